Source: an optimization exercise on an open RTL-to-GDS flow (aim: small area, a short achievable clock period and few clock cycles per item). Production flows keep margins and buffers that such runs may drop. Where RTL was checked, it was by simulation tests only, not by an equivalence proof against the original. The runs stand in the order in which they began. Some may have run side by side, so a run need not build on the results above it, and the first need not be the original design. The series may have gaps, and a smaller design here may also do less where the tests do not look. For runs 1, 3 and 4, only the layout was checked, not whether the RTL still works. No activity file was given, so power comes from the tool's default toggle rates.

<file path="flow/run.sh">
#!/bin/bash
# synth_recipe.tcl (not shown) runs the flow's synth.tcl, then flattens the netlist and writes it again
# the make line also repeats each setting of config.mk as NAME=value (left out here)
make -C /OpenROAD-flow-scripts/flow DESIGN_CONFIG=/design/flow/config.mk WORK_HOME=/design/flow/orfs CLKGATE_MAP_FILE= SYNTH_SCRIPT=/design/flow/synth_recipe.tcl finish
</file>
<file path="flow/config.mk">
export PLATFORM = sky130hd
export DESIGN_NAME = bq_cascade
export DESIGN_NICKNAME = bq_cascade
export VERILOG_FILES = /design/flow/design.v
export SDC_FILE = /design/flow/constraint.sdc
export NUM_CORES = 8
export LEC_CHECK = 0
export CAP_MARGIN = 20
export CORE_MARGIN = 2
export CORE_UTILIZATION = 30
export SLEW_MARGIN = 20
</file>
<file path="flow/constraint.sdc">
create_clock -name core_clock -period 16.0 [get_ports {clk}]
set_input_delay 3.2000 -clock core_clock [delete_from_list [all_inputs] [get_ports {clk}]]
set_output_delay 3.2000 -clock core_clock [all_outputs]
set_load 0.01 [all_outputs]
</file>
<file path="flow/design.v">
module bq_cascade (
    input             clk,
    input             rst,         
    input             cfg_we,
    input      [2:0]  cfg_sec,
    input      [2:0]  cfg_idx,
    input      [35:0] cfg_data,
    input             in_valid,
    output            in_ready,
    input      [35:0] in_data,
    output reg        out_valid,
    output reg [35:0] out_data,
    output reg        out_sat
);
    localparam NSEC = 8;
    localparam [35:0] ONE = 36'sd1 << 32;    
    localparam S_IDLE   = 2'd0;
    localparam S_MAC    = 2'd1;
    localparam S_NARROW = 2'd2;
    reg signed [35:0] coef [0:NSEC*5-1];
    reg signed [35:0] hx1 [0:NSEC-1];
    reg signed [35:0] hx2 [0:NSEC-1];
    reg signed [35:0] hy1 [0:NSEC-1];
    reg signed [35:0] hy2 [0:NSEC-1];
    reg signed [35:0] res [0:NSEC-1];
    reg [1:0]         state;
    reg [2:0]         sec;
    reg [2:0]         tap;
    reg signed [35:0] xin;        
    reg signed [95:0] acc;
    reg               sat_any;
    integer i;
    assign in_ready = (state == S_IDLE);
    reg signed [35:0] op;
    reg signed [35:0] cf;
    always @(*) begin
        case (tap)
            3'd0:    op = xin;
            3'd1:    op = hx1[sec];
            3'd2:    op = hx2[sec];
            3'd3:    op = hy1[sec];
            default: op = hy2[sec];
        endcase
        cf = coef[sec*5 + tap];
    end
    wire signed [71:0] prod     = op * cf;
    wire signed [95:0] prod_ext = {{24{prod[71]}}, prod};
    wire signed [95:0] res_ext  = {{60{res[sec][35]}}, res[sec]};
    wire signed [63:0] q_floor = acc[95:32];
    wire               q_inc   = acc[31] & ((|acc[30:0]) | q_floor[0]);
    wire signed [63:0] q_full  = q_floor + {63'd0, q_inc};
    wire signed [95:0] r_full  = acc - {q_full, 32'd0};
    wire q_hi = (q_full > 64'sh0000_0007_FFFF_FFFF);
    wire q_lo = (q_full < -64'sh0000_0008_0000_0000);
    wire q_sat = q_hi | q_lo;
    wire signed [35:0] q_out = q_hi ? 36'sh7_FFFF_FFFF :
                               q_lo ? 36'sh8_0000_0000 :
                                      q_full[35:0];
    always @(posedge clk) begin
        if (rst) begin
            state     <= S_IDLE;
            sec       <= 3'd0;
            tap       <= 3'd0;
            xin       <= 36'sd0;
            acc       <= 96'sd0;
            sat_any   <= 1'b0;
            out_valid <= 1'b0;
            out_data  <= 36'sd0;
            out_sat   <= 1'b0;
            for (i = 0; i < NSEC; i = i + 1) begin
                coef[i*5 + 0] <= ONE;
                coef[i*5 + 1] <= 36'sd0;
                coef[i*5 + 2] <= 36'sd0;
                coef[i*5 + 3] <= 36'sd0;
                coef[i*5 + 4] <= 36'sd0;
                hx1[i] <= 36'sd0;
                hx2[i] <= 36'sd0;
                hy1[i] <= 36'sd0;
                hy2[i] <= 36'sd0;
                res[i] <= 36'sd0;
            end
        end else begin
            out_valid <= 1'b0;
            if (cfg_we && cfg_idx < 3'd5)
                coef[cfg_sec*5 + cfg_idx] <= cfg_data;
            case (state)
                S_IDLE: begin
                    if (in_valid) begin
                        xin     <= in_data;
                        sec     <= 3'd0;
                        tap     <= 3'd0;
                        sat_any <= 1'b0;
                        state   <= S_MAC;
                    end
                end
                S_MAC: begin
                    if (tap == 3'd0)
                        acc <= res_ext + prod_ext;
                    else if (tap < 3'd3)
                        acc <= acc + prod_ext;
                    else
                        acc <= acc - prod_ext;
                    if (tap == 3'd4) begin
                        tap   <= 3'd0;
                        state <= S_NARROW;
                    end else begin
                        tap <= tap + 3'd1;
                    end
                end
                S_NARROW: begin
                    hx2[sec] <= hx1[sec];
                    hx1[sec] <= xin;
                    hy2[sec] <= hy1[sec];
                    hy1[sec] <= q_out;
                    res[sec] <= q_sat ? 36'sd0 : r_full[35:0];
                    xin      <= q_out;
                    if (sec == NSEC - 1) begin
                        out_valid <= 1'b1;
                        out_data  <= q_out;
                        out_sat   <= sat_any | q_sat;
                        state     <= S_IDLE;
                    end else begin
                        sat_any <= sat_any | q_sat;
                        sec     <= sec + 3'd1;
                        state   <= S_MAC;
                    end
                end
                default: state <= S_IDLE;
            endcase
        end
    end
endmodule
</file>
==> flow_metrics.py, run 1 <==
metrics = {
    "run_status": {
        "outcome": "finished clean",
    },
    "sta": {
        "timing.hold.ws_ns": 0.503,
        "rsz0062_at_grt": "true",
        "worst_pin_slew_ns": 1.27,
        "slew_headroom": 0.151,
        "fin_worst_skew_ns": 0.121,
        "finalSetupViolations": 0,
        "finalHoldViolCount": 0,
        "fin_crit_ns": 15.51,
        "fmax_mhz": 64.5,
        "drv_slew": 0,
        "fin_crit_sh": 0.969,
    },
    "synth": {
        "synth_top_area_cell": "edfxtp_1",
        "synth.avg_cell_area_sq_um": 13.1,
        "yosys-top-cells-area": "edfxtp_1 (49%), fa_1 (12%), mux4_2 (11%)",
        "yosys_warnings": 1,
        "syn_inst": 17302,
        "ys_types": 98,
        "synth_area_sq_mm": 0.227,
        "synth-edff-count": 3744,
        "ys_ff_latch": 3926,
        "synthFlopType": "edfxtp_1",
        "ys_async_sr_fraction": 0,
        "synth_fp_nets": 19182,
        "synth_top_area_share": 0.495,
        "ys_seq_area_frac": 0.511,
    },
    "floorplanning": {
        "initial_core_util": 0.301,
        "io-pin-count": 121,
        "die_x_um": 874,
        "die_y_um": 874,
        "core_area_sq_mm": 0.755,
        "fp.dieArea_sq_mm": 0.764,
        "rows": 319,
    },
    "cts": {
        "clk_latency_ns": 1.05,
        "cts_buffers": 405,
        "cts_sinks": 3926,
        "path_clk_slew_ns": 0.06,
        "tritoncts": "done",
        "postCtsHoldBufs": 0,
        "root_buffer": "clkbuf_16",
        "htreeDepth": 5,
        "clk_path_buf_depth": 4,
    },
    "worst_setup_path": {
        "worstSetupPathType": "flip-flop to flip-flop",
        "startpoint_type": "flip-flop",
        "cp_top_family": "compound AO/OA/AOI/OAI gates",
        "cpMaxStageDelayCell": "a2111oi_1",
        "worst-path-max-fanout": 24,
        "rrSetupSlack_ns": 0.49,
        "critPathBufInv": 10,
        "crit_path_max_incr_delay_ns": 0.83,
        "end_kind": "flip-flop",
        "cpMostUsedCell": "fa_1",
        "worstPathRequired_ns": 16.88,
        "crit_arrival_ns": 16.39,
    },
    "routing": {
        "ant_nets": 0,
        "drt_iter0_drc": 15283,
        "maxUsedRoutingLayer": "met5",
        "drc": 0,
        "avgRoutedWirePerCell_um": 25.9,
        "vias": 145369,
        "wl_met2_mm": 348,
        "firstDrtPassIters": 9,
        "dr_wl_met3_mm": 63.2,
        "viasPerCell": 5.21,
        "finalWirelength_mm": 723,
        "wl_met1_mm": 281,
    },
    "global_routing": {
        "grt_overflow": 0,
        "grt_start_max_net_pins": 257,
        "grt_usage": 0.182,
        "grt_pass1_vias": 150110,
        "grt_pass1_wl_mm": 1040,
        "antenna_found_initial": 48,
    },
    "placed_design": {
        "gp_congestion": 0.911,
        "io_buffers": 120,
        "dp_hpwl_mm": 456,
    },
    "run": {
        "drv_cap": 0,
    },
    "worst_hold_path": {
        "min_from": "out_data[23]",
        "hp-class": "flip-flop to flip-flop",
    },
    "cells_and_area": {
        "nNetsFinal": 19298,
        "nFillCells": 72773,
        "drive_above_1_share": 0.160,
        "syn_to_final_growth_pct": 14.1,
    },
}
## registers in the layout, summed over array words and instances (netlist names), named ones only
signal     cells
coef        2304
hx1          288
hx2          288
hy1          288
hy2          288
res          288
acc           96
out_data      36
xin           36
sec            3
tap            3
state          2
out_sat        1
out_valid      1
sat_any        1
## final timing paths
path,end,depth (start not counted)
setup / recovery,acc[94],50
hold reg to reg,out_data[23],2
setup reg to reg,acc[94],50
hold / removal,out_data[23],2
## routing by layer
layer / global-route usage / vias to the layer above
li1: - / 61279
met3: 0.0300 / 1261
met4: 0.0619 / 18
met2: 0.308 / 6661
met5: 0 / -
met1: 0.239 / 76150
## worst register-to-register path: cells and delay by family, from the launching register on
kind / cells / cell delay (ns)
buffers and inverters: 10 / 1.73
adder cells (fa/ha/maj): 10 / 4.75
multiplexers: 2 / 1.26
XOR/XNOR: 2 / 0.27
AND/OR/NAND/NOR: 6 / 1.72
AO/OA/AOI/OAI: 20 / 5.08
flip-flops: 1 / 0.67
## Yosys cell counts, types with 37 or more instances
cell,count
inv_1,1438
a21oi_1,397
dfxtp_1,182
nor4_1,45
edfxtp_1,3744
nand2b_1,63
mux2i_1,104
buf_1,110
o21bai_1,42
buf_2,55
nand2_1,1286
o211ai_1,37
nor3_1,172
xnor2_1,219
xor2_1,120
o22ai_1,74
and3_1,514
nor2_1,1506
a211oi_1,84
mux4_2,1101
clkbuf_1,1057
fa_1,1384
a2111oi_0,40
nand4_1,97
ha_1,414
a21o_1,141
or3_1,41
nand3_1,106
nor2b_1,117
mux2_2,40
o21ai_0,295
a31oi_1,101
and2_1,1820
## layout make-up
type / count / area, sq um / share of cell area
well taps: 10111 / 12700 / 0.0488
multi-input cells: 10716 / 103000 / 0.398
inverters: 1443 / 5440 / 0.0210
clock buffers: 513 / 10600 / 0.0410
diodes: 37 / 92.6 / 0.000357
clock inverters: 227 / 2430 / 0.00939
flip-flops and latches: 3926 / 116000 / 0.448
repair buffers: 926 / 8650 / 0.0334
## stage by stage
step / cells / instance area, sq um / setup WS, ns / utilization / TNS, ns
global placement: 27063 / 245000 / -0.0171 / 0.324 / -0.0171
floorplan: 17302 / 227000 / 0.445 / - / 0
global route: 27886 / 259000 / -0.0839 / 0.343 / -0.0839
CTS: 27808 / 258000 / 0.0926 / 0.342 / 0
detailed placement: 27068 / 245000 / 0.152 / 0.325 / 0
finish: 27899 / 259000 / 0.489 / 0.344 / 0
## kinds of logic (layout without fill, tap and decap cells)
| family | after synthesis | count (layout) | share of synthesized area |
|---|---|---|---|
| buffers and inverters | 2668 | 3109 | 0.0445 |
| adder cells (fa/ha/maj) | 1798 | 1798 | 0.145 |
| AND/OR/NAND/NOR | 5854 | 5854 | 0.130 |
| XOR/XNOR | 339 | 339 | 0.0131 |
| flip-flops | 3926 | 3926 | 0.511 |
| multiplexers | 1245 | 1252 | 0.116 |
| other | 0 | 37 | 0 |
| AO/OA/AOI/OAI | 1472 | 1473 | 0.0413 |
## placed cells by master, fill, tap and decap left out, types with 41 or more instances in the layout
cell type / instances
clkbuf_16: 406
nor2b_1: 112
clkinv_1: 97
buf_12: 112
a211oi_1: 83
or3_1: 41
xnor2_1: 216
o21bai_1: 42
and3_1: 513
nor2_4: 50
nand3_1: 104
and2_1: 1819
clkbuf_1: 99
o22ai_1: 73
a21o_1: 141
a21oi_1: 389
clkdlybuf4s50_1: 83
mux2i_1: 103
nor3_1: 165
inv_1: 1434
clkinv_2: 51
buf_4: 682
o21ai_4: 44
fa_1: 1381
nand2_1: 1270
ha_1: 410
a31oi_1: 61
nand2b_1: 60
o21ai_0: 247
nand4_1: 97
dfxtp_1: 178
edfxtp_1: 3744
xor2_1: 118
nor2_1: 1431
mux4_2: 1103
## what timing repair did
action | 4_1_cts | 5_1_grt
endpoints found under the hold margin | 0 | 0
setup buffers | 0 | 40
endpoints found under the setup margin | 0 | 29
gates resized for setup | 0 | 58
Power of run 1 is not shown: default switching activity piles up to over one toggle a cycle in this logic, so the estimate is an artifact.
==> run 2: too many edits to list; what changed since run 1 <==
flow/design.v: 132 -> 3379 lines; modules unchanged: 0
  bq_cascade: edited, 132 -> 378 lines
  bq_fa: new, 4 lines
  bq_ha: new, 4 lines
  bq_sqa: new, 655 lines, not shown
  bq_smp: new, 768 lines, not shown
  bq_smn: new, 768 lines, not shown
  bq_sz: new, 802 lines, shown in part
==> module bq_cascade as of run 2 <==
module bq_cascade (
    input             clk,
    input             rst,
    input             cfg_we,
    input      [2:0]  cfg_sec,
    input      [2:0]  cfg_idx,
    input      [35:0] cfg_data,
    input             in_valid,
    output reg        in_ready,
    input      [35:0] in_data,
    output reg        out_valid,
    output reg [35:0] out_data,
    output reg        out_sat
);
    localparam [35:0] ONE = 36'h1_0000_0000;
    reg  [1:0]  ph;              
    reg  [1:0]  st;              
    reg         cw_we;           
    reg  [2:0]  cw_sec;
    reg  [2:0]  cw_idx;
    reg  [35:0] cw_data;
    reg  [35:0] cap;             
    reg         capv;            
    reg  [35:0] h1, h2;          
    reg         hf1, hf2;        
    wire [1:0] ph_n = ph + 2'd1;
    wire [1:0] st_n = rst ? 2'd2 : cfg_we ? 2'd3 : (st != 2'd0) ? st - 2'd1 : 2'd0;
    always @(posedge clk) begin
        ph       <= rst ? 2'd0 : ph_n;
        st       <= st_n;
        in_ready <= ~rst & (ph_n == 2'd2) & (st_n == 2'd0);
        cw_we    <= cfg_we & ~rst & (cfg_idx < 3'd5);
        cw_sec   <= cfg_sec;
        cw_idx   <= cfg_idx;
        cw_data  <= cfg_data;
        cap      <= in_data;
        capv     <= in_valid & in_ready & ~rst;
        if (rst) begin
            hf1 <= 1'b0;
            hf2 <= 1'b0;
        end else if (capv) begin
            hf1 <= 1'b1;
            hf2 <= hf1;
        end
        if (capv) begin
            h1 <= cap;
            h2 <= h1;
        end
    end
    reg [35:0] c0_b0_0, c0_b0_1, c0_b0_2, c0_b0_3;
    reg        d0_b0_0, d0_b0_1, d0_b0_2, d0_b0_3;    
    reg [35:0] c0_b1_0, c0_b1_1, c0_b1_2, c0_b1_3;
    reg        d0_b1_0, d0_b1_1, d0_b1_2, d0_b1_3;    
    reg [35:0] c0_b2_0, c0_b2_1, c0_b2_2, c0_b2_3;
    reg        d0_b2_0, d0_b2_1, d0_b2_2, d0_b2_3;    
    reg [35:0] c0_a1_0, c0_a1_1, c0_a1_2, c0_a1_3;
    reg        d0_a1_0, d0_a1_1, d0_a1_2, d0_a1_3;    
    reg [35:0] c0_a2_0, c0_a2_1, c0_a2_2, c0_a2_3;
    reg        d0_a2_0, d0_a2_1, d0_a2_2, d0_a2_3;    
    reg [35:0] hy1_0_0, hy1_0_1, hy1_0_2, hy1_0_3;    
    reg [35:0] hy2_0_0, hy2_0_1, hy2_0_2, hy2_0_3;    
    reg [32:0] hu_0_0, hu_0_1, hu_0_2, hu_0_3;    
    reg        hf1_0_0, hf1_0_1, hf1_0_2, hf1_0_3;    
    reg        hf2_0_0, hf2_0_1, hf2_0_2, hf2_0_3;    
    wire [3:0] cwe0_pos;
    wire [1:0] cws0_0 = 2'd3 * (ph_n - 2'd0);
    assign cwe0_pos[0] = cw_we & (cw_sec[2] == 1'b0) & (cw_sec[1:0] == cws0_0);
    wire [1:0] cws0_1 = 2'd3 * (ph_n - 2'd1);
    assign cwe0_pos[1] = cw_we & (cw_sec[2] == 1'b0) & (cw_sec[1:0] == cws0_1);
    wire [1:0] cws0_2 = 2'd3 * (ph_n - 2'd2);
    assign cwe0_pos[2] = cw_we & (cw_sec[2] == 1'b0) & (cw_sec[1:0] == cws0_2);
    wire [1:0] cws0_3 = 2'd3 * (ph_n - 2'd3);
    assign cwe0_pos[3] = cw_we & (cw_sec[2] == 1'b0) & (cw_sec[1:0] == cws0_3);
    integer i0;
    always @(posedge clk) begin
        c0_b0_0 <= (cwe0_pos[0] & (cw_idx == 3'd0)) ? cw_data : c0_b0_3;
        d0_b0_0 <= rst | (~(cwe0_pos[0] & (cw_idx == 3'd0)) & d0_b0_3);
        c0_b0_1 <= (cwe0_pos[1] & (cw_idx == 3'd0)) ? cw_data : c0_b0_0;
        d0_b0_1 <= rst | (~(cwe0_pos[1] & (cw_idx == 3'd0)) & d0_b0_0);
        c0_b0_2 <= (cwe0_pos[2] & (cw_idx == 3'd0)) ? cw_data : c0_b0_1;
        d0_b0_2 <= rst | (~(cwe0_pos[2] & (cw_idx == 3'd0)) & d0_b0_1);
        c0_b0_3 <= (cwe0_pos[3] & (cw_idx == 3'd0)) ? cw_data : c0_b0_2;
        d0_b0_3 <= rst | (~(cwe0_pos[3] & (cw_idx == 3'd0)) & d0_b0_2);
        c0_b1_0 <= (cwe0_pos[0] & (cw_idx == 3'd1)) ? cw_data : c0_b1_3;
        d0_b1_0 <= rst | (~(cwe0_pos[0] & (cw_idx == 3'd1)) & d0_b1_3);
        c0_b1_1 <= (cwe0_pos[1] & (cw_idx == 3'd1)) ? cw_data : c0_b1_0;
        d0_b1_1 <= rst | (~(cwe0_pos[1] & (cw_idx == 3'd1)) & d0_b1_0);
        c0_b1_2 <= (cwe0_pos[2] & (cw_idx == 3'd1)) ? cw_data : c0_b1_1;
        d0_b1_2 <= rst | (~(cwe0_pos[2] & (cw_idx == 3'd1)) & d0_b1_1);
        c0_b1_3 <= (cwe0_pos[3] & (cw_idx == 3'd1)) ? cw_data : c0_b1_2;
        d0_b1_3 <= rst | (~(cwe0_pos[3] & (cw_idx == 3'd1)) & d0_b1_2);
        c0_b2_0 <= (cwe0_pos[0] & (cw_idx == 3'd2)) ? cw_data : c0_b2_3;
        d0_b2_0 <= rst | (~(cwe0_pos[0] & (cw_idx == 3'd2)) & d0_b2_3);
        c0_b2_1 <= (cwe0_pos[1] & (cw_idx == 3'd2)) ? cw_data : c0_b2_0;
        d0_b2_1 <= rst | (~(cwe0_pos[1] & (cw_idx == 3'd2)) & d0_b2_0);
        c0_b2_2 <= (cwe0_pos[2] & (cw_idx == 3'd2)) ? cw_data : c0_b2_1;
        d0_b2_2 <= rst | (~(cwe0_pos[2] & (cw_idx == 3'd2)) & d0_b2_1);
        c0_b2_3 <= (cwe0_pos[3] & (cw_idx == 3'd2)) ? cw_data : c0_b2_2;
        d0_b2_3 <= rst | (~(cwe0_pos[3] & (cw_idx == 3'd2)) & d0_b2_2);
        c0_a1_0 <= (cwe0_pos[0] & (cw_idx == 3'd3)) ? cw_data : c0_a1_3;
        d0_a1_0 <= rst | (~(cwe0_pos[0] & (cw_idx == 3'd3)) & d0_a1_3);
        c0_a1_1 <= (cwe0_pos[1] & (cw_idx == 3'd3)) ? cw_data : c0_a1_0;
        d0_a1_1 <= rst | (~(cwe0_pos[1] & (cw_idx == 3'd3)) & d0_a1_0);
        c0_a1_2 <= (cwe0_pos[2] & (cw_idx == 3'd3)) ? cw_data : c0_a1_1;
        d0_a1_2 <= rst | (~(cwe0_pos[2] & (cw_idx == 3'd3)) & d0_a1_1);
        c0_a1_3 <= (cwe0_pos[3] & (cw_idx == 3'd3)) ? cw_data : c0_a1_2;
        d0_a1_3 <= rst | (~(cwe0_pos[3] & (cw_idx == 3'd3)) & d0_a1_2);
        c0_a2_0 <= (cwe0_pos[0] & (cw_idx == 3'd4)) ? cw_data : c0_a2_3;
        d0_a2_0 <= rst | (~(cwe0_pos[0] & (cw_idx == 3'd4)) & d0_a2_3);
        c0_a2_1 <= (cwe0_pos[1] & (cw_idx == 3'd4)) ? cw_data : c0_a2_0;
        d0_a2_1 <= rst | (~(cwe0_pos[1] & (cw_idx == 3'd4)) & d0_a2_0);
        c0_a2_2 <= (cwe0_pos[2] & (cw_idx == 3'd4)) ? cw_data : c0_a2_1;
        d0_a2_2 <= rst | (~(cwe0_pos[2] & (cw_idx == 3'd4)) & d0_a2_1);
        c0_a2_3 <= (cwe0_pos[3] & (cw_idx == 3'd4)) ? cw_data : c0_a2_2;
        d0_a2_3 <= rst | (~(cwe0_pos[3] & (cw_idx == 3'd4)) & d0_a2_2);
    end
    reg [35:0] c1_b0_0, c1_b0_1, c1_b0_2, c1_b0_3;
    reg        d1_b0_0, d1_b0_1, d1_b0_2, d1_b0_3;    
    reg [35:0] c1_b1_0, c1_b1_1, c1_b1_2, c1_b1_3;
    reg        d1_b1_0, d1_b1_1, d1_b1_2, d1_b1_3;    
    reg [35:0] c1_b2_0, c1_b2_1, c1_b2_2, c1_b2_3;
    reg        d1_b2_0, d1_b2_1, d1_b2_2, d1_b2_3;    
    reg [35:0] c1_a1_0, c1_a1_1, c1_a1_2, c1_a1_3;
    reg        d1_a1_0, d1_a1_1, d1_a1_2, d1_a1_3;    
    reg [35:0] c1_a2_0, c1_a2_1, c1_a2_2, c1_a2_3;
    reg        d1_a2_0, d1_a2_1, d1_a2_2, d1_a2_3;    
    reg [35:0] hy1_1_0, hy1_1_1, hy1_1_2, hy1_1_3;    
    reg [35:0] hy2_1_0, hy2_1_1, hy2_1_2, hy2_1_3;    
    reg [32:0] hu_1_0, hu_1_1, hu_1_2, hu_1_3;    
    reg        hf1_1_0, hf1_1_1, hf1_1_2, hf1_1_3;    
    reg        hf2_1_0, hf2_1_1, hf2_1_2, hf2_1_3;    
    wire [3:0] cwe1_pos;
    wire [1:0] cws1_0 = 2'd3 * (ph_n - 2'd0);
    assign cwe1_pos[0] = cw_we & (cw_sec[2] == 1'b1) & (cw_sec[1:0] == cws1_0);
    wire [1:0] cws1_1 = 2'd3 * (ph_n - 2'd1);
    assign cwe1_pos[1] = cw_we & (cw_sec[2] == 1'b1) & (cw_sec[1:0] == cws1_1);
    wire [1:0] cws1_2 = 2'd3 * (ph_n - 2'd2);
    assign cwe1_pos[2] = cw_we & (cw_sec[2] == 1'b1) & (cw_sec[1:0] == cws1_2);
    wire [1:0] cws1_3 = 2'd3 * (ph_n - 2'd3);
    assign cwe1_pos[3] = cw_we & (cw_sec[2] == 1'b1) & (cw_sec[1:0] == cws1_3);
    integer i1;
    always @(posedge clk) begin
        c1_b0_0 <= (cwe1_pos[0] & (cw_idx == 3'd0)) ? cw_data : c1_b0_3;
        d1_b0_0 <= rst | (~(cwe1_pos[0] & (cw_idx == 3'd0)) & d1_b0_3);
        c1_b0_1 <= (cwe1_pos[1] & (cw_idx == 3'd0)) ? cw_data : c1_b0_0;
        d1_b0_1 <= rst | (~(cwe1_pos[1] & (cw_idx == 3'd0)) & d1_b0_0);
        c1_b0_2 <= (cwe1_pos[2] & (cw_idx == 3'd0)) ? cw_data : c1_b0_1;
        d1_b0_2 <= rst | (~(cwe1_pos[2] & (cw_idx == 3'd0)) & d1_b0_1);
        c1_b0_3 <= (cwe1_pos[3] & (cw_idx == 3'd0)) ? cw_data : c1_b0_2;
        d1_b0_3 <= rst | (~(cwe1_pos[3] & (cw_idx == 3'd0)) & d1_b0_2);
        c1_b1_0 <= (cwe1_pos[0] & (cw_idx == 3'd1)) ? cw_data : c1_b1_3;
        d1_b1_0 <= rst | (~(cwe1_pos[0] & (cw_idx == 3'd1)) & d1_b1_3);
        c1_b1_1 <= (cwe1_pos[1] & (cw_idx == 3'd1)) ? cw_data : c1_b1_0;
        d1_b1_1 <= rst | (~(cwe1_pos[1] & (cw_idx == 3'd1)) & d1_b1_0);
        c1_b1_2 <= (cwe1_pos[2] & (cw_idx == 3'd1)) ? cw_data : c1_b1_1;
        d1_b1_2 <= rst | (~(cwe1_pos[2] & (cw_idx == 3'd1)) & d1_b1_1);
        c1_b1_3 <= (cwe1_pos[3] & (cw_idx == 3'd1)) ? cw_data : c1_b1_2;
        d1_b1_3 <= rst | (~(cwe1_pos[3] & (cw_idx == 3'd1)) & d1_b1_2);
        c1_b2_0 <= (cwe1_pos[0] & (cw_idx == 3'd2)) ? cw_data : c1_b2_3;
        d1_b2_0 <= rst | (~(cwe1_pos[0] & (cw_idx == 3'd2)) & d1_b2_3);
        c1_b2_1 <= (cwe1_pos[1] & (cw_idx == 3'd2)) ? cw_data : c1_b2_0;
        d1_b2_1 <= rst | (~(cwe1_pos[1] & (cw_idx == 3'd2)) & d1_b2_0);
        c1_b2_2 <= (cwe1_pos[2] & (cw_idx == 3'd2)) ? cw_data : c1_b2_1;
        d1_b2_2 <= rst | (~(cwe1_pos[2] & (cw_idx == 3'd2)) & d1_b2_1);
        c1_b2_3 <= (cwe1_pos[3] & (cw_idx == 3'd2)) ? cw_data : c1_b2_2;
        d1_b2_3 <= rst | (~(cwe1_pos[3] & (cw_idx == 3'd2)) & d1_b2_2);
        c1_a1_0 <= (cwe1_pos[0] & (cw_idx == 3'd3)) ? cw_data : c1_a1_3;
        d1_a1_0 <= rst | (~(cwe1_pos[0] & (cw_idx == 3'd3)) & d1_a1_3);
        c1_a1_1 <= (cwe1_pos[1] & (cw_idx == 3'd3)) ? cw_data : c1_a1_0;
        d1_a1_1 <= rst | (~(cwe1_pos[1] & (cw_idx == 3'd3)) & d1_a1_0);
        c1_a1_2 <= (cwe1_pos[2] & (cw_idx == 3'd3)) ? cw_data : c1_a1_1;
        d1_a1_2 <= rst | (~(cwe1_pos[2] & (cw_idx == 3'd3)) & d1_a1_1);
        c1_a1_3 <= (cwe1_pos[3] & (cw_idx == 3'd3)) ? cw_data : c1_a1_2;
        d1_a1_3 <= rst | (~(cwe1_pos[3] & (cw_idx == 3'd3)) & d1_a1_2);
        c1_a2_0 <= (cwe1_pos[0] & (cw_idx == 3'd4)) ? cw_data : c1_a2_3;
        d1_a2_0 <= rst | (~(cwe1_pos[0] & (cw_idx == 3'd4)) & d1_a2_3);
        c1_a2_1 <= (cwe1_pos[1] & (cw_idx == 3'd4)) ? cw_data : c1_a2_0;
        d1_a2_1 <= rst | (~(cwe1_pos[1] & (cw_idx == 3'd4)) & d1_a2_0);
        c1_a2_2 <= (cwe1_pos[2] & (cw_idx == 3'd4)) ? cw_data : c1_a2_1;
        d1_a2_2 <= rst | (~(cwe1_pos[2] & (cw_idx == 3'd4)) & d1_a2_1);
        c1_a2_3 <= (cwe1_pos[3] & (cw_idx == 3'd4)) ? cw_data : c1_a2_2;
        d1_a2_3 <= rst | (~(cwe1_pos[3] & (cw_idx == 3'd4)) & d1_a2_2);
    end
    reg  [35:0] rx0;         
    reg         rxv0, rxs0;   
    reg  [73:0] qa0_0, qa0_1, qb0_0, qb0_1, qc0_0, qc0_1, z0_0, z0_1, r20_0, r20_1;
    reg         r2v0, r2s0, r3v0, r3s0;
    reg  [73:0] s0;
    reg  [35:0] x2r0, y2r0;    
    reg         y2f0;
    reg         x2f0;
    wire        first0 = (ph == 2'd0);    
    wire [35:0] x1_0 = first0 ? h1 : hy1_0_3;
    wire        x1f_0 = first0 ? hf1 : hf1_0_3;
    wire [35:0] x2_0 = first0 ? h2 : hy2_0_3;
    wire        x2f_0 = first0 ? hf2 : hf2_0_3;
    wire [35:0] kqa0 = ({36{x1f_0}} & (d0_b1_0 ? 36'd0 : c0_b1_0));
    wire [35:0] kqb0 = ({36{x2f0}} & (d0_b2_1 ? 36'd0 : c0_b2_1));
    wire [35:0] kqc0 = ({36{y2f0}} & (d0_a2_2 ? 36'd0 : c0_a2_2));
    wire [35:0] kz0  = ({36{hf1_0_3}} & (d0_a1_3 ? 36'd0 : c0_a1_3));
    wire [35:0] ka0  = ({36{1'b1}} & (d0_b0_0 ? ONE : c0_b0_0));
    wire [35:0] yqc0 = y2r0;
    wire [35:0] yz0  = hy1_0_3;
    wire [32:0] uz0  = hf1_0_3 ? hu_0_3 : 33'h0_8000_0000;
    wire [73:0] qa0_n0, qa0_n1;
    bq_sqa u_qa0 (.a(x1_0), .b(kqa0), .o0(qa0_n0), .o1(qa0_n1));
    always @(posedge clk) begin
        qa0_0 <= qa0_n0;
        qa0_1 <= qa0_n1;
    end
    wire [73:0] qb0_n0, qb0_n1;
    bq_smp u_qb0 (.a(x2r0), .b(kqb0), .r0(qa0_0), .r1(qa0_1), .o0(qb0_n0), .o1(qb0_n1));
    always @(posedge clk) begin
        qb0_0 <= qb0_n0;
        qb0_1 <= qb0_n1;
    end
    wire [73:0] qc0_n0, qc0_n1;
    bq_smn u_qc0 (.a(yqc0), .b(kqc0), .r0(qb0_0), .r1(qb0_1), .o0(qc0_n0), .o1(qc0_n1));
    always @(posedge clk) begin
        qc0_0 <= qc0_n0;
        qc0_1 <= qc0_n1;
    end
    wire [73:0] z0_n0, z0_n1;
    bq_sz u_z0 (.a(yz0), .b(kz0), .r0(qc0_0), .r1(qc0_1), .u(uz0), .o0(z0_n0), .o1(z0_n1));
    always @(posedge clk) begin
        z0_0 <= z0_n0;
        z0_1 <= z0_n1;
    end
    wire [73:0] r20_n0, r20_n1;
    bq_smp u_r20 (.a(rx0), .b(ka0), .r0(z0_0), .r1(z0_1), .o0(r20_n0), .o1(r20_n1));
    always @(posedge clk) begin
        r20_0 <= r20_n0;
        r20_1 <= r20_n1;
    end
    always @(posedge clk) begin
        x2r0 <= x2_0;
        y2r0 <= r2v0 ? hy1_0_1 : hy2_0_1;
        y2f0 <= r2v0 ? hf1_0_1 : hf2_0_1;
        x2f0 <= x2f_0;
        r2v0 <= rxv0 & ~rst;
        r2s0 <= rxs0;
        s0   <= r20_0 + r20_1;
        r3v0 <= r2v0 & ~rst;
        r3s0 <= r2s0;
    end
    wire        tie0  = (s0[31:0] == 32'd0);
    wire        sat0  = ~(&s0[73:67]) & (|s0[73:67]);
    wire [35:0] y0    = sat0 ? (s0[73] ? 36'h8_0000_0000 : 36'h7_FFFF_FFFF)
                                 : {s0[67:33], s0[32] & ~tie0};
    wire [32:0] un0   = sat0 ? 33'h0_8000_0000 : {tie0 & s0[32], s0[31:0]};
    wire        wb0   = r3v0 & ~rst;
    wire        ys0   = r3s0 | sat0;
    always @(posedge clk) begin
        hy1_0_0 <= hy1_0_3;
        hy2_0_0 <= hy2_0_3;
        hu_0_0  <= hu_0_3;
        hf1_0_0 <= ~rst & hf1_0_3;
        hf2_0_0 <= ~rst & hf2_0_3;
        hy1_0_1 <= hy1_0_0;
        hy2_0_1 <= hy2_0_0;
        hu_0_1  <= hu_0_0;
        hf1_0_1 <= ~rst & hf1_0_0;
        hf2_0_1 <= ~rst & hf2_0_0;
        hy1_0_2 <= hy1_0_1;
        hy2_0_2 <= hy2_0_1;
        hu_0_2  <= hu_0_1;
        hf1_0_2 <= ~rst & hf1_0_1;
        hf2_0_2 <= ~rst & hf2_0_1;
        hy1_0_3 <= wb0 ? y0 : hy1_0_2;
        hy2_0_3 <= wb0 ? hy1_0_2 : hy2_0_2;
        hu_0_3  <= wb0 ? un0 : hu_0_2;
        hf1_0_3 <= ~rst & (wb0 | hf1_0_2);
        hf2_0_3 <= ~rst & (wb0 ? hf1_0_2 : hf2_0_2);
    end
    reg  [35:0] rx1;         
    reg         rxv1, rxs1;   
    reg  [73:0] qa1_0, qa1_1, qb1_0, qb1_1, qc1_0, qc1_1, z1_0, z1_1, r21_0, r21_1;
    reg         r2v1, r2s1, r3v1, r3s1;
    reg  [73:0] s1;
    reg  [35:0] x2r1, y2r1;    
    reg         y2f1;
    reg         x2f1;
    wire        first1 = (ph == 2'd0);
    wire [35:0] x1_1 = first1 ? hy1_0_3 : hy1_1_3;
    wire        x1f_1 = first1 ? hf1_0_3 : hf1_1_3;
    wire [35:0] x2_1 = first1 ? hy2_0_3 : hy2_1_3;
    wire        x2f_1 = first1 ? hf2_0_3 : hf2_1_3;
    wire [35:0] kqa1 = ({36{x1f_1}} & (d1_b1_0 ? 36'd0 : c1_b1_0));
    wire [35:0] kqb1 = ({36{x2f1}} & (d1_b2_1 ? 36'd0 : c1_b2_1));
    wire [35:0] kqc1 = ({36{y2f1}} & (d1_a2_2 ? 36'd0 : c1_a2_2));
    wire [35:0] kz1  = ({36{hf1_1_3}} & (d1_a1_3 ? 36'd0 : c1_a1_3));
    wire [35:0] ka1  = ({36{1'b1}} & (d1_b0_0 ? ONE : c1_b0_0));
    wire [35:0] yqc1 = y2r1;
    wire [35:0] yz1  = hy1_1_3;
    wire [32:0] uz1  = hf1_1_3 ? hu_1_3 : 33'h0_8000_0000;
    wire [73:0] qa1_n0, qa1_n1;
    bq_sqa u_qa1 (.a(x1_1), .b(kqa1), .o0(qa1_n0), .o1(qa1_n1));
    always @(posedge clk) begin
        qa1_0 <= qa1_n0;
        qa1_1 <= qa1_n1;
    end
    wire [73:0] qb1_n0, qb1_n1;
    bq_smp u_qb1 (.a(x2r1), .b(kqb1), .r0(qa1_0), .r1(qa1_1), .o0(qb1_n0), .o1(qb1_n1));
    always @(posedge clk) begin
        qb1_0 <= qb1_n0;
        qb1_1 <= qb1_n1;
    end
    wire [73:0] qc1_n0, qc1_n1;
    bq_smn u_qc1 (.a(yqc1), .b(kqc1), .r0(qb1_0), .r1(qb1_1), .o0(qc1_n0), .o1(qc1_n1));
    always @(posedge clk) begin
        qc1_0 <= qc1_n0;
        qc1_1 <= qc1_n1;
    end
    wire [73:0] z1_n0, z1_n1;
    bq_sz u_z1 (.a(yz1), .b(kz1), .r0(qc1_0), .r1(qc1_1), .u(uz1), .o0(z1_n0), .o1(z1_n1));
    always @(posedge clk) begin
        z1_0 <= z1_n0;
        z1_1 <= z1_n1;
    end
    wire [73:0] r21_n0, r21_n1;
    bq_smp u_r21 (.a(rx1), .b(ka1), .r0(z1_0), .r1(z1_1), .o0(r21_n0), .o1(r21_n1));
    always @(posedge clk) begin
        r21_0 <= r21_n0;
        r21_1 <= r21_n1;
    end
    always @(posedge clk) begin
        x2r1 <= x2_1;
        y2r1 <= r2v1 ? hy1_1_1 : hy2_1_1;
        y2f1 <= r2v1 ? hf1_1_1 : hf2_1_1;
        x2f1 <= x2f_1;
        r2v1 <= rxv1 & ~rst;
        r2s1 <= rxs1;
        s1   <= r21_0 + r21_1;
        r3v1 <= r2v1 & ~rst;
        r3s1 <= r2s1;
    end
    wire        tie1  = (s1[31:0] == 32'd0);
    wire        sat1  = ~(&s1[73:67]) & (|s1[73:67]);
    wire [35:0] y1    = sat1 ? (s1[73] ? 36'h8_0000_0000 : 36'h7_FFFF_FFFF)
                                 : {s1[67:33], s1[32] & ~tie1};
    wire [32:0] un1   = sat1 ? 33'h0_8000_0000 : {tie1 & s1[32], s1[31:0]};
    wire        wb1   = r3v1 & ~rst;
    wire        ys1   = r3s1 | sat1;
    always @(posedge clk) begin
        hy1_1_0 <= hy1_1_3;
        hy2_1_0 <= hy2_1_3;
        hu_1_0  <= hu_1_3;
        hf1_1_0 <= ~rst & hf1_1_3;
        hf2_1_0 <= ~rst & hf2_1_3;
        hy1_1_1 <= hy1_1_0;
        hy2_1_1 <= hy2_1_0;
        hu_1_1  <= hu_1_0;
        hf1_1_1 <= ~rst & hf1_1_0;
        hf2_1_1 <= ~rst & hf2_1_0;
        hy1_1_2 <= hy1_1_1;
        hy2_1_2 <= hy2_1_1;
        hu_1_2  <= hu_1_1;
        hf1_1_2 <= ~rst & hf1_1_1;
        hf2_1_2 <= ~rst & hf2_1_1;
        hy1_1_3 <= wb1 ? y1 : hy1_1_2;
        hy2_1_3 <= wb1 ? hy1_1_2 : hy2_1_2;
        hu_1_3  <= wb1 ? un1 : hu_1_2;
        hf1_1_3 <= ~rst & (wb1 | hf1_1_2);
        hf2_1_3 <= ~rst & (wb1 ? hf1_1_2 : hf2_1_2);
    end
    wire last = (ph == 2'd3);
    always @(posedge clk) begin
        rx0  <= last ? cap : y0;
        rxv0 <= ~rst & (last ? capv : wb0);
        rxs0 <= last ? 1'b0 : ys0;
        rx1  <= last ? y0 : y1;
        rxv1 <= ~rst & (last ? wb0 : wb1);
        rxs1 <= last ? ys0 : ys1;
        out_data  <= y1;
        out_sat   <= ys1;
        out_valid <= last & wb1;
    end
endmodule
==> module bq_fa as of run 2 <==
module bq_fa (input a, input b, input c, output s, output co);
    assign s = a ^ b ^ c;
    assign co = (a & b) | (a & c) | (b & c);
endmodule
==> module bq_ha as of run 2 <==
module bq_ha (input a, input b, output s, output co);
    assign s = a ^ b;
    assign co = a & b;
endmodule
==> module bq_sz as of run 2, first 41 of 802 lines <==
module bq_sz (input [35:0] a, input [35:0] b, input [73:0] r0, input [73:0] r1, input [32:0] u, output [73:0] o0, output [73:0] o1);
    wire [2412:0] w;
    wire [37:0] aa = {a[35], a, 1'b0};
    wire [36:0] bb = {b, 1'b0};
    genvar i, j;
    generate for (i = 0; i < 18; i = i + 1) begin : g
        wire one = bb[2*i+1] ^ bb[2*i];
        wire two = (bb[2*i+2] & ~bb[2*i+1] & ~bb[2*i]) | (~bb[2*i+2] & bb[2*i+1] & bb[2*i]);
        wire neg = ~bb[2*i+2] & (bb[2*i+1] | bb[2*i]);
        assign w[666 + i] = neg;
        for (j = 0; j < 37; j = j + 1) begin : r
            wire p = ((one & aa[j+1]) | (two & aa[j])) ^ neg;
            if (2*i + j < 74) begin : k
                if (j == 36) begin : s
                    assign w[i*37 + j] = ~p;
                end else begin : n
                    assign w[i*37 + j] = p;
                end
            end
        end
    end endgenerate
    assign w[757:684] = r0;
    assign w[831:758] = r1;
    assign w[864:832] = u;
    assign w[865] = 1'b1;
    assign w[866] = 1'b0;
    bq_ha c867(w[30], w[65], w[867], w[868]);
    bq_ha c869(w[31], w[66], w[869], w[870]);
    bq_fa c871(w[32], w[67], w[102], w[871], w[872]);
    bq_ha c873(w[137], w[172], w[873], w[874]);
    bq_fa c875(w[33], w[68], w[103], w[875], w[876]);
    bq_fa c877(w[34], w[69], w[104], w[877], w[878]);
    bq_ha c879(w[139], w[174], w[879], w[880]);
    bq_fa c881(w[35], w[70], w[105], w[881], w[882]);
    bq_ha c883(w[140], w[175], w[883], w[884]);
    bq_fa c885(w[36], w[71], w[106], w[885], w[886]);
    bq_ha c887(w[141], w[176], w[887], w[888]);
    bq_fa c889(w[72], w[107], w[142], w[889], w[890]);
    bq_ha c891(w[73], w[108], w[891], w[892]);
    bq_ha c893(w[18], w[53], w[893], w[894]);
    bq_ha c895(w[19], w[54], w[895], w[896]);
==> flow_metrics.py, run 2 <==
metrics = {
    "run_status": {
        "outcome": "finished clean",
    },
    "synth": {
        "synthFlopType": "dfxtp_1",
        "synth_area_sq_mm": 0.422,
        "yosys-top-cells-area": "fa_1 (31%), dfxtp_1 (20%), a22oi_1 (11%)",
        "synth.avg_cell_area_sq_um": 9.92,
        "synth-edff-count": 72,
        "synth_common_cells": "inv_1 (7917), fa_1 (6550), a22oi_1 (6114)",
        "ys_types": 86,
        "ys_seq_area_frac": 0.209,
        "synth_most_common_cell": "inv_1",
        "syn_inst": 42557,
        "synth_top_area_share": 0.311,
        "ys_async_sr_fraction": 0,
        "ys_ff_latch": 4369,
        "yosys_warnings": 1,
        "synth_top_area_cell": "fa_1",
        "synth_fp_nets": 50102,
    },
    "pwr": {
        "p_int_mw": 20.5,
        "netSwitchingPower_mw": 10.8,
        "swShare": 0.345,
        "report.power.total_mw": 31.2,
        "cellPowerDensity_mw_per_mm2": 67.8,
        "sequentialPowerShare": 0.391,
        "clkPwrFrac": 0.388,
        "worst_ir_drop_vdd_v": 0.000167,
        "combPwrFrac": 0.221,
        "p_leak_nw": 179,
    },
    "global_routing": {
        "grt_overflow": 0,
        "antenna_found_initial": 188,
        "grt_usage": 0.228,
        "grt_start_max_net_pins": 94,
        "grt_pass1_wl_mm": 2380,
        "grt_pass1_vias": 325372,
    },
    "floorplanning": {
        "initial_core_util": 0.301,
        "rows": 435,
        "die_y_mm": 1.19,
        "io-pin-count": 121,
        "die_x_mm": 1.19,
        "fp.dieArea_sq_mm": 1.42,
        "core_area_sq_mm": 1.40,
    },
    "sta": {
        "tns_ns": 0,
        "fin_worst_skew_ns": 0.164,
        "fin_crit_ns": 7.68,
        "fin_crit_sh": 0.480,
        "drv_slew": 0,
        "finalSetupViolations": 0,
        "finalHoldViolCount": 0,
        "fmax_mhz": 130,
        "slew_headroom": 0.132,
        "worst_pin_slew_ns": 1.30,
        "rsz0062_at_grt": "false",
    },
    "routing": {
        "firstDrtPassIters": 9,
        "wl_met2_mm": 682,
        "ant_nets": 0,
        "wl_met1_mm": 618,
        "avgRoutedWirePerCell_um": 28.0,
        "maxUsedRoutingLayer": "met5",
        "finalWirelength_mm": 1670,
        "viasPerCell": 5.36,
        "drt_iter0_drc": 41280,
        "vias": 318882,
        "drc": 0,
        "dr_wl_met3_mm": 241,
    },
    "worst_setup_path": {
        "crit_arrival_ns": 8.71,
        "worstSetupPathType": "flip-flop to flip-flop",
        "end_kind": "flip-flop",
        "worst-path-max-fanout": 35,
        "worstPathRequired_ns": 17.04,
        "startpoint_type": "flip-flop",
    },
    "cells_and_area": {
        "final_common_cell": "inv_1",
        "syn_to_final_growth_pct": 9.11,
        "drive_above_1_share": 0.109,
        "final_cell_mix": "inv_1 (7917), fa_1 (6550), a22oi_1 (6114), dfxtp_1 (4166), xor2_1 (3437)",
        "nNetsFinal": 47842,
        "nFillCells": 142423,
    },
    "cts": {
        "tritoncts": "done",
        "root_buffer": "clkbuf_16",
        "clk_latency_ns": 1.27,
        "htreeDepth": 5,
        "clk_path_buf_depth": 5,
        "postCtsHoldBufs": 0,
        "cts_sinks": 4369,
        "cts_resized": 0,
        "path_clk_slew_ns": 0.07,
        "cts_buffers": 491,
        "cts_setup_buffers": 0,
    },
    "placed_design": {
        "dp_hpwl_mm": 1120,
        "gp_congestion": 0.934,
        "io_buffers": 120,
    },
    "worst_hold_path": {
        "hp-class": "flip-flop to flip-flop",
    },
    "run": {
        "drv_cap": 0,
    },
}
## run 2: through the flow
| step | hold WS (ns) | instance area [sq um] | cells | worst slack, ns | utilization |
|---|---|---|---|---|---|
| 5_1_grt | 0.215 | 460000 | 59388 | 7.99 | 0.328 |
| 2_1_floorplan | 0.310 | 422000 | 42557 | 9.40 | - |
| 3_3_place_gp | 0.310 | 443000 | 58372 | 8.55 | 0.316 |
| 4_1_cts | 0.204 | 460000 | 59272 | 8.42 | 0.328 |
| 6_report | 0.193 | 460000 | 59484 | 8.32 | 0.328 |
| 3_5_place_dp | 0.312 | 443000 | 58374 | 8.53 | 0.316 |
## run 2: final cells by class
type | count | area [sq um] | share of cell area
Tap cell | 18572 | 23200 | 0.0505
Clock buffer | 635 | 13600 | 0.0296
Sequential cell | 4369 | 88500 | 0.192
Timing Repair Buffer | 1224 | 9540 | 0.0207
Clock inverter | 263 | 3430 | 0.00745
Antenna cell | 210 | 526 | 0.00114
Multi-Input combinational cell | 26269 | 292000 | 0.634
Inverter | 7942 | 29800 | 0.0647
## run 2: power by group through the flow
stage	registers (mW)	clock network [mW]	logic [mW]
after detailed placement	12.4	0	6.56
after global routing	12.3	12.7	7.12
final	12.2	12.1	6.91
after global placement	12.4	0	6.51
after floorplan	12.1	0	3.67
after CTS	12.2	12.3	6.59
## run 2: metal layers
| layer | global-route usage | vias up |
|---|---|---|
| met5 | 0.00575 | - |
| met4 | 0.143 | 132 |
| met3 | 0.0925 | 6168 |
| met2 | 0.327 | 23283 |
| met1 | 0.285 | 159605 |
| li1 | - | 129694 |
## run 2: worst paths after layout
| path | from | to | slack (ns) | cells past startpoint |
|---|---|---|---|---|
| setup reg to reg | ph[0] | qa0_1[32] | 8.32 | 20 |
| setup / recovery | ph[0] | qa0_1[32] | 8.32 | 20 |
| hold reg to reg | hy2_1_0[32] | hy2_1_1[32] | 0.19 | 0 |
| hold / removal | hy2_1_0[32] | hy2_1_1[32] | 0.19 | 0 |
## run 2: critical path, cell delays in order, from the launching register on
cell     delay, ns
dfxtp_1       0.38
inv_1         0.12
ha_4          0.50
mux2i_1       0.86
nor2_2        0.15
buf_4         0.30
and2_1        0.23
ha_1          0.19
nor2b_2       0.45
buf_4         0.34
inv_2         0.44
xnor2_1       0.35
fa_1          0.49
fa_1          0.55
inv_1         0.06
fa_1          0.55
inv_1         0.06
fa_1          0.41
fa_1          0.52
inv_1         0.05
fa_1          0.45
## run 2: cell families (layout without fill, tap and decap cells)
kind of cell,after synthesis,after routing,synth area share
multiplexers,1945,1945,0.0514
AO/OA/AOI/OAI,7543,7543,0.129
other,0,210,0
buffers and inverters,11919,10064,0.106
flip-flops,4369,4369,0.209
XOR/XNOR,6677,6677,0.139
AND/OR/NAND/NOR,2641,2641,0.0284
adder cells (fa/ha/maj),7463,7463,0.338
Testbench counts for the RTL of run 2, summed over its fixed seeds: cycles 8,408, items 2,048.
==> inputs of run 3 (changes only) <==
--- a/flow/design.v
+++ b/flow/design.v
@@ -14,7 +14,7 @@
 );
     localparam [35:0] ONE = 36'h1_0000_0000;
     reg  [1:0]  ph;              
-    reg  [1:0]  st;              
+    reg  [2:0]  st;              
     reg         cw_we;           
     reg  [2:0]  cw_sec;
     reg  [2:0]  cw_idx;
@@ -24,11 +24,12 @@
     reg  [35:0] h1, h2;          
     reg         hf1, hf2;        
     wire [1:0] ph_n = ph + 2'd1;
-    wire [1:0] st_n = rst ? 2'd2 : cfg_we ? 2'd3 : (st != 2'd0) ? st - 2'd1 : 2'd0;
+    wire [2:0] st_n = rst ? 3'd3 : cfg_we ? 3'd4 : (st != 3'd0) ? st - 3'd1 : 3'd0;
+    wire       hf1m = capv | hf1;               
     always @(posedge clk) begin
         ph       <= rst ? 2'd0 : ph_n;
         st       <= st_n;
-        in_ready <= ~rst & (ph_n == 2'd2) & (st_n == 2'd0);
+        in_ready <= ~rst & (ph_n == 2'd2) & (st_n == 3'd0);
         cw_we    <= cfg_we & ~rst & (cfg_idx < 3'd5);
         cw_sec   <= cfg_sec;
         cw_idx   <= cfg_idx;
@@ -189,45 +190,64 @@
     reg  [35:0] x2r0, y2r0;    
     reg         y2f0;
     reg         x2f0;
+    wire        wb0;           
+    wire        hf1m_0 = r3v0 | hf1_0_2;    
+    wire        hf1n_0 = ~rst & hf1m_0;
     wire        first0 = (ph == 2'd0);    
-    wire [35:0] x1_0 = first0 ? h1 : hy1_0_3;
-    wire        x1f_0 = first0 ? hf1 : hf1_0_3;
+    wire        firstp0 = (ph == 2'd3);   
+    wire        x1fn_0 = firstp0 ? hf1m : hf1m_0;    
     wire [35:0] x2_0 = first0 ? h2 : hy2_0_3;
     wire        x2f_0 = first0 ? hf2 : hf2_0_3;
-    wire [35:0] kqa0 = ({36{x1f_0}} & (d0_b1_0 ? 36'd0 : c0_b1_0));
-    wire [35:0] kqb0 = ({36{x2f0}} & (d0_b2_1 ? 36'd0 : c0_b2_1));
-    wire [35:0] kqc0 = ({36{y2f0}} & (d0_a2_2 ? 36'd0 : c0_a2_2));
-    wire [35:0] kz0  = ({36{hf1_0_3}} & (d0_a1_3 ? 36'd0 : c0_a1_3));
-    wire [35:0] ka0  = ({36{1'b1}} & (d0_b0_0 ? ONE : c0_b0_0));
+    wire        y2fn0 = r2v0 ? hf1_0_1 : hf2_0_1;    
+    wire [53:0] en_qa0;
+    reg  [53:0] e_qa0;
+    bq_enc #(.NEG(0)) u_enc_qa0 (.b(({36{x1fn_0}} & (d0_b1_3 ? 36'd0 : c0_b1_3))), .e(en_qa0));
+    always @(posedge clk) e_qa0 <= en_qa0;
+    wire [53:0] en_qb0;
+    reg  [53:0] e_qb0;
+    bq_enc #(.NEG(0)) u_enc_qb0 (.b(({36{x2f_0}} & (d0_b2_0 ? 36'd0 : c0_b2_0))), .e(en_qb0));
+    always @(posedge clk) e_qb0 <= en_qb0;
+    wire [53:0] en_qc0;
+    reg  [53:0] e_qc0;
+    bq_enc #(.NEG(1)) u_enc_qc0 (.b(({36{y2fn0}} & (d0_a2_1 ? 36'd0 : c0_a2_1))), .e(en_qc0));
+    always @(posedge clk) e_qc0 <= en_qc0;
+    wire [53:0] en_z0;
+    reg  [53:0] e_z0;
+    bq_enc #(.NEG(1)) u_enc_z0 (.b(({36{hf1m_0}} & (d0_a1_2 ? 36'd0 : c0_a1_2))), .e(en_z0));
+    always @(posedge clk) e_z0 <= en_z0;
+    wire [53:0] en_r20;
+    reg  [53:0] e_r20;
+    bq_enc #(.NEG(0)) u_enc_r20 (.b(({36{1'b1}} & (d0_b0_3 ? ONE : c0_b0_3))), .e(en_r20));
+    always @(posedge clk) e_r20 <= en_r20;
     wire [35:0] yqc0 = y2r0;
     wire [35:0] yz0  = hy1_0_3;
     wire [32:0] uz0  = hf1_0_3 ? hu_0_3 : 33'h0_8000_0000;
     wire [73:0] qa0_n0, qa0_n1;
-    bq_sqa u_qa0 (.a(x1_0), .b(kqa0), .o0(qa0_n0), .o1(qa0_n1));
+    bq_sqa u_qa0 (.a(rx0), .e(e_qa0), .o0(qa0_n0), .o1(qa0_n1));
     always @(posedge clk) begin
         qa0_0 <= qa0_n0;
         qa0_1 <= qa0_n1;
     end
     wire [73:0] qb0_n0, qb0_n1;
-    bq_smp u_qb0 (.a(x2r0), .b(kqb0), .r0(qa0_0), .r1(qa0_1), .o0(qb0_n0), .o1(qb0_n1));
+    bq_smac u_qb0 (.a(x2r0), .e(e_qb0), .r0(qa0_0), .r1(qa0_1), .o0(qb0_n0), .o1(qb0_n1));
     always @(posedge clk) begin
         qb0_0 <= qb0_n0;
         qb0_1 <= qb0_n1;
     end
     wire [73:0] qc0_n0, qc0_n1;
-    bq_smn u_qc0 (.a(yqc0), .b(kqc0), .r0(qb0_0), .r1(qb0_1), .o0(qc0_n0), .o1(qc0_n1));
+    bq_smac u_qc0 (.a(yqc0), .e(e_qc0), .r0(qb0_0), .r1(qb0_1), .o0(qc0_n0), .o1(qc0_n1));
     always @(posedge clk) begin
         qc0_0 <= qc0_n0;
         qc0_1 <= qc0_n1;
     end
     wire [73:0] z0_n0, z0_n1;
-    bq_sz u_z0 (.a(yz0), .b(kz0), .r0(qc0_0), .r1(qc0_1), .u(uz0), .o0(z0_n0), .o1(z0_n1));
+    bq_sz u_z0 (.a(yz0), .e(e_z0), .r0(qc0_0), .r1(qc0_1), .u(uz0), .o0(z0_n0), .o1(z0_n1));
     always @(posedge clk) begin
         z0_0 <= z0_n0;
         z0_1 <= z0_n1;
     end
     wire [73:0] r20_n0, r20_n1;
-    bq_smp u_r20 (.a(rx0), .b(ka0), .r0(z0_0), .r1(z0_1), .o0(r20_n0), .o1(r20_n1));
+    bq_smac u_r20 (.a(rx0), .e(e_r20), .r0(z0_0), .r1(z0_1), .o0(r20_n0), .o1(r20_n1));
     always @(posedge clk) begin
         r20_0 <= r20_n0;
         r20_1 <= r20_n1;
@@ -248,7 +268,7 @@
     wire [35:0] y0    = sat0 ? (s0[73] ? 36'h8_0000_0000 : 36'h7_FFFF_FFFF)
                                  : {s0[67:33], s0[32] & ~tie0};
     wire [32:0] un0   = sat0 ? 33'h0_8000_0000 : {tie0 & s0[32], s0[31:0]};
-    wire        wb0   = r3v0 & ~rst;
+    assign      wb0   = r3v0 & ~rst;
     wire        ys0   = r3s0 | sat0;
     always @(posedge clk) begin
         hy1_0_0 <= hy1_0_3;
@@ -269,7 +289,7 @@
         hy1_0_3 <= wb0 ? y0 : hy1_0_2;
         hy2_0_3 <= wb0 ? hy1_0_2 : hy2_0_2;
         hu_0_3  <= wb0 ? un0 : hu_0_2;
-        hf1_0_3 <= ~rst & (wb0 | hf1_0_2);
+        hf1_0_3 <= hf1n_0;
         hf2_0_3 <= ~rst & (wb0 ? hf1_0_2 : hf2_0_2);
     end
     reg  [35:0] rx1;         
@@ -280,45 +300,64 @@
     reg  [35:0] x2r1, y2r1;    
     reg         y2f1;
     reg         x2f1;
-    wire        first1 = (ph == 2'd0);
-    wire [35:0] x1_1 = first1 ? hy1_0_3 : hy1_1_3;
-    wire        x1f_1 = first1 ? hf1_0_3 : hf1_1_3;
+    wire        wb1;           
+    wire        hf1m_1 = r3v1 | hf1_1_2;    
+    wire        hf1n_1 = ~rst & hf1m_1;
+    wire        first1 = (ph == 2'd0);    
+    wire        firstp1 = (ph == 2'd3);   
+    wire        x1fn_1 = firstp1 ? hf1m_0 : hf1m_1;
     wire [35:0] x2_1 = first1 ? hy2_0_3 : hy2_1_3;
     wire        x2f_1 = first1 ? hf2_0_3 : hf2_1_3;
-    wire [35:0] kqa1 = ({36{x1f_1}} & (d1_b1_0 ? 36'd0 : c1_b1_0));
-    wire [35:0] kqb1 = ({36{x2f1}} & (d1_b2_1 ? 36'd0 : c1_b2_1));
-    wire [35:0] kqc1 = ({36{y2f1}} & (d1_a2_2 ? 36'd0 : c1_a2_2));
-    wire [35:0] kz1  = ({36{hf1_1_3}} & (d1_a1_3 ? 36'd0 : c1_a1_3));
-    wire [35:0] ka1  = ({36{1'b1}} & (d1_b0_0 ? ONE : c1_b0_0));
+    wire        y2fn1 = r2v1 ? hf1_1_1 : hf2_1_1;    
+    wire [53:0] en_qa1;
+    reg  [53:0] e_qa1;
+    bq_enc #(.NEG(0)) u_enc_qa1 (.b(({36{x1fn_1}} & (d1_b1_3 ? 36'd0 : c1_b1_3))), .e(en_qa1));
+    always @(posedge clk) e_qa1 <= en_qa1;
+    wire [53:0] en_qb1;
+    reg  [53:0] e_qb1;
+    bq_enc #(.NEG(0)) u_enc_qb1 (.b(({36{x2f_1}} & (d1_b2_0 ? 36'd0 : c1_b2_0))), .e(en_qb1));
+    always @(posedge clk) e_qb1 <= en_qb1;
+    wire [53:0] en_qc1;
+    reg  [53:0] e_qc1;
+    bq_enc #(.NEG(1)) u_enc_qc1 (.b(({36{y2fn1}} & (d1_a2_1 ? 36'd0 : c1_a2_1))), .e(en_qc1));
+    always @(posedge clk) e_qc1 <= en_qc1;
+    wire [53:0] en_z1;
+    reg  [53:0] e_z1;
+    bq_enc #(.NEG(1)) u_enc_z1 (.b(({36{hf1m_1}} & (d1_a1_2 ? 36'd0 : c1_a1_2))), .e(en_z1));
+    always @(posedge clk) e_z1 <= en_z1;
+    wire [53:0] en_r21;
+    reg  [53:0] e_r21;
+    bq_enc #(.NEG(0)) u_enc_r21 (.b(({36{1'b1}} & (d1_b0_3 ? ONE : c1_b0_3))), .e(en_r21));
+    always @(posedge clk) e_r21 <= en_r21;
     wire [35:0] yqc1 = y2r1;
     wire [35:0] yz1  = hy1_1_3;
     wire [32:0] uz1  = hf1_1_3 ? hu_1_3 : 33'h0_8000_0000;
     wire [73:0] qa1_n0, qa1_n1;
-    bq_sqa u_qa1 (.a(x1_1), .b(kqa1), .o0(qa1_n0), .o1(qa1_n1));
+    bq_sqa u_qa1 (.a(rx1), .e(e_qa1), .o0(qa1_n0), .o1(qa1_n1));
     always @(posedge clk) begin
         qa1_0 <= qa1_n0;
         qa1_1 <= qa1_n1;
     end
     wire [73:0] qb1_n0, qb1_n1;
-    bq_smp u_qb1 (.a(x2r1), .b(kqb1), .r0(qa1_0), .r1(qa1_1), .o0(qb1_n0), .o1(qb1_n1));
+    bq_smac u_qb1 (.a(x2r1), .e(e_qb1), .r0(qa1_0), .r1(qa1_1), .o0(qb1_n0), .o1(qb1_n1));
     always @(posedge clk) begin
         qb1_0 <= qb1_n0;
         qb1_1 <= qb1_n1;
     end
     wire [73:0] qc1_n0, qc1_n1;
-    bq_smn u_qc1 (.a(yqc1), .b(kqc1), .r0(qb1_0), .r1(qb1_1), .o0(qc1_n0), .o1(qc1_n1));
+    bq_smac u_qc1 (.a(yqc1), .e(e_qc1), .r0(qb1_0), .r1(qb1_1), .o0(qc1_n0), .o1(qc1_n1));
     always @(posedge clk) begin
         qc1_0 <= qc1_n0;
         qc1_1 <= qc1_n1;
     end
     wire [73:0] z1_n0, z1_n1;
-    bq_sz u_z1 (.a(yz1), .b(kz1), .r0(qc1_0), .r1(qc1_1), .u(uz1), .o0(z1_n0), .o1(z1_n1));
+    bq_sz u_z1 (.a(yz1), .e(e_z1), .r0(qc1_0), .r1(qc1_1), .u(uz1), .o0(z1_n0), .o1(z1_n1));
     always @(posedge clk) begin
         z1_0 <= z1_n0;
         z1_1 <= z1_n1;
     end
     wire [73:0] r21_n0, r21_n1;
-    bq_smp u_r21 (.a(rx1), .b(ka1), .r0(z1_0), .r1(z1_1), .o0(r21_n0), .o1(r21_n1));
+    bq_smac u_r21 (.a(rx1), .e(e_r21), .r0(z1_0), .r1(z1_1), .o0(r21_n0), .o1(r21_n1));
     always @(posedge clk) begin
         r21_0 <= r21_n0;
         r21_1 <= r21_n1;
@@ -339,7 +378,7 @@
     wire [35:0] y1    = sat1 ? (s1[73] ? 36'h8_0000_0000 : 36'h7_FFFF_FFFF)
                                  : {s1[67:33], s1[32] & ~tie1};
     wire [32:0] un1   = sat1 ? 33'h0_8000_0000 : {tie1 & s1[32], s1[31:0]};
-    wire        wb1   = r3v1 & ~rst;
+    assign      wb1   = r3v1 & ~rst;
     wire        ys1   = r3s1 | sat1;
     always @(posedge clk) begin
         hy1_1_0 <= hy1_1_3;
@@ -360,15 +399,15 @@
         hy1_1_3 <= wb1 ? y1 : hy1_1_2;
         hy2_1_3 <= wb1 ? hy1_1_2 : hy2_1_2;
         hu_1_3  <= wb1 ? un1 : hu_1_2;
-        hf1_1_3 <= ~rst & (wb1 | hf1_1_2);
+        hf1_1_3 <= hf1n_1;
         hf2_1_3 <= ~rst & (wb1 ? hf1_1_2 : hf2_1_2);
     end
     wire last = (ph == 2'd3);
     always @(posedge clk) begin
-        rx0  <= last ? cap : y0;
+        rx0  <= last ? (capv ? cap : h1) : (wb0 ? y0 : hy1_0_2);
         rxv0 <= ~rst & (last ? capv : wb0);
         rxs0 <= last ? 1'b0 : ys0;
-        rx1  <= last ? y0 : y1;
+        rx1  <= last ? (wb0 ? y0 : hy1_0_2) : (wb1 ? y1 : hy1_1_2);
         rxv1 <= ~rst & (last ? wb0 : wb1);
         rxs1 <= last ? ys0 : ys1;
         out_data  <= y1;
@@ -376,6 +415,19 @@
         out_valid <= last & wb1;
     end
 endmodule
+module bq_enc #(parameter NEG = 0) (input [35:0] b, output [53:0] e);
+    wire [36:0] bb = {b, 1'b0};
+    genvar i;
+    generate for (i = 0; i < 18; i = i + 1) begin : g
+        assign e[i] = bb[2*i+1] ^ bb[2*i];
+        assign e[18+i] = (bb[2*i+2] & ~bb[2*i+1] & ~bb[2*i]) | (~bb[2*i+2] & bb[2*i+1] & bb[2*i]);
+        if (NEG) begin : n
+            assign e[36+i] = ~bb[2*i+2] & (bb[2*i+1] | bb[2*i]);
+        end else begin : p
+            assign e[36+i] = bb[2*i+2] & ~(bb[2*i+1] & bb[2*i]);
+        end
+    end endgenerate
+endmodule
 module bq_fa (input a, input b, input c, output s, output co);
     assign s = a ^ b ^ c;
     assign co = (a & b) | (a & c) | (b & c);
@@ -384,15 +436,14 @@
     assign s = a ^ b;
     assign co = a & b;
 endmodule
-module bq_sqa (input [35:0] a, input [35:0] b, output [73:0] o0, output [73:0] o1);
+module bq_sqa (input [35:0] a, input [53:0] e, output [73:0] o0, output [73:0] o1);
     wire [1943:0] w;
     wire [37:0] aa = {a[35], a, 1'b0};
-    wire [36:0] bb = {b, 1'b0};
     genvar i, j;
     generate for (i = 0; i < 18; i = i + 1) begin : g
-        wire one = bb[2*i+1] ^ bb[2*i];
-        wire two = (bb[2*i+2] & ~bb[2*i+1] & ~bb[2*i]) | (~bb[2*i+2] & bb[2*i+1] & bb[2*i]);
-        wire neg = bb[2*i+2] & ~(bb[2*i+1] & bb[2*i]);
+        wire one = e[i];
+        wire two = e[18+i];
+        wire neg = e[36+i];
         assign w[666 + i] = neg;
         for (j = 0; j < 37; j = j + 1) begin : r
             wire p = ((one & aa[j+1]) | (two & aa[j])) ^ neg;
@@ -1039,783 +1090,14 @@
     assign o0 = {w[684], w[685], w[1943], w[1941], w[1939], w[1937], w[1935], w[1933], w[1931], w[1929], w[1927], w[1925], w[1923], w[1921], w[1919], w[1917], w[1915], w[1913], w[1911], w[1909], w[1907], w[1905], w[1903], w[1901], w[1899], w[1897], w[1895], w[1893], w[1891], w[1889], w[1887], w[1885], w[1883], w[1881], w[1879], w[1877], w[1875], w[1873], w[1871], w[1869], w[1867], w[1865], w[1863], w[1861], w[1859], w[1857], w[1855], w[1853], w[1851], w[1849], w[1847], w[1845], w[1843], w[1841], w[1839], w[1837], w[1835], w[1833], w[1831], w[1829], w[1827], w[1825], w[1823], w[1821], w[1819], w[1817], w[1815], w[1813], w[1811], w[1809], w[1807], w[1806], w[1], w[0]};
     assign o1 = {w[685], w[685], w[685], w[1942], w[1940], w[1938], w[1936], w[1934], w[1932], w[1930], w[1928], w[1926], w[1924], w[1922], w[1920], w[1918], w[1916], w[1914], w[1912], w[1910], w[1908], w[1906], w[1904], w[1902], w[1900], w[1898], w[1896], w[1894], w[1892], w[1890], w[1888], w[1886], w[1884], w[1882], w[1880], w[1878], w[1876], w[1874], w[1872], w[1870], w[1868], w[1866], w[1864], w[1862], w[1860], w[1858], w[1856], w[1854], w[1852], w[1850], w[1848], w[1846], w[1844], w[1842], w[1840], w[1838], w[1836], w[1834], w[1832], w[1830], w[1828], w[1826], w[1824], w[1822], w[1820], w[1818], w[1816], w[1814], w[1812], w[1810], w[1808], w[667], w[685], w[666]};
 endmodule
-module bq_smp (input [35:0] a, input [35:0] b, input [73:0] r0, input [73:0] r1, output [73:0] o0, output [73:0] o1);
-    wire [2313:0] w;
-    wire [37:0] aa = {a[35], a, 1'b0};
-    wire [36:0] bb = {b, 1'b0};
-    genvar i, j;
-    generate for (i = 0; i < 18; i = i + 1) begin : g
-        wire one = bb[2*i+1] ^ bb[2*i];
-        wire two = (bb[2*i+2] & ~bb[2*i+1] & ~bb[2*i]) | (~bb[2*i+2] & bb[2*i+1] & bb[2*i]);
-        wire neg = bb[2*i+2] & ~(bb[2*i+1] & bb[2*i]);
-        assign w[666 + i] = neg;
-        for (j = 0; j < 37; j = j + 1) begin : r
-            wire p = ((one & aa[j+1]) | (two & aa[j])) ^ neg;
-            if (2*i + j < 74) begin : k
-                if (j == 36) begin : s
-                    assign w[i*37 + j] = ~p;
-                end else begin : n
-                    assign w[i*37 + j] = p;
-                end
-            end
-        end
-    end endgenerate
-    assign w[757:684] = r0;
-    assign w[831:758] = r1;
-    assign w[832] = 1'b1;
-    assign w[833] = 1'b0;
-    bq_ha c834(w[32], w[67], w[834], w[835]);
-    bq_ha c836(w[33], w[68], w[836], w[837]);
-    bq_fa c838(w[34], w[69], w[104], w[838], w[839]);
-    bq_ha c840(w[139], w[174], w[840], w[841]);
-    bq_fa c842(w[35], w[70], w[105], w[842], w[843]);
-    bq_ha c844(w[140], w[175], w[844], w[845]);
-    bq_fa c846(w[36], w[71], w[106], w[846], w[847]);
-    bq_ha c848(w[141], w[176], w[848], w[849]);
-    bq_fa c850(w[72], w[107], w[142], w[850], w[851]);
-    bq_ha c852(w[73], w[108], w[852], w[853]);
-    bq_ha c854(w[20], w[55], w[854], w[855]);
-    bq_ha c856(w[21], w[56], w[856], w[857]);
-    bq_fa c858(w[22], w[57], w[92], w[858], w[859]);
-    bq_ha c860(w[127], w[162], w[860], w[861]);
-    bq_fa c862(w[23], w[58], w[93], w[862], w[863]);
-    bq_ha c864(w[128], w[163], w[864], w[865]);
-    bq_fa c866(w[24], w[59], w[94], w[866], w[867]);
-    bq_fa c868(w[129], w[164], w[199], w[868], w[869]);
-    bq_ha c870(w[234], w[269], w[870], w[871]);
-    bq_fa c872(w[25], w[60], w[95], w[872], w[873]);
-    bq_fa c874(w[130], w[165], w[200], w[874], w[875]);
-    bq_ha c876(w[235], w[270], w[876], w[877]);
-    bq_fa c878(w[26], w[61], w[96], w[878], w[879]);
-    bq_fa c880(w[131], w[166], w[201], w[880], w[881]);
-    bq_fa c882(w[236], w[271], w[306], w[882], w[883]);
-    bq_ha c884(w[341], w[376], w[884], w[885]);
-    bq_fa c886(w[27], w[62], w[97], w[886], w[887]);
-    bq_fa c888(w[132], w[167], w[202], w[888], w[889]);
-    bq_fa c890(w[237], w[272], w[307], w[890], w[891]);
-    bq_ha c892(w[342], w[377], w[892], w[893]);
-    bq_fa c894(w[28], w[63], w[98], w[894], w[895]);
-    bq_fa c896(w[133], w[168], w[203], w[896], w[897]);
-    bq_fa c898(w[238], w[273], w[308], w[898], w[899]);
-    bq_fa c900(w[343], w[378], w[413], w[900], w[901]);
-    bq_ha c902(w[448], w[483], w[902], w[903]);
-    bq_fa c904(w[29], w[64], w[99], w[904], w[905]);
-    bq_fa c906(w[134], w[169], w[204], w[906], w[907]);
-    bq_fa c908(w[239], w[274], w[309], w[908], w[909]);
-    bq_fa c910(w[344], w[379], w[414], w[910], w[911]);
-    bq_ha c912(w[449], w[484], w[912], w[913]);
-    bq_fa c914(w[30], w[65], w[100], w[914], w[915]);
-    bq_fa c916(w[135], w[170], w[205], w[916], w[917]);
-    bq_fa c918(w[240], w[275], w[310], w[918], w[919]);
-    bq_fa c920(w[345], w[380], w[415], w[920], w[921]);
-    bq_fa c922(w[450], w[485], w[520], w[922], w[923]);
-    bq_ha c924(w[555], w[681], w[924], w[925]);
-    bq_fa c926(w[31], w[66], w[101], w[926], w[927]);
-    bq_fa c928(w[136], w[171], w[206], w[928], w[929]);
-    bq_fa c930(w[241], w[276], w[311], w[930], w[931]);
-    bq_fa c932(w[346], w[381], w[416], w[932], w[933]);
-    bq_fa c934(w[451], w[486], w[521], w[934], w[935]);
-    bq_ha c936(w[556], w[715], w[936], w[937]);
-    bq_fa c938(w[834], w[102], w[137], w[938], w[939]);
-    bq_fa c940(w[172], w[207], w[242], w[940], w[941]);
-    bq_fa c942(w[277], w[312], w[347], w[942], w[943]);
-    bq_fa c944(w[382], w[417], w[452], w[944], w[945]);
-    bq_fa c946(w[487], w[522], w[557], w[946], w[947]);
-    bq_fa c948(w[592], w[682], w[716], w[948], w[949]);
-    bq_fa c950(w[835], w[836], w[103], w[950], w[951]);
-    bq_fa c952(w[138], w[173], w[208], w[952], w[953]);
-    bq_fa c954(w[243], w[278], w[313], w[954], w[955]);
-    bq_fa c956(w[348], w[383], w[418], w[956], w[957]);
-    bq_fa c958(w[453], w[488], w[523], w[958], w[959]);
-    bq_fa c960(w[558], w[593], w[717], w[960], w[961]);
-    bq_fa c962(w[837], w[838], w[840], w[962], w[963]);
-    bq_fa c964(w[209], w[244], w[279], w[964], w[965]);
-    bq_fa c966(w[314], w[349], w[384], w[966], w[967]);
-    bq_fa c968(w[419], w[454], w[489], w[968], w[969]);
-    bq_fa c970(w[524], w[559], w[594], w[970], w[971]);
-    bq_fa c972(w[629], w[683], w[718], w[972], w[973]);
-    bq_fa c974(w[839], w[841], w[842], w[974], w[975]);
-    bq_fa c976(w[844], w[210], w[245], w[976], w[977]);
-    bq_fa c978(w[280], w[315], w[350], w[978], w[979]);
-    bq_fa c980(w[385], w[420], w[455], w[980], w[981]);
-    bq_fa c982(w[490], w[525], w[560], w[982], w[983]);
-    bq_fa c984(w[595], w[630], w[719], w[984], w[985]);
-    bq_fa c986(w[843], w[845], w[846], w[986], w[987]);
-    bq_fa c988(w[848], w[211], w[246], w[988], w[989]);
-    bq_fa c990(w[281], w[316], w[351], w[990], w[991]);
-    bq_fa c992(w[386], w[421], w[456], w[992], w[993]);
-    bq_fa c994(w[491], w[526], w[561], w[994], w[995]);
-    bq_fa c996(w[596], w[631], w[720], w[996], w[997]);
-    bq_fa c998(w[847], w[849], w[850], w[998], w[999]);
-    bq_fa c1000(w[177], w[212], w[247], w[1000], w[1001]);
-    bq_fa c1002(w[282], w[317], w[352], w[1002], w[1003]);
-    bq_fa c1004(w[387], w[422], w[457], w[1004], w[1005]);
-    bq_fa c1006(w[492], w[527], w[562], w[1006], w[1007]);
-    bq_fa c1008(w[597], w[632], w[721], w[1008], w[1009]);
-    bq_fa c1010(w[851], w[852], w[143], w[1010], w[1011]);
-    bq_fa c1012(w[178], w[213], w[248], w[1012], w[1013]);
-    bq_fa c1014(w[283], w[318], w[353], w[1014], w[1015]);
-    bq_fa c1016(w[388], w[423], w[458], w[1016], w[1017]);
-    bq_fa c1018(w[493], w[528], w[563], w[1018], w[1019]);
-    bq_fa c1020(w[598], w[633], w[722], w[1020], w[1021]);
-    bq_fa c1022(w[853], w[109], w[144], w[1022], w[1023]);
-    bq_fa c1024(w[179], w[214], w[249], w[1024], w[1025]);
-    bq_fa c1026(w[284], w[319], w[354], w[1026], w[1027]);
-    bq_fa c1028(w[389], w[424], w[459], w[1028], w[1029]);
-    bq_fa c1030(w[494], w[529], w[564], w[1030], w[1031]);
-    bq_fa c1032(w[599], w[634], w[723], w[1032], w[1033]);
-    bq_fa c1034(w[110], w[145], w[180], w[1034], w[1035]);
-    bq_fa c1036(w[215], w[250], w[285], w[1036], w[1037]);
-    bq_fa c1038(w[320], w[355], w[390], w[1038], w[1039]);
-    bq_fa c1040(w[425], w[460], w[495], w[1040], w[1041]);
-    bq_fa c1042(w[530], w[565], w[600], w[1042], w[1043]);
-    bq_ha c1044(w[635], w[724], w[1044], w[1045]);
-    bq_fa c1046(w[146], w[181], w[216], w[1046], w[1047]);
-    bq_fa c1048(w[251], w[286], w[321], w[1048], w[1049]);
-    bq_fa c1050(w[356], w[391], w[426], w[1050], w[1051]);
-    bq_fa c1052(w[461], w[496], w[531], w[1052], w[1053]);
-    bq_fa c1054(w[566], w[601], w[636], w[1054], w[1055]);
-    bq_fa c1056(w[147], w[182], w[217], w[1056], w[1057]);
-    bq_fa c1058(w[252], w[287], w[322], w[1058], w[1059]);
-    bq_fa c1060(w[357], w[392], w[427], w[1060], w[1061]);
-    bq_fa c1062(w[462], w[497], w[532], w[1062], w[1063]);
-    bq_ha c1064(w[567], w[602], w[1064], w[1065]);
-    bq_fa c1066(w[183], w[218], w[253], w[1066], w[1067]);
-    bq_fa c1068(w[288], w[323], w[358], w[1068], w[1069]);
-    bq_fa c1070(w[393], w[428], w[463], w[1070], w[1071]);
-    bq_fa c1072(w[498], w[533], w[568], w[1072], w[1073]);
-    bq_fa c1074(w[184], w[219], w[254], w[1074], w[1075]);
-    bq_fa c1076(w[289], w[324], w[359], w[1076], w[1077]);
-    bq_fa c1078(w[394], w[429], w[464], w[1078], w[1079]);
-    bq_ha c1080(w[499], w[534], w[1080], w[1081]);
-    bq_fa c1082(w[220], w[255], w[290], w[1082], w[1083]);
-    bq_fa c1084(w[325], w[360], w[395], w[1084], w[1085]);
-    bq_fa c1086(w[430], w[465], w[500], w[1086], w[1087]);
-    bq_fa c1088(w[221], w[256], w[291], w[1088], w[1089]);
-    bq_fa c1090(w[326], w[361], w[396], w[1090], w[1091]);
-    bq_ha c1092(w[431], w[466], w[1092], w[1093]);
-    bq_fa c1094(w[257], w[292], w[327], w[1094], w[1095]);
-    bq_fa c1096(w[362], w[397], w[432], w[1096], w[1097]);
-    bq_fa c1098(w[258], w[293], w[328], w[1098], w[1099]);
-    bq_ha c1100(w[363], w[398], w[1100], w[1101]);
-    bq_fa c1102(w[294], w[329], w[364], w[1102], w[1103]);
-    bq_ha c1104(w[295], w[330], w[1104], w[1105]);
-    bq_ha c1106(w[12], w[47], w[1106], w[1107]);
-    bq_ha c1108(w[13], w[48], w[1108], w[1109]);
-    bq_fa c1110(w[14], w[49], w[84], w[1110], w[1111]);
-    bq_ha c1112(w[119], w[154], w[1112], w[1113]);
-    bq_fa c1114(w[15], w[50], w[85], w[1114], w[1115]);
-    bq_ha c1116(w[120], w[155], w[1116], w[1117]);
-    bq_fa c1118(w[16], w[51], w[86], w[1118], w[1119]);
-    bq_fa c1120(w[121], w[156], w[191], w[1120], w[1121]);
-    bq_ha c1122(w[226], w[261], w[1122], w[1123]);
-    bq_fa c1124(w[17], w[52], w[87], w[1124], w[1125]);
-    bq_fa c1126(w[122], w[157], w[192], w[1126], w[1127]);
-    bq_ha c1128(w[227], w[262], w[1128], w[1129]);
-    bq_fa c1130(w[18], w[53], w[88], w[1130], w[1131]);
-    bq_fa c1132(w[123], w[158], w[193], w[1132], w[1133]);
-    bq_fa c1134(w[228], w[263], w[298], w[1134], w[1135]);
-    bq_ha c1136(w[333], w[675], w[1136], w[1137]);
-    bq_fa c1138(w[19], w[54], w[89], w[1138], w[1139]);
-    bq_fa c1140(w[124], w[159], w[194], w[1140], w[1141]);
-    bq_fa c1142(w[229], w[264], w[299], w[1142], w[1143]);
-    bq_ha c1144(w[334], w[703], w[1144], w[1145]);
-    bq_fa c1146(w[854], w[90], w[125], w[1146], w[1147]);
-    bq_fa c1148(w[160], w[195], w[230], w[1148], w[1149]);
-    bq_fa c1150(w[265], w[300], w[335], w[1150], w[1151]);
-    bq_fa c1152(w[370], w[676], w[704], w[1152], w[1153]);
-    bq_fa c1154(w[855], w[856], w[91], w[1154], w[1155]);
-    bq_fa c1156(w[126], w[161], w[196], w[1156], w[1157]);
-    bq_fa c1158(w[231], w[266], w[301], w[1158], w[1159]);
-    bq_fa c1160(w[336], w[371], w[705], w[1160], w[1161]);
-    bq_fa c1162(w[857], w[858], w[860], w[1162], w[1163]);
-    bq_fa c1164(w[197], w[232], w[267], w[1164], w[1165]);
-    bq_fa c1166(w[302], w[337], w[372], w[1166], w[1167]);
-    bq_fa c1168(w[407], w[677], w[706], w[1168], w[1169]);
-    bq_fa c1170(w[859], w[861], w[862], w[1170], w[1171]);
-    bq_fa c1172(w[864], w[198], w[233], w[1172], w[1173]);
-    bq_fa c1174(w[268], w[303], w[338], w[1174], w[1175]);
-    bq_fa c1176(w[373], w[408], w[707], w[1176], w[1177]);
-    bq_fa c1178(w[863], w[865], w[866], w[1178], w[1179]);
-    bq_fa c1180(w[868], w[870], w[304], w[1180], w[1181]);
-    bq_fa c1182(w[339], w[374], w[409], w[1182], w[1183]);
-    bq_fa c1184(w[444], w[678], w[708], w[1184], w[1185]);
-    bq_fa c1186(w[867], w[869], w[871], w[1186], w[1187]);
-    bq_fa c1188(w[872], w[874], w[876], w[1188], w[1189]);
-    bq_fa c1190(w[305], w[340], w[375], w[1190], w[1191]);
-    bq_fa c1192(w[410], w[445], w[709], w[1192], w[1193]);
-    bq_fa c1194(w[873], w[875], w[877], w[1194], w[1195]);
-    bq_fa c1196(w[878], w[880], w[882], w[1196], w[1197]);
-    bq_fa c1198(w[884], w[411], w[446], w[1198], w[1199]);
-    bq_fa c1200(w[481], w[679], w[710], w[1200], w[1201]);
-    bq_fa c1202(w[879], w[881], w[883], w[1202], w[1203]);
-    bq_fa c1204(w[885], w[886], w[888], w[1204], w[1205]);
-    bq_fa c1206(w[890], w[892], w[412], w[1206], w[1207]);
-    bq_fa c1208(w[447], w[482], w[711], w[1208], w[1209]);
-    bq_fa c1210(w[887], w[889], w[891], w[1210], w[1211]);
-    bq_fa c1212(w[893], w[894], w[896], w[1212], w[1213]);
-    bq_fa c1214(w[898], w[900], w[902], w[1214], w[1215]);
-    bq_fa c1216(w[518], w[680], w[712], w[1216], w[1217]);
-    bq_fa c1218(w[895], w[897], w[899], w[1218], w[1219]);
-    bq_fa c1220(w[901], w[903], w[904], w[1220], w[1221]);
-    bq_fa c1222(w[906], w[908], w[910], w[1222], w[1223]);
-    bq_fa c1224(w[912], w[519], w[713], w[1224], w[1225]);
-    bq_fa c1226(w[905], w[907], w[909], w[1226], w[1227]);
-    bq_fa c1228(w[911], w[913], w[914], w[1228], w[1229]);
-    bq_fa c1230(w[916], w[918], w[920], w[1230], w[1231]);
-    bq_fa c1232(w[922], w[924], w[714], w[1232], w[1233]);
-    bq_fa c1234(w[915], w[917], w[919], w[1234], w[1235]);
-    bq_fa c1236(w[921], w[923], w[925], w[1236], w[1237]);
-    bq_fa c1238(w[926], w[928], w[930], w[1238], w[1239]);
-    bq_fa c1240(w[932], w[934], w[936], w[1240], w[1241]);
-    bq_fa c1242(w[927], w[929], w[931], w[1242], w[1243]);
-    bq_fa c1244(w[933], w[935], w[937], w[1244], w[1245]);
-    bq_fa c1246(w[938], w[940], w[942], w[1246], w[1247]);
-    bq_fa c1248(w[944], w[946], w[948], w[1248], w[1249]);
-    bq_fa c1250(w[939], w[941], w[943], w[1250], w[1251]);
-    bq_fa c1252(w[945], w[947], w[949], w[1252], w[1253]);
-    bq_fa c1254(w[950], w[952], w[954], w[1254], w[1255]);
-    bq_fa c1256(w[956], w[958], w[960], w[1256], w[1257]);
-    bq_fa c1258(w[951], w[953], w[955], w[1258], w[1259]);
-    bq_fa c1260(w[957], w[959], w[961], w[1260], w[1261]);
-    bq_fa c1262(w[962], w[964], w[966], w[1262], w[1263]);
-    bq_fa c1264(w[968], w[970], w[972], w[1264], w[1265]);
-    bq_fa c1266(w[963], w[965], w[967], w[1266], w[1267]);
-    bq_fa c1268(w[969], w[971], w[973], w[1268], w[1269]);
-    bq_fa c1270(w[974], w[976], w[978], w[1270], w[1271]);
-    bq_fa c1272(w[980], w[982], w[984], w[1272], w[1273]);
-    bq_fa c1274(w[975], w[977], w[979], w[1274], w[1275]);
-    bq_fa c1276(w[981], w[983], w[985], w[1276], w[1277]);
-    bq_fa c1278(w[986], w[988], w[990], w[1278], w[1279]);
-    bq_fa c1280(w[992], w[994], w[996], w[1280], w[1281]);
-    bq_fa c1282(w[987], w[989], w[991], w[1282], w[1283]);
-    bq_fa c1284(w[993], w[995], w[997], w[1284], w[1285]);
-    bq_fa c1286(w[998], w[1000], w[1002], w[1286], w[1287]);
-    bq_fa c1288(w[1004], w[1006], w[1008], w[1288], w[1289]);
-    bq_fa c1290(w[999], w[1001], w[1003], w[1290], w[1291]);
-    bq_fa c1292(w[1005], w[1007], w[1009], w[1292], w[1293]);
-    bq_fa c1294(w[1010], w[1012], w[1014], w[1294], w[1295]);
-    bq_fa c1296(w[1016], w[1018], w[1020], w[1296], w[1297]);
-    bq_fa c1298(w[1011], w[1013], w[1015], w[1298], w[1299]);
-    bq_fa c1300(w[1017], w[1019], w[1021], w[1300], w[1301]);
-    bq_fa c1302(w[1022], w[1024], w[1026], w[1302], w[1303]);
-    bq_fa c1304(w[1028], w[1030], w[1032], w[1304], w[1305]);
-    bq_fa c1306(w[1023], w[1025], w[1027], w[1306], w[1307]);
-    bq_fa c1308(w[1029], w[1031], w[1033], w[1308], w[1309]);
-    bq_fa c1310(w[1034], w[1036], w[1038], w[1310], w[1311]);
-    bq_fa c1312(w[1040], w[1042], w[1044], w[1312], w[1313]);
-    bq_fa c1314(w[1035], w[1037], w[1039], w[1314], w[1315]);
-    bq_fa c1316(w[1041], w[1043], w[1045], w[1316], w[1317]);
-    bq_fa c1318(w[1046], w[1048], w[1050], w[1318], w[1319]);
-    bq_fa c1320(w[1052], w[1054], w[725], w[1320], w[1321]);
-    bq_fa c1322(w[1047], w[1049], w[1051], w[1322], w[1323]);
-    bq_fa c1324(w[1053], w[1055], w[1056], w[1324], w[1325]);
-    bq_fa c1326(w[1058], w[1060], w[1062], w[1326], w[1327]);
-    bq_fa c1328(w[1064], w[637], w[726], w[1328], w[1329]);
-    bq_fa c1330(w[1057], w[1059], w[1061], w[1330], w[1331]);
-    bq_fa c1332(w[1063], w[1065], w[1066], w[1332], w[1333]);
-    bq_fa c1334(w[1068], w[1070], w[1072], w[1334], w[1335]);
-    bq_fa c1336(w[603], w[638], w[727], w[1336], w[1337]);
-    bq_fa c1338(w[1067], w[1069], w[1071], w[1338], w[1339]);
-    bq_fa c1340(w[1073], w[1074], w[1076], w[1340], w[1341]);
-    bq_fa c1342(w[1078], w[1080], w[569], w[1342], w[1343]);
-    bq_fa c1344(w[604], w[639], w[728], w[1344], w[1345]);
-    bq_fa c1346(w[1075], w[1077], w[1079], w[1346], w[1347]);
-    bq_fa c1348(w[1081], w[1082], w[1084], w[1348], w[1349]);
-    bq_fa c1350(w[1086], w[535], w[570], w[1350], w[1351]);
-    bq_fa c1352(w[605], w[640], w[729], w[1352], w[1353]);
-    bq_fa c1354(w[1083], w[1085], w[1087], w[1354], w[1355]);
-    bq_fa c1356(w[1088], w[1090], w[1092], w[1356], w[1357]);
-    bq_fa c1358(w[501], w[536], w[571], w[1358], w[1359]);
-    bq_fa c1360(w[606], w[641], w[730], w[1360], w[1361]);
-    bq_fa c1362(w[1089], w[1091], w[1093], w[1362], w[1363]);
-    bq_fa c1364(w[1094], w[1096], w[467], w[1364], w[1365]);
-    bq_fa c1366(w[502], w[537], w[572], w[1366], w[1367]);
-    bq_fa c1368(w[607], w[642], w[731], w[1368], w[1369]);
-    bq_fa c1370(w[1095], w[1097], w[1098], w[1370], w[1371]);
-    bq_fa c1372(w[1100], w[433], w[468], w[1372], w[1373]);
-    bq_fa c1374(w[503], w[538], w[573], w[1374], w[1375]);
-    bq_fa c1376(w[608], w[643], w[732], w[1376], w[1377]);
-    bq_fa c1378(w[1099], w[1101], w[1102], w[1378], w[1379]);
-    bq_fa c1380(w[399], w[434], w[469], w[1380], w[1381]);
-    bq_fa c1382(w[504], w[539], w[574], w[1382], w[1383]);
-    bq_fa c1384(w[609], w[644], w[733], w[1384], w[1385]);
-    bq_fa c1386(w[1103], w[1104], w[365], w[1386], w[1387]);
-    bq_fa c1388(w[400], w[435], w[470], w[1388], w[1389]);
-    bq_fa c1390(w[505], w[540], w[575], w[1390], w[1391]);
-    bq_fa c1392(w[610], w[645], w[734], w[1392], w[1393]);
-    bq_fa c1394(w[1105], w[331], w[366], w[1394], w[1395]);
-    bq_fa c1396(w[401], w[436], w[471], w[1396], w[1397]);
-    bq_fa c1398(w[506], w[541], w[576], w[1398], w[1399]);
-    bq_fa c1400(w[611], w[646], w[735], w[1400], w[1401]);
-    bq_fa c1402(w[332], w[367], w[402], w[1402], w[1403]);
-    bq_fa c1404(w[437], w[472], w[507], w[1404], w[1405]);
-    bq_fa c1406(w[542], w[577], w[612], w[1406], w[1407]);
-    bq_ha c1408(w[647], w[736], w[1408], w[1409]);
-    bq_fa c1410(w[368], w[403], w[438], w[1410], w[1411]);
-    bq_fa c1412(w[473], w[508], w[543], w[1412], w[1413]);
-    bq_fa c1414(w[578], w[613], w[648], w[1414], w[1415]);
-    bq_fa c1416(w[369], w[404], w[439], w[1416], w[1417]);
-    bq_fa c1418(w[474], w[509], w[544], w[1418], w[1419]);
-    bq_ha c1420(w[579], w[614], w[1420], w[1421]);
-    bq_fa c1422(w[405], w[440], w[475], w[1422], w[1423]);
-    bq_fa c1424(w[510], w[545], w[580], w[1424], w[1425]);
-    bq_fa c1426(w[406], w[441], w[476], w[1426], w[1427]);
-    bq_ha c1428(w[511], w[546], w[1428], w[1429]);
-    bq_fa c1430(w[442], w[477], w[512], w[1430], w[1431]);
-    bq_ha c1432(w[443], w[478], w[1432], w[1433]);
-    bq_ha c1434(w[6], w[41], w[1434], w[1435]);
-    bq_ha c1436(w[7], w[42], w[1436], w[1437]);
-    bq_fa c1438(w[8], w[43], w[78], w[1438], w[1439]);
-    bq_ha c1440(w[113], w[148], w[1440], w[1441]);
-    bq_fa c1442(w[9], w[44], w[79], w[1442], w[1443]);
-    bq_ha c1444(w[114], w[149], w[1444], w[1445]);
-    bq_fa c1446(w[10], w[45], w[80], w[1446], w[1447]);
-    bq_fa c1448(w[115], w[150], w[185], w[1448], w[1449]);
-    bq_ha c1450(w[671], w[694], w[1450], w[1451]);
-    bq_fa c1452(w[11], w[46], w[81], w[1452], w[1453]);
-    bq_fa c1454(w[116], w[151], w[186], w[1454], w[1455]);
-    bq_ha c1456(w[695], w[769], w[1456], w[1457]);
-    bq_fa c1458(w[1106], w[82], w[117], w[1458], w[1459]);
-    bq_fa c1460(w[152], w[187], w[222], w[1460], w[1461]);
-    bq_fa c1462(w[672], w[696], w[770], w[1462], w[1463]);
-    bq_fa c1464(w[1107], w[1108], w[83], w[1464], w[1465]);
-    bq_fa c1466(w[118], w[153], w[188], w[1466], w[1467]);
-    bq_fa c1468(w[223], w[697], w[771], w[1468], w[1469]);
-    bq_fa c1470(w[1109], w[1110], w[1112], w[1470], w[1471]);
-    bq_fa c1472(w[189], w[224], w[259], w[1472], w[1473]);
-    bq_fa c1474(w[673], w[698], w[772], w[1474], w[1475]);
-    bq_fa c1476(w[1111], w[1113], w[1114], w[1476], w[1477]);
-    bq_fa c1478(w[1116], w[190], w[225], w[1478], w[1479]);
-    bq_fa c1480(w[260], w[699], w[773], w[1480], w[1481]);
-    bq_fa c1482(w[1115], w[1117], w[1118], w[1482], w[1483]);
-    bq_fa c1484(w[1120], w[1122], w[296], w[1484], w[1485]);
-    bq_fa c1486(w[674], w[700], w[774], w[1486], w[1487]);
-    bq_fa c1488(w[1119], w[1121], w[1123], w[1488], w[1489]);
-    bq_fa c1490(w[1124], w[1126], w[1128], w[1490], w[1491]);
-    bq_fa c1492(w[297], w[701], w[775], w[1492], w[1493]);
-    bq_fa c1494(w[1125], w[1127], w[1129], w[1494], w[1495]);
-    bq_fa c1496(w[1130], w[1132], w[1134], w[1496], w[1497]);
-    bq_fa c1498(w[1136], w[702], w[776], w[1498], w[1499]);
-    bq_fa c1500(w[1131], w[1133], w[1135], w[1500], w[1501]);
-    bq_fa c1502(w[1137], w[1138], w[1140], w[1502], w[1503]);
-    bq_fa c1504(w[1142], w[1144], w[777], w[1504], w[1505]);
-    bq_fa c1506(w[1139], w[1141], w[1143], w[1506], w[1507]);
-    bq_fa c1508(w[1145], w[1146], w[1148], w[1508], w[1509]);
-    bq_fa c1510(w[1150], w[1152], w[778], w[1510], w[1511]);
-    bq_fa c1512(w[1147], w[1149], w[1151], w[1512], w[1513]);
-    bq_fa c1514(w[1153], w[1154], w[1156], w[1514], w[1515]);
-    bq_fa c1516(w[1158], w[1160], w[779], w[1516], w[1517]);
-    bq_fa c1518(w[1155], w[1157], w[1159], w[1518], w[1519]);
-    bq_fa c1520(w[1161], w[1162], w[1164], w[1520], w[1521]);
-    bq_fa c1522(w[1166], w[1168], w[780], w[1522], w[1523]);
-    bq_fa c1524(w[1163], w[1165], w[1167], w[1524], w[1525]);
-    bq_fa c1526(w[1169], w[1170], w[1172], w[1526], w[1527]);
-    bq_fa c1528(w[1174], w[1176], w[781], w[1528], w[1529]);
-    bq_fa c1530(w[1171], w[1173], w[1175], w[1530], w[1531]);
-    bq_fa c1532(w[1177], w[1178], w[1180], w[1532], w[1533]);
-    bq_fa c1534(w[1182], w[1184], w[782], w[1534], w[1535]);
-    bq_fa c1536(w[1179], w[1181], w[1183], w[1536], w[1537]);
-    bq_fa c1538(w[1185], w[1186], w[1188], w[1538], w[1539]);
-    bq_fa c1540(w[1190], w[1192], w[783], w[1540], w[1541]);
-    bq_fa c1542(w[1187], w[1189], w[1191], w[1542], w[1543]);
-    bq_fa c1544(w[1193], w[1194], w[1196], w[1544], w[1545]);
-    bq_fa c1546(w[1198], w[1200], w[784], w[1546], w[1547]);
-    bq_fa c1548(w[1195], w[1197], w[1199], w[1548], w[1549]);
-    bq_fa c1550(w[1201], w[1202], w[1204], w[1550], w[1551]);
-    bq_fa c1552(w[1206], w[1208], w[785], w[1552], w[1553]);
-    bq_fa c1554(w[1203], w[1205], w[1207], w[1554], w[1555]);
-    bq_fa c1556(w[1209], w[1210], w[1212], w[1556], w[1557]);
-    bq_fa c1558(w[1214], w[1216], w[786], w[1558], w[1559]);
-    bq_fa c1560(w[1211], w[1213], w[1215], w[1560], w[1561]);
-    bq_fa c1562(w[1217], w[1218], w[1220], w[1562], w[1563]);
-    bq_fa c1564(w[1222], w[1224], w[787], w[1564], w[1565]);
-    bq_fa c1566(w[1219], w[1221], w[1223], w[1566], w[1567]);
-    bq_fa c1568(w[1225], w[1226], w[1228], w[1568], w[1569]);
-    bq_fa c1570(w[1230], w[1232], w[788], w[1570], w[1571]);
-    bq_fa c1572(w[1227], w[1229], w[1231], w[1572], w[1573]);
-    bq_fa c1574(w[1233], w[1234], w[1236], w[1574], w[1575]);
-    bq_fa c1576(w[1238], w[1240], w[789], w[1576], w[1577]);
-    bq_fa c1578(w[1235], w[1237], w[1239], w[1578], w[1579]);
-    bq_fa c1580(w[1241], w[1242], w[1244], w[1580], w[1581]);
-    bq_fa c1582(w[1246], w[1248], w[790], w[1582], w[1583]);
-    bq_fa c1584(w[1243], w[1245], w[1247], w[1584], w[1585]);
-    bq_fa c1586(w[1249], w[1250], w[1252], w[1586], w[1587]);
-    bq_fa c1588(w[1254], w[1256], w[791], w[1588], w[1589]);
-    bq_fa c1590(w[1251], w[1253], w[1255], w[1590], w[1591]);
-    bq_fa c1592(w[1257], w[1258], w[1260], w[1592], w[1593]);
-    bq_fa c1594(w[1262], w[1264], w[792], w[1594], w[1595]);
-    bq_fa c1596(w[1259], w[1261], w[1263], w[1596], w[1597]);
-    bq_fa c1598(w[1265], w[1266], w[1268], w[1598], w[1599]);
-    bq_fa c1600(w[1270], w[1272], w[793], w[1600], w[1601]);
-    bq_fa c1602(w[1267], w[1269], w[1271], w[1602], w[1603]);
-    bq_fa c1604(w[1273], w[1274], w[1276], w[1604], w[1605]);
-    bq_fa c1606(w[1278], w[1280], w[794], w[1606], w[1607]);
-    bq_fa c1608(w[1275], w[1277], w[1279], w[1608], w[1609]);
-    bq_fa c1610(w[1281], w[1282], w[1284], w[1610], w[1611]);
-    bq_fa c1612(w[1286], w[1288], w[795], w[1612], w[1613]);
-    bq_fa c1614(w[1283], w[1285], w[1287], w[1614], w[1615]);
-    bq_fa c1616(w[1289], w[1290], w[1292], w[1616], w[1617]);
-    bq_fa c1618(w[1294], w[1296], w[796], w[1618], w[1619]);
-    bq_fa c1620(w[1291], w[1293], w[1295], w[1620], w[1621]);
-    bq_fa c1622(w[1297], w[1298], w[1300], w[1622], w[1623]);
-    bq_fa c1624(w[1302], w[1304], w[797], w[1624], w[1625]);
-    bq_fa c1626(w[1299], w[1301], w[1303], w[1626], w[1627]);
-    bq_fa c1628(w[1305], w[1306], w[1308], w[1628], w[1629]);
-    bq_fa c1630(w[1310], w[1312], w[798], w[1630], w[1631]);
-    bq_fa c1632(w[1307], w[1309], w[1311], w[1632], w[1633]);
-    bq_fa c1634(w[1313], w[1314], w[1316], w[1634], w[1635]);
-    bq_fa c1636(w[1318], w[1320], w[799], w[1636], w[1637]);
-    bq_fa c1638(w[1315], w[1317], w[1319], w[1638], w[1639]);
-    bq_fa c1640(w[1321], w[1322], w[1324], w[1640], w[1641]);
-    bq_fa c1642(w[1326], w[1328], w[800], w[1642], w[1643]);
-    bq_fa c1644(w[1323], w[1325], w[1327], w[1644], w[1645]);
-    bq_fa c1646(w[1329], w[1330], w[1332], w[1646], w[1647]);
-    bq_fa c1648(w[1334], w[1336], w[801], w[1648], w[1649]);
-    bq_fa c1650(w[1331], w[1333], w[1335], w[1650], w[1651]);
-    bq_fa c1652(w[1337], w[1338], w[1340], w[1652], w[1653]);
-    bq_fa c1654(w[1342], w[1344], w[802], w[1654], w[1655]);
-    bq_fa c1656(w[1339], w[1341], w[1343], w[1656], w[1657]);
-    bq_fa c1658(w[1345], w[1346], w[1348], w[1658], w[1659]);
-    bq_fa c1660(w[1350], w[1352], w[803], w[1660], w[1661]);
-    bq_fa c1662(w[1347], w[1349], w[1351], w[1662], w[1663]);
-    bq_fa c1664(w[1353], w[1354], w[1356], w[1664], w[1665]);
-    bq_fa c1666(w[1358], w[1360], w[804], w[1666], w[1667]);
-    bq_fa c1668(w[1355], w[1357], w[1359], w[1668], w[1669]);
-    bq_fa c1670(w[1361], w[1362], w[1364], w[1670], w[1671]);
-    bq_fa c1672(w[1366], w[1368], w[805], w[1672], w[1673]);
-    bq_fa c1674(w[1363], w[1365], w[1367], w[1674], w[1675]);
-    bq_fa c1676(w[1369], w[1370], w[1372], w[1676], w[1677]);
-    bq_fa c1678(w[1374], w[1376], w[806], w[1678], w[1679]);
-    bq_fa c1680(w[1371], w[1373], w[1375], w[1680], w[1681]);
-    bq_fa c1682(w[1377], w[1378], w[1380], w[1682], w[1683]);
-    bq_fa c1684(w[1382], w[1384], w[807], w[1684], w[1685]);
-    bq_fa c1686(w[1379], w[1381], w[1383], w[1686], w[1687]);
-    bq_fa c1688(w[1385], w[1386], w[1388], w[1688], w[1689]);
-    bq_fa c1690(w[1390], w[1392], w[808], w[1690], w[1691]);
-    bq_fa c1692(w[1387], w[1389], w[1391], w[1692], w[1693]);
-    bq_fa c1694(w[1393], w[1394], w[1396], w[1694], w[1695]);
-    bq_fa c1696(w[1398], w[1400], w[809], w[1696], w[1697]);
-    bq_fa c1698(w[1395], w[1397], w[1399], w[1698], w[1699]);
-    bq_fa c1700(w[1401], w[1402], w[1404], w[1700], w[1701]);
-    bq_fa c1702(w[1406], w[1408], w[810], w[1702], w[1703]);
-    bq_fa c1704(w[1403], w[1405], w[1407], w[1704], w[1705]);
-    bq_fa c1706(w[1409], w[1410], w[1412], w[1706], w[1707]);
-    bq_fa c1708(w[1414], w[737], w[811], w[1708], w[1709]);
-    bq_fa c1710(w[1411], w[1413], w[1415], w[1710], w[1711]);
-    bq_fa c1712(w[1416], w[1418], w[1420], w[1712], w[1713]);
-    bq_fa c1714(w[649], w[738], w[812], w[1714], w[1715]);
-    bq_fa c1716(w[1417], w[1419], w[1421], w[1716], w[1717]);
-    bq_fa c1718(w[1422], w[1424], w[615], w[1718], w[1719]);
-    bq_fa c1720(w[650], w[739], w[813], w[1720], w[1721]);
-    bq_fa c1722(w[1423], w[1425], w[1426], w[1722], w[1723]);
-    bq_fa c1724(w[1428], w[581], w[616], w[1724], w[1725]);
-    bq_fa c1726(w[651], w[740], w[814], w[1726], w[1727]);
-    bq_fa c1728(w[1427], w[1429], w[1430], w[1728], w[1729]);
-    bq_fa c1730(w[547], w[582], w[617], w[1730], w[1731]);
-    bq_fa c1732(w[652], w[741], w[815], w[1732], w[1733]);
-    bq_fa c1734(w[1431], w[1432], w[513], w[1734], w[1735]);
-    bq_fa c1736(w[548], w[583], w[618], w[1736], w[1737]);
-    bq_fa c1738(w[653], w[742], w[816], w[1738], w[1739]);
-    bq_fa c1740(w[1433], w[479], w[514], w[1740], w[1741]);
-    bq_fa c1742(w[549], w[584], w[619], w[1742], w[1743]);
-    bq_fa c1744(w[654], w[743], w[817], w[1744], w[1745]);
-    bq_fa c1746(w[480], w[515], w[550], w[1746], w[1747]);
-    bq_fa c1748(w[585], w[620], w[655], w[1748], w[1749]);
-    bq_ha c1750(w[744], w[818], w[1750], w[1751]);
-    bq_fa c1752(w[516], w[551], w[586], w[1752], w[1753]);
-    bq_fa c1754(w[621], w[656], w[745], w[1754], w[1755]);
-    bq_fa c1756(w[517], w[552], w[587], w[1756], w[1757]);
-    bq_ha c1758(w[622], w[657], w[1758], w[1759]);
-    bq_fa c1760(w[553], w[588], w[623], w[1760], w[1761]);
-    bq_ha c1762(w[554], w[589], w[1762], w[1763]);
-    bq_ha c1764(w[2], w[37], w[1764], w[1765]);
-    bq_ha c1766(w[3], w[38], w[1766], w[1767]);
-    bq_fa c1768(w[4], w[39], w[74], w[1768], w[1769]);
-    bq_ha c1770(w[668], w[688], w[1770], w[1771]);
-    bq_fa c1772(w[5], w[40], w[75], w[1772], w[1773]);
-    bq_ha c1774(w[689], w[763], w[1774], w[1775]);
-    bq_fa c1776(w[1434], w[76], w[111], w[1776], w[1777]);
-    bq_fa c1778(w[669], w[690], w[764], w[1778], w[1779]);
-    bq_fa c1780(w[1435], w[1436], w[77], w[1780], w[1781]);
-    bq_fa c1782(w[112], w[691], w[765], w[1782], w[1783]);
-    bq_fa c1784(w[1437], w[1438], w[1440], w[1784], w[1785]);
-    bq_fa c1786(w[670], w[692], w[766], w[1786], w[1787]);
-    bq_fa c1788(w[1439], w[1441], w[1442], w[1788], w[1789]);
-    bq_fa c1790(w[1444], w[693], w[767], w[1790], w[1791]);
-    bq_fa c1792(w[1443], w[1445], w[1446], w[1792], w[1793]);
-    bq_fa c1794(w[1448], w[1450], w[768], w[1794], w[1795]);
-    bq_fa c1796(w[1447], w[1449], w[1451], w[1796], w[1797]);
-    bq_fa c1798(w[1452], w[1454], w[1456], w[1798], w[1799]);
-    bq_fa c1800(w[1453], w[1455], w[1457], w[1800], w[1801]);
-    bq_fa c1802(w[1458], w[1460], w[1462], w[1802], w[1803]);
-    bq_fa c1804(w[1459], w[1461], w[1463], w[1804], w[1805]);
-    bq_fa c1806(w[1464], w[1466], w[1468], w[1806], w[1807]);
-    bq_fa c1808(w[1465], w[1467], w[1469], w[1808], w[1809]);
-    bq_fa c1810(w[1470], w[1472], w[1474], w[1810], w[1811]);
-    bq_fa c1812(w[1471], w[1473], w[1475], w[1812], w[1813]);
-    bq_fa c1814(w[1476], w[1478], w[1480], w[1814], w[1815]);
-    bq_fa c1816(w[1477], w[1479], w[1481], w[1816], w[1817]);
-    bq_fa c1818(w[1482], w[1484], w[1486], w[1818], w[1819]);
-    bq_fa c1820(w[1483], w[1485], w[1487], w[1820], w[1821]);
-    bq_fa c1822(w[1488], w[1490], w[1492], w[1822], w[1823]);
-    bq_fa c1824(w[1489], w[1491], w[1493], w[1824], w[1825]);
-    bq_fa c1826(w[1494], w[1496], w[1498], w[1826], w[1827]);
-    bq_fa c1828(w[1495], w[1497], w[1499], w[1828], w[1829]);
-    bq_fa c1830(w[1500], w[1502], w[1504], w[1830], w[1831]);
-    bq_fa c1832(w[1501], w[1503], w[1505], w[1832], w[1833]);
-    bq_fa c1834(w[1506], w[1508], w[1510], w[1834], w[1835]);
-    bq_fa c1836(w[1507], w[1509], w[1511], w[1836], w[1837]);
-    bq_fa c1838(w[1512], w[1514], w[1516], w[1838], w[1839]);
-    bq_fa c1840(w[1513], w[1515], w[1517], w[1840], w[1841]);
-    bq_fa c1842(w[1518], w[1520], w[1522], w[1842], w[1843]);
-    bq_fa c1844(w[1519], w[1521], w[1523], w[1844], w[1845]);
-    bq_fa c1846(w[1524], w[1526], w[1528], w[1846], w[1847]);
-    bq_fa c1848(w[1525], w[1527], w[1529], w[1848], w[1849]);
-    bq_fa c1850(w[1530], w[1532], w[1534], w[1850], w[1851]);
-    bq_fa c1852(w[1531], w[1533], w[1535], w[1852], w[1853]);
-    bq_fa c1854(w[1536], w[1538], w[1540], w[1854], w[1855]);
-    bq_fa c1856(w[1537], w[1539], w[1541], w[1856], w[1857]);
-    bq_fa c1858(w[1542], w[1544], w[1546], w[1858], w[1859]);
-    bq_fa c1860(w[1543], w[1545], w[1547], w[1860], w[1861]);
-    bq_fa c1862(w[1548], w[1550], w[1552], w[1862], w[1863]);
-    bq_fa c1864(w[1549], w[1551], w[1553], w[1864], w[1865]);
-    bq_fa c1866(w[1554], w[1556], w[1558], w[1866], w[1867]);
-    bq_fa c1868(w[1555], w[1557], w[1559], w[1868], w[1869]);
-    bq_fa c1870(w[1560], w[1562], w[1564], w[1870], w[1871]);
-    bq_fa c1872(w[1561], w[1563], w[1565], w[1872], w[1873]);
-    bq_fa c1874(w[1566], w[1568], w[1570], w[1874], w[1875]);
-    bq_fa c1876(w[1567], w[1569], w[1571], w[1876], w[1877]);
-    bq_fa c1878(w[1572], w[1574], w[1576], w[1878], w[1879]);
-    bq_fa c1880(w[1573], w[1575], w[1577], w[1880], w[1881]);
-    bq_fa c1882(w[1578], w[1580], w[1582], w[1882], w[1883]);
-    bq_fa c1884(w[1579], w[1581], w[1583], w[1884], w[1885]);
-    bq_fa c1886(w[1584], w[1586], w[1588], w[1886], w[1887]);
-    bq_fa c1888(w[1585], w[1587], w[1589], w[1888], w[1889]);
-    bq_fa c1890(w[1590], w[1592], w[1594], w[1890], w[1891]);
-    bq_fa c1892(w[1591], w[1593], w[1595], w[1892], w[1893]);
-    bq_fa c1894(w[1596], w[1598], w[1600], w[1894], w[1895]);
-    bq_fa c1896(w[1597], w[1599], w[1601], w[1896], w[1897]);
-    bq_fa c1898(w[1602], w[1604], w[1606], w[1898], w[1899]);
-    bq_fa c1900(w[1603], w[1605], w[1607], w[1900], w[1901]);
-    bq_fa c1902(w[1608], w[1610], w[1612], w[1902], w[1903]);
-    bq_fa c1904(w[1609], w[1611], w[1613], w[1904], w[1905]);
-    bq_fa c1906(w[1614], w[1616], w[1618], w[1906], w[1907]);
-    bq_fa c1908(w[1615], w[1617], w[1619], w[1908], w[1909]);
-    bq_fa c1910(w[1620], w[1622], w[1624], w[1910], w[1911]);
-    bq_fa c1912(w[1621], w[1623], w[1625], w[1912], w[1913]);
-    bq_fa c1914(w[1626], w[1628], w[1630], w[1914], w[1915]);
-    bq_fa c1916(w[1627], w[1629], w[1631], w[1916], w[1917]);
-    bq_fa c1918(w[1632], w[1634], w[1636], w[1918], w[1919]);
-    bq_fa c1920(w[1633], w[1635], w[1637], w[1920], w[1921]);
-    bq_fa c1922(w[1638], w[1640], w[1642], w[1922], w[1923]);
-    bq_fa c1924(w[1639], w[1641], w[1643], w[1924], w[1925]);
-    bq_fa c1926(w[1644], w[1646], w[1648], w[1926], w[1927]);
-    bq_fa c1928(w[1645], w[1647], w[1649], w[1928], w[1929]);
-    bq_fa c1930(w[1650], w[1652], w[1654], w[1930], w[1931]);
-    bq_fa c1932(w[1651], w[1653], w[1655], w[1932], w[1933]);
-    bq_fa c1934(w[1656], w[1658], w[1660], w[1934], w[1935]);
-    bq_fa c1936(w[1657], w[1659], w[1661], w[1936], w[1937]);
-    bq_fa c1938(w[1662], w[1664], w[1666], w[1938], w[1939]);
-    bq_fa c1940(w[1663], w[1665], w[1667], w[1940], w[1941]);
-    bq_fa c1942(w[1668], w[1670], w[1672], w[1942], w[1943]);
-    bq_fa c1944(w[1669], w[1671], w[1673], w[1944], w[1945]);
-    bq_fa c1946(w[1674], w[1676], w[1678], w[1946], w[1947]);
-    bq_fa c1948(w[1675], w[1677], w[1679], w[1948], w[1949]);
-    bq_fa c1950(w[1680], w[1682], w[1684], w[1950], w[1951]);
-    bq_fa c1952(w[1681], w[1683], w[1685], w[1952], w[1953]);
-    bq_fa c1954(w[1686], w[1688], w[1690], w[1954], w[1955]);
-    bq_fa c1956(w[1687], w[1689], w[1691], w[1956], w[1957]);
-    bq_fa c1958(w[1692], w[1694], w[1696], w[1958], w[1959]);
-    bq_fa c1960(w[1693], w[1695], w[1697], w[1960], w[1961]);
-    bq_fa c1962(w[1698], w[1700], w[1702], w[1962], w[1963]);
-    bq_fa c1964(w[1699], w[1701], w[1703], w[1964], w[1965]);
-    bq_fa c1966(w[1704], w[1706], w[1708], w[1966], w[1967]);
-    bq_fa c1968(w[1705], w[1707], w[1709], w[1968], w[1969]);
-    bq_fa c1970(w[1710], w[1712], w[1714], w[1970], w[1971]);
-    bq_fa c1972(w[1711], w[1713], w[1715], w[1972], w[1973]);
-    bq_fa c1974(w[1716], w[1718], w[1720], w[1974], w[1975]);
-    bq_fa c1976(w[1717], w[1719], w[1721], w[1976], w[1977]);
-    bq_fa c1978(w[1722], w[1724], w[1726], w[1978], w[1979]);
-    bq_fa c1980(w[1723], w[1725], w[1727], w[1980], w[1981]);
-    bq_fa c1982(w[1728], w[1730], w[1732], w[1982], w[1983]);
-    bq_fa c1984(w[1729], w[1731], w[1733], w[1984], w[1985]);
-    bq_fa c1986(w[1734], w[1736], w[1738], w[1986], w[1987]);
-    bq_fa c1988(w[1735], w[1737], w[1739], w[1988], w[1989]);
-    bq_fa c1990(w[1740], w[1742], w[1744], w[1990], w[1991]);
-    bq_fa c1992(w[1741], w[1743], w[1745], w[1992], w[1993]);
-    bq_fa c1994(w[1746], w[1748], w[1750], w[1994], w[1995]);
-    bq_fa c1996(w[1747], w[1749], w[1751], w[1996], w[1997]);
-    bq_fa c1998(w[1752], w[1754], w[819], w[1998], w[1999]);
-    bq_fa c2000(w[1753], w[1755], w[1756], w[2000], w[2001]);
-    bq_fa c2002(w[1758], w[746], w[820], w[2002], w[2003]);
-    bq_fa c2004(w[1757], w[1759], w[1760], w[2004], w[2005]);
-    bq_fa c2006(w[658], w[747], w[821], w[2006], w[2007]);
-    bq_fa c2008(w[1761], w[1762], w[624], w[2008], w[2009]);
-    bq_fa c2010(w[659], w[748], w[822], w[2010], w[2011]);
-    bq_fa c2012(w[1763], w[590], w[625], w[2012], w[2013]);
-    bq_fa c2014(w[660], w[749], w[823], w[2014], w[2015]);
-    bq_fa c2016(w[591], w[626], w[661], w[2016], w[2017]);
-    bq_ha c2018(w[750], w[824], w[2018], w[2019]);
-    bq_fa c2020(w[627], w[662], w[751], w[2020], w[2021]);
-    bq_ha c2022(w[628], w[663], w[2022], w[2023]);
-    bq_ha c2024(w[0], w[666], w[2024], w[2025]);
-    bq_ha c2026(w[1], w[685], w[2026], w[2027]);
-    bq_fa c2028(w[1764], w[667], w[686], w[2028], w[2029]);
-    bq_fa c2030(w[1765], w[1766], w[687], w[2030], w[2031]);
-    bq_fa c2032(w[1767], w[1768], w[1770], w[2032], w[2033]);
-    bq_fa c2034(w[1769], w[1771], w[1772], w[2034], w[2035]);
-    bq_fa c2036(w[1773], w[1775], w[1776], w[2036], w[2037]);
-    bq_fa c2038(w[1777], w[1779], w[1780], w[2038], w[2039]);
-    bq_fa c2040(w[1781], w[1783], w[1784], w[2040], w[2041]);
-    bq_fa c2042(w[1785], w[1787], w[1788], w[2042], w[2043]);
-    bq_fa c2044(w[1789], w[1791], w[1792], w[2044], w[2045]);
-    bq_fa c2046(w[1793], w[1795], w[1796], w[2046], w[2047]);
-    bq_fa c2048(w[1797], w[1799], w[1800], w[2048], w[2049]);
-    bq_fa c2050(w[1801], w[1803], w[1804], w[2050], w[2051]);
-    bq_fa c2052(w[1805], w[1807], w[1808], w[2052], w[2053]);
-    bq_fa c2054(w[1809], w[1811], w[1812], w[2054], w[2055]);
-    bq_fa c2056(w[1813], w[1815], w[1816], w[2056], w[2057]);
-    bq_fa c2058(w[1817], w[1819], w[1820], w[2058], w[2059]);
-    bq_fa c2060(w[1821], w[1823], w[1824], w[2060], w[2061]);
-    bq_fa c2062(w[1825], w[1827], w[1828], w[2062], w[2063]);
-    bq_fa c2064(w[1829], w[1831], w[1832], w[2064], w[2065]);
-    bq_fa c2066(w[1833], w[1835], w[1836], w[2066], w[2067]);
-    bq_fa c2068(w[1837], w[1839], w[1840], w[2068], w[2069]);
-    bq_fa c2070(w[1841], w[1843], w[1844], w[2070], w[2071]);
-    bq_fa c2072(w[1845], w[1847], w[1848], w[2072], w[2073]);
-    bq_fa c2074(w[1849], w[1851], w[1852], w[2074], w[2075]);
-    bq_fa c2076(w[1853], w[1855], w[1856], w[2076], w[2077]);
-    bq_fa c2078(w[1857], w[1859], w[1860], w[2078], w[2079]);
-    bq_fa c2080(w[1861], w[1863], w[1864], w[2080], w[2081]);
-    bq_fa c2082(w[1865], w[1867], w[1868], w[2082], w[2083]);
-    bq_fa c2084(w[1869], w[1871], w[1872], w[2084], w[2085]);
-    bq_fa c2086(w[1873], w[1875], w[1876], w[2086], w[2087]);
-    bq_fa c2088(w[1877], w[1879], w[1880], w[2088], w[2089]);
-    bq_fa c2090(w[1881], w[1883], w[1884], w[2090], w[2091]);
-    bq_fa c2092(w[1885], w[1887], w[1888], w[2092], w[2093]);
-    bq_fa c2094(w[1889], w[1891], w[1892], w[2094], w[2095]);
-    bq_fa c2096(w[1893], w[1895], w[1896], w[2096], w[2097]);
-    bq_fa c2098(w[1897], w[1899], w[1900], w[2098], w[2099]);
-    bq_fa c2100(w[1901], w[1903], w[1904], w[2100], w[2101]);
-    bq_fa c2102(w[1905], w[1907], w[1908], w[2102], w[2103]);
-    bq_fa c2104(w[1909], w[1911], w[1912], w[2104], w[2105]);
-    bq_fa c2106(w[1913], w[1915], w[1916], w[2106], w[2107]);
-    bq_fa c2108(w[1917], w[1919], w[1920], w[2108], w[2109]);
-    bq_fa c2110(w[1921], w[1923], w[1924], w[2110], w[2111]);
-    bq_fa c2112(w[1925], w[1927], w[1928], w[2112], w[2113]);
-    bq_fa c2114(w[1929], w[1931], w[1932], w[2114], w[2115]);
-    bq_fa c2116(w[1933], w[1935], w[1936], w[2116], w[2117]);
-    bq_fa c2118(w[1937], w[1939], w[1940], w[2118], w[2119]);
-    bq_fa c2120(w[1941], w[1943], w[1944], w[2120], w[2121]);
-    bq_fa c2122(w[1945], w[1947], w[1948], w[2122], w[2123]);
-    bq_fa c2124(w[1949], w[1951], w[1952], w[2124], w[2125]);
-    bq_fa c2126(w[1953], w[1955], w[1956], w[2126], w[2127]);
-    bq_fa c2128(w[1957], w[1959], w[1960], w[2128], w[2129]);
-    bq_fa c2130(w[1961], w[1963], w[1964], w[2130], w[2131]);
-    bq_fa c2132(w[1965], w[1967], w[1968], w[2132], w[2133]);
-    bq_fa c2134(w[1969], w[1971], w[1972], w[2134], w[2135]);
-    bq_fa c2136(w[1973], w[1975], w[1976], w[2136], w[2137]);
-    bq_fa c2138(w[1977], w[1979], w[1980], w[2138], w[2139]);
-    bq_fa c2140(w[1981], w[1983], w[1984], w[2140], w[2141]);
-    bq_fa c2142(w[1985], w[1987], w[1988], w[2142], w[2143]);
-    bq_fa c2144(w[1989], w[1991], w[1992], w[2144], w[2145]);
-    bq_fa c2146(w[1993], w[1995], w[1996], w[2146], w[2147]);
-    bq_fa c2148(w[1997], w[1999], w[2000], w[2148], w[2149]);
-    bq_fa c2150(w[2001], w[2003], w[2004], w[2150], w[2151]);
-    bq_fa c2152(w[2005], w[2007], w[2008], w[2152], w[2153]);
-    bq_fa c2154(w[2009], w[2011], w[2012], w[2154], w[2155]);
-    bq_fa c2156(w[2013], w[2015], w[2016], w[2156], w[2157]);
-    bq_fa c2158(w[2017], w[2019], w[2020], w[2158], w[2159]);
-    bq_fa c2160(w[2021], w[2022], w[752], w[2160], w[2161]);
-    bq_fa c2162(w[2023], w[664], w[753], w[2162], w[2163]);
-    bq_ha c2164(w[665], w[754], w[2164], w[2165]);
-    bq_ha c2166(w[2024], w[684], w[2166], w[2167]);
-    bq_fa c2168(w[2025], w[2026], w[759], w[2168], w[2169]);
-    bq_fa c2170(w[2027], w[2028], w[760], w[2170], w[2171]);
-    bq_fa c2172(w[2029], w[2030], w[761], w[2172], w[2173]);
-    bq_fa c2174(w[2031], w[2032], w[762], w[2174], w[2175]);
-    bq_fa c2176(w[2033], w[2034], w[1774], w[2176], w[2177]);
-    bq_fa c2178(w[2035], w[2036], w[1778], w[2178], w[2179]);
-    bq_fa c2180(w[2037], w[2038], w[1782], w[2180], w[2181]);
-    bq_fa c2182(w[2039], w[2040], w[1786], w[2182], w[2183]);
-    bq_fa c2184(w[2041], w[2042], w[1790], w[2184], w[2185]);
-    bq_fa c2186(w[2043], w[2044], w[1794], w[2186], w[2187]);
-    bq_fa c2188(w[2045], w[2046], w[1798], w[2188], w[2189]);
-    bq_fa c2190(w[2047], w[2048], w[1802], w[2190], w[2191]);
-    bq_fa c2192(w[2049], w[2050], w[1806], w[2192], w[2193]);
-    bq_fa c2194(w[2051], w[2052], w[1810], w[2194], w[2195]);
-    bq_fa c2196(w[2053], w[2054], w[1814], w[2196], w[2197]);
-    bq_fa c2198(w[2055], w[2056], w[1818], w[2198], w[2199]);
-    bq_fa c2200(w[2057], w[2058], w[1822], w[2200], w[2201]);
-    bq_fa c2202(w[2059], w[2060], w[1826], w[2202], w[2203]);
-    bq_fa c2204(w[2061], w[2062], w[1830], w[2204], w[2205]);
-    bq_fa c2206(w[2063], w[2064], w[1834], w[2206], w[2207]);
-    bq_fa c2208(w[2065], w[2066], w[1838], w[2208], w[2209]);
-    bq_fa c2210(w[2067], w[2068], w[1842], w[2210], w[2211]);
-    bq_fa c2212(w[2069], w[2070], w[1846], w[2212], w[2213]);
-    bq_fa c2214(w[2071], w[2072], w[1850], w[2214], w[2215]);
-    bq_fa c2216(w[2073], w[2074], w[1854], w[2216], w[2217]);
-    bq_fa c2218(w[2075], w[2076], w[1858], w[2218], w[2219]);
-    bq_fa c2220(w[2077], w[2078], w[1862], w[2220], w[2221]);
-    bq_fa c2222(w[2079], w[2080], w[1866], w[2222], w[2223]);
-    bq_fa c2224(w[2081], w[2082], w[1870], w[2224], w[2225]);
-    bq_fa c2226(w[2083], w[2084], w[1874], w[2226], w[2227]);
-    bq_fa c2228(w[2085], w[2086], w[1878], w[2228], w[2229]);
-    bq_fa c2230(w[2087], w[2088], w[1882], w[2230], w[2231]);
-    bq_fa c2232(w[2089], w[2090], w[1886], w[2232], w[2233]);
-    bq_fa c2234(w[2091], w[2092], w[1890], w[2234], w[2235]);
-    bq_fa c2236(w[2093], w[2094], w[1894], w[2236], w[2237]);
-    bq_fa c2238(w[2095], w[2096], w[1898], w[2238], w[2239]);
-    bq_fa c2240(w[2097], w[2098], w[1902], w[2240], w[2241]);
-    bq_fa c2242(w[2099], w[2100], w[1906], w[2242], w[2243]);
-    bq_fa c2244(w[2101], w[2102], w[1910], w[2244], w[2245]);
-    bq_fa c2246(w[2103], w[2104], w[1914], w[2246], w[2247]);
-    bq_fa c2248(w[2105], w[2106], w[1918], w[2248], w[2249]);
-    bq_fa c2250(w[2107], w[2108], w[1922], w[2250], w[2251]);
-    bq_fa c2252(w[2109], w[2110], w[1926], w[2252], w[2253]);
-    bq_fa c2254(w[2111], w[2112], w[1930], w[2254], w[2255]);
-    bq_fa c2256(w[2113], w[2114], w[1934], w[2256], w[2257]);
-    bq_fa c2258(w[2115], w[2116], w[1938], w[2258], w[2259]);
-    bq_fa c2260(w[2117], w[2118], w[1942], w[2260], w[2261]);
-    bq_fa c2262(w[2119], w[2120], w[1946], w[2262], w[2263]);
-    bq_fa c2264(w[2121], w[2122], w[1950], w[2264], w[2265]);
-    bq_fa c2266(w[2123], w[2124], w[1954], w[2266], w[2267]);
-    bq_fa c2268(w[2125], w[2126], w[1958], w[2268], w[2269]);
-    bq_fa c2270(w[2127], w[2128], w[1962], w[2270], w[2271]);
-    bq_fa c2272(w[2129], w[2130], w[1966], w[2272], w[2273]);
-    bq_fa c2274(w[2131], w[2132], w[1970], w[2274], w[2275]);
-    bq_fa c2276(w[2133], w[2134], w[1974], w[2276], w[2277]);
-    bq_fa c2278(w[2135], w[2136], w[1978], w[2278], w[2279]);
-    bq_fa c2280(w[2137], w[2138], w[1982], w[2280], w[2281]);
-    bq_fa c2282(w[2139], w[2140], w[1986], w[2282], w[2283]);
-    bq_fa c2284(w[2141], w[2142], w[1990], w[2284], w[2285]);
-    bq_fa c2286(w[2143], w[2144], w[1994], w[2286], w[2287]);
-    bq_fa c2288(w[2145], w[2146], w[1998], w[2288], w[2289]);
-    bq_fa c2290(w[2147], w[2148], w[2002], w[2290], w[2291]);
-    bq_fa c2292(w[2149], w[2150], w[2006], w[2292], w[2293]);
-    bq_fa c2294(w[2151], w[2152], w[2010], w[2294], w[2295]);
-    bq_fa c2296(w[2153], w[2154], w[2014], w[2296], w[2297]);
-    bq_fa c2298(w[2155], w[2156], w[2018], w[2298], w[2299]);
-    bq_fa c2300(w[2157], w[2158], w[825], w[2300], w[2301]);
-    bq_fa c2302(w[2159], w[2160], w[826], w[2302], w[2303]);
-    bq_fa c2304(w[2161], w[2162], w[827], w[2304], w[2305]);
-    bq_fa c2306(w[2163], w[2164], w[828], w[2306], w[2307]);
-    bq_fa c2308(w[2165], w[755], w[829], w[2308], w[2309]);
-    bq_ha c2310(w[756], w[830], w[2310], w[2311]);
-    bq_ha c2312(w[757], w[831], w[2312], w[2313]);
-    assign o0 = {w[2311], w[2309], w[2307], w[2305], w[2303], w[2301], w[2299], w[2297], w[2295], w[2293], w[2291], w[2289], w[2287], w[2285], w[2283], w[2281], w[2279], w[2277], w[2275], w[2273], w[2271], w[2269], w[2267], w[2265], w[2263], w[2261], w[2259], w[2257], w[2255], w[2253], w[2251], w[2249], w[2247], w[2245], w[2243], w[2241], w[2239], w[2237], w[2235], w[2233], w[2231], w[2229], w[2227], w[2225], w[2223], w[2221], w[2219], w[2217], w[2215], w[2213], w[2211], w[2209], w[2207], w[2205], w[2203], w[2201], w[2199], w[2197], w[2195], w[2193], w[2191], w[2189], w[2187], w[2185], w[2183], w[2181], w[2179], w[2177], w[2175], w[2173], w[2171], w[2169], w[2167], w[2166]};
-    assign o1 = {w[2312], w[2310], w[2308], w[2306], w[2304], w[2302], w[2300], w[2298], w[2296], w[2294], w[2292], w[2290], w[2288], w[2286], w[2284], w[2282], w[2280], w[2278], w[2276], w[2274], w[2272], w[2270], w[2268], w[2266], w[2264], w[2262], w[2260], w[2258], w[2256], w[2254], w[2252], w[2250], w[2248], w[2246], w[2244], w[2242], w[2240], w[2238], w[2236], w[2234], w[2232], w[2230], w[2228], w[2226], w[2224], w[2222], w[2220], w[2218], w[2216], w[2214], w[2212], w[2210], w[2208], w[2206], w[2204], w[2202], w[2200], w[2198], w[2196], w[2194], w[2192], w[2190], w[2188], w[2186], w[2184], w[2182], w[2180], w[2178], w[2176], w[2174], w[2172], w[2170], w[2168], w[758]};
-endmodule
-module bq_smn (input [35:0] a, input [35:0] b, input [73:0] r0, input [73:0] r1, output [73:0] o0, output [73:0] o1);
+module bq_smac (input [35:0] a, input [53:0] e, input [73:0] r0, input [73:0] r1, output [73:0] o0, output [73:0] o1);
     wire [2313:0] w;
     wire [37:0] aa = {a[35], a, 1'b0};
-    wire [36:0] bb = {b, 1'b0};
     genvar i, j;
     generate for (i = 0; i < 18; i = i + 1) begin : g
-        wire one = bb[2*i+1] ^ bb[2*i];
-        wire two = (bb[2*i+2] & ~bb[2*i+1] & ~bb[2*i]) | (~bb[2*i+2] & bb[2*i+1] & bb[2*i]);
-        wire neg = ~bb[2*i+2] & (bb[2*i+1] | bb[2*i]);
+        wire one = e[i];
+        wire two = e[18+i];
+        wire neg = e[36+i];
         assign w[666 + i] = neg;
         for (j = 0; j < 37; j = j + 1) begin : r
             wire p = ((one & aa[j+1]) | (two & aa[j])) ^ neg;
@@ -2575,15 +1857,14 @@
     assign o0 = {w[2311], w[2309], w[2307], w[2305], w[2303], w[2301], w[2299], w[2297], w[2295], w[2293], w[2291], w[2289], w[2287], w[2285], w[2283], w[2281], w[2279], w[2277], w[2275], w[2273], w[2271], w[2269], w[2267], w[2265], w[2263], w[2261], w[2259], w[2257], w[2255], w[2253], w[2251], w[2249], w[2247], w[2245], w[2243], w[2241], w[2239], w[2237], w[2235], w[2233], w[2231], w[2229], w[2227], w[2225], w[2223], w[2221], w[2219], w[2217], w[2215], w[2213], w[2211], w[2209], w[2207], w[2205], w[2203], w[2201], w[2199], w[2197], w[2195], w[2193], w[2191], w[2189], w[2187], w[2185], w[2183], w[2181], w[2179], w[2177], w[2175], w[2173], w[2171], w[2169], w[2167], w[2166]};
     assign o1 = {w[2312], w[2310], w[2308], w[2306], w[2304], w[2302], w[2300], w[2298], w[2296], w[2294], w[2292], w[2290], w[2288], w[2286], w[2284], w[2282], w[2280], w[2278], w[2276], w[2274], w[2272], w[2270], w[2268], w[2266], w[2264], w[2262], w[2260], w[2258], w[2256], w[2254], w[2252], w[2250], w[2248], w[2246], w[2244], w[2242], w[2240], w[2238], w[2236], w[2234], w[2232], w[2230], w[2228], w[2226], w[2224], w[2222], w[2220], w[2218], w[2216], w[2214], w[2212], w[2210], w[2208], w[2206], w[2204], w[2202], w[2200], w[2198], w[2196], w[2194], w[2192], w[2190], w[2188], w[2186], w[2184], w[2182], w[2180], w[2178], w[2176], w[2174], w[2172], w[2170], w[2168], w[758]};
 endmodule
-module bq_sz (input [35:0] a, input [35:0] b, input [73:0] r0, input [73:0] r1, input [32:0] u, output [73:0] o0, output [73:0] o1);
+module bq_sz (input [35:0] a, input [53:0] e, input [73:0] r0, input [73:0] r1, input [32:0] u, output [73:0] o0, output [73:0] o1);
     wire [2412:0] w;
     wire [37:0] aa = {a[35], a, 1'b0};
-    wire [36:0] bb = {b, 1'b0};
     genvar i, j;
     generate for (i = 0; i < 18; i = i + 1) begin : g
-        wire one = bb[2*i+1] ^ bb[2*i];
-        wire two = (bb[2*i+2] & ~bb[2*i+1] & ~bb[2*i]) | (~bb[2*i+2] & bb[2*i+1] & bb[2*i]);
-        wire neg = ~bb[2*i+2] & (bb[2*i+1] | bb[2*i]);
+        wire one = e[i];
+        wire two = e[18+i];
+        wire neg = e[36+i];
         assign w[666 + i] = neg;
         for (j = 0; j < 37; j = j + 1) begin : r
             wire p = ((one & aa[j+1]) | (two & aa[j])) ^ neg;
==> flow/flow/run.sh (new file) <==
#!/bin/bash
# Layout flow: the standard synthesis, then a clean-up of the full adders' polarity
# (flow/fapol.py: flips full adders so that the inverters Yosys left between them go away;
# registers and ports are untouched), then the standard ORFS flow from floorplan on, with
# its timing repair aimed at a period below the clock's (SETUP_SLACK_MARGIN).
set -euo pipefail
R=orfs/results/${FLOW_PLATFORM}/bq_cascade/base
MARGIN=${MARGIN:-11}
bash standard.sh synth > synth.log 2>&1
cp "$R/1_2_yosys.v" "$R/1_2_yosys_std.v"
python3 flow/fapol.py "$R/1_2_yosys_std.v" "$R/1_2_yosys.v" > fapol.log 2>&1
rm -f "$R/1_synth.odb"
bash standard.sh SETUP_SLACK_MARGIN=$MARGIN finish > finish.log 2>&1
==> flow/flow/fapol.py (new file) <==
#!/usr/bin/env python3
"""Remove inverters between full adders in a Yosys gate netlist by flipping full adders.

A full adder is self-dual: FA(~a, ~b, ~c) = (~sum, ~cout). Flipping an adder (inverting all its
inputs and outputs) therefore leaves the circuit's function unchanged; this pass picks a set of
adders to flip so that as few inverters as possible remain on the wires between adders, and
absorbs the inversions it can into xor2/xnor2 gates (swapping one for the other).

usage: fapol.py in.v out.v
Only nets inside the top module are touched; flip-flops, ports and every other cell keep their
names, types and connections (apart from which net an adder or xor pin reads).
"""
import re
import sys
import collections
import random

P = 'sky130_fd_sc_hd__'
CELL_RE = re.compile(r'^\s*(' + P + r'\w+)\s+(\S+)\s*\($')
PIN_RE = re.compile(r'^\s*\.(\w+)\((.*)\)(,?)\s*$')
OUTPINS = {'X', 'Y', 'Q', 'Q_N', 'SUM', 'COUT', 'HI', 'LO'}


def parse(lines):
    """Return list of cells: dict(type, name, pins {pin: net}, start, end) (line indices)."""
    cells = []
    i = 0
    n = len(lines)
    while i < n:
        m = CELL_RE.match(lines[i])
        if m:
            typ, name = m.group(1), m.group(2)
            pins = {}
            j = i + 1
            while not lines[j].strip().startswith(');'):
                pm = PIN_RE.match(lines[j])
                assert pm, lines[j]
                pins[pm.group(1)] = pm.group(2).strip()
                j += 1
            cells.append({'type': typ[len(P):], 'name': name, 'pins': pins, 'start': i, 'end': j})
            i = j + 1
        else:
            i += 1
    return cells


def esc(net):
    # an escaped identifier ends at white space
    return net + ' ' if net.startswith('\\') else net


def kind(t):
    if t.startswith('fa_'):
        return 'fa'
    if t.startswith('inv_') or t.startswith('clkinv_'):
        return 'inv'
    if t.startswith('buf_') or t.startswith('clkbuf_'):
        return 'buf'
    if t.startswith('xor2_'):
        return 'xor'
    if t.startswith('xnor2_'):
        return 'xnor'
    return 'other'


def main():
    src, dst = sys.argv[1], sys.argv[2]
    lines = open(src).read().split('\n')
    cells = parse(lines)
    drv = {}
    loads = collections.defaultdict(list)
    for ci, c in enumerate(cells):
        for p, net in c['pins'].items():
            if p in OUTPINS:
                drv[net] = (ci, p)
            else:
                loads[net].append((ci, p))
    # top-level port / register boundary nets are fine: we only move adder / xor input pins
    fa = [ci for ci, c in enumerate(cells) if kind(c['type']) == 'fa']
    fa_set = set(fa)
    # For each adder input pin: its logical source (net driven by a non-inverter) and parity.
    def root(net):
        par = 0
        seen = 0
        while net in drv and kind(cells[drv[net][0]]['type']) in ('inv', 'buf') and seen < 12:
            if kind(cells[drv[net][0]]['type']) == 'inv':
                par ^= 1
            net = cells[drv[net][0]]['pins']['A']
            seen += 1
        return net, par
    # edges: (src_net, parity, sink (ci, pin))
    fa_in = []
    for ci in fa:
        for p in ('A', 'B', 'CIN'):
            net = cells[ci]['pins'][p]
            r, par = root(net)
            fa_in.append((r, par, ci, p))
    # consumers of adder outputs that are not adders (need original polarity unless xor/xnor)
    def src_fa(r):
        if r in drv and drv[r][0] in fa_set:
            return drv[r][0]
        return None
    # Nets sourced by adders: every consumer (through inverter chains) with parity
    consumers = collections.defaultdict(list)   # root net -> list of (parity, ci, pin)
    def collect(net, par, r):
        for (ci, p) in loads[net]:
            k = kind(cells[ci]['type'])
            if k == 'inv':
                collect(cells[ci]['pins']['Y'], par ^ 1, r)
            elif k == 'buf':
                collect(cells[ci]['pins']['X'], par, r)
            else:
                consumers[r].append((par, ci, p))
    roots = set()
    for ci in fa:
        for p in ('SUM', 'COUT'):
            roots.add(cells[ci]['pins'][p])
    for (r, par, ci, p) in fa_in:
        roots.add(r)
    port_nets = set()
    for l in lines:
        mm = re.match(r'\s*(output|input)\s+(\[[^\]]*\]\s*)?(\S+);', l)
        if mm:
            port_nets.add(mm.group(3))
    def is_port(net):
        return net in port_nets or net.split('[')[0].strip() in port_nets
    frozen_roots = set()
    def reach_port(net):
        if is_port(net):
            return True
        for (ci, p) in loads[net]:
            k = kind(cells[ci]['type'])
            if k == 'inv' and reach_port(cells[ci]['pins']['Y']):
                return True
            if k == 'buf' and reach_port(cells[ci]['pins']['X']):
                return True
        return False
    for r in roots:
        collect(r, 0, r)
        if reach_port(r):
            frozen_roots.add(r)
    # xor/xnor cells whose polarity can change freely (all their output consumers are adders or
    # other cells reached through the same net)
    x = {}          # flip variable per adder, and per swappable xor (output inversion)
    for ci in fa:
        x[ci] = 0
    swappable = set()
    for r in roots:
        if r in drv:
            ci, p = drv[r]
            if kind(cells[ci]['type']) in ('xor', 'xnor'):
                swappable.add(ci)
                x[ci] = 0
    root_list = list(roots)
    root_drv = {}
    for r in root_list:
        if r in drv and drv[r][0] in x:
            root_drv[r] = drv[r][0]
        else:
            root_drv[r] = None
    cons_of = {r: consumers[r] for r in root_list}
    # which roots each variable touches
    touch = collections.defaultdict(set)
    for r in root_list:
        if root_drv[r] is not None:
            touch[root_drv[r]].add(r)
        for (par, ci, p) in cons_of[r]:
            if ci in fa_set:
                touch[ci].add(r)

    def needs(r):
        xs = x[root_drv[r]] if root_drv[r] is not None else 0
        need_inv = False
        need_pos = False
        for (par, ci, p) in cons_of[r]:
            xd = x[ci] if ci in fa_set else 0
            if par ^ xs ^ xd:
                need_inv = True
            else:
                need_pos = True
        return need_inv

    def cost_of(rs):
        return sum(1 for r in rs if needs(r))

    total0 = sum(1 for r in root_list if needs(r))
    ninv0 = sum(1 for c in cells if kind(c['type']) == 'inv')
    print(f'adders {len(fa)}, inverters {ninv0}, root nets needing an inverter now {total0}', file=sys.stderr)
    frozen = set(root_drv[r] for r in frozen_roots if root_drv[r] is not None)
    vars_ = [v for v in x.keys() if v not in frozen]
    print(f'frozen {len(frozen)}', file=sys.stderr)
    # 2-colour the adder-to-adder graph so every adder-to-adder wire needs no inverter (the
    # original adder tree had none), then orient each connected part for the fewest inverters
    # at its boundary.
    adj = collections.defaultdict(list)
    for r in root_list:
        s_ = root_drv[r]
        if s_ is None or s_ not in fa_set:
            continue
        for (par, ci, p) in cons_of[r]:
            if ci in fa_set:
                adj[s_].append((ci, par))
                adj[ci].append((s_, par))
    comp = {}
    comps = []
    for s0 in fa:
        if s0 in comp or s0 in frozen:
            continue
        members = [s0]
        comp[s0] = len(comps)
        x[s0] = 0
        stack = [s0]
        while stack:
            a_ = stack.pop()
            for b_, par in adj[a_]:
                if b_ not in comp and b_ not in frozen:
                    comp[b_] = len(comps)
                    x[b_] = x[a_] ^ par
                    members.append(b_)
                    stack.append(b_)
        comps.append(members)
    for members in comps:
        rs = set()
        for m in members:
            rs |= touch[m]
        c0 = cost_of(rs)
        for m in members:
            x[m] ^= 1
        c1 = cost_of(rs)
        if c1 >= c0:
            for m in members:
                x[m] ^= 1
    total = sum(1 for r in root_list if needs(r))
    print(f'after colouring ({len(comps)} parts): roots needing inverters {total}', file=sys.stderr)
    rng = random.Random(1)
    for it in range(30):
        improved = 0
        rng.shuffle(vars_)
        for v in vars_:
            rs = touch[v]
            before = cost_of(rs)
            x[v] ^= 1
            after = cost_of(rs)
            if after < before:
                if after < before:
                    improved += 1
            else:
                x[v] ^= 1
        total = sum(1 for r in root_list if needs(r))
        print(f'pass {it}: improved {improved}, roots needing inverters {total}', file=sys.stderr)
        if improved == 0 and it > 3:
            break
    if len(sys.argv) > 3 and sys.argv[3] == '--dry':
        return
    # ---------------------------------------------------------------- rewrite
    # new inverter per root that needs one: name fapol_inv_N, net fapol_n_N
    out_lines = list(lines)
    pin_edits = {}      # (ci, pin) -> new net
    new_cells = []
    inv_net = {}
    k = 0
    for r in root_list:
        xs = x[root_drv[r]] if root_drv[r] is not None else 0
        for (par, ci, p) in cons_of[r]:
            xd = x[ci] if ci in fa_set else 0
            if par ^ xs ^ xd:
                if r not in inv_net:
                    k += 1
                    nn = f'fapol_n{k}'
                    inv_net[r] = nn
                    new_cells.append((f'fapol_i{k}', r, nn))
                pin_edits[(ci, p)] = inv_net[r]
            else:
                pin_edits[(ci, p)] = r
    # swap xor/xnor types that flipped
    type_edits = {}
    for ci in swappable:
        if x[ci]:
            t = cells[ci]['type']
            type_edits[ci] = t.replace('xor2_', 'xnor2_') if t.startswith('xor2_') else t.replace('xnor2_', 'xor2_')
    # apply pin edits
    for (ci, p), net in pin_edits.items():
        c = cells[ci]
        for li in range(c['start'] + 1, c['end']):
            pm = PIN_RE.match(out_lines[li])
            if pm and pm.group(1) == p:
                out_lines[li] = f'    .{p}({esc(net)}){pm.group(3)}'
                break
    for ci, t in type_edits.items():
        c = cells[ci]
        out_lines[c['start']] = out_lines[c['start']].replace(P + cells[ci]['type'], P + t, 1)
        # xor2 drives X, xnor2 drives Y
        old_pin, new_pin = ('X', 'Y') if t.startswith('xnor2_') else ('Y', 'X')
        for li in range(c['start'] + 1, c['end']):
            pm = PIN_RE.match(out_lines[li])
            if pm and pm.group(1) == old_pin:
                out_lines[li] = f'    .{new_pin}({pm.group(2).strip()}{" " if pm.group(2).strip().startswith(chr(92)) else ""}){pm.group(3)}'
    # delete inverters whose outputs no longer have loads (iteratively)
    used = collections.Counter()
    for ci, c in enumerate(cells):
        for p, net in c['pins'].items():
            if p not in OUTPINS:
                used[pin_edits.get((ci, p), net)] += 1
    # port nets: assume outputs of the module are in 'output' declarations
    dead = set()
    changed = True
    while changed:
        changed = False
        for ci, c in enumerate(cells):
            if ci in dead or kind(c['type']) not in ('inv', 'buf'):
                continue
            y = c['pins']['Y'] if kind(c['type']) == 'inv' else c['pins']['X']
            if used[y] == 0 and not is_port(y):
                dead.add(ci)
                used[c['pins']['A']] -= 1
                changed = True
    for ci in dead:
        c = cells[ci]
        for li in range(c['start'], c['end'] + 1):
            out_lines[li] = None
    # insert new inverters and wire declarations before endmodule
    end_idx = max(i for i, l in enumerate(out_lines) if l is not None and l.strip() == 'endmodule')
    # declare the new nets before the first cell (ahead of any use)
    first_cell = min(c['start'] for c in cells)
    decl = [f'  wire {y};' for (name, a, y) in new_cells]
    add = []
    for (name, a, y) in new_cells:
        add.append(f'  {P}inv_1 {name} (\n    .A({esc(a)}),\n    .Y({y})\n  );')
    out_lines = out_lines[:first_cell] + decl + out_lines[first_cell:end_idx] + add + out_lines[end_idx:]
    open(dst, 'w').write('\n'.join(l for l in out_lines if l is not None))
    print(f'removed {len(dead)} inverters, added {len(new_cells)}, swapped {len(type_edits)} xor/xnor; '
          f'flipped {sum(1 for ci in fa if x[ci])} adders', file=sys.stderr)


if __name__ == '__main__':
    main()
==> flow/standard.sh (new file) <==
#!/bin/bash
# synth_recipe.tcl (not shown) runs the flow's synth.tcl, then flattens the netlist and writes it again
# the make line also repeats each setting of config.mk as NAME=value (left out here)
make -C /OpenROAD-flow-scripts/flow DESIGN_CONFIG=/design/flow/config.mk WORK_HOME=/design/flow/orfs CLKGATE_MAP_FILE= SYNTH_SCRIPT=/design/flow/synth_recipe.tcl "${@:-finish}"
removed: flow/run.sh
==> flow_metrics.py, run 3 <==
metrics = {
    "run_status": {
        "outcome": "finished clean",
    },
    "worst_setup_path": {
        "timing.rr.start": "e_qc1[42]",
        "path_cells": "buf_4 -> xor2_1 -> fa_1 -> fa_1 -> fa_1 -> fa_1 -> fa_1 -> fa_1",
        "startpoint_type": "flip-flop",
        "crit_path_max_incr_delay_ns": 0.96,
        "rr_worst_depth": 8,
        "end_kind": "flip-flop",
        "worstPathRequired_ns": 16.99,
        "rrSetupSlack_ns": 10.95,
        "crit_arrival_ns": 6.04,
        "cp_top_family": "adder cells",
        "cpMaxStageDelayCell": "fa_1",
        "timing.rr.end": "qc1_1[51]",
        "critPathBufInv": 1,
        "worstSetupPathType": "flip-flop to flip-flop",
        "cpMostUsedCell": "fa_1",
        "worst-path-max-fanout": 38,
    },
    "sta": {
        "tns_ns": 0,
        "fin_worst_skew_ns": 0.111,
        "finalSetupViolations": 0,
        "finalHoldViolCount": 0,
        "fmax_mhz": 198,
        "slew_headroom": 0.105,
        "rsz0062_at_grt": "true",
        "fin_crit_sh": 0.315,
        "drv_slew": 0,
        "worst_pin_slew_ns": 1.34,
        "fin_crit_ns": 5.05,
        "timing.hold.ws_ns": 0.268,
    },
    "cells_and_area": {
        "nNetsFinal": 41015,
        "final_area_sq_mm": 0.445,
        "final_common_cell": "fa_1",
        "nFillCells": 132802,
        "drive_above_1_share": 0.125,
        "fin_cells": 52133,
        "post-route-util": 0.332,
        "final_cell_mix": "fa_1 (6545), a22oi_1 (6301), xnor2_1 (5665), dfxtp_1 (4568), mux2_2 (1737)",
        "syn_to_final_growth_pct": 10.3,
    },
    "cts": {
        "cts_sinks": 4906,
        "postCtsHoldBufs": 0,
        "cts_buffers": 574,
        "clk_latency_ns": 1.21,
        "clk_path_buf_depth": 5,
        "tritoncts": "done",
        "root_buffer": "clkbuf_16",
        "htreeDepth": 6,
        "path_clk_slew_ns": 0.06,
    },
    "synth": {
        "yosys_warnings": 1,
        "synth.avg_cell_area_sq_um": 11.4,
        "syn_inst": 35476,
        "synth_area_sq_mm": 0.403,
        "synth_fp_nets": 43017,
    },
    "pwr": {
        "cellPowerDensity_mw_per_mm2": 66.8,
        "worst_ir_drop_vdd_v": 0.000117,
        "p_leak_nw": 180,
    },
    "placed_design": {
        "placed_area_sq_mm": 0.421,
        "io_buffers": 120,
        "dp.cells": 50519,
        "dp_hpwl_mm": 1210,
        "gp_congestion": 0.993,
    },
    "routing": {
        "finalWirelength_mm": 1830,
        "wl_met1_mm": 646,
        "firstDrtPassIters": 9,
        "vias": 307712,
        "drc": 0,
        "avgRoutedWirePerCell_um": 35.2,
        "drt_iter0_drc": 43745,
        "wl_met2_mm": 747,
        "ant_nets": 0,
        "viasPerCell": 5.90,
        "dr_wl_met3_mm": 262,
        "maxUsedRoutingLayer": "met5",
    },
    "global_routing": {
        "grt_pass1_vias": 325197,
        "grt_overflow": 0,
        "grt_usage": 0.262,
        "antenna_found_initial": 291,
        "grt_start_max_net_pins": 94,
        "grt_pass1_wl_mm": 2530,
    },
    "worst_hold_path": {
        "min_from": "hy2_0_0[1]",
        "hp-class": "flip-flop to flip-flop",
        "min_to": "hy2_0_1[1]",
        "min_path_cells": 0,
    },
    "floorplanning": {
        "rows": 425,
        "fp.dieArea_sq_mm": 1.35,
        "io-pin-count": 121,
        "initial_core_util": 0.301,
        "die_x_mm": 1.16,
        "core_area_sq_mm": 1.34,
        "die_y_mm": 1.16,
    },
    "run": {
        "drv_cap": 0,
    },
}
## run 3: how the worst max path moves through the flow
stage	cells after the start	start	end
after detailed placement	6	rst	rx1[1]
after CTS	1	out_valid	out_valid
after global routing	6	rst	rx0[24]
final	8	e_qc1[42]	qc1_1[51]
after global placement	7	rst	rx0[0]
after floorplan	8	e_qb0[40]	qb0_1[35]
## run 3: layout make-up
cell class	instances	area (sq um)	area share
clock inverters	282	3630	0.00816
multi-input cells	25955	288000	0.647
inverters	794	3000	0.00674
flip-flops and latches	4906	99200	0.223
clock buffers	754	16000	0.0360
diodes	479	1200	0.00270
repair buffers	1243	11800	0.0266
well taps	17720	22200	0.0499
## run 3: through the flow
step / worst slack [ns] / total power, mW
floorplan: 11.06 / 14.2
global placement: 9.49 / 15.8
detailed placement: 9.54 / 15.8
CTS: 10.79 / 29.6
global route: 10.90 / 30.4
finish: 10.95 / 29.7
## run 3: where the power goes
| group | switching (mW) | leakage, nW | total, mW | internal (mW) |
|---|---|---|---|---|
| logic | 1.86 | 130 | 2.61 | 0.745 |
| registers | 0.455 | 39.9 | 13.2 | 12.7 |
| clock network | 5.97 | 9.56 | 13.9 | 7.93 |
## run 3: layer usage
| metal | GRT usage | up-vias |
|---|---|---|
| li1 | - | 116336 |
| met1 | 0.311 | 158239 |
| met2 | 0.371 | 25745 |
| met3 | 0.108 | 7292 |
| met4 | 0.206 | 100 |
| met5 | 0.00119 | - |
## run 3: what timing repair did
action                                  4_1_cts  5_1_grt
setup buffers                                31       65
cloned                                        0        2
pin swaps                                     0        1
resized for setup                           216      265
endpoints found under the setup margin      326      259
==> inputs of run 4 (changes only) <==
--- a/flow/design.v
+++ b/flow/design.v
@@ -286,9 +286,9 @@
         hu_0_2  <= hu_0_1;
         hf1_0_2 <= ~rst & hf1_0_1;
         hf2_0_2 <= ~rst & hf2_0_1;
-        hy1_0_3 <= wb0 ? y0 : hy1_0_2;
-        hy2_0_3 <= wb0 ? hy1_0_2 : hy2_0_2;
-        hu_0_3  <= wb0 ? un0 : hu_0_2;
+        hy1_0_3 <= r3v0 ? y0 : hy1_0_2;
+        hy2_0_3 <= r3v0 ? hy1_0_2 : hy2_0_2;
+        hu_0_3  <= r3v0 ? un0 : hu_0_2;
         hf1_0_3 <= hf1n_0;
         hf2_0_3 <= ~rst & (wb0 ? hf1_0_2 : hf2_0_2);
     end
@@ -396,18 +396,18 @@
         hu_1_2  <= hu_1_1;
         hf1_1_2 <= ~rst & hf1_1_1;
         hf2_1_2 <= ~rst & hf2_1_1;
-        hy1_1_3 <= wb1 ? y1 : hy1_1_2;
-        hy2_1_3 <= wb1 ? hy1_1_2 : hy2_1_2;
-        hu_1_3  <= wb1 ? un1 : hu_1_2;
+        hy1_1_3 <= r3v1 ? y1 : hy1_1_2;
+        hy2_1_3 <= r3v1 ? hy1_1_2 : hy2_1_2;
+        hu_1_3  <= r3v1 ? un1 : hu_1_2;
         hf1_1_3 <= hf1n_1;
         hf2_1_3 <= ~rst & (wb1 ? hf1_1_2 : hf2_1_2);
     end
     wire last = (ph == 2'd3);
     always @(posedge clk) begin
-        rx0  <= last ? (capv ? cap : h1) : (wb0 ? y0 : hy1_0_2);
+        rx0  <= last ? (capv ? cap : h1) : (r3v0 ? y0 : hy1_0_2);
         rxv0 <= ~rst & (last ? capv : wb0);
         rxs0 <= last ? 1'b0 : ys0;
-        rx1  <= last ? (wb0 ? y0 : hy1_0_2) : (wb1 ? y1 : hy1_1_2);
+        rx1  <= last ? (r3v0 ? y0 : hy1_0_2) : (r3v1 ? y1 : hy1_1_2);
         rxv1 <= ~rst & (last ? wb0 : wb1);
         rxs1 <= last ? ys0 : ys1;
         out_data  <= y1;
==> flow/flow/run.sh (replaced) <==
#!/bin/bash
# Layout flow: the standard synthesis, then a clean-up of the full adders' polarity
# (flow/fapol.py: flips full adders so that the inverters Yosys left between them go away;
# registers and ports are untouched), then the standard ORFS flow from floorplan on, with
# its timing repair aimed at a period below the clock's (SETUP_SLACK_MARGIN) and plain
# buffers (buf_4) rather than delay cells on the ports.
set -euo pipefail
R=orfs/results/${FLOW_PLATFORM}/bq_cascade/base
MARGIN=${MARGIN:-11.3}
bash standard.sh synth > synth.log 2>&1
cp "$R/1_2_yosys.v" "$R/1_2_yosys_std.v"
python3 flow/fapol.py "$R/1_2_yosys_std.v" "$R/1_2_yosys.v" > fapol.log 2>&1
rm -f "$R/1_synth.odb"
bash standard.sh SETUP_SLACK_MARGIN=$MARGIN "BUFFER_PORTS_ARGS=-buffer_cell sky130_fd_sc_hd__buf_4" finish > finish.log 2>&1
--- a/flow/config.mk
+++ b/flow/config.mk
@@ -7,5 +7,6 @@
 export LEC_CHECK = 0
 export CAP_MARGIN = 20
 export CORE_MARGIN = 2
-export CORE_UTILIZATION = 30
+export CORE_UTILIZATION = 50
+export CTS_CLUSTER_SIZE = 30
 export SLEW_MARGIN = 20
==> flow_metrics.py, run 4 <==
metrics = {
    "routing": {
        "drt_iter0_drc": 47253,
        "viasPerCell": 6.90,
        "drc": 0,
        "avgRoutedWirePerCell_um": 41.4,
        "ant_nets": 0,
        "vias": 310223,
        "firstDrtPassIters": 17,
        "finalWirelength_mm": 1860,
    },
    "worst_setup_path": {
        "cp_top_family": "flip-flops",
        "worstSetupPathType": "flip-flop to output port",
        "worst-path-max-fanout": 1,
        "cpMaxStageDelayCell": "dfxtp_4",
        "critPathBufInv": 1,
        "path_cells": "buf_6",
        "end_kind": "output port",
        "startpoint_type": "flip-flop",
        "crit_arrival_ns": 1.76,
        "crit_path_max_incr_delay_ns": 0.49,
        "worstPathRequired_ns": 12.80,
    },
    "cells_and_area": {
        "final_common_cell": "fa_1",
        "nNetsFinal": 41087,
        "nFillCells": 67478,
        "drive_above_1_share": 0.146,
        "final_cell_mix": "fa_1 (6511), a22oi_1 (6284), xnor2_1 (5676), dfxtp_1 (4451), mux2_2 (1813)",
        "final_area_sq_mm": 0.443,
        "syn_to_final_growth_pct": 10.1,
    },
    "floorplanning": {
        "initial_core_util": 0.502,
        "core_area_sq_mm": 0.802,
        "die_y_um": 901,
        "fp.dieArea_sq_mm": 0.812,
        "die_x_um": 901,
        "io-pin-count": 121,
        "rows": 329,
    },
    "global_routing": {
        "grt_pass1_wl_mm": 2520,
        "grt_usage": 0.440,
        "grt_overflow": 0,
        "grt_start_max_net_pins": 65,
        "grt_pass1_vias": 316912,
        "antenna_found_initial": 254,
    },
    "cts": {
        "root_buffer": "clkbuf_16",
        "path_clk_slew_ns": 0.06,
        "clk_latency_ns": 1.20,
        "clk_path_buf_depth": 4,
        "tritoncts": "done",
        "cts_buffers": 561,
        "postCtsHoldBufs": 0,
        "htreeDepth": 6,
        "cts_sinks": 4906,
    },
    "placed_design": {
        "gp_congestion": 1.02,
        "io_buffers": 120,
        "placed_area_sq_mm": 0.411,
        "dpl_worst_slack_ns": 10.49,
        "dp_hpwl_mm": 1190,
    },
    "sta": {
        "fin_crit_sh": 0.310,
        "timing.hold.ws_ns": 0.272,
        "fin_crit_ns": 4.96,
        "fin_worst_skew_ns": 0.110,
        "finalSetupViolations": 0,
        "slew_headroom": 0.0635,
        "fin_ws_ns": 11.04,
        "worst_pin_slew_ns": 1.40,
        "drv_slew": 0,
        "fmax_mhz": 202,
        "finalHoldViolCount": 0,
        "tns_ns": 0,
        "rsz0062_at_grt": "true",
    },
    "pwr": {
        "clkPwrFrac": 0.476,
        "combPwrFrac": 0.074,
        "worst_ir_drop_vdd_v": 0.000126,
        "p_int_mw": 21.4,
        "p_leak_nw": 184,
        "report.power.total_mw": 29.2,
        "cellPowerDensity_mw_per_mm2": 66.0,
        "sequentialPowerShare": 0.449,
        "netSwitchingPower_mw": 7.87,
        "swShare": 0.269,
    },
    "worst_hold_path": {
        "hp-class": "flip-flop to flip-flop",
    },
    "run": {
        "drv_cap": 0,
    },
    "synth": {
        "synth.avg_cell_area_sq_um": 11.4,
        "synth_fp_nets": 42761,
        "yosys_warnings": 1,
        "synth_area_sq_mm": 0.403,
        "syn_inst": 35220,
    },
    "run_status": {
        "outcome": "finished clean",
    },
}
[run 4: power groups by stage]
| stage | Sequential [mW] | Combinational, mW | Clock (mW) |
|---|---|---|---|
| after floorplan | 13.2 | 0.952 | 0 |
| after global placement | 13.4 | 1.90 | 0 |
| after detailed placement | 13.4 | 1.92 | 0 |
| after CTS | 13.1 | 2.00 | 14.0 |
| after global routing | 13.2 | 2.19 | 14.5 |
| final | 13.1 | 2.18 | 13.9 |
[run 4: worst paths after layout]
| kind | startpoint | endpoint | slack [ns] | cells after the start |
|---|---|---|---|---|
| max | out_valid | out_valid | 11.04 | 1 |
| min | hu_0_1[26] | hu_0_2[26] | 0.27 | 0 |
| max reg2reg | e_qc1[37] | qc1_1[18] | 11.22 | 9 |
| min reg2reg | hu_0_1[26] | hu_0_2[26] | 0.27 | 0 |
[run 4: timing repair]
action,CTS,global route
setup buffers,127,214
pin swaps,6,38
endpoints found under the setup margin,642,458
gates resized for setup,727,708
gates cloned,23,68
[run 4: layout make-up]
class | instances | area, sq um | share of cell area
clock buffers | 733 | 15800 | 0.0356
diodes | 335 | 838 | 0.00189
repair buffers | 1579 | 19100 | 0.0432
flip-flops and latches | 4906 | 99600 | 0.225
multi-input cells | 25661 | 287000 | 0.648
inverters | 835 | 3170 | 0.00716
well taps | 10592 | 13300 | 0.0299
clock inverters | 290 | 4090 | 0.00923
repair inverters | 2 | 15.0 | 0.0000339
[run 4: layer usage]
layer  vias up  GRT usage  share of wire  routed length (um)
li1     116198          -              -                   -
met1    159223      0.550           0.35              658000
met2     27643      0.587           0.39              722000
met3      6985      0.214           0.16              306000
met4       174      0.315          0.091              170000
met5         -     0.0131         0.0018                3330
[run 4: through the flow]
step / utilization / std cells
final: 0.552 / 44933
after global routing: 0.552 / 44750
after CTS: 0.544 / 44314
after detailed placement: 0.512 / 43141
after global placement: 0.512 / 43140
after floorplan: - / 35220
==> inputs of run 5 (changes only) <==
--- a/flow/design.v
+++ b/flow/design.v
@@ -24,7 +24,9 @@
     reg  [35:0] h1, h2;          
     reg         hf1, hf2;        
     wire [1:0] ph_n = ph + 2'd1;
-    wire [2:0] st_n = rst ? 3'd3 : cfg_we ? 3'd4 : (st != 3'd0) ? st - 3'd1 : 3'd0;
+    wire [2:0] st_d = (st != 3'd0) ? st - 3'd1 : 3'd0;
+    wire [2:0] st_w = ~cfg_we ? 3'd0 : (cfg_sec == 3'd0) ? 3'd4 : (cfg_sec == 3'd1) ? 3'd1 : 3'd0;
+    wire [2:0] st_n = rst ? 3'd3 : (st_w > st_d) ? st_w : st_d;
     wire       hf1m = capv | hf1;               
     always @(posedge clk) begin
         ph       <= rst ? 2'd0 : ph_n;
--- a/flow/config.mk
+++ b/flow/config.mk
@@ -7,6 +7,5 @@
 export LEC_CHECK = 0
 export CAP_MARGIN = 20
 export CORE_MARGIN = 2
-export CORE_UTILIZATION = 50
-export CTS_CLUSTER_SIZE = 30
+export CORE_UTILIZATION = 35
 export SLEW_MARGIN = 20
==> flow_metrics.py, run 5 <==
metrics = {
    "floorplanning": {
        "io-pin-count": 121,
        "rows": 393,
        "fp.dieArea_sq_mm": 1.16,
        "core_area_sq_mm": 1.15,
        "initial_core_util": 0.351,
        "die_y_mm": 1.08,
        "die_x_mm": 1.08,
    },
    "synth": {
        "yosys_warnings": 1,
        "synth_area_sq_mm": 0.402,
        "synth.avg_cell_area_sq_um": 11.4,
        "syn_inst": 35207,
        "synth_fp_nets": 42751,
    },
    "cells_and_area": {
        "post-route-util": 0.391,
        "nFillCells": 108852,
        "seq_area_sq_mm": 0.0996,
        "drive_above_1_share": 0.144,
        "multiInputGateArea_sq_mm": 0.287,
        "syn_to_final_growth_pct": 11.3,
        "final_common_cell": "fa_1",
        "final_cell_mix": "fa_1 (6509), a22oi_1 (6285), xnor2_1 (5654), dfxtp_1 (4458), mux2_2 (1813)",
        "nNetsFinal": 41048,
    },
    "run": {
        "drv_cap": 0,
    },
    "routing": {
        "drc": 0,
        "ant_nets": 0,
        "avgRoutedWirePerCell_um": 38.0,
        "finalWirelength_mm": 1890,
        "drt_iter0_drc": 45556,
        "viasPerCell": 6.21,
        "vias": 308061,
        "firstDrtPassIters": 10,
    },
    "worst_setup_path": {
        "rrSetupSlack_ns": 11.20,
        "rr_worst_depth": 9,
        "cp_top_family": "flip-flops",
        "path_cells": "buf_12",
        "cpMaxStageDelayCell": "dfxtp_4",
        "worst-path-max-fanout": 2,
        "crit_path_max_incr_delay_ns": 0.51,
        "worstSetupPathType": "flip-flop to output port",
        "timing.rr.end": "qb1_1[50]",
        "startpoint_type": "flip-flop",
        "crit_arrival_ns": 1.87,
        "critPathBufInv": 1,
        "worstPathRequired_ns": 12.80,
        "timing.rr.start": "e_qb1[27]",
        "end_kind": "output port",
    },
    "sta": {
        "slew_headroom": 0.101,
        "worst_pin_slew_ns": 1.35,
        "tns_ns": 0,
        "rsz0062_at_grt": "true",
        "finalSetupViolations": 0,
        "drv_slew": 0,
        "fin_ws_ns": 10.93,
        "fin_crit_sh": 0.317,
        "fin_crit_ns": 5.07,
        "finalHoldViolCount": 0,
        "fin_worst_skew_ns": 0.115,
        "fmax_mhz": 197,
    },
    "global_routing": {
        "antenna_found_initial": 279,
        "grt_start_max_net_pins": 73,
        "grt_pass1_vias": 321869,
        "grt_pass1_wl_mm": 2560,
        "grt_overflow": 0,
        "grt_usage": 0.312,
    },
    "pwr": {
        "worst_ir_drop_vdd_v": 0.0000903,
        "cellPowerDensity_mw_per_mm2": 65.5,
        "p_leak_nw": 183,
    },
    "cts": {
        "path_clk_slew_ns": 0.06,
        "cts_buffers": 583,
        "htreeDepth": 6,
        "tritoncts": "done",
        "clk_latency_ns": 1.21,
        "root_buffer": "clkbuf_16",
        "clk_path_buf_depth": 5,
        "cts_sinks": 4906,
        "postCtsHoldBufs": 0,
    },
    "worst_hold_path": {
        "min_to": "hy1_1_1[19]",
        "min_from": "hy1_1_0[19]",
        "min_path_cells": 0,
        "hp-class": "flip-flop to flip-flop",
    },
    "placed_design": {
        "dpl_worst_slack_ns": 10.61,
        "io_buffers": 120,
        "dp_hpwl_mm": 1210,
        "gp_congestion": 0.999,
    },
    "run_status": {
        "outcome": "finished clean",
    },
}
## run 5: per-layer routing
metal / part of all wire / GRT usage
met4: 0.099 / 0.248
met5: 0.0013 / 0.00415
met1: 0.35 / 0.374
met3: 0.16 / 0.139
met2: 0.40 / 0.430
## run 5: per-stage QoR
step,hold slack (ns),total power [mW],cells,instance area [sq um]
after global routing,0.294,30.0,49440,448000
after CTS,0.281,29.4,48896,441000
after detailed placement,0.312,15.3,47713,416000
final,0.278,29.3,49582,448000
after floorplan,0.310,14.1,35207,402000
after global placement,0.310,15.3,47711,416000
## run 5: final cells by class
type,instances,share of cell area
multi-input combinational,25648,0.640
sequential,4906,0.222
tap,15207,0.0425
timing repair buffer,1513,0.0408
clock buffer,789,0.0369
clock inverter,250,0.00762
inverter,849,0.00717
antenna,417,0.00233
timing repair inverter,3,0.0000447
## run 5: where the power goes
part / internal [mW] / switching, mW / leakage, nW / total [mW]
sequential: 12.7 / 0.453 / 40.0 / 13.2
combinational: 0.693 / 1.35 / 133 / 2.05
clock: 8.09 / 6.02 / 9.69 / 14.1
## run 5: repair_timing
action / CTS / global route
endpoints found under the setup margin: 541 / 408
cloned: 22 / 72
setup buffers: 122 / 195
resized for setup: 679 / 624
pin swaps: 3 / 46
## run 5: worst max path at each step
stage                    from        end  slack, ns  depth (start not counted)
global route         in_ready   in_ready      10.83                          1
detailed placement    rx0[33]  r20_1[38]      10.61                         10
global placement      rx0[33]  r20_1[38]      10.64                         10
finish               in_ready   in_ready      10.93                          1
floorplan           e_qc0[37]  qc0_1[35]      11.23                         10
CTS                  in_ready   in_ready      10.80                          1
## run 5: worst register-to-register path, delay by kind of cell, from the launching register on
kind / cells / cell delay [ns]
compound gates: 1 / 0.25
fa+ha+maj: 6 / 3.43
buf+inv: 1 / 0.43
flops: 1 / 0.32
xor+xnor: 1 / 0.18
Testbench counts for the RTL of run 5, summed over its fixed seeds: cycles 8,376, items 2,048.
==> inputs of run 6 (changes only) <==
==> flow/flow/run.sh (replaced) <==
#!/bin/bash
# Layout flow: the standard synthesis, then a clean-up of the full adders' polarity
# (flow/fapol.py: flips full adders so that the inverters Yosys left between them go away;
# registers and ports are untouched), then the standard ORFS flow from floorplan on, with
# - its timing repair aimed at a period below the clock's (SETUP_SLACK_MARGIN),
# - plain buffers (buf_4) rather than delay cells on the ports,
# - after placement, the flip-flops that drive output ports moved next to their port buffers
#   (flow/iomove_run.tcl), then legalized.
set -euo pipefail
R=orfs/results/${FLOW_PLATFORM}/bq_cascade/base
MARGIN=${MARGIN:-11.3}
ARGS=(SETUP_SLACK_MARGIN=$MARGIN "BUFFER_PORTS_ARGS=-buffer_cell sky130_fd_sc_hd__buf_4")
bash standard.sh synth > synth.log 2>&1
cp "$R/1_2_yosys.v" "$R/1_2_yosys_std.v"
python3 flow/fapol.py "$R/1_2_yosys_std.v" "$R/1_2_yosys.v" > fapol.log 2>&1
rm -f "$R/1_synth.odb"
bash standard.sh "${ARGS[@]}" place > place.log 2>&1
IOMOVE_ODB="$R/3_place.odb" openroad -no_init -exit flow/iomove_run.tcl > iomove.log 2>&1
bash standard.sh "${ARGS[@]}" finish > finish.log 2>&1
==> flow/flow/iomove.tcl (new file) <==
# Move each flip-flop that drives an output port (through the port's buffer) next to that buffer.
# Usage inside openroad after loading a placed design; then legalize with detailed_placement.
proc iomove_outputs {} {
  set block [ord::get_db_block]
  set moved 0
  foreach bterm [$block getBTerms] {
    if {[$bterm getIoType] ne "OUTPUT"} { continue }
    set net [$bterm getNet]
    if {$net eq "NULL"} { continue }
    # the port buffer drives the port net
    set buf ""
    foreach it [$net getITerms] {
      if {[$it isOutputSignal]} { set buf [$it getInst] }
    }
    if {$buf eq ""} { continue }
    # its input net's driver
    set ff ""
    foreach it [$buf getITerms] {
      if {[$it isInputSignal]} {
        set in_net [$it getNet]
        if {$in_net eq "NULL"} { continue }
        foreach it2 [$in_net getITerms] {
          if {[$it2 isOutputSignal]} { set ff [$it2 getInst] }
        }
      }
    }
    if {$ff eq ""} { continue }
    if {![[$ff getMaster] isSequential]} { continue }
    # only when the flop drives nothing else
    set single 1
    foreach it [$ff getITerms] {
      if {[$it isOutputSignal] && [$it getNet] ne "NULL"} {
        if {[llength [[$it getNet] getITerms]] > 2} { set single 0 }
      }
    }
    if {!$single} { continue }
    set loc [$buf getLocation]
    $ff setLocation [lindex $loc 0] [lindex $loc 1]
    incr moved
  }
  puts "iomove: moved $moved output flip-flops next to their port buffers"
}
==> flow/flow/iomove_run.tcl (new file) <==
# Called by flow/run.sh between ORFS's placement and clock tree steps: moves the flip-flops that
# drive output ports next to those ports' buffers, legalizes, and writes the placement back.
set odb $::env(IOMOVE_ODB)
read_db $odb
source [file join [file dirname [info script]] iomove.tcl]
iomove_outputs
detailed_placement
check_placement -verbose
write_db $odb
--- a/flow/config.mk
+++ b/flow/config.mk
@@ -7,5 +7,5 @@
 export LEC_CHECK = 0
 export CAP_MARGIN = 20
 export CORE_MARGIN = 2
-export CORE_UTILIZATION = 35
+export CORE_UTILIZATION = 45
 export SLEW_MARGIN = 20
==> flow_metrics.py, run 6 <==
metrics = {
    "cells_and_area": {
        "syn_to_final_growth_pct": 9.92,
        "drive_above_1_share": 0.143,
        "nNetsFinal": 40999,
        "final_common_cell": "fa_1",
        "final_cell_mix": "fa_1 (6506), a22oi_1 (6278), xnor2_1 (5653), dfxtp_1 (4462), mux2_2 (1813)",
    },
    "sta": {
        "fmax_mhz": 210,
        "rsz0062_at_grt": "true",
        "fin_crit_ns": 4.77,
        "finalHoldViolCount": 0,
        "fin_crit_sh": 0.298,
        "drv_slew": 0,
        "finalSetupViolations": 0,
        "slew_headroom": 0.122,
        "fin_worst_skew_ns": 0.175,
        "worst_pin_slew_ns": 1.32,
        "tns_ns": 0,
    },
    "cts": {
        "cts_buffers": 575,
        "cts_sinks": 4906,
        "tritoncts": "done",
        "root_buffer": "clkbuf_16",
        "postCtsHoldBufs": 0,
        "htreeDepth": 6,
        "clk_latency_ns": 1.15,
        "path_clk_slew_ns": 0.06,
        "clk_path_buf_depth": 5,
    },
    "global_routing": {
        "grt_pass1_vias": 315332,
        "grt_pass1_wl_mm": 2540,
        "grt_usage": 0.399,
        "grt_start_max_net_pins": 129,
        "grt_overflow": 0,
        "antenna_found_initial": 242,
    },
    "worst_setup_path": {
        "worstPathRequired_ns": 16.87,
        "end_kind": "flip-flop",
        "crit_path_start": "y2r1[14]",
        "timing.rr.start": "y2r1[14]",
        "startpoint_type": "flip-flop",
        "worst-path-max-fanout": 36,
        "crit_arrival_ns": 5.64,
        "worstSetupPathType": "flip-flop to flip-flop",
    },
    "synth": {
        "synth_area_sq_mm": 0.402,
        "syn_inst": 35200,
        "synth.avg_cell_area_sq_um": 11.4,
        "yosys_warnings": 1,
        "synth_fp_nets": 42744,
    },
    "floorplanning": {
        "die_y_um": 950,
        "rows": 347,
        "core_area_sq_mm": 0.892,
        "io-pin-count": 121,
        "die_x_um": 950,
        "initial_core_util": 0.451,
        "fp.dieArea_sq_mm": 0.902,
    },
    "placed_design": {
        "io_buffers": 120,
        "gp_congestion": 1.01,
        "dp_hpwl_mm": 1230,
    },
    "worst_hold_path": {
        "hp-class": "flip-flop to flip-flop",
        "min_from": "hy2_0_0[5]",
    },
    "pwr": {
        "cellPowerDensity_mw_per_mm2": 65.8,
        "worst_ir_drop_vdd_v": 0.000102,
        "report.power.total_mw": 29.1,
        "p_leak_nw": 183,
    },
    "routing": {
        "ant_nets": 0,
        "finalWirelength_mm": 1860,
        "firstDrtPassIters": 10,
        "vias": 306636,
        "drc": 0,
        "drt_iter0_drc": 46343,
        "viasPerCell": 6.67,
        "avgRoutedWirePerCell_um": 40.5,
    },
    "run": {
        "drv_cap": 0,
    },
    "run_status": {
        "outcome": "finished clean",
    },
}
## run 6: cell count changes in the layout (fill, tap and decap cells not counted), sizes merged
cell | before | now
diode | 417 | 231
buf | 1400 | 1377
clkinv | 111 | 103
bufbuf | 19 | 21
bufinv | 45 | 48
clkinvlp | 37 | 34
xor2 | 1123 | 1118
xnor2 | 5661 | 5666
inv | 909 | 903
clkbuf | 883 | 856
## run 6: what timing repair did
| item | CTS | global route |
|---|---|---|
| gates cloned | 24 | 46 |
| pin swaps | 10 | 69 |
| endpoints found under the setup margin | 587 | 413 |
| setup buffers | 112 | 177 |
| gates resized for setup | 719 | 590 |
| endpoints found under the hold margin | 0 | 0 |
## run 6: where the power goes
group | total, mW | switching [mW] | internal, mW
Clock | 13.9 | 5.82 | 8.04
Sequential | 13.2 | 0.452 | 12.7
Combinational | 2.07 | 1.36 | 0.705
Total | 29.1 | 7.63 | 21.5
## run 6: path summary, 6_finish.rpt
path	to	slack [ns]	depth (start not counted)
worst min-delay path	hy2_0_1[5]	0.27	0
worst max register to register	qc1_0[34]	11.23	9
worst min register to register	hy2_0_1[5]	0.27	0
worst max-delay path	qc1_0[34]	11.23	9
## run 6: metrics by stage
stage	setup slack, ns	cells	hold slack [ns]	utilization	area [sq um]
after floorplan	11.23	35200	0.310	-	402000
after global placement	10.38	44381	0.310	0.462	412000
after detailed placement	10.53	44382	0.312	0.462	412000
after CTS	11.22	45536	0.255	0.490	437000
after global routing	11.23	45878	0.261	0.496	442000
final	11.23	45993	0.271	0.496	442000
## run 6: worst max-delay path, cell delays in order (launching register included)
cell	delay, ns
dfxtp_1	0.31
buf_4	0.50
a22oi_1	0.22
xnor2_1	0.35
fa_1	0.53
fa_1	0.49
fa_1	0.52
fa_1	0.42
fa_1	0.51
fa_1	0.65
## run 6: layout make-up
class,count,area (sq um)
fill,78953,450000
multi-input combinational,25648,287000
sequential,4906,99500
timing repair buffer,1479,17500
clock buffer,775,16300
tap,11866,14800
inverter,842,3190
clock inverter,243,3140
antenna,231,578
timing repair inverter,3,22.5
## run 6: layer usage
layer,part of all wire,GRT usage,vias to the layer above
met5,0.0013,0.00852,-
met4,0.099,0.306,138
met3,0.15,0.180,6861
met2,0.40,0.547,26334
met1,0.35,0.487,157472
li1,-,-,115831

## static timing again, ports no longer ideal
In the flow no input, the clock included, has a driving cell. The finished layouts below were timed again as built, in two steps. Step 1 (the two cells are an assumption about what drives the block):
set clk [get_ports {clk}]
set_driving_cell -lib_cell sky130_fd_sc_hd__clkbuf_16 $clk
set_driving_cell -lib_cell sky130_fd_sc_hd__buf_2 [delete_from_list [all_inputs] $clk]
Step 2 also shifts input and output timing later by t, the mid clock arrival at the registers, as if the neighbouring blocks saw the same clock. Slacks: ideal ports / drivers / drivers and shift; pairs: ideal ports / drivers.
run	shift t [ns]	setup WS [ns]	hold WS [ns]	worst setup path after step 2	clock arrival spread, ns
run 1	1.128	0.489 / 0.489 / 0.489	0.503 / 0.503 / 0.503	register to register	0.124 / 0.124
run 2	1.375	8.323 / 8.323 / 8.323	0.193 / 0.193 / 0.193	register to register	0.168 / 0.168
run 3	1.315	10.954 / 10.818 / 9.772	0.268 / 0.268 / 0.268	input to register	0.122 / 0.122
run 4	1.294	11.045 / 10.896 / 11.221	0.272 / 0.272 / 0.272	register to register	0.115 / 0.116
run 5	1.308	10.925 / 10.756 / 10.870	0.278 / 0.278 / 0.278	input to register	0.144 / 0.143
run 6	1.245	11.232 / 11.082 / 11.016	0.271 / 0.271 / 0.271	input to register	0.175 / 0.175
After both steps setup and hold are still met in every run listed. The setup slack of run 3, which loses most, moves by -0.136 ns with the drivers and by -1.182 ns with both steps.
